This design comes from an exercise in tuning for small area and a short achievable clock period on the open sky130 flow, not from production work.
At most, simulation tests tie the RTL to the original design; equivalence was not proved.
Order is by start time. A run may have started before the one above it ended, and the first run may already hold edits.
The series may have gaps, and a smaller design here may also do less where the tests do not look.
Function not checked in run 17: the RTL went through the layout flow alone.
Power is estimated from default activity; no workload was simulated.

--- flow/config.mk ---
export PLATFORM = sky130hd
export DESIGN_NAME = qos_out_arb
export DESIGN_NICKNAME = qos_out_arb
export VERILOG_FILES = /design/flow/design.v
export SDC_FILE = /design/flow/constraint.sdc
export NUM_CORES = 4
export LEC_CHECK = 0
export CAP_MARGIN = 20
export CORE_MARGIN = 2
export CORE_UTILIZATION = 40
export PLACE_DENSITY = 0.6
export SLEW_MARGIN = 20
--- flow/constraint.sdc ---
create_clock -name core_clock -period 26.0 [get_ports {clk}]
set_input_delay 5.2000 -clock core_clock [delete_from_list [all_inputs] [get_ports {clk}]]
set_output_delay 5.2000 -clock core_clock [all_outputs]
set_load 0.01 [all_outputs]
--- flow/design.v ---
module qos_out_arb (
    input  wire        clk,
    input  wire        rst,           
    input  wire [17:0] cfg_level,     
    input  wire [71:0] cfg_weight,    
    input  wire [7:0]  cfg_starve,    
    input  wire        arb_en,        
    input  wire [9:0]  req,           
    input  wire [35:0] req_cells,     
    output reg         gnt_valid,
    output reg  [3:0]  gnt_id,
    output wire [15:0] starve_promotions
);
    localparam N = 9;
    reg signed [9:0] deficit  [0:N-1];
    reg        [3:0] ptr      [0:3];
    reg       [13:0] wait_cnt [0:N-1];
    reg      [N-1:0] starved;
    reg       [15:0] promo_cnt;
    assign starve_promotions = promo_cnt;
    function [1:0] eff_level;
        input integer e;
        begin
            eff_level = starved[e] ? 2'd0 : cfg_level[2*e +: 2];
        end
    endfunction
    reg        any_ready;
    reg  [1:0] win_level;
    reg  [3:0] win;
    reg        found;
    reg  [N-1:0] passed;        
    reg  [4:0] pos;
    reg  [3:0] idx;
    integer e, k;
    always @(*) begin
        any_ready = 1'b0;
        win_level = 2'd3;
        for (e = 0; e < N; e = e + 1)
            if (req[e] && eff_level(e) <= win_level) begin
                win_level = eff_level(e);
                any_ready = 1'b1;
            end
        if (!any_ready)
            win_level = 2'd0;
        win    = 4'd0;
        found  = 1'b0;
        passed = {N{1'b0}};
        for (k = 0; k < N; k = k + 1) begin
            pos = ptr[win_level] + k;
            idx = (pos >= N) ? pos - N : pos;
            if (!found && eff_level(idx) == win_level) begin
                if (req[idx]) begin
                    found = 1'b1;
                    win   = idx;
                end else begin
                    passed[idx] = 1'b1;
                end
            end
        end
        if (arb_en && req[9]) begin
            gnt_valid = 1'b1;
            gnt_id    = 4'd9;
        end else if (arb_en && any_ready) begin
            gnt_valid = 1'b1;
            gnt_id    = win;
        end else begin
            gnt_valid = 1'b0;
            gnt_id    = 4'd0;
        end
    end
    wire grant_entry = gnt_valid && (gnt_id != 4'd9);
    reg signed [9:0]  cost;
    reg signed [9:0]  left;
    reg        [13:0] limit;
    reg        [3:0]  promo_add;     
    reg signed [9:0]  refill;        
    always @(*) begin
        cost  = 10'sd1 + $signed({6'd0, req_cells[4*win +: 4]});
        left  = deficit[win] - cost;
        limit = {cfg_starve, 6'd0};
        refill = left + $signed({2'b00, cfg_weight[8*win +: 8]});
        if (refill < -10'sd9)
            refill = -10'sd9;
    end
    integer i;
    always @(posedge clk) begin
        if (rst) begin
            for (i = 0; i < N; i = i + 1) begin
                deficit[i]  <= $signed({2'b00, cfg_weight[8*i +: 8]});
                wait_cnt[i] <= 14'd0;
            end
            for (i = 0; i < 4; i = i + 1)
                ptr[i] <= 4'd0;
            starved   <= {N{1'b0}};
            promo_cnt <= 16'd0;
        end else begin
            promo_add = 4'd0;
            if (grant_entry) begin
                for (i = 0; i < N; i = i + 1)
                    if (passed[i])
                        deficit[i] <= $signed({2'b00, cfg_weight[8*i +: 8]});
                if (left <= 0) begin
                    deficit[win] <= refill;
                    ptr[win_level] <= (win == N - 1) ? 4'd0 : win + 4'd1;
                end else begin
                    deficit[win] <= left;
                end
            end
            for (i = 0; i < N; i = i + 1) begin
                if (grant_entry && win == i) begin
                    wait_cnt[i] <= 14'd0;
                    starved[i]  <= 1'b0;
                end else if (cfg_level[2*i +: 2] == 2'd0 || limit == 14'd0 || !req[i]) begin
                    wait_cnt[i] <= 14'd0;
                end else if (wait_cnt[i] + 14'd1 >= limit) begin
                    wait_cnt[i] <= 14'd0;
                    if (!starved[i]) begin
                        starved[i] <= 1'b1;
                        promo_add = promo_add + 4'd1;
                    end
                end else begin
                    wait_cnt[i] <= wait_cnt[i] + 14'd1;
                end
            end
            promo_cnt <= promo_cnt + {12'd0, promo_add};
        end
    end
endmodule
--- flow/run.sh ---
#!/bin/bash
# synth_recipe.tcl (not shown) runs the flow's synth.tcl, then flattens the netlist and writes it again
# the make line also repeats each setting of config.mk as NAME=value (left out here)
make -C /OpenROAD-flow-scripts/flow DESIGN_CONFIG=/design/flow/config.mk WORK_HOME=/design/flow/orfs CLKGATE_MAP_FILE= SYNTH_SCRIPT=/design/flow/synth_recipe.tcl finish
==> metrics.csv, run 1 <==
metric;value;unit
cp_data_arrival_time;20.07;ns
clock-root-buffer;sky130_fd_sc_hd__clkbuf_16;
yosys_register_bits;281;
crit_path_max_fanout;11;
post_route_ant_nets;0;
grt_max_degree;45;
clock_skew;0.0170;ns
utilization;50.8;%
worstHoldPathCells;1;
coreArea;68600;µm²
syn-cell-area;27700;µm²
1st_iter_drt_viols;3315;
place_congestion;1.08;
outcome;timing/DRC/antenna clean;
track_usage;30.6;%
antenna_cells_inserted;0;
layout-drive-gt1-share;20.5;%
setup.worst_path.start_class;input pin;
synthCells;3442;
row_count;96;
grt_antenna_before_repair;6;
worst-setup-path-type;in -> out;
pre_cts_setup_slack;-0.674;ns
synth.lib_cells_used.distinct;125;
drtPass1Iterations;8;
post-dp-hpwl;84000;µm
vias_per_cell;6.05;
synth-async-reset-ratio;0;%
synthToLayoutAreaGrowth;25.8;%
die-area;71400;µm²
wire_length_reported_by_the_detailed_router;113000;µm
max-slew-margin-rel;18.1;%
fp.dieH;267;µm
timing.reg2reg.worst_path_depth;101;
cap_violations;0;
overflow;0;
vias;29200;
postLayoutSetupSlackWorst;0.726;ns
floorplan.initialDensity;40.4;%
avgSynthCellArea;8.05;µm²
cts_tree;done;
synth_enable_flop_cells;130;
first_global_vias;27300;
finalSetupViolations;0;
finish.cell_count_without_fillers;4823;
routed_length_per_instance;23.4;µm
die_x;267;µm
final_min_period_over_clock_period;97.2;%
cp_slowest_cell;sky130_fd_sc_hd__or4b_4;
synth-warning-count;2;
worst_skew_pair.late_latency;0.58;ns
crit_path_frequent_cell;sky130_fd_sc_hd__ha_1;
clock_sinks;281;
drc_violations_left;0;
ff2ff_setup_slack;5.26;ns
worstHoldPathType;reg -> reg;
synth.yosys.seq_area_share;25.0;%
placed_cells;4743;
worst_hold_path.endpoint;wait_cnt[2][0]$_SDFF_PP0_;
number_of_hold_buffers_added_after_cts;0;
critical-path-max-stage-delay;0.59;ns
hp-start;wait_cnt[2][0]$_SDFF_PP0_;
cts.reportedPaths.clkPinSlew;0.06;ns
ctsLongestPathBuffers;3;
final-max-slew-violation-count;0;
finalCriticalPeriod;25.27;ns
cp.required;20.80;ns
nets;4209;
cts.htree.levels;1;
syn_nets;3778;
worst-slew-pin-transition;1.22;ns
worstReg2RegEnd;promo_cnt[9]$_SDFF_PP0_;
regToRegStartpoint;starved[0]$_SDFFE_PP0P_;
cts_made_buffers;30;
io_pins;168;
grt_first_pass_wirelength;168000;µm
final_hold_viol_count;0;
finalHoldWorstSlack;0.462;ns
synth_top_flop_cell;sky130_fd_sc_hd__dfxtp_1;
max_clock_freq;0.0396;GHz
category_of_the_worst_setup_path_capture_point;output pin;
numPortBuffers;167;
## through the flow
step                      cell area (µm²)  TNS, ns
after detailed placement            33000   -55.68
after CTS                           34000        0
final                               34900        0
after global placement              33000   -46.68
after global routing                34900   -0.343
after floorplan                     27900        0
## final cells by class
cell class,count,area (µm²)
Inverter,128,485
Clock inverter,6,61.3
Multi-Input combinational cell,2820,20200
Clock buffer,45,868
Timing Repair Buffer,612,5170
Fill cell,6619,33700
Sequential cell,281,6930
Tap cell,931,1160
## cells by family (layout without fill, tap and decap cells)
logic type | after synthesis | in the layout | share of synthesized area, %
simple gates | 1464 | 1464 | 26.1
buf+inv | 341 | 791 | 5.10
flops | 281 | 281 | 25.0
fa+ha+maj | 191 | 191 | 8.70
xor+xnor | 183 | 183 | 6.01
mux | 217 | 217 | 9.43
compound gates | 765 | 765 | 19.7
## critical path: cells and delay by family
family / cells / cell delay [ns]
buffers and inverters: 9 / 1.53
adder cells (fa/ha/maj): 10 / 2.94
AO/OA/AOI/OAI: 29 / 5.47
AND/OR/NAND/NOR: 19 / 3.45
multiplexers: 4 / 1.46
## metal layers
layer / routed length [µm] / track usage (%) / up-vias
met4: 6360 / 14.4 / 4
met1: 46600 / 41.1 / 13800
met2: 48300 / 47.3 / 1560
met5: 25 / 0 / -
li1: - / - / 13500
met3: 11600 / 5.91 / 340
## cell usage in the layout (no fill, tap or decap), types with 12 or more instances in the layout
cell type	n
sky130_fd_sc_hd__nor2b_1	115
sky130_fd_sc_hd__and3_1	62
sky130_fd_sc_hd__or3_1	15
sky130_fd_sc_hd__o21ai_0	103
sky130_fd_sc_hd__a211o_1	15
sky130_fd_sc_hd__o31ai_1	29
sky130_fd_sc_hd__o2111ai_1	17
sky130_fd_sc_hd__a21oi_1	129
sky130_fd_sc_hd__mux2i_1	105
sky130_fd_sc_hd__mux4_2	22
sky130_fd_sc_hd__mux2_2	73
sky130_fd_sc_hd__xnor2_1	106
sky130_fd_sc_hd__edfxtp_1	130
sky130_fd_sc_hd__buf_4	429
sky130_fd_sc_hd__nand2b_1	55
sky130_fd_sc_hd__nand4_1	39
sky130_fd_sc_hd__a221oi_1	23
sky130_fd_sc_hd__a22oi_1	19
sky130_fd_sc_hd__nand3_1	219
sky130_fd_sc_hd__a211oi_1	30
sky130_fd_sc_hd__o221ai_1	14
sky130_fd_sc_hd__o22ai_1	17
sky130_fd_sc_hd__inv_1	114
sky130_fd_sc_hd__clkbuf_16	31
sky130_fd_sc_hd__nor4_1	27
sky130_fd_sc_hd__nand2_1	428
sky130_fd_sc_hd__a21o_1	27
sky130_fd_sc_hd__o21ai_1	31
sky130_fd_sc_hd__a31o_2	12
sky130_fd_sc_hd__xor2_1	70
sky130_fd_sc_hd__ha_1	181
sky130_fd_sc_hd__nor2_1	257
sky130_fd_sc_hd__o21a_1	19
sky130_fd_sc_hd__o211ai_1	39
sky130_fd_sc_hd__and2_1	26
sky130_fd_sc_hd__dfxtp_1	151
sky130_fd_sc_hd__clkdlybuf4s50_1	161
sky130_fd_sc_hd__nor3_1	87
sky130_fd_sc_hd__a31oi_1	32
sky130_fd_sc_hd__a21oi_2	14
## what timing repair did
item                                    in CTS  in global routing
endpoints found under the setup margin      47                133
resized for setup                           19                133
pin swaps                                    0                 49
setup buffers                                0                 29
## sequential cells by signal, indices dropped and copies added (netlist names)
signal and count:
starved 9, promo_cnt 16, wait_cnt 126, ptr 16, deficit 114
## worst max-delay path by stage
stage,endpoint,slack [ns],startpoint
after floorplan,promo_cnt[9]$_SDFF_PP0_,0.03,cfg_level[3]
after global routing,promo_cnt[9]$_SDFF_PP0_,-0.12,cfg_level[3]
after CTS,gnt_id[0],0.00004,req[0]
final,gnt_id[0],0.73,cfg_level[3]
after global placement,deficit[8][4]$_DFFE_PP_,-0.56,cfg_level[2]
after detailed placement,promo_cnt[9]$_SDFF_PP0_,-0.67,cfg_level[2]
## cell usage after synthesis (all sizes together), types with 11 or more instances
cell type / count / area share [%]
a211o: 15 / 0.47
a211oi: 37 / 1.1
a21boi: 11 / 0.31
a21o: 28 / 0.76
a21oi: 147 / 2.7
a221oi: 27 / 0.92
a22oi: 24 / 0.69
a31o: 12 / 0.38
a31oi: 37 / 0.84
a32oi: 12 / 0.41
and2: 29 / 0.65
and3: 67 / 1.5
buf: 71 / 1.4
clkbuf: 142 / 1.9
dfxtp: 151 / 11
edfxtp: 130 / 14
ha: 186 / 8.4
inv: 126 / 1.7
mux2: 80 / 3.3
mux2i: 115 / 4.4
mux4: 22 / 1.8
nand2: 431 / 5.8
nand2b: 57 / 1.3
nand3: 220 / 4.0
nand4: 39 / 0.88
nor2: 273 / 3.7
nor2b: 120 / 2.7
nor3: 97 / 1.8
nor3b: 11 / 0.30
nor4: 32 / 0.75
o2111ai: 18 / 0.57
o211ai: 40 / 1.1
o21a: 19 / 0.51
o21ai: 144 / 2.7
o221ai: 14 / 0.44
o22ai: 18 / 0.46
o311ai: 13 / 0.41
o31a: 11 / 0.35
o31ai: 32 / 0.89
o32ai: 11 / 0.37
or2: 16 / 0.36
or3: 16 / 0.36
xnor2: 109 / 3.5
xor2: 72 / 2.3
Power of run 1 is not shown: default switching activity piles up to over one toggle a cycle in this logic, so the estimate is an artifact.
==> run 2: changes to the inputs <==
==> flow/design.v (replaced) <==
module qos_out_arb (
    input  wire        clk,
    input  wire        rst,           
    input  wire [17:0] cfg_level,     
    input  wire [71:0] cfg_weight,    
    input  wire [7:0]  cfg_starve,    
    input  wire        arb_en,        
    input  wire [9:0]  req,           
    input  wire [35:0] req_cells,     
    output wire        gnt_valid,
    output wire [3:0]  gnt_id,
    output wire [15:0] starve_promotions
);
    localparam N = 9;
    reg        [7:0] used     [0:N-1];
    reg        [3:0] ptr      [0:3];
    reg        [5:0] wait_lo  [0:N-1];
    reg        [7:0] wait_hi  [0:N-1];
    reg      [N-1:0] starved;
    reg       [15:0] promo_cnt;
    assign starve_promotions = promo_cnt;
    reg  [1:0]   lvl [0:N-1];   
    reg  [N-1:0] at0, at1, at2, at3;
    reg  [1:0]   win_level;
    reg  [N-1:0] in_lvl;        
    reg  [N-1:0] m;             
    reg  [3:0]   p;
    reg  [N-1:0] ge;            
    reg  [N-1:0] hi;
    reg          wrap;          
    reg  [N-1:0] sel;
    reg  [N-1:0] below;        
    reg  [N-1:0] onehot;
    reg  [N-1:0] passed;
    reg  [3:0]   win;
    integer e;
    always @(*) begin
        for (e = 0; e < N; e = e + 1) begin
            lvl[e] = starved[e] ? 2'd0 : cfg_level[2*e +: 2];
            at0[e] = lvl[e] == 2'd0;
            at1[e] = lvl[e] == 2'd1;
            at2[e] = lvl[e] == 2'd2;
            at3[e] = lvl[e] == 2'd3;
        end
        if (|(req[8:0] & at0))      win_level = 2'd0;
        else if (|(req[8:0] & at1)) win_level = 2'd1;
        else if (|(req[8:0] & at2)) win_level = 2'd2;
        else                        win_level = 2'd3;
        case (win_level)
            2'd0: in_lvl = at0;
            2'd1: in_lvl = at1;
            2'd2: in_lvl = at2;
            default: in_lvl = at3;
        endcase
        m = in_lvl & req[8:0];
        p = ptr[win_level];
        for (e = 0; e < N; e = e + 1)
            ge[e] = e >= p;
        hi   = m & ge;
        wrap = ~|hi;
        sel  = wrap ? m : hi;
        for (e = 0; e < N; e = e + 1)
            below[e] = ~|(sel & ((2 << e) - 1));
        onehot[0] = sel[0];
        for (e = 1; e < N; e = e + 1)
            onehot[e] = sel[e] & below[e-1];
        win = 4'd0;
        for (e = 0; e < N; e = e + 1)
            if (onehot[e])
                win = win | e;
        for (e = 0; e < N; e = e + 1)
            passed[e] = in_lvl[e] & (wrap ? (ge[e] | below[e]) : (ge[e] & below[e]));
    end
    assign gnt_valid = arb_en & |req;
    assign gnt_id    = req[9] ? 4'd9 : win;
    wire grant_entry = arb_en & ~req[9] & |req[8:0];
    reg  [7:0] u_w;
    reg  [7:0] w_w;
    reg  [3:0] c_w;
    reg  [8:0] s;             
    reg  [9:0] t;             
    reg        refill;        
    reg  [4:0] lim;           
    reg  [7:0] used_new;
    reg  [3:0] ptr_new;
    always @(*) begin
        u_w = used[win];
        w_w = cfg_weight[8*win +: 8];
        c_w = req_cells[4*win +: 4];
        s = {1'b0, u_w} + {5'd0, c_w} + 9'd1;
        t = {1'b0, s} - {2'b00, w_w};
        refill = ~t[9];
        lim = {1'b0, w_w[3:0]} + 5'd9;
        if (!refill)
            used_new = s[7:0];
        else if (w_w[7:4] == 4'd0 && t[4:0] > lim)
            used_new = {3'd0, lim};
        else
            used_new = {3'd0, t[4:0]};
        ptr_new = (win == N - 1) ? 4'd0 : win + 4'd1;
    end
    wire [7:0] starve_m1 = cfg_starve - 8'd1;
    wire       guard_off = cfg_starve == 8'd0;
    reg  [N-1:0] gi, clr, hit, promo;
    reg  [3:0]   promo_add;
    integer i;
    always @(*) begin
        promo_add = 4'd0;
        for (i = 0; i < N; i = i + 1) begin
            gi[i]    = grant_entry & onehot[i];
            clr[i]   = cfg_level[2*i +: 2] == 2'd0 || guard_off || !req[i];
            hit[i]   = wait_lo[i] == 6'd63 && wait_hi[i] == starve_m1;
            promo[i] = !gi[i] && !clr[i] && hit[i] && !starved[i];
            promo_add = promo_add + {3'd0, promo[i]};
        end
    end
    always @(posedge clk) begin
        for (i = 0; i < N; i = i + 1) begin
            if (rst || (grant_entry && passed[i]))
                used[i] <= 8'd0;
            else if (gi[i])
                used[i] <= used_new;
            if (rst || gi[i] || clr[i] || hit[i]) begin
                wait_lo[i] <= 6'd0;
                wait_hi[i] <= 8'd0;
            end else begin
                wait_lo[i] <= wait_lo[i] + 6'd1;
                if (wait_lo[i] == 6'd63)
                    wait_hi[i] <= wait_hi[i] + 8'd1;
            end
            if (rst || gi[i])
                starved[i] <= 1'b0;
            else if (promo[i])
                starved[i] <= 1'b1;
        end
        for (i = 0; i < 4; i = i + 1)
            if (rst)
                ptr[i] <= 4'd0;
            else if (grant_entry && refill && win_level == i)
                ptr[i] <= ptr_new;
        if (rst)
            promo_cnt <= 16'd0;
        else
            promo_cnt <= promo_cnt + {12'd0, promo_add};
    end
endmodule
==> run 2 against run 1 <==
Worst setup slack better by 8.7 ns. Largest cell class unchanged. Core utilization shrank 2.2 points. Worst hold slack worse by 0.016 ns. Die area down 44%. Non-clock buffer count down 420. Critical path depth shrank 54. Clock-buffer cell count down 4. Fmax rose by 53%. Sequential cell count decreased by 42. Clock skew increased by 0.0031 ns. Register-to-register slack improved by 9.0 ns. Area after synthesis is 45% lower.
==> metrics.csv, run 2 <==
metric;value;unit
outcome;timing/DRC/antenna clean;
crit_path_max_fanout;24;
cts_repair_resize_count;0;
row_count;71;
setup.worst_path.start_class;input pin;
timing.reg2reg.worst_path_depth;34;
ff2ff_setup_slack;14.25;ns
yosys_register_bits;239;
syn_nets;2082;
track_usage;24.8;%
switching_share;44.0;%
coreArea;37800;µm²
top_regs;used (72), wait_hi (72), wait_lo (54);
routed_length_per_instance;19.8;µm
switching_power;0.680;mW
synth.cells.most_frequent;242 x sky130_fd_sc_hd__nor2_1, 239 x sky130_fd_sc_hd__dfxtp_1, 179 x sky130_fd_sc_hd__nand2_1;
synth_enable_flop_cells;0;
synth-warning-count;6;
avgSynthCellArea;8.18;µm²
finish.cell_count_without_fillers;2537;
met1_usage;31.5;%
worstReg2RegEnd;used[4][3]$_SDFFE_PP0P_;
synthDominantAreaCellType;sky130_fd_sc_hd__dfxtp_1;
cp_data_arrival_time;11.36;ns
post_route_ant_nets;0;
cts.reportedPaths.clkPinSlew;0.05;ns
grt.met2_usage;42.4;%
synthCells;1878;
ctsLongestPathBuffers;3;
grt_setup_unrepaired;no;
worst-slew-pin-transition;1.06;ns
layout.cells.most_common_list;242 x sky130_fd_sc_hd__nor2_1, 239 x sky130_fd_sc_hd__dfxtp_1, 179 x sky130_fd_sc_hd__nand2_1;
final_min_period_over_clock_period;63.7;%
clock-root-buffer;sky130_fd_sc_hd__clkbuf_16;
vias_per_cell;5.72;
intPower;0.865;mW
synth.yosys.seq_area_share;31.1;%
syn-cell-area;15400;µm²
cp.buffers_inverters;5;
die_x;200;µm
final_hold_viol_count;0;
clockPowerShare;24.3;%
finalSetupViolations;0;
clock_skew;0.0200;ns
hp-start;wait_lo[8][0]$_SDFF_PP0_;
cp_cell_sequence;clkdlybuf4s50_1 > o21bai_1 > a222oi_1 > and4_1 > nand4_2 > o2111ai_1 > nand4_1 > a21boi_1 > o21ai_1 > o31ai_2 > o31ai_2 > buf_4 > o31ai_4 > buf_4 > inv_1 > nor2_1 > clkdlybuf4s50_1;
final-max-slew-violation-count;0;
first_global_vias;14000;
layout-drive-gt1-share;7.60;%
grt_first_pass_wirelength;77800;µm
comb_power_share;51.4;%
io_pins;168;
number_of_hold_buffers_added_after_cts;0;
setup_tns;0;ns
finalCriticalPeriod;16.56;ns
worstHoldPathCells;1;
synthToLayoutAreaGrowth;19.4;%
wire_length_reported_by_the_detailed_router;50100;µm
synth-async-reset-ratio;0;%
cts.repair_timing.setup_buffer_count;0;
regToRegStartpoint;starved[2]$_SDFFE_PP0P_;
die-area;40000;µm²
cp_top_family;compound AO/OA/AOI/OAI gates;
worst_hold_path.endpoint;wait_lo[8][0]$_SDFF_PP0_;
category_of_the_worst_setup_path_capture_point;output pin;
cts_tree;done;
seqPwrFrac;24.3;%
placed_cells;2489;
vias;14500;
overflow;0;
worst-setup-path-type;in -> out;
synth.lib_cells_used.distinct;113;
cts.htree.levels;1;
worst_skew_pair.late_latency;0.55;ns
nets;2211;
synth_top_area_share;31.1;%
antenna_cells_inserted;0;
synthMostInstantiatedCell;sky130_fd_sc_hd__nor2_1;
post-dp-hpwl;37500;µm
cap_violations;0;
cp.required;20.80;ns
floorplan.initialDensity;40.7;%
critical-path-max-stage-delay;0.87;ns
1st_iter_drt_viols;1175;
ir_drop;0.0921;mV
power.density_cell_area;84.2;nW/µm²
cts_made_buffers;27;
numPortBuffers;167;
clock_sinks;239;
cp_slowest_cell;sky130_fd_sc_hd__and4_1;
grt_antenna_before_repair;0;
worstHoldPathType;reg -> reg;
max_clock_freq;0.0604;GHz
finalHoldWorstSlack;0.446;ns
synth_top_flop_cell;sky130_fd_sc_hd__dfxtp_1;
max-slew-margin-rel;29.3;%
routing_usage_on_met3;3.21;%
drc_violations_left;0;
grt_max_degree;56;
power.static_leakage;6.88;nW
synth_area_leaders;sky130_fd_sc_hd__dfxtp_1 31%, sky130_fd_sc_hd__xor2_1 7.2%, sky130_fd_sc_hd__nor2_1 5.9%;
drtPass1Iterations;6;
layout_commonest_cell;sky130_fd_sc_hd__nor2_1;
layout.filler_cells;3673;
grt.busiest_layer;met2;
fp.dieH;200;µm
place_congestion;0.907;
run 2: cell types whose count changed in the layout (fill, tap and decap cells not counted), sizes merged, moves of 99 or more:
cell    delta
buf      -420
edfxtp   -130
ha       -137
nand2    -248
nand3    -132
nor2b     -99
run 2: layout make-up:
| class | instances | area, µm² | share of cell area [%] |
|---|---|---|---|
| timing repair buffer | 192 | 1850 | 10.1 |
| multi-input combinational | 1487 | 9960 | 54.3 |
| clock buffer | 41 | 808 | 4.41 |
| sequential | 239 | 4780 | 26.1 |
| tap | 511 | 639 | 3.49 |
| clock inverter | 7 | 71.3 | 0.389 |
| inverter | 60 | 225 | 1.23 |
run 2: cell families (layout without fill, tap and decap cells):
| group | Yosys count | in the layout | synth area share, % |
|---|---|---|---|
| multiplexers | 46 | 46 | 3.05 |
| AO/OA/AOI/OAI | 382 | 382 | 18.8 |
| flip-flops | 239 | 239 | 31.1 |
| buffers and inverters | 152 | 300 | 4.18 |
| AND/OR/NAND/NOR | 796 | 796 | 26.1 |
| XOR/XNOR | 206 | 206 | 11.7 |
| adder cells (fa/ha/maj) | 57 | 57 | 5.03 |
run 2: power by group through the flow:
stage / logic [mW] / clock network, mW / registers, mW
after global placement: 0.785 / 0 / 0.383
final: 0.794 / 0.376 / 0.375
after detailed placement: 0.788 / 0 / 0.383
after floorplan: 0.570 / 0 / 0.382
after CTS: 0.791 / 0.388 / 0.375
after global routing: 0.878 / 0.401 / 0.375
run 2: stage by stage:
step	utilization [%]	worst slack, ns	power (mW)	area (µm²)
finish	48.6	9.44	1.55	18300
global placement	46.2	9.37	1.17	17500
global route	48.6	8.53	1.66	18300
CTS	48.6	9.55	1.55	18300
floorplan	-	11.88	0.952	15400
detailed placement	46.2	9.09	1.17	17500
run 2: per-layer routing:
metal  vias up  share of wire, %
li1       6984                 -
met1      6897                43
met2       514                47
met3       105               6.5
met4         0               3.9
met5         -                 0
run 2: worst register-to-register path, delay by kind of cell, from the launching register on:
family / cells / cell delay, ns
buffers and inverters: 2 / 0.89
and+or+nand+nor: 11 / 3.20
xor gates and xnor gates: 1 / 0.60
AOI/OAI and AO/OA: 15 / 4.61
DFF: 1 / 0.39
adders and majority gates: 5 / 1.98
run 2: worst max-delay path by stage:
stage | start | endpoint | slack [ns] | depth (start not counted)
6_report | cfg_level[4] | gnt_id[1] | 9.44 | 17
5_1_grt | cfg_level[4] | used[6][3]$_SDFFE_PP0P_ | 8.53 | 35
4_1_cts | cfg_level[4] | gnt_id[1] | 9.55 | 17
3_5_place_dp | cfg_level[4] | used[4][3]$_SDFFE_PP0P_ | 9.09 | 35
3_3_place_gp | cfg_level[4] | used[5][3]$_SDFFE_PP0P_ | 9.37 | 35
2_1_floorplan | cfg_level[17] | gnt_id[3] | 11.88 | 15
==> run 3: changes to the inputs <==
==> flow/design.v (replaced) <==
module qos_out_arb (
    input  wire        clk,
    input  wire        rst,           
    input  wire [17:0] cfg_level,     
    input  wire [71:0] cfg_weight,    
    input  wire [7:0]  cfg_starve,    
    input  wire        arb_en,        
    input  wire [9:0]  req,           
    input  wire [35:0] req_cells,     
    output wire        gnt_valid,
    output wire [3:0]  gnt_id,
    output wire [15:0] starve_promotions
);
    localparam N = 9;
    reg        [1:0] lvl      [0:N-1];    
    reg        [7:0] used     [0:N-1];
    reg        [3:0] ptr      [0:3];
    reg        [5:0] wait_lo  [0:N-1];
    reg        [7:0] wait_hi  [0:N-1];
    reg       [15:0] promo_cnt;
    assign starve_promotions = promo_cnt;
    reg  [N-1:0] starved;
    reg  [2:0]   key [0:N-1];
    reg  [N-1:0] beats [0:N-1];    
    reg  [N-1:0] first;            
    reg  [N-1:0] onehot;           
    reg  [3:0]   any_at;           
    reg  [N-1:0] passed;
    reg  [3:0]   win;
    reg  [3:0]   win_next;
    reg  [1:0]   win_level;
    integer e, j;
    always @(*) begin
        for (e = 0; e < N; e = e + 1) begin
            starved[e] = lvl[e] == 2'd0 && cfg_level[2*e +: 2] != 2'd0;
            key[e] = {lvl[e], e < ptr[lvl[e]]};
        end
        for (e = 0; e < N; e = e + 1)
            for (j = 0; j < N; j = j + 1)
                beats[e][j] = (e < j) ? key[e] <= key[j] : key[e] < key[j];
        for (e = 0; e < N; e = e + 1) begin
            first[e] = 1'b1;
            for (j = 0; j < N; j = j + 1)
                if (j != e && req[j] && !beats[e][j])
                    first[e] = 1'b0;
        end
        onehot = first & req[8:0];
        any_at = 4'd0;
        for (e = 0; e < N; e = e + 1)
            if (req[e])
                any_at[lvl[e]] = 1'b1;
        for (e = 0; e < N; e = e + 1)
            passed[e] = first[e] & ~req[e] & any_at[lvl[e]];
        win = 4'd0;
        win_next = 4'd0;
        win_level = 2'd0;
        for (e = 0; e < N; e = e + 1)
            if (onehot[e]) begin
                win = win | e;
                win_next = win_next | ((e + 1) % N);
                win_level = win_level | lvl[e];
            end
    end
    assign gnt_valid = arb_en & |req;
    assign gnt_id    = req[9] ? 4'd9 : win;
    wire grant_entry = arb_en & ~req[9];    
    reg  [7:0] u_w;
    reg  [7:0] w_w;
    reg  [3:0] c_w;
    reg  [8:0] s;             
    reg  [9:0] t;             
    reg        refill;        
    reg  [4:0] lim;           
    reg  [7:0] used_new;
    always @(*) begin
        u_w = 8'd0;
        w_w = 8'd0;
        c_w = 4'd0;
        for (e = 0; e < N; e = e + 1)
            if (onehot[e]) begin
                u_w = u_w | used[e];
                w_w = w_w | cfg_weight[8*e +: 8];
                c_w = c_w | req_cells[4*e +: 4];
            end
        s = {1'b0, u_w} + {5'd0, c_w} + 9'd1;
        t = {1'b0, s} - {2'b00, w_w};
        refill = ~t[9];
        lim = {1'b0, w_w[3:0]} + 5'd9;
        if (!refill)
            used_new = s[7:0];
        else if (w_w[7:4] == 4'd0 && t[4:0] > lim)
            used_new = {3'd0, lim};
        else
            used_new = {3'd0, t[4:0]};
    end
    wire [7:0] starve_m1 = cfg_starve - 8'd1;
    wire       guard_off = cfg_starve == 8'd0;
    reg  [N-1:0] gi, clr, hit, promo;
    reg  [3:0]   promo_add;
    integer i;
    always @(*) begin
        promo_add = 4'd0;
        for (i = 0; i < N; i = i + 1) begin
            gi[i]    = grant_entry & onehot[i];
            clr[i]   = cfg_level[2*i +: 2] == 2'd0 || guard_off || !req[i];
            hit[i]   = wait_lo[i] == 6'd63 && wait_hi[i] == starve_m1;
            promo[i] = !gi[i] && !clr[i] && hit[i] && !starved[i];
            promo_add = promo_add + {3'd0, promo[i]};
        end
    end
    always @(posedge clk) begin
        for (i = 0; i < N; i = i + 1) begin
            if (rst || (grant_entry && passed[i]))
                used[i] <= 8'd0;
            else if (gi[i])
                used[i] <= used_new;
            if (rst || gi[i] || clr[i] || hit[i]) begin
                wait_lo[i] <= 6'd0;
                wait_hi[i] <= 8'd0;
            end else begin
                wait_lo[i] <= wait_lo[i] + 6'd1;
                if (wait_lo[i] == 6'd63)
                    wait_hi[i] <= wait_hi[i] + 8'd1;
            end
            if (rst || gi[i])
                lvl[i] <= cfg_level[2*i +: 2];
            else if (promo[i])
                lvl[i] <= 2'd0;
        end
        for (i = 0; i < 4; i = i + 1)
            if (rst)
                ptr[i] <= 4'd0;
            else if (grant_entry && |onehot && refill && win_level == i)
                ptr[i] <= win_next;
        if (rst)
            promo_cnt <= 16'd0;
        else
            promo_cnt <= promo_cnt + {12'd0, promo_add};
    end
endmodule
==> run 3 against run 2 <==
Register-to-register slack improved by 1.4 ns. Worst setup slack gained 2.7 ns. Sequential power up 7.2%. Critical path depth down 8. Design area rose by 11%. Routed wire length is 20% higher. Worst hold slack got worse by 0.013 ns.
==> metrics.csv, run 3 <==
metric;value;unit
layout.filler_cells;4115;
wire_length_reported_by_the_detailed_router;60100;µm
outcome;timing/DRC/antenna clean;
synthMostInstantiatedCell;sky130_fd_sc_hd__nor2_1;
synth-async-reset-ratio;0;%
clock-root-buffer;sky130_fd_sc_hd__clkbuf_16;
worst_hold_path.endpoint;wait_lo[5][0]$_SDFF_PP0_;
timing.reg2reg.worst_path_depth;35;
number_of_hold_buffers_added_after_cts;0;
layout_commonest_cell;sky130_fd_sc_hd__nor2_1;
overflow;0;
nets;2509;
power.static_leakage;7.75;nW
track_usage;26.5;%
synthDominantAreaCellType;sky130_fd_sc_hd__dfxtp_1;
1st_iter_drt_viols;1323;
drc_violations_left;0;
fp.dieH;211;µm
worst-slew-pin-transition;1.15;ns
coreArea;42100;µm²
worstReg2RegEnd;used[4][2]$_SDFFE_PP0P_;
cts_repair_resize_count;0;
synth.lib_cells_used.distinct;79;
max_clock_freq;0.0719;GHz
first_global_vias;16100;
worstHoldPathCells;1;
finalSetupViolations;0;
die-area;44500;µm²
grt_first_pass_wirelength;92500;µm
setup.worst_path.start_class;input pin;
synthToLayoutAreaGrowth;18.8;%
synth_top_area_share;26.9;%
hp-start;wait_lo[5][0]$_SDFF_PP0_;
ff2ff_setup_slack;15.62;ns
final_min_period_over_clock_period;53.5;%
crit_path_frequent_cell;sky130_fd_sc_hd__clkdlybuf4s50_1;
grt_antenna_before_repair;2;
cts_made_buffers;28;
max-slew-margin-rel;23.5;%
cap_violations;0;
vias_per_cell;5.93;
routed_length_per_instance;21.7;µm
cp.buffers_inverters;4;
worstSetupPathDepth;9;
ir_drop;0.0533;mV
grt_max_degree;50;
cts.repair_timing.setup_buffer_count;0;
drtPass1Iterations;6;
worst_skew_pair.late_latency;0.58;ns
post_route_ant_nets;0;
synthCells;2073;
cp_top_family;buffers and inverters;
final_hold_viol_count;0;
layout-drive-gt1-share;5.44;%
category_of_the_worst_setup_path_capture_point;output pin;
post-dp-hpwl;43200;µm
ctsLongestPathBuffers;3;
synth_top_flop_cell;sky130_fd_sc_hd__dfxtp_1;
yosys_register_bits;248;
syn-cell-area;17100;µm²
grt_setup_unrepaired;no;
worst-setup-path-type;in -> out;
cp_cell_sequence;clkdlybuf4s50_1 > inv_1 > a211oi_1 > or4_1 > nor4_4 > buf_4 > nor3_1 > a21oi_1 > clkdlybuf4s50_1;
clock_skew;0.0398;ns
place_congestion;0.962;
cp_slowest_cell;sky130_fd_sc_hd__clkdlybuf4s50_1;
cp.required;20.80;ns
finalCriticalPeriod;13.91;ns
io_pins;168;
synth_area_leaders;sky130_fd_sc_hd__dfxtp_1 27%, sky130_fd_sc_hd__ha_1 11%, sky130_fd_sc_hd__xor2_1 6.1%;
final-max-slew-violation-count;0;
layout.cells.most_common_list;273 x sky130_fd_sc_hd__nor2_1, 230 x sky130_fd_sc_hd__dfxtp_1, 197 x sky130_fd_sc_hd__nand2_1;
worstHoldPathType;reg -> reg;
cts.reportedPaths.clkPinSlew;0.05;ns
power.density_cell_area;59.1;nW/µm²
vias;16400;
floorplan.initialDensity;40.6;%
synth.yosys.seq_area_share;30.1;%
critical-path-max-stage-delay;0.76;ns
utilization;48.3;%
row_count;75;
synth_enable_flop_cells;18;
cts_tree;done;
synth-warning-count;8;
die_x;211;µm
avgSynthCellArea;8.26;µm²
clock_sinks;248;
cts.htree.levels;1;
synth.cells.most_frequent;273 x sky130_fd_sc_hd__nor2_1, 230 x sky130_fd_sc_hd__dfxtp_1, 197 x sky130_fd_sc_hd__nand2_1;
syn_nets;2380;
regToRegStartpoint;lvl[6][1]$_SDFFCE_PN0P_;
top_regs;used (72), wait_hi (72), wait_lo (54);
crit_path_max_fanout;28;
cp_data_arrival_time;8.71;ns
numPortBuffers;167;
setup_tns;0;ns
run 3: changes by cell type after synthesis, sizes merged, moves of 18 or more:
cell,previous run,this run
nand4,51,29
mux2i,43,15
a21oi,73,99
nor2,242,273
clkbuf,60,80
edfxtp,0,18
a211oi,19,39
o21ai,71,51
ha,49,152
a22o,5,27
run 3: power breakdown:
part           leakage [nW]  total (mW)  switching (mW)  internal, mW
sequential             2.04       0.402          0.0112         0.390
combinational          5.24       0.392           0.247         0.145
clock                 0.473       0.407           0.168         0.240
run 3: cells by family after synthesis:
kind of cell	after synthesis	share of synthesized area [%]
XOR/XNOR	196	10.0
adder cells (fa/ha/maj)	160	12.0
flip-flops	248	30.1
AND/OR/NAND/NOR	858	24.3
AO/OA/AOI/OAI	409	17.3
multiplexers	27	2.35
buffers and inverters	175	3.93
run 3: metrics by stage:
stage	cell area [µm²]	hold slack (ns)	power [mW]	setup WS [ns]	cells
floorplan	17100	0.413	0.659	13.29	2073
global placement	19400	0.421	0.784	12.20	2711
detailed placement	19400	0.432	0.791	12.17	2711
CTS	20300	0.440	1.20	12.17	2763
global route	20300	0.462	1.26	12.03	2763
finish	20300	0.434	1.20	12.09	2764
run 3: area by class of cell:
cell class	instances	area [µm²]	share of cell area [%]
antenna	1	2.50	0.0123
tap	539	674	3.32
sequential	248	5140	25.3
clock inverter	12	149	0.732
inverter	77	289	1.42
timing repair buffer	197	1890	9.30
multi-input combinational	1650	11400	55.9
clock buffer	40	816	4.01
run 3: how the worst max path moves through the flow:
stage / startpoint / end / slack, ns
2_1_floorplan: req[5] / gnt_id[2] / 13.29
3_3_place_gp: req[5] / gnt_id[2] / 12.20
3_5_place_dp: req[1] / gnt_id[2] / 12.17
4_1_cts: req[1] / gnt_id[2] / 12.17
5_1_grt: req[1] / gnt_id[2] / 12.03
6_report: req[1] / gnt_id[2] / 12.09
run 3: metal layers:
metal  track usage, %  up-vias  wire length [µm]
li1                 -     7776                 -
met1             34.1     7843             25700
met2             44.7      651             27700
met3             4.88      130              4740
met4             9.18        2              1940
met5                0        -                13
==> run 4: changes to the inputs <==
==> flow/flow/run.sh (new file) <==
#!/bin/bash
# Standard layout, with a plain buffer on each port instead of the delay buffer buffer_ports picks.
cp standard.sh standard_sh.txt
export BUFFER_PORTS_ARGS="-buffer_cell sky130_fd_sc_hd__buf_2"
bash standard.sh > standard.log 2>&1
==> flow/standard.sh (new file) <==
#!/bin/bash
# synth_recipe.tcl (not shown) runs the flow's synth.tcl, then flattens the netlist and writes it again
# the make line also repeats each setting of config.mk as NAME=value (left out here)
make -C /OpenROAD-flow-scripts/flow DESIGN_CONFIG=/design/flow/config.mk WORK_HOME=/design/flow/orfs CLKGATE_MAP_FILE= SYNTH_SCRIPT=/design/flow/synth_recipe.tcl "${@:-finish}"
removed: flow/run.sh
==> run 4 against run 3 <==
Via count is 1.1% higher. Synthesized cell count stayed put. Core utilization is 2.0 points lower. First-iteration DRC count is 26% higher. Design area is 4.1% lower. Sequential share of layout area is 1.1 points higher. Critical path type unchanged. Largest cell class unchanged.
==> metrics.csv, run 4 <==
metric;value;unit
numPortBuffers;167;
cts_made_buffers;28;
die_x;211;µm
post_route_ant_nets;0;
power.static_leakage;7.77;nW
final_min_period_over_clock_period;49.3;%
top_regs;used (72), wait_hi (72), wait_lo (54);
place_congestion;0.962;
routed.top_layer;met5;
grt_setup_unrepaired;no;
1st_iter_drt_viols;1669;
layout.cells.most_common_list;272 x sky130_fd_sc_hd__nor2_1, 230 x sky130_fd_sc_hd__dfxtp_1, 197 x sky130_fd_sc_hd__nand2_1;
setup.worst_path.start_class;input pin;
finalCriticalPeriod;12.83;ns
fp.dieH;211;µm
row_count;75;
layout_commonest_cell;sky130_fd_sc_hd__nor2_1;
synth.cells.most_frequent;273 x sky130_fd_sc_hd__nor2_1, 230 x sky130_fd_sc_hd__dfxtp_1, 197 x sky130_fd_sc_hd__nand2_1;
layout-drive-gt1-share;12.4;%
ctsLongestPathBuffers;3;
nets;2503;
met2_length;27500;µm
utilization;46.3;%
worstHoldPathCells;1;
drtPass1Iterations;6;
synthDominantAreaCellType;sky130_fd_sc_hd__dfxtp_1;
synthToLayoutAreaGrowth;13.9;%
clockPowerShare;35.7;%
wl_met3;5120;µm
finalInstanceArea;19500;µm²
category_of_the_worst_setup_path_capture_point;output pin;
timing.reg2reg.worst_path_depth;34;
cts.repair_timing.setup_buffer_count;0;
cts_tree;done;
synth-warning-count;8;
vias_per_cell;6.01;
outcome;timing/DRC/antenna clean;
number_of_hold_buffers_added_after_cts;0;
finalSetupViolations;0;
synthCells;2073;
crit_path_frequent_cell;sky130_fd_sc_hd__buf_2;
final-max-slew-violation-count;0;
seqPwrFrac;33.3;%
floorplan.initialDensity;40.6;%
cp_cell_sequence;buf_2 > clkinv_1 > a311oi_1 > nor4_1 > and2_0 > buf_4 > or4_1 > buf_2;
clock-root-buffer;sky130_fd_sc_hd__clkbuf_16;
io_pins;168;
worst_skew_pair.late_latency;0.56;ns
switching_share;34.6;%
cp.buffers_inverters;4;
worst-slew-pin-transition;1.12;ns
wire_length_reported_by_the_detailed_router;60100;µm
worstHoldPathType;reg -> reg;
track_usage;26.6;%
clock_sinks;248;
syn_nets;2380;
switching_power;0.419;mW
intPower;0.794;mW
cp_slowest_cell;sky130_fd_sc_hd__or4_1;
synth_top_flop_cell;sky130_fd_sc_hd__dfxtp_1;
setup_tns;0;ns
power.density_cell_area;62.2;nW/µm²
worstSetupPathDepth;8;
max-slew-margin-rel;25.3;%
cap_violations;0;
ir_drop;0.0644;mV
met1Wirelength;25300;µm
die-area;44500;µm²
critical-path-max-stage-delay;0.51;ns
p_total;1.21;mW
max_clock_freq;0.0780;GHz
cp_top_family;buffers and inverters;
crit_path_max_fanout;24;
cts.reportedPaths.clkPinSlew;0.06;ns
grt_first_pass_wirelength;92200;µm
cp.required;20.80;ns
cp_data_arrival_time;7.63;ns
synth.yosys.seq_area_share;30.1;%
drc_violations_left;0;
routed_length_per_instance;21.8;µm
avgSynthCellArea;8.26;µm²
synth_top_area_share;26.9;%
synth-async-reset-ratio;0;%
overflow;0;
synthMostInstantiatedCell;sky130_fd_sc_hd__nor2_1;
grt_max_degree;50;
vias;16600;
comb_power_share;31.0;%
grt_antenna_before_repair;9;
place_area;18500;µm²
first_global_vias;16000;
synth.lib_cells_used.distinct;79;
synth_area_leaders;sky130_fd_sc_hd__dfxtp_1 27%, sky130_fd_sc_hd__ha_1 11%, sky130_fd_sc_hd__xor2_1 6.1%;
post-dp-hpwl;43100;µm
yosys_register_bits;248;
final_hold_viol_count;0;
coreArea;42100;µm²
cts_repair_resize_count;0;
synth_enable_flop_cells;18;
worst-setup-path-type;in -> out;
cts.htree.levels;1;
clock_skew;0.0130;ns
syn-cell-area;17100;µm²
==> run 4: metrics by stage <==
stage | worst slack, ns | hold slack [ns] | cells
detailed placement | 13.11 | 0.434 | 2705
global placement | 13.29 | 0.422 | 2705
finish | 13.17 | 0.442 | 2760
floorplan | 13.29 | 0.413 | 2073
CTS | 13.20 | 0.447 | 2755
global route | 13.03 | 0.465 | 2756
==> run 4: cell families (layout without fill, tap and decap cells) <==
group	count (synthesis)	after routing	share of synthesized area (%)
AO/OA/AOI/OAI	409	409	17.3
XOR/XNOR	196	196	10.0
adder cells (fa/ha/maj)	160	160	12.0
buffers and inverters	175	318	3.93
flip-flops	248	248	30.1
multiplexers	27	27	2.35
other	0	5	0
AND/OR/NAND/NOR	858	858	24.3
==> run 4: cell type report <==
cell class	instances	area, µm²
tap	539	674
inverter	77	289
clock inverter	10	204
timing repair buffer	191	1020
clock buffer	40	797
antenna	5	12.5
sequential	248	5140
fill	4169	22600
multi-input combinational	1650	11400
==> run 4: per-layer routing <==
metal,GRT usage (%),vias to the layer above
met5,0,-
met4,9.98,10
met3,4.34,151
met2,43.9,785
met1,34.9,7871
li1,-,7766
==> run 4: power groups by stage <==
stage | Combinational (mW) | Sequential [mW] | Clock, mW
final | 0.376 | 0.404 | 0.433
after global routing | 0.415 | 0.404 | 0.457
after CTS | 0.368 | 0.403 | 0.441
after detailed placement | 0.365 | 0.412 | 0
after global placement | 0.359 | 0.412 | 0
after floorplan | 0.256 | 0.403 | 0
==> run 4: final timing paths <==
check / startpoint / slack [ns] / end
worst min-delay path: wait_lo[6][0]$_SDFF_PP0_ / 0.44 / wait_lo[6][0]$_SDFF_PP0_
worst min register to register: wait_lo[6][0]$_SDFF_PP0_ / 0.44 / wait_lo[6][0]$_SDFF_PP0_
worst max register to register: lvl[6][1]$_SDFFCE_PN0P_ / 15.78 / used[3][2]$_SDFFE_PP0P_
worst max-delay path: req[5] / 13.17 / gnt_id[0]
==> run 5: changes to the inputs <==
==> flow/flow/run.sh (replaced) <==
#!/bin/bash
# The standard layout with three changes:
# * synthesis maps the logic with flow/area.abc, an area-oriented ABC script
#   (flow/synth.tcl is synth_recipe.tcl with the abc call pointed at it; the
#   registers come out of the same steps as in the standard synthesis);
# * each port gets a plain buf_2 instead of the delay buffer buffer_ports picks;
# * clock tree synthesis uses smaller clock buffers and no dummy loads.
set -uo pipefail
F=$PWD/flow
export MY_ABC_SCRIPT=$F/area.abc
export BUFFER_PORTS_ARGS="-buffer_cell sky130_fd_sc_hd__buf_2"
export CTS_ARGS="-sink_clustering_enable -repair_clock_nets -dont_use_dummy_load -buf_list {sky130_fd_sc_hd__clkbuf_4 sky130_fd_sc_hd__clkbuf_8} -sink_clustering_size 20"
bash standard.sh SYNTH_SCRIPT=$F/synth.tcl finish > standard.log 2>&1
==> flow/flow/area.abc (new file) <==
strash
dc2
&get -n
&dch -f
&nf -R 1000
&put
topo
stime -c
==> flow/flow/synth.tcl (new file) <==
proc synth {args} { yosys synth -nofsm -noshare {*}$args }
proc abc {args} {
  set i [lsearch -exact $args -script]
  if {$i >= 0 && [info exists ::env(MY_ABC_SCRIPT)]} { lset args [expr {$i + 1}] $::env(MY_ABC_SCRIPT) }
  yosys abc {*}$args
}
source $::env(SCRIPTS_DIR)/synth.tcl
# left out here: clear keep_hierarchy, flatten, clean up, hide names made inside functions, write 1_2_yosys.v
==> run 5 against run 4 <==
Still clean on timing, DRC and antenna. Worst hold slack better by 0.015 ns. Synthesized cell count down 9.6%. Worst setup slack better by 0.37 ns. Largest cell class unchanged. Largest power group is now registers.
==> metrics.csv, run 5 <==
metric;value;unit
post-dp-hpwl;39900;µm
synthCells;1873;
power.density_cell_area;57.4;nW/µm²
layout_commonest_cell;sky130_fd_sc_hd__nor2_1;
critical-path-max-stage-delay;0.33;ns
synthDominantAreaCellType;sky130_fd_sc_hd__dfxtp_1;
cts.repair_timing.setup_buffer_count;0;
clock-root-buffer;sky130_fd_sc_hd__clkbuf_8;
regToRegStartpoint;lvl[4][0]$_SDFFCE_PN0P_;
io_pins;168;
max_clock_freq;0.0803;GHz
floorplan.initialDensity;40.5;%
crit_path_frequent_cell;sky130_fd_sc_hd__buf_2;
vias_per_cell;6.15;
drtPass1Iterations;7;
grt_setup_unrepaired;no;
synth_enable_flop_cells;18;
synthToLayoutAreaGrowth;14.6;%
synth_top_area_share;29.4;%
clock_sinks;248;
cap_violations;0;
worst-slew-pin-transition;1.17;ns
number_of_hold_buffers_added_after_cts;0;
drc_violations_left;0;
overflow;0;
grt_first_pass_wirelength;85300;µm
1st_iter_drt_viols;1967;
place_congestion;0.965;
cp.required;20.80;ns
top_regs;used (72), wait_hi (72), wait_lo (54);
vias;16200;
layout.area.seq;5140;µm²
final-max-slew-violation-count;0;
outcome;timing/DRC/antenna clean;
fp.dieH;202;µm
avgSynthCellArea;8.35;µm²
cts_tree;done;
setup.worst_path.start_class;input pin;
cp.buffers_inverters;4;
grt_max_degree;59;
cts_made_buffers;44;
layout.cells.most_common_list;291 x sky130_fd_sc_hd__nor2_1, 230 x sky130_fd_sc_hd__dfxtp_1, 167 x sky130_fd_sc_hd__buf_2;
synth.yosys.seq_area_share;32.9;%
final_min_period_over_clock_period;47.9;%
power.static_leakage;7.27;nW
syn-cell-area;15600;µm²
synth_top_flop_cell;sky130_fd_sc_hd__dfxtp_1;
cp_cell_sequence;buf_2 > clkinv_1 > a311oi_1 > a31oi_1 > and4_1 > and2_0 > buf_4 > nor4_1 > nor2_1 > buf_2;
met1_usage;34.4;%
synthMostInstantiatedCell;sky130_fd_sc_hd__nor2_1;
setup_tns;0;ns
yosys_register_bits;248;
antenna_cells_inserted;0;
final_hold_viol_count;0;
ir_drop;0.0475;mV
worst_hold_path.endpoint;wait_lo[4][0]$_SDFF_PP0_;
synth-async-reset-ratio;0;%
timing.reg2reg.worst_path_depth;34;
category_of_the_worst_setup_path_capture_point;output pin;
grt_antenna_before_repair;0;
ctsLongestPathBuffers;3;
layout.filler_cells;3817;
cts.htree.levels;2;
hp-start;wait_lo[4][0]$_SDFF_PP0_;
worst_skew_pair.late_latency;0.59;ns
row_count;72;
cp_slowest_cell;sky130_fd_sc_hd__buf_2;
worstHoldPathType;reg -> reg;
post_route_ant_nets;0;
die-area;40700;µm²
synth_area_leaders;sky130_fd_sc_hd__dfxtp_1 29%, sky130_fd_sc_hd__ha_1 12%, sky130_fd_sc_hd__nor2_1 7.0%;
synth.cells.most_frequent;291 x sky130_fd_sc_hd__nor2_1, 230 x sky130_fd_sc_hd__dfxtp_1, 152 x sky130_fd_sc_hd__ha_1;
cp_top_family;buffers and inverters;
die_x;202;µm
syn_nets;2180;
cp_data_arrival_time;7.25;ns
nets;2419;
grt.busiest_layer;met2;
worst-setup-path-type;in -> out;
finalSetupViolations;0;
finalCriticalPeriod;12.45;ns
layout-drive-gt1-share;11.3;%
clock_skew;0.111;ns
synth-warning-count;8;
worstReg2RegEnd;used[1][2]$_SDFFE_PP0P_;
routed_length_per_instance;20.9;µm
coreArea;38600;µm²
ff2ff_setup_slack;16.49;ns
synth.lib_cells_used.distinct;59;
max-slew-margin-rel;20.6;%
grt.met2_usage;43.0;%
crit_path_max_fanout;26;
numPortBuffers;167;
routing_usage_on_met3;5.08;%
cts.reportedPaths.clkPinSlew;0.05;ns
first_global_vias;15400;
track_usage;26.4;%
cts_repair_resize_count;0;
p_total;1.03;mW
worstHoldPathCells;1;
multi_input_area;10300;µm²
wire_length_reported_by_the_detailed_router;54900;µm
run 5: final cells by class:
| cell class | count | area share (%) |
|---|---|---|
| timing repair buffer | 193 | 5.74 |
| inverter | 63 | 1.32 |
| clock buffer | 44 | 3.38 |
| tap | 518 | 3.61 |
| multi-input combinational | 1562 | 57.3 |
| sequential | 248 | 28.7 |
run 5: routing by layer:
layer	part of all wire, %	vias to the layer above
li1	-	7591
met4	3.3	0
met3	9.1	139
met2	45	783
met1	43	7644
met5	0	-
run 5: through the flow:
| step | cells | setup slack (ns) | area [µm²] | util [%] | hold WS (ns) |
|---|---|---|---|---|---|
| global route | 2628 | 13.44 | 17900 | 46.4 | 0.475 |
| detailed placement | 2583 | 13.62 | 17300 | 44.8 | 0.451 |
| floorplan | 1873 | 13.87 | 15600 | - | 0.426 |
| CTS | 2627 | 13.63 | 17900 | 46.4 | 0.464 |
| global placement | 2583 | 13.71 | 17300 | 44.8 | 0.437 |
| finish | 2628 | 13.55 | 17900 | 46.4 | 0.457 |
run 5: logic make-up after synthesis:
logic type,count (synthesis),share of synthesized area [%]
and+or+nand+nor,780,23.5
AOI/OAI and AO/OA,491,21.4
DFF,248,32.9
adders and majority gates,160,13.2
xor gates and xnor gates,112,6.27
buffers and inverters,63,1.51
muxes,19,1.22
run 5: where the power goes:
part	total (mW)	switching [mW]	internal, mW
registers	0.407	0.0138	0.393
clock network	0.289	0.141	0.148
logic	0.333	0.215	0.118
run 5: worst max-delay path by stage:
stage / startpoint / end / cells after the start
2_1_floorplan: req[1] / gnt_id[2] / 6
3_3_place_gp: req[6] / gnt_id[1] / 10
3_5_place_dp: req[7] / gnt_id[1] / 10
4_1_cts: req[6] / gnt_id[1] / 10
5_1_grt: req[6] / gnt_id[1] / 10
6_report: req[6] / gnt_id[1] / 10
==> run 6: changes to the inputs <==
==> flow/flow/run.sh (replaced) <==
#!/bin/bash
# The standard layout with three changes:
# * synthesis maps the logic with flow/area.abc, an area-oriented ABC script
#   (flow/synth.tcl is synth_recipe.tcl with the abc call pointed at it), and
#   leaves adders to ABC instead of mapping them to full-adder cells first;
#   the registers come out of the same steps as in the standard synthesis;
# * each port gets a plain buf_2 instead of the delay buffer buffer_ports picks;
# * clock tree synthesis uses smaller clock buffers and no dummy loads.
set -uo pipefail
F=$PWD/flow
export MY_ABC_SCRIPT=$F/area.abc
export BUFFER_PORTS_ARGS="-buffer_cell sky130_fd_sc_hd__buf_2"
export CTS_ARGS="-sink_clustering_enable -repair_clock_nets -dont_use_dummy_load -buf_list {sky130_fd_sc_hd__clkbuf_8} -sink_clustering_size 14 -sink_clustering_max_diameter 100"
bash standard.sh SYNTH_SCRIPT=$F/synth.tcl ADDER_MAP_FILE= finish > standard.log 2>&1
==> run 6 against run 5 <==
Worst hold slack better by 0.0074 ns. Design area is 13% lower. Sequential power is 2% lower. Sequential cell count stayed put. Sequential share of layout area is 4.4 points higher. Register-to-register slack better by 0.03 ns. Largest power group unchanged.
==> metrics.csv, run 6 <==
metric;value;unit
numPortBuffers;167;
synth.lib_cells_used.distinct;61;
top_regs;used (72), wait_hi (72), wait_lo (54);
ff2ff_setup_slack;16.52;ns
finalHoldWorstSlack;0.465;ns
setup_tns;0;ns
layout.cells.most_common_list;230 x sky130_fd_sc_hd__dfxtp_1, 194 x sky130_fd_sc_hd__nor2_1, 167 x sky130_fd_sc_hd__buf_2;
fp.dieH;188;µm
synth.yosys.seq_area_share;37.9;%
grt_max_degree;64;
yosys_register_bits;248;
synth_top_flop_cell;sky130_fd_sc_hd__dfxtp_1;
switching_share;33.3;%
floorplan.initialDensity;40.6;%
worst-setup-path-type;in -> out;
synth_enable_flop_cells;18;
layout_commonest_cell;sky130_fd_sc_hd__dfxtp_1;
cap_violations;0;
first_global_vias;13300;
worstReg2RegEnd;promo_cnt[15]$_SDFF_PP0_;
synthToLayoutAreaGrowth;14.5;%
clock_skew;0.0383;ns
finalInstanceArea;15500;µm²
vias;14300;
grt_setup_unrepaired;no;
routed_length_per_instance;21.2;µm
synth.area.mux_share;0.904;%
seqPwrFrac;49.7;%
crit_path_max_fanout;25;
worst_skew_pair.late_latency;0.56;ns
worstHoldPathType;reg -> reg;
drc_violations_left;0;
power.static_leakage;5.60;nW
synth_area_leaders;sky130_fd_sc_hd__dfxtp_1 34%, sky130_fd_sc_hd__a21oi_1 6.0%, sky130_fd_sc_hd__nor2_1 5.4%;
drtPass1Iterations;10;
layout-drive-gt1-share;12.2;%
setup.worst_path.start_class;input pin;
synthCells;1635;
nets;2005;
io_pins;168;
synth-adder-area-share;0.811;%
clock_sinks;248;
largest_family_of_logic_cells_by_synthesized_area;compound AO/OA/AOI/OAI gates;
grt_first_pass_wirelength;75300;µm
final-max-slew-violation-count;0;
row_count;67;
cts.reportedPaths.clkPinSlew;0.05;ns
intPower;0.536;mW
post-dp-hpwl;34400;µm
die-area;35400;µm²
cts_made_buffers;22;
cts_tree;done;
cts.htree.levels;1;
worst_hold_path.endpoint;wait_lo[7][0]$_SDFF_PP0_;
power.density_cell_area;51.8;nW/µm²
grt_antenna_before_repair;1;
clock-root-buffer;sky130_fd_sc_hd__clkbuf_8;
clockPowerShare;24.8;%
synthDominantAreaCellType;sky130_fd_sc_hd__dfxtp_1;
syn_nets;1782;
overflow;0;
max_clock_freq;0.0788;GHz
ir_drop;0.0370;mV
finalSetupViolations;0;
track_usage;26.5;%
regToRegStartpoint;lvl[4][1]$_SDFFCE_PN0P_;
timing.reg2reg.worst_path_depth;34;
coreArea;33400;µm²
antenna_cells_inserted;0;
cts_repair_resize_count;0;
synthXorXnorAreaFrac;9.27;%
cp_data_arrival_time;7.50;ns
synthMostInstantiatedCell;sky130_fd_sc_hd__dfxtp_1;
syn-cell-area;13600;µm²
1st_iter_drt_viols;1774;
number_of_hold_buffers_added_after_cts;0;
worst-slew-pin-transition;1.16;ns
final_min_period_over_clock_period;48.8;%
worstHoldPathCells;1;
max-slew-margin-rel;22.0;%
cts.repair_timing.setup_buffer_count;0;
switching_power;0.268;mW
avgSynthCellArea;8.30;µm²
comb_power_share;25.5;%
post_route_ant_nets;0;
synth-warning-count;8;
hp-start;wait_lo[7][0]$_SDFF_PP0_;
cp.required;20.80;ns
post_synthesis_simple_gate_area_fraction;22.3;%
vias_per_cell;6.22;
finalCriticalPeriod;12.70;ns
post_synthesis_compound_gate_area_fraction;27.7;%
place_congestion;0.978;
final_hold_viol_count;0;
category_of_the_worst_setup_path_capture_point;output pin;
synth-async-reset-ratio;0;%
synth_top_area_share;33.9;%
ctsLongestPathBuffers;3;
outcome;timing/DRC/antenna clean;
wire_length_reported_by_the_detailed_router;48900;µm
die_x;188;µm
synth.cells.most_frequent;230 x sky130_fd_sc_hd__dfxtp_1, 194 x sky130_fd_sc_hd__nor2_1, 162 x sky130_fd_sc_hd__a21oi_1;
place_area;15200;µm²
[run 6: area by class of cell]
| cell class | instances | area [µm²] |
|---|---|---|
| Inverter | 40 | 150 |
| Timing Repair Buffer | 199 | 1080 |
| Tap cell | 448 | 561 |
| Multi-Input combinational cell | 1347 | 8300 |
| Clock buffer | 22 | 303 |
| Sequential cell | 248 | 5140 |
| Fill cell | 3310 | 17900 |
[run 6: how the worst max path moves through the flow]
stage | startpoint | endpoint | cells after the start | slack [ns]
after CTS | req[7] | gnt_id[0] | 10 | 13.39
after detailed placement | req[7] | gnt_id[0] | 10 | 13.41
final | req[7] | gnt_id[0] | 10 | 13.30
after global placement | req[7] | gnt_id[0] | 10 | 13.40
after floorplan | req[7] | gnt_id[0] | 7 | 13.53
after global routing | req[7] | gnt_id[0] | 10 | 13.24
[run 6: worst max-delay path, cell delays in order]
cell and delay (ns):
sky130_fd_sc_hd__buf_2 0.21, sky130_fd_sc_hd__clkinv_1 0.29, sky130_fd_sc_hd__o221ai_1 0.27, sky130_fd_sc_hd__a221oi_1 0.08, sky130_fd_sc_hd__and2_0 0.19, sky130_fd_sc_hd__and2_0 0.17
sky130_fd_sc_hd__buf_4 0.24, sky130_fd_sc_hd__or2_0 0.29, sky130_fd_sc_hd__or4_1 0.39, sky130_fd_sc_hd__buf_2 0.15
[run 6: metrics by stage]
step / util (%) / instances / setup WS [ns] / power, mW
2_1_floorplan: - / 1635 / 13.53 / 0.527
4_1_cts: 46.5 / 2304 / 13.39 / 0.807
3_3_place_gp: 45.5 / 2282 / 13.40 / 0.608
6_report: 46.5 / 2304 / 13.30 / 0.804
3_5_place_dp: 45.5 / 2282 / 13.41 / 0.607
5_1_grt: 46.5 / 2304 / 13.24 / 0.845
[run 6: power groups by stage]
stage | registers (mW) | logic, mW | clock network [mW]
after floorplan | 0.406 | 0.121 | 0
after global placement | 0.408 | 0.200 | 0
after detailed placement | 0.408 | 0.199 | 0
after CTS | 0.399 | 0.200 | 0.208
after global routing | 0.400 | 0.222 | 0.222
final | 0.400 | 0.205 | 0.199
[run 6: logic make-up (layout without fill, tap and decap cells)]
| logic type | after synthesis | in the layout |
|---|---|---|
| DFF | 248 | 248 |
| buffers and inverters | 40 | 261 |
| and+or+nand+nor | 609 | 609 |
| adders and majority gates | 11 | 11 |
| muxes | 12 | 12 |
| AOI/OAI and AO/OA | 573 | 573 |
| xor gates and xnor gates | 142 | 142 |
[run 6: metal layers]
layer | vias to the layer above | part of all wire (%) | wire length (µm) | GRT usage, %
met5 | - | 0.014 | 7 | 0
met4 | 2 | 3.6 | 1760 | 9.69
met3 | 139 | 10 | 4880 | 5.29
met2 | 795 | 44 | 21700 | 43.2
met1 | 6652 | 42 | 20500 | 34.8
li1 | 6744 | - | - | -
==> run 7: changes to the inputs <==
--- a/flow/flow/run.sh
+++ b/flow/flow/run.sh
@@ -11,4 +11,5 @@
 export MY_ABC_SCRIPT=$F/area.abc
 export BUFFER_PORTS_ARGS="-buffer_cell sky130_fd_sc_hd__buf_2"
 export CTS_ARGS="-sink_clustering_enable -repair_clock_nets -dont_use_dummy_load -buf_list {sky130_fd_sc_hd__clkbuf_8} -sink_clustering_size 14 -sink_clustering_max_diameter 100"
+export SETUP_SLACK_MARGIN=14
 bash standard.sh SYNTH_SCRIPT=$F/synth.tcl ADDER_MAP_FILE= finish > standard.log 2>&1
==> run 7 against run 6 <==
Critical path type unchanged. Worst setup slack gained 0.68 ns. Worst hold slack gained 0.0031 ns. Non-clock buffer count grew 51. Global-route usage grew 0.80 points. Clock-buffer cell count is the same. Routed wire length grew 4.8%. Total power grew 3.0%. Register-to-register slack gained 0.44 ns.
==> metrics.csv, run 7 <==
metric;value;unit
first_global_vias;13600;
max_clock_freq;0.0832;GHz
synth_top_flop_cell;sky130_fd_sc_hd__dfxtp_1;
layout-drive-gt1-share;16.5;%
cts.reportedPaths.clkPinSlew;0.07;ns
p_total;0.828;mW
final-max-slew-violation-count;0;
synth_area_leaders;sky130_fd_sc_hd__dfxtp_1 34%, sky130_fd_sc_hd__a21oi_1 6.0%, sky130_fd_sc_hd__nor2_1 5.4%;
vias_per_cell;6.22;
finalInstanceArea;16500;µm²
die-area;35400;µm²
worstHoldPathCells;1;
layout.cells.most_common_list;230 x sky130_fd_sc_hd__dfxtp_1, 193 x sky130_fd_sc_hd__nor2_1, 161 x sky130_fd_sc_hd__a21oi_1;
max-slew-margin-rel;24.6;%
timing.reg2reg.worst_path_depth;38;
yosys_register_bits;248;
wire_length_reported_by_the_detailed_router;51200;µm
synth-async-reset-ratio;0;%
finalSetupViolations;0;
synthCells;1635;
syn_nets;1782;
crit_path_max_fanout;13;
drtPass1Iterations;8;
finalCriticalPeriod;12.02;ns
setup.worst_path.start_class;input pin;
synth_top_area_share;33.9;%
post-dp-hpwl;34800;µm
top_regs;used (72), wait_hi (72), wait_lo (54);
synthToLayoutAreaGrowth;21.9;%
power.density_cell_area;50.0;nW/µm²
numPortBuffers;167;
setup_tns;0;ns
placed_cells;2284;
hp-start;wait_lo[7][0]$_SDFF_PP0_;
final_min_period_over_clock_period;46.2;%
clock_sinks;248;
category_of_the_worst_setup_path_capture_point;output pin;
synthMostInstantiatedCell;sky130_fd_sc_hd__dfxtp_1;
die_x;188;µm
synth-warning-count;8;
synth_enable_flop_cells;18;
synth.cells.most_frequent;230 x sky130_fd_sc_hd__dfxtp_1, 194 x sky130_fd_sc_hd__nor2_1, 162 x sky130_fd_sc_hd__a21oi_1;
drc_violations_left;0;
place_congestion;0.976;
overflow;0;
avgSynthCellArea;8.30;µm²
track_usage;27.3;%
syn-cell-area;13600;µm²
outcome;timing/DRC/antenna clean;
worstHoldPathType;reg -> reg;
finish.cell_count_without_fillers;2356;
cts_made_buffers;22;
fp.dieH;188;µm
synth.lib_cells_used.distinct;61;
finalHoldWorstSlack;0.468;ns
nets;2056;
cap_violations;0;
number_of_hold_buffers_added_after_cts;0;
clock_skew;0.0625;ns
coreArea;33400;µm²
worstSetupStartpoint;req[6];
cts_tree;done;
cp_data_arrival_time;6.82;ns
worst-setup-path-type;in -> out;
vias;14700;
synth.yosys.seq_area_share;37.9;%
floorplan.initialDensity;40.6;%
worst-slew-pin-transition;1.13;ns
cp.required;20.80;ns
synthDominantAreaCellType;sky130_fd_sc_hd__dfxtp_1;
row_count;67;
post_route_ant_nets;0;
ctsLongestPathBuffers;3;
layout_commonest_cell;sky130_fd_sc_hd__dfxtp_1;
grt_setup_unrepaired;yes;
cts.htree.levels;1;
regToRegStartpoint;lvl[5][1]$_SDFFCE_PN0P_;
ir_drop;0.0416;mV
worst_skew_pair.late_latency;0.57;ns
place_area;15300;µm²
routed_length_per_instance;21.7;µm
power.static_leakage;6.06;nW
1st_iter_drt_viols;1796;
grt_antenna_before_repair;3;
io_pins;168;
grt_max_degree;64;
clock-root-buffer;sky130_fd_sc_hd__clkbuf_8;
grt_first_pass_wirelength;77300;µm
final_hold_viol_count;0;
run 7: cell types whose count changed in the layout (fill, tap and decap cells not counted), moves of 6 or more:
cell / delta
sky130_fd_sc_hd__and2_0: -7
sky130_fd_sc_hd__buf_4: +36
sky130_fd_sc_hd__buf_12: +15
sky130_fd_sc_hd__and2_4: +6
sky130_fd_sc_hd__clkinv_1: -8
sky130_fd_sc_hd__buf_2: -9
run 7: metrics by stage:
step / setup slack [ns] / utilization, %
finish: 13.98 / 49.5
global route: 13.93 / 49.5
CTS: 13.93 / 48.4
detailed placement: 13.34 / 45.7
global placement: 13.33 / 45.6
floorplan: 13.84 / -
run 7: path summary, 6_finish.rpt:
| check | end | slack [ns] |
|---|---|---|
| min reg2reg | wait_lo[7][0]$_SDFF_PP0_ | 0.47 |
| max reg2reg | promo_cnt[15]$_SDFF_PP0_ | 16.96 |
| min | wait_lo[7][0]$_SDFF_PP0_ | 0.47 |
| max | gnt_id[0] | 13.98 |
run 7: cell type report:
class,count,area (µm²)
inverter,40,195
fill,3234,16900
multi-input combinational,1347,8510
timing repair buffer,250,1830
sequential,248,5140
antenna,1,2.50
clock buffer,22,303
tap,448,561
run 7: kinds of logic (layout without fill, tap and decap cells):
kind of cell	Yosys count	count (layout)	synth area share, %
multiplexers	12	12	0.904
AO/OA/AOI/OAI	573	573	27.7
XOR/XNOR	142	142	9.27
flip-flops	248	248	37.9
AND/OR/NAND/NOR	609	609	22.3
buffers and inverters	40	312	1.11
other	0	1	0
adder cells (fa/ha/maj)	11	11	0.811
run 7: metal layers:
layer	up-vias	wire, µm	GRT usage, %
met3	160	5200	5.20
met2	802	23100	44.7
met5	-	11	0
met4	2	2060	10.5
met1	6841	20900	35.6
li1	6853	-	-
run 7: timing repair:
action | CTS | global route
pin swaps | 10 | 12
gates resized for setup | 87 | 31
cloned | 3 | 4
endpoints found under the setup margin | 4 | 10
setup buffers | 24 | 18
run 7: worst max-delay path, stage by stage:
cell and delay (ns):
sky130_fd_sc_hd__buf_12 0.10, sky130_fd_sc_hd__clkinv_8 0.06, sky130_fd_sc_hd__o221a_1 0.26, sky130_fd_sc_hd__o211a_1 0.16, sky130_fd_sc_hd__and2_4 0.21, sky130_fd_sc_hd__buf_12 0.16, sky130_fd_sc_hd__or4_1 0.51, sky130_fd_sc_hd__buf_2 0.16
run 7: where the power goes:
part	switching, mW	internal, mW
sequential	0.00774	0.390
clock	0.126	0.0757
combinational	0.145	0.0837
==> run 8: changes to the inputs <==
--- a/flow/flow/run.sh
+++ b/flow/flow/run.sh
@@ -11,5 +11,5 @@
 export MY_ABC_SCRIPT=$F/area.abc
 export BUFFER_PORTS_ARGS="-buffer_cell sky130_fd_sc_hd__buf_2"
 export CTS_ARGS="-sink_clustering_enable -repair_clock_nets -dont_use_dummy_load -buf_list {sky130_fd_sc_hd__clkbuf_8} -sink_clustering_size 14 -sink_clustering_max_diameter 100"
-export SETUP_SLACK_MARGIN=14
+export SETUP_SLACK_MARGIN=15
 bash standard.sh SYNTH_SCRIPT=$F/synth.tcl ADDER_MAP_FILE= finish > standard.log 2>&1
==> run 8 against run 7 <==
Still clean. Sequential cell count stayed put. Routed wire length is 1.8% lower. Non-clock buffer count shrank 17. Clock skew up 0.0033 ns. Register-to-register slack lost 0.27 ns. Area after synthesis stayed put. Design area fell by 0.13%. Synthesized cell count stayed put. Largest power group unchanged.
==> metrics.csv, run 8 <==
metric;value;unit
floorplan.initialDensity;40.6;%
synth.cells.most_frequent;230 x sky130_fd_sc_hd__dfxtp_1, 194 x sky130_fd_sc_hd__nor2_1, 162 x sky130_fd_sc_hd__a21oi_1;
cts.htree.levels;1;
synth_top_flop_cell;sky130_fd_sc_hd__dfxtp_1;
drtPass1Iterations;9;
category_of_the_worst_setup_path_capture_point;output pin;
ir_drop;0.0331;mV
final-max-slew-violation-count;0;
max_clock_freq;0.0832;GHz
cp_cell_sequence;buf_4 > a222oi_1 > o2111ai_1 > a211oi_2 > and2_4 > nor3_4 > a21oi_2 > buf_2;
top_regs;used (72), wait_hi (72), wait_lo (54);
synth-adder-area-share;0.811;%
synthMostInstantiatedCell;sky130_fd_sc_hd__dfxtp_1;
clockPowerShare;24.2;%
cp_slowest_cell;sky130_fd_sc_hd__a222oi_1;
max-slew-margin-rel;25.7;%
cp_top_family;compound AO/OA/AOI/OAI gates;
cts_tree;done;
place_area;15300;µm²
worstHoldPathType;reg -> reg;
1st_iter_drt_viols;1872;
synthToLayoutAreaGrowth;21.8;%
wire_length_reported_by_the_detailed_router;50300;µm
grt_antenna_before_repair;3;
drc_violations_left;0;
finalSetupViolations;0;
timing.reg2reg.worst_path_depth;32;
die-area;35400;µm²
cts.reportedPaths.clkPinSlew;0.08;ns
synthCells;1635;
critical-path-max-stage-delay;0.31;ns
post_synthesis_simple_gate_area_fraction;22.3;%
seqPwrFrac;48.7;%
yosys_register_bits;248;
clock_sinks;248;
synthXorXnorAreaFrac;9.27;%
vias_per_cell;6.23;
coreArea;33400;µm²
die_x;188;µm
power.density_cell_area;49.8;nW/µm²
post-dp-hpwl;33300;µm
outcome;timing/DRC/antenna clean;
switching_share;33.4;%
layout.cells.most_common_list;230 x sky130_fd_sc_hd__dfxtp_1, 193 x sky130_fd_sc_hd__nor2_1, 158 x sky130_fd_sc_hd__a21oi_1;
overflow;0;
worstReg2RegEnd;used[0][2]$_SDFFE_PP0P_;
ctsLongestPathBuffers;3;
comb_power_share;27.2;%
switching_power;0.275;mW
cp.buffers_inverters;2;
post_route_ant_nets;0;
synth_enable_flop_cells;18;
worst-slew-pin-transition;1.10;ns
final_hold_viol_count;0;
worstSetupStartpoint;req[1];
post_synthesis_compound_gate_area_fraction;27.7;%
worst_skew_pair.late_latency;0.57;ns
cp.required;20.80;ns
cts_made_buffers;22;
finalInstanceArea;16500;µm²
place_congestion;0.993;
synth.area.mux_share;0.904;%
largest_family_of_logic_cells_by_synthesized_area;compound AO/OA/AOI/OAI gates;
nets;2045;
grt_first_pass_wirelength;77200;µm
track_usage;27.4;%
intPower;0.548;mW
synth-warning-count;8;
critPathCapture;gnt_id[2];
ff2ff_setup_slack;16.69;ns
final_min_period_over_clock_period;46.2;%
syn_nets;1782;
synth.yosys.seq_area_share;37.9;%
layout_commonest_cell;sky130_fd_sc_hd__dfxtp_1;
first_global_vias;13600;
clock_skew;0.0658;ns
crit_path_max_fanout;11;
row_count;67;
synth-async-reset-ratio;0;%
synth_area_leaders;sky130_fd_sc_hd__dfxtp_1 34%, sky130_fd_sc_hd__a21oi_1 6.0%, sky130_fd_sc_hd__nor2_1 5.4%;
worstSetupPathDepth;8;
cap_violations;0;
numPortBuffers;167;
grt_setup_unrepaired;yes;
regToRegStartpoint;lvl[4][1]$_SDFFCE_PN0P_;
fp.dieH;188;µm
grt_max_degree;64;
cp_data_arrival_time;6.81;ns
syn-cell-area;13600;µm²
setup.worst_path.start_class;input pin;
finalCriticalPeriod;12.01;ns
layout-drive-gt1-share;17.2;%
avgSynthCellArea;8.30;µm²
synthDominantAreaCellType;sky130_fd_sc_hd__dfxtp_1;
routed_length_per_instance;21.5;µm
clock-root-buffer;sky130_fd_sc_hd__clkbuf_8;
power.static_leakage;6.00;nW
worst-setup-path-type;in -> out;
synth.lib_cells_used.distinct;61;
layout.filler_cells;3247;
setup_tns;0;ns
io_pins;168;
synth_top_area_share;33.9;%
vias;14600;
[run 8: changes by cell type in the layout (fill, tap and decap cells not counted), moves of 4 or more]
cell	previous run	this run
sky130_fd_sc_hd__and2_2	0	7
sky130_fd_sc_hd__buf_12	15	3
sky130_fd_sc_hd__buf_16	0	4
sky130_fd_sc_hd__buf_4	68	61
sky130_fd_sc_hd__buf_6	1	5
[run 8: power groups by stage]
stage          registers, mW  logic, mW  clock network, mW
2_1_floorplan          0.406      0.124                  0
3_3_place_gp           0.408      0.196                  0
3_5_place_dp           0.408      0.195                  0
4_1_cts                0.400      0.211              0.207
5_1_grt                0.401      0.240              0.220
6_report               0.400      0.224              0.199
[run 8: repair_timing]
| action | 4_1_cts | 5_1_grt |
|---|---|---|
| pin swaps | 13 | 13 |
| hold endpoints to repair | 0 | 0 |
| endpoints found under the setup margin | 10 | 15 |
| hold buffers | 0 | 0 |
| cloned | 7 | 1 |
| setup buffers | 26 | 14 |
| resized for setup | 83 | 28 |
[run 8: worst min-delay path by stage]
stage,from,end,depth (start not counted)
global placement,wait_lo[5][0]$_SDFF_PP0_,wait_lo[5][0]$_SDFF_PP0_,1
CTS,wait_lo[5][0]$_SDFF_PP0_,wait_lo[5][0]$_SDFF_PP0_,1
global route,wait_lo[4][0]$_SDFF_PP0_,wait_lo[4][0]$_SDFF_PP0_,1
detailed placement,wait_lo[3][0]$_SDFF_PP0_,wait_lo[3][0]$_SDFF_PP0_,1
floorplan,wait_lo[0][0]$_SDFF_PP0_,wait_lo[0][0]$_SDFF_PP0_,1
finish,wait_lo[5][0]$_SDFF_PP0_,wait_lo[5][0]$_SDFF_PP0_,1
[run 8: metrics by stage]
stage	instances	hold WS, ns	util (%)	worst slack, ns	total power [mW]
global placement	2274	0.442	45.8	13.41	0.604
floorplan	1635	0.433	-	14.25	0.531
global route	2344	0.495	49.4	13.94	0.860
CTS	2329	0.475	48.6	14.01	0.818
detailed placement	2274	0.449	45.8	13.38	0.603
finish	2346	0.469	49.4	13.99	0.823
[run 8: logic make-up after synthesis]
kind of cell	count (synthesis)
muxes	12
DFF	248
buffers and inverters	40
AOI/OAI and AO/OA	573
xor gates and xnor gates	142
and+or+nand+nor	609
adders and majority gates	11
[run 8: final cells by class]
type	count	area [µm²]	area share, %
antenna	2	5.00	0.0303
multi-input combinational	1353	8710	52.7
timing repair buffer	233	1560	9.46
tap	448	561	3.39
clock buffer	22	303	1.83
sequential	248	5140	31.1
inverter	40	236	1.43
[run 8: worst reg2reg max path, delay by kind of cell (launching register included)]
family                     cells  cell delay [ns]
DFF                            1             0.85
adders and majority gates      2             0.72
xor gates and xnor gates       2             0.42
and+or+nand+nor                9             1.42
buffers and inverters          3             0.97
muxes                          1             0.39
AOI/OAI and AO/OA             15             4.36
[run 8: metal layers]
layer | vias up | GRT usage (%) | wire (µm)
met1 | 6854 | 35.8 | 20400
li1 | 6825 | - | -
met4 | 2 | 10.4 | 2080
met3 | 151 | 6.22 | 5340
met2 | 780 | 44.1 | 22500
met5 | - | 0 | 13
==> run 9: changes to the inputs <==
--- a/flow/design.v
+++ b/flow/design.v
@@ -15,8 +15,7 @@
     reg        [1:0] lvl      [0:N-1];    
     reg        [7:0] used     [0:N-1];
     reg        [3:0] ptr      [0:3];
-    reg        [5:0] wait_lo  [0:N-1];
-    reg        [7:0] wait_hi  [0:N-1];
+    reg       [13:0] wait_cnt [0:N-1];    
     reg       [15:0] promo_cnt;
     assign starve_promotions = promo_cnt;
     reg  [N-1:0] starved;
@@ -93,7 +92,7 @@
         else
             used_new = {3'd0, t[4:0]};
     end
-    wire [7:0] starve_m1 = cfg_starve - 8'd1;
+    wire [13:0] wait_zero = {8'd0 - cfg_starve, 6'd0};
     wire       guard_off = cfg_starve == 8'd0;
     reg  [N-1:0] gi, clr, hit, promo;
     reg  [3:0]   promo_add;
@@ -103,7 +102,7 @@
         for (i = 0; i < N; i = i + 1) begin
             gi[i]    = grant_entry & onehot[i];
             clr[i]   = cfg_level[2*i +: 2] == 2'd0 || guard_off || !req[i];
-            hit[i]   = wait_lo[i] == 6'd63 && wait_hi[i] == starve_m1;
+            hit[i]   = &wait_cnt[i];
             promo[i] = !gi[i] && !clr[i] && hit[i] && !starved[i];
             promo_add = promo_add + {3'd0, promo[i]};
         end
@@ -114,14 +113,10 @@
                 used[i] <= 8'd0;
             else if (gi[i])
                 used[i] <= used_new;
-            if (rst || gi[i] || clr[i] || hit[i]) begin
-                wait_lo[i] <= 6'd0;
-                wait_hi[i] <= 8'd0;
-            end else begin
-                wait_lo[i] <= wait_lo[i] + 6'd1;
-                if (wait_lo[i] == 6'd63)
-                    wait_hi[i] <= wait_hi[i] + 8'd1;
-            end
+            if (rst || gi[i] || clr[i] || hit[i])
+                wait_cnt[i] <= wait_zero;
+            else
+                wait_cnt[i] <= wait_cnt[i] + 14'd1;
             if (rst || gi[i])
                 lvl[i] <= cfg_level[2*i +: 2];
             else if (promo[i])
--- a/flow/flow/run.sh
+++ b/flow/flow/run.sh
@@ -11,5 +11,4 @@
 export MY_ABC_SCRIPT=$F/area.abc
 export BUFFER_PORTS_ARGS="-buffer_cell sky130_fd_sc_hd__buf_2"
 export CTS_ARGS="-sink_clustering_enable -repair_clock_nets -dont_use_dummy_load -buf_list {sky130_fd_sc_hd__clkbuf_8} -sink_clustering_size 14 -sink_clustering_max_diameter 100"
-export SETUP_SLACK_MARGIN=15
 bash standard.sh SYNTH_SCRIPT=$F/synth.tcl ADDER_MAP_FILE= finish > standard.log 2>&1
==> run 9 against run 8 <==
Routed wire length fell by 0.19%. Clock power shrank 3%. Non-clock buffer count fell by 43. Via count fell by 3.3%. Critical path depth rose by 2. Fmax down 3.8%. Largest power group unchanged.
==> metrics.csv, run 9 <==
metric;value;unit
synth-async-reset-ratio;0;%
multi_input_area;7920;µm²
clock_skew;0.0396;ns
io_pins;168;
cap_violations;0;
grt.busiest_layer;met2;
synthToLayoutAreaGrowth;14.2;%
cts_repair_resize_count;0;
synth_top_area_share;34.9;%
layout.filler_cells;3314;
synth_area_leaders;sky130_fd_sc_hd__dfxtp_1 35%, sky130_fd_sc_hd__nor2_1 6.1%, sky130_fd_sc_hd__a21oi_1 5.3%;
synth_top_flop_cell;sky130_fd_sc_hd__dfxtp_1;
row_count;66;
first_global_vias;13100;
avgSynthCellArea;8.19;µm²
cp_slowest_cell;sky130_fd_sc_hd__clkinv_1;
max-slew-margin-rel;32.2;%
yosys_register_bits;248;
largest_register;wait_cnt;
cts.repair_timing.setup_buffer_count;0;
final-max-slew-violation-count;0;
worst-slew-pin-transition;1.01;ns
cts.htree.levels;1;
worst_skew_pair.late_latency;0.55;ns
syn-cell-area;13200;µm²
crit_path_max_fanout;25;
post_synthesis_compound_gate_area_fraction;30.4;%
largest_family_of_logic_cells_by_synthesized_area;compound AO/OA/AOI/OAI gates;
synthDominantAreaCellType;sky130_fd_sc_hd__dfxtp_1;
grt_setup_unrepaired;no;
top_regs;wait_cnt (126), used (72), lvl (18);
routed_length_per_instance;22.2;µm
synth.cells.most_frequent;230 x sky130_fd_sc_hd__dfxtp_1, 213 x sky130_fd_sc_hd__nor2_1, 140 x sky130_fd_sc_hd__a21oi_1;
final_min_period_over_clock_period;48.0;%
outcome;timing/DRC/antenna clean;
drc_violations_left;0;
worst_hold_path.endpoint;wait_cnt[2][0]$_SDFF_PP0_;
final_hold_viol_count;0;
nets;1972;
synth.yosys.seq_area_share;39.0;%
worstHoldPathType;reg -> reg;
largest_register_ff_count;126;
numPortBuffers;167;
cp_top_family;buffers and inverters;
cp_cell_sequence;buf_2 > clkinv_1 > o221ai_1 > and4b_1 > and2_0 > buf_4 > nor2_1 > nand2_1 > or2_0 > buf_2;
routing_usage_on_met3;4.97;%
antenna_cells_inserted;0;
met1_usage;35.7;%
cts_tree;done;
synth.area.mux_share;1.44;%
overflow;0;
cts.reportedPaths.clkPinSlew;0.08;ns
category_of_the_worst_setup_path_capture_point;output pin;
finalCriticalPeriod;12.49;ns
ir_drop;0.0543;mV
wire_length_reported_by_the_detailed_router;50200;µm
1st_iter_drt_viols;1719;
place_congestion;0.992;
cts_made_buffers;21;
ctsLongestPathBuffers;3;
grt_max_degree;60;
cp_data_arrival_time;7.29;ns
layout_commonest_cell;sky130_fd_sc_hd__dfxtp_1;
grt_first_pass_wirelength;75500;µm
number_of_hold_buffers_added_after_cts;0;
layout.area.seq;5140;µm²
hp-start;wait_cnt[2][0]$_SDFF_PP0_;
synth-warning-count;7;
max_clock_freq;0.0801;GHz
setup.worst_path.start_class;input pin;
finalSetupViolations;0;
cp.buffers_inverters;4;
worstReg2RegEnd;promo_cnt[15]$_SDFF_PP0_;
die_x;186;µm
post-dp-hpwl;35600;µm
track_usage;28.4;%
fp.dieH;186;µm
syn_nets;1759;
cp.required;20.80;ns
clock_sinks;248;
grt_antenna_before_repair;0;
layout.cells.most_common_list;230 x sky130_fd_sc_hd__dfxtp_1, 212 x sky130_fd_sc_hd__nor2_1, 167 x sky130_fd_sc_hd__buf_2;
p_total;0.822;mW
post_route_ant_nets;0;
setup_tns;0;ns
ff2ff_setup_slack;16.46;ns
critical-path-max-stage-delay;0.29;ns
die-area;34500;µm²
power.density_cell_area;54.5;nW/µm²
layout-drive-gt1-share;11.8;%
synthXorXnorAreaFrac;4.45;%
floorplan.initialDensity;40.6;%
vias;14100;
power.static_leakage;5.65;nW
post_synthesis_simple_gate_area_fraction;22.7;%
regToRegStartpoint;lvl[8][1]$_SDFFCE_PN0P_;
grt.met2_usage;46.6;%
synthCells;1612;
synth.lib_cells_used.distinct;52;
timing.reg2reg.worst_path_depth;33;
coreArea;32500;µm²
drtPass1Iterations;9;
worst-setup-path-type;in -> out;
vias_per_cell;6.24;
synth_enable_flop_cells;18;
crit_path_frequent_cell;sky130_fd_sc_hd__buf_2;
synthMostInstantiatedCell;sky130_fd_sc_hd__dfxtp_1;
worstHoldPathCells;1;
synth-adder-area-share;0.834;%
clock-root-buffer;sky130_fd_sc_hd__clkbuf_8;
## run 9: changes by cell type after synthesis, sizes merged, moves of 10 or more
cell / change
nand2: +65
nor3: -65
a211oi: +58
xor2: -47
xnor2: -27
a21oi: -22
nor2: +19
or2: +17
and2: -16
a222oi: +13
and4: +10
## run 9: final cells by class
class	instances	area share [%]
well taps	442	3.67
multi-input cells	1322	52.5
clock buffers	21	1.92
inverters	42	1.05
flip-flops and latches	248	34.1
repair buffers	190	6.69
## run 9: routing by layer
layer,vias to the layer above,wire [µm]
li1,6678,-
met1,6505,20900
met2,770,22200
met3,183,4480
met4,0,2740
met5,-,0
## run 9: worst max path at each step
stage	startpoint	to	slack, ns	cells past startpoint
after global placement	req[7]	gnt_id[0]	13.58	10
after global routing	req[6]	gnt_id[1]	13.36	9
after floorplan	req[7]	gnt_id[0]	13.82	9
final	req[3]	gnt_id[0]	13.51	10
after detailed placement	req[3]	gnt_id[0]	13.58	10
after CTS	req[3]	gnt_id[0]	13.57	10
## run 9: power breakdown
| part | switching, mW | internal [mW] |
|---|---|---|
| sequential | 0.0202 | 0.402 |
| clock | 0.121 | 0.0725 |
| combinational | 0.134 | 0.0718 |
## run 9: cell families (layout without fill, tap and decap cells)
family | Yosys count | in the layout
simple gates | 627 | 627
compound gates | 598 | 598
flops | 248 | 248
xor+xnor | 67 | 67
buf+inv | 42 | 253
mux | 19 | 19
fa+ha+maj | 11 | 11
## run 9: stage by stage
| stage | hold slack [ns] | worst slack, ns | instance area [µm²] | cells | utilization, % |
|---|---|---|---|---|---|
| 3_3_place_gp | 0.443 | 13.58 | 14800 | 2243 | 45.4 |
| 6_report | 0.470 | 13.51 | 15100 | 2265 | 46.3 |
| 3_5_place_dp | 0.452 | 13.58 | 14800 | 2243 | 45.4 |
| 4_1_cts | 0.475 | 13.57 | 15100 | 2264 | 46.3 |
| 2_1_floorplan | 0.431 | 13.82 | 13200 | 1612 | - |
| 5_1_grt | 0.485 | 13.36 | 15100 | 2265 | 46.3 |
==> run 10: changes to the inputs <==
==> flow/flow/run.sh (replaced) <==
#!/bin/bash
# The standard layout with these changes:
# * synthesis maps the logic with flow/area.abc, an area-oriented ABC script
#   (flow/synth.tcl is synth_recipe.tcl with the abc call pointed at it), and
#   leaves adders to ABC instead of mapping them to full-adder cells first;
#   the registers come out of the same steps as in the standard synthesis;
# * each port gets a plain buf_1 instead of the delay buffer buffer_ports picks,
#   and after global placement flow/upsize_ports.tcl makes the buffers of the
#   ports on the request-to-grant path buf_4 (inputs) and buf_2 (outputs);
# * clock tree synthesis uses smaller clock buffers and no dummy loads.
set -uo pipefail
F=$PWD/flow
export MY_ABC_SCRIPT=$F/area.abc
export BUFFER_PORTS_ARGS="-buffer_cell sky130_fd_sc_hd__buf_1"
export POST_GLOBAL_PLACE_TCL=$F/upsize_ports.tcl
export CTS_ARGS="-sink_clustering_enable -repair_clock_nets -dont_use_dummy_load -buf_list {sky130_fd_sc_hd__clkbuf_8} -sink_clustering_size 14 -sink_clustering_max_diameter 100"
bash standard.sh SYNTH_SCRIPT=$F/synth.tcl ADDER_MAP_FILE= finish > standard.log 2>&1
==> flow/flow/upsize_ports.tcl (new file) <==
# Port buffers start as buf_1; the ports on the request-to-grant path get stronger ones.
set block [ord::get_db_block]
foreach bterm [$block getBTerms] {
  set name [$bterm getName]
  if {[regexp {^(req\[\d+\]|arb_en)$} $name]} {
    set cell sky130_fd_sc_hd__buf_4
  } elseif {[regexp {^(gnt_id\[\d+\]|gnt_valid)$} $name]} {
    set cell sky130_fd_sc_hd__buf_2
  } else {
    continue
  }
  set net [$bterm getNet]
  foreach iterm [$net getITerms] {
    set inst [$iterm getInst]
    if {[string match "sky130_fd_sc_hd__buf_*" [[$inst getMaster] getName]]} {
      replace_cell [$inst getName] $cell
    }
  }
}
==> run 10 against run 9 <==
Global-route usage is 0.42 points lower. Sequential power about the same. Die area unchanged. Clock-buffer cell count unchanged. Via count increased by 0.40%.
==> metrics.csv, run 10 <==
metric;value;unit
cp_slowest_cell;sky130_fd_sc_hd__nor4_1;
finalSetupViolations;0;
clock-root-buffer;sky130_fd_sc_hd__clkbuf_8;
fp.dieH;186;µm
track_usage;27.9;%
category_of_the_worst_setup_path_capture_point;output pin;
final_min_period_over_clock_period;47.4;%
worstReg2RegEnd;promo_cnt[15]$_SDFF_PP0_;
synth.lib_cells_used.distinct;52;
max-slew-margin-rel;31.0;%
layout-drive-gt1-share;3.78;%
overflow;0;
largest_register;wait_cnt;
syn-cell-area;13200;µm²
number_of_hold_buffers_added_after_cts;0;
cp_cell_sequence;buf_4 > clkinv_1 > o21ai_0 > nor4_1 > and2_0 > buf_4 > nor2_1 > a21oi_1 > buf_2;
routed_length_per_instance;21.9;µm
worst-setup-path-type;in -> out;
worstSetupPathDepth;9;
grt_setup_unrepaired;no;
cp_data_arrival_time;7.12;ns
drc_violations_left;0;
cts.repair_timing.setup_buffer_count;0;
grt_first_pass_wirelength;74900;µm
synthToLayoutAreaGrowth;13.2;%
final_hold_viol_count;0;
vias_per_cell;6.25;
timing.reg2reg.worst_path_depth;33;
drtPass1Iterations;7;
max_clock_freq;0.0812;GHz
cts_tree;done;
synth_top_area_share;34.9;%
floorplan.initialDensity;40.6;%
synth-warning-count;7;
synth.yosys.seq_area_share;39.0;%
wire_length_reported_by_the_detailed_router;49600;µm
hp-start;wait_cnt[2][0]$_SDFF_PP0_;
cp.required;20.80;ns
worstHoldPathType;reg -> reg;
worst_skew_pair.late_latency;0.54;ns
regToRegStartpoint;lvl[8][0]$_SDFFCE_PN0P_;
die-area;34500;µm²
coreArea;32500;µm²
cts.htree.levels;1;
synthDominantAreaCellType;sky130_fd_sc_hd__dfxtp_1;
ctsLongestPathBuffers;3;
power.density_cell_area;54.8;nW/µm²
cts.reportedPaths.clkPinSlew;0.08;ns
yosys_register_bits;248;
vias;14200;
synthMostInstantiatedCell;sky130_fd_sc_hd__dfxtp_1;
grt_max_degree;60;
worst-slew-pin-transition;1.03;ns
cap_violations;0;
antenna_cells_inserted;0;
cts_made_buffers;21;
power.static_leakage;5.24;nW
setup.worst_path.start_class;input pin;
clock_skew;0.0481;ns
cp_top_family;buffers and inverters;
critPathCapture;gnt_id[1];
crit_path_frequent_cell;sky130_fd_sc_hd__buf_4;
synth_enable_flop_cells;18;
post_route_ant_nets;0;
synthCells;1612;
ir_drop;0.0417;mV
crit_path_max_fanout;25;
nets;1976;
grt_antenna_before_repair;0;
layout.filler_cells;3288;
clock_sinks;248;
first_global_vias;13000;
post-dp-hpwl;35300;µm
layout_commonest_cell;sky130_fd_sc_hd__dfxtp_1;
numPortBuffers;167;
1st_iter_drt_viols;1683;
layout.cells.most_common_list;230 x sky130_fd_sc_hd__dfxtp_1, 212 x sky130_fd_sc_hd__nor2_1, 150 x sky130_fd_sc_hd__buf_1;
worstSetupStartpoint;req[1];
critical-path-max-stage-delay;0.48;ns
synth_top_flop_cell;sky130_fd_sc_hd__dfxtp_1;
outcome;timing/DRC/antenna clean;
final-max-slew-violation-count;0;
setup_tns;0;ns
synth.cells.most_frequent;230 x sky130_fd_sc_hd__dfxtp_1, 213 x sky130_fd_sc_hd__nor2_1, 140 x sky130_fd_sc_hd__a21oi_1;
largest_register_ff_count;126;
utilization;45.9;%
die_x;186;µm
finalCriticalPeriod;12.32;ns
synth_area_leaders;sky130_fd_sc_hd__dfxtp_1 35%, sky130_fd_sc_hd__nor2_1 6.1%, sky130_fd_sc_hd__a21oi_1 5.3%;
syn_nets;1759;
avgSynthCellArea;8.19;µm²
cp.buffers_inverters;4;
top_regs;wait_cnt (126), used (72), lvl (18);
ff2ff_setup_slack;16.40;ns
row_count;66;
synth-async-reset-ratio;0;%
io_pins;168;
cts_repair_resize_count;0;
[run 10: how the worst min path moves through the flow]
stage | to | cells past startpoint | slack, ns
2_1_floorplan | wait_cnt[1][0]$_SDFF_PP0_ | 1 | 0.43
3_3_place_gp | wait_cnt[8][0]$_SDFF_PP0_ | 1 | 0.44
3_5_place_dp | wait_cnt[2][0]$_SDFF_PP0_ | 1 | 0.46
4_1_cts | wait_cnt[3][1]$_SDFF_PP0_ | 1 | 0.48
5_1_grt | wait_cnt[1][1]$_SDFF_PP0_ | 1 | 0.50
6_report | wait_cnt[2][0]$_SDFF_PP0_ | 1 | 0.47
[run 10: layer usage]
metal	global-route usage (%)	part of all wire (%)
met5	0.741	0
met4	13.7	5.3
met3	5.09	8.9
met2	45.9	44
met1	35.3	42
[run 10: cell families (layout without fill, tap and decap cells)]
kind of cell,Yosys count,after routing,synth area share (%)
flops,248,248,39.0
mux,19,19,1.44
compound gates,598,598,30.4
simple gates,627,627,22.7
fa+ha+maj,11,11,0.834
xor+xnor,67,67,4.45
buf+inv,42,257,1.19
[run 10: final cells by class]
type | count | area [µm²] | share of cell area (%)
Multi-Input combinational cell | 1322 | 7920 | 53.0
Sequential cell | 248 | 5140 | 34.4
Timing Repair Buffer | 194 | 878 | 5.88
Tap cell | 442 | 553 | 3.70
Clock buffer | 21 | 289 | 1.93
Inverter | 42 | 158 | 1.06
[run 10: power breakdown]
| group | leakage [nW] | internal, mW | switching (mW) |
|---|---|---|---|
| sequential | 2.07 | 0.402 | 0.0195 |
| combinational | 3.02 | 0.0701 | 0.135 |
| clock | 0.151 | 0.0726 | 0.120 |
| total | 5.24 | 0.545 | 0.274 |
[run 10: through the flow]
stage	power [mW]	setup slack, ns	hold WS (ns)	instance area (µm²)	std cells
after floorplan	0.554	13.82	0.431	13200	1612
after global placement	0.626	13.24	0.445	14600	2248
after detailed placement	0.629	13.71	0.456	14600	2248
after CTS	0.823	13.70	0.476	14900	2269
after global routing	0.865	13.54	0.496	14900	2269
final	0.819	13.68	0.472	14900	2269
==> run 11: changes to the inputs <==
--- a/flow/flow/run.sh
+++ b/flow/flow/run.sh
@@ -13,5 +13,5 @@
 export MY_ABC_SCRIPT=$F/area.abc
 export BUFFER_PORTS_ARGS="-buffer_cell sky130_fd_sc_hd__buf_1"
 export POST_GLOBAL_PLACE_TCL=$F/upsize_ports.tcl
-export CTS_ARGS="-sink_clustering_enable -repair_clock_nets -dont_use_dummy_load -buf_list {sky130_fd_sc_hd__clkbuf_8} -sink_clustering_size 14 -sink_clustering_max_diameter 100"
+export CTS_ARGS="-sink_clustering_enable -repair_clock_nets -dont_use_dummy_load -buf_list {sky130_fd_sc_hd__clkbuf_8} -sink_clustering_size 12 -sink_clustering_max_diameter 80"
 bash standard.sh SYNTH_SCRIPT=$F/synth.tcl ADDER_MAP_FILE= finish > standard.log 2>&1
==> run 11 against run 10 <==
Die area is the same. Combinational power is essentially flat. Sequential power is essentially flat. Fmax is essentially flat. Largest cell class unchanged. Highest routed layer unchanged.
==> metrics.csv, run 11 <==
metric;value;unit
io_pins;168;
drc_violations_left;0;
category_of_the_worst_setup_path_capture_point;output pin;
worstHoldPathType;reg -> reg;
layout.cells.most_common_list;230 x sky130_fd_sc_hd__dfxtp_1, 212 x sky130_fd_sc_hd__nor2_1, 150 x sky130_fd_sc_hd__buf_1;
routed_length_per_instance;21.8;µm
layout_commonest_cell;sky130_fd_sc_hd__dfxtp_1;
yosys_register_bits;248;
overflow;0;
final-max-slew-violation-count;0;
grt_antenna_before_repair;0;
nets;1980;
intPower;0.558;mW
synthDominantAreaCellType;sky130_fd_sc_hd__dfxtp_1;
largest_register_ff_count;126;
grt_first_pass_wirelength;75000;µm
clock_skew;0.0895;ns
worst_skew_pair.late_latency;0.57;ns
synth_area_leaders;sky130_fd_sc_hd__dfxtp_1 35%, sky130_fd_sc_hd__nor2_1 6.1%, sky130_fd_sc_hd__a21oi_1 5.3%;
cp.required;20.80;ns
synthToLayoutAreaGrowth;13.6;%
regToRegStartpoint;lvl[8][0]$_SDFFCE_PN0P_;
largest_register;wait_cnt;
floorplan.initialDensity;40.6;%
finalCriticalPeriod;12.31;ns
vias_per_cell;6.26;
pre_cts_setup_slack;13.71;ns
die_x;186;µm
comb_power_share;24.4;%
final_min_period_over_clock_period;47.4;%
switching_power;0.279;mW
synth.yosys.seq_area_share;39.0;%
timing.reg2reg.worst_path_depth;33;
synth_top_flop_cell;sky130_fd_sc_hd__dfxtp_1;
synth_top_area_share;34.9;%
syn-cell-area;13200;µm²
grt_setup_unrepaired;no;
worst-slew-pin-transition;1.03;ns
first_global_vias;13100;
ff2ff_setup_slack;16.42;ns
synth.lib_cells_used.distinct;52;
crit_path_max_fanout;24;
fp.dieH;186;µm
finish.cell_count_without_fillers;2274;
number_of_hold_buffers_added_after_cts;0;
cts.htree.levels;1;
clock_sinks;248;
clockPowerShare;25.1;%
coreArea;32500;µm²
top_regs;wait_cnt (126), used (72), lvl (18);
track_usage;28.0;%
layout-drive-gt1-share;3.99;%
synth-async-reset-ratio;0;%
cp_data_arrival_time;7.11;ns
cts.reportedPaths.clkPinSlew;0.08;ns
grt_max_degree;60;
max-slew-margin-rel;31.4;%
wire_length_reported_by_the_detailed_router;49600;µm
worstHoldPathCells;1;
hp-start;wait_cnt[1][0]$_SDFF_PP0_;
postLayoutSetupSlackWorst;13.69;ns
post_route_ant_nets;0;
drtPass1Iterations;8;
post-dp-hpwl;35300;µm
worst_hold_path.endpoint;wait_cnt[1][0]$_SDFF_PP0_;
power.static_leakage;5.27;nW
row_count;66;
worst-setup-path-type;in -> out;
synth.cells.most_frequent;230 x sky130_fd_sc_hd__dfxtp_1, 213 x sky130_fd_sc_hd__nor2_1, 140 x sky130_fd_sc_hd__a21oi_1;
placed_cells;2248;
clock-root-buffer;sky130_fd_sc_hd__clkbuf_8;
vias;14200;
setup_tns;0;ns
power.density_cell_area;55.8;nW/µm²
switching_share;33.3;%
finalSetupViolations;0;
ir_drop;0.0426;mV
syn_nets;1759;
cap_violations;0;
final_hold_viol_count;0;
synthCells;1612;
avgSynthCellArea;8.19;µm²
cts_tree;done;
seqPwrFrac;50.4;%
cts_made_buffers;25;
synth_enable_flop_cells;18;
max_clock_freq;0.0812;GHz
numPortBuffers;167;
setup.worst_path.start_class;input pin;
cts_repair_resize_count;0;
1st_iter_drt_viols;1697;
synth-warning-count;7;
ctsLongestPathBuffers;3;
outcome;timing/DRC/antenna clean;
synthMostInstantiatedCell;sky130_fd_sc_hd__dfxtp_1;
cts.repair_timing.setup_buffer_count;0;
die-area;34500;µm²
worstReg2RegEnd;promo_cnt[15]$_SDFF_PP0_;
run 11: logic make-up (layout without fill, tap and decap cells):
| logic type | count (synthesis) | count (layout) | share of synthesized area [%] |
|---|---|---|---|
| AO/OA/AOI/OAI | 598 | 598 | 30.4 |
| XOR/XNOR | 67 | 67 | 4.45 |
| adder cells (fa/ha/maj) | 11 | 11 | 0.834 |
| buffers and inverters | 42 | 261 | 1.19 |
| flip-flops | 248 | 248 | 39.0 |
| multiplexers | 19 | 19 | 1.44 |
| other | 0 | 1 | 0 |
| AND/OR/NAND/NOR | 627 | 627 | 22.7 |
run 11: through the flow:
stage	util [%]	instance area [µm²]	total power [mW]	hold slack, ns
3_5_place_dp	45.0	14600	0.629	0.456
6_report	46.1	15000	0.836	0.470
3_3_place_gp	44.9	14600	0.626	0.445
2_1_floorplan	-	13200	0.554	0.431
5_1_grt	46.1	15000	0.882	0.494
4_1_cts	46.1	15000	0.841	0.474
run 11: worst max-delay path, cell delays in order:
cell	delay, ns
sky130_fd_sc_hd__buf_4	0.17
sky130_fd_sc_hd__clkinv_1	0.19
sky130_fd_sc_hd__o22a_1	0.18
sky130_fd_sc_hd__o211ai_1	0.08
sky130_fd_sc_hd__a211oi_1	0.37
sky130_fd_sc_hd__and2_0	0.18
sky130_fd_sc_hd__buf_4	0.30
sky130_fd_sc_hd__nor2_1	0.11
sky130_fd_sc_hd__a21oi_1	0.16
sky130_fd_sc_hd__buf_2	0.16
run 11: cell type report:
cell class                 count  area [µm²]
clock buffer                  25         344
fill                        3295       17500
multi-input combinational   1322        7920
timing repair buffer         194         878
tap                          442         553
sequential                   248        5140
inverter                      42         158
antenna                        1        2.50
run 11: worst max-delay path by stage:
stage	start	end	slack [ns]
2_1_floorplan	req[7]	gnt_id[0]	13.82
3_3_place_gp	req[7]	gnt_id[0]	13.24
3_5_place_dp	req[2]	gnt_id[2]	13.71
4_1_cts	req[2]	gnt_id[2]	13.70
5_1_grt	req[2]	gnt_id[2]	13.54
6_report	req[2]	gnt_id[2]	13.69
run 11: power by group through the flow:
stage | combinational, mW | sequential (mW) | clock (mW)
after global placement | 0.197 | 0.429 | 0
after CTS | 0.201 | 0.421 | 0.219
after global routing | 0.224 | 0.424 | 0.234
after floorplan | 0.130 | 0.424 | 0
final | 0.204 | 0.422 | 0.210
after detailed placement | 0.200 | 0.429 | 0
run 11: metal layers:
metal	share of wire (%)	wire, µm	track usage (%)	up-vias
met5	0	0	0.741	-
met4	5.4	2670	14.0	0
met3	8.8	4360	5.13	174
met2	44	22000	46.1	766
met1	42	20600	35.1	6606
li1	-	-	-	6686
==> run 12: changes to the inputs <==
--- a/flow/flow/run.sh
+++ b/flow/flow/run.sh
@@ -14,4 +14,5 @@
 export BUFFER_PORTS_ARGS="-buffer_cell sky130_fd_sc_hd__buf_1"
 export POST_GLOBAL_PLACE_TCL=$F/upsize_ports.tcl
 export CTS_ARGS="-sink_clustering_enable -repair_clock_nets -dont_use_dummy_load -buf_list {sky130_fd_sc_hd__clkbuf_8} -sink_clustering_size 12 -sink_clustering_max_diameter 80"
+export SETUP_SLACK_MARGIN=14.2
 bash standard.sh SYNTH_SCRIPT=$F/synth.tcl ADDER_MAP_FILE= finish > standard.log 2>&1
==> run 12 against run 11 <==
Critical endpoint is now gnt_id[0]. Routed wire length rose by 5.3%. Cell count up 1.2%. Largest cell class unchanged. Worst setup slack better by 0.51 ns. Still clean on timing, DRC and antenna.
==> metrics.csv, run 12 <==
metric;value;unit
outcome;timing/DRC/antenna clean;
finish.cell_count_without_fillers;2301;
finalSetupViolations;0;
final_hold_viol_count;0;
power.density_cell_area;55.1;nW/µm²
track_usage;29.8;%
routed_length_per_instance;22.7;µm
layout.filler_cells;3307;
grt.busiest_layer;met2;
cts.htree.levels;1;
synth_area_leaders;sky130_fd_sc_hd__dfxtp_1 35%, sky130_fd_sc_hd__nor2_1 6.1%, sky130_fd_sc_hd__a21oi_1 5.3%;
coreArea;32500;µm²
ctsLongestPathBuffers;3;
syn_nets;1759;
layout-drive-gt1-share;6.83;%
worst_skew_pair.late_latency;0.58;ns
top_regs;wait_cnt (126), used (72), lvl (18);
nets;2008;
max_clock_freq;0.0847;GHz
avgSynthCellArea;8.19;µm²
synth_enable_flop_cells;18;
met1_usage;36.8;%
post-dp-hpwl;35700;µm
synth_top_area_share;34.9;%
worst-setup-path-type;in -> out;
crit_path_max_fanout;12;
synth-async-reset-ratio;0;%
post_route_ant_nets;0;
cts_made_buffers;25;
drtPass1Iterations;7;
floorplan.initialDensity;40.6;%
cap_violations;0;
synthMostInstantiatedCell;sky130_fd_sc_hd__dfxtp_1;
largest_register;wait_cnt;
setup_tns;0;ns
drc_violations_left;0;
final_min_period_over_clock_period;45.4;%
die-area;34500;µm²
regToRegStartpoint;lvl[8][1]$_SDFFCE_PN0P_;
cp_data_arrival_time;6.60;ns
placed_cells;2243;
hp-start;wait_cnt[8][0]$_SDFF_PP0_;
vias;14500;
numPortBuffers;167;
grt_antenna_before_repair;0;
grt_setup_unrepaired;yes;
max-slew-margin-rel;33.5;%
power.static_leakage;5.49;nW
worst-slew-pin-transition;0.993;ns
cts.reportedPaths.clkPinSlew;0.07;ns
ir_drop;0.0484;mV
synthDominantAreaCellType;sky130_fd_sc_hd__dfxtp_1;
row_count;66;
finalCriticalPeriod;11.80;ns
synth-warning-count;7;
routing_usage_on_met3;5.99;%
synthCells;1612;
layout_commonest_cell;sky130_fd_sc_hd__dfxtp_1;
1st_iter_drt_viols;1904;
clock_sinks;248;
number_of_hold_buffers_added_after_cts;0;
die_x;186;µm
synthToLayoutAreaGrowth;17.2;%
grt.met2_usage;48.0;%
vias_per_cell;6.30;
largest_register_ff_count;126;
synth.lib_cells_used.distinct;52;
finalHoldWorstSlack;0.465;ns
syn-cell-area;13200;µm²
grt_first_pass_wirelength;79300;µm
first_global_vias;13600;
overflow;0;
cts_tree;done;
fp.dieH;186;µm
cp.required;20.80;ns
grt_max_degree;60;
synth_top_flop_cell;sky130_fd_sc_hd__dfxtp_1;
utilization;47.6;%
synth.cells.most_frequent;230 x sky130_fd_sc_hd__dfxtp_1, 213 x sky130_fd_sc_hd__nor2_1, 140 x sky130_fd_sc_hd__a21oi_1;
final-max-slew-violation-count;0;
worstSetupStartpoint;req[7];
io_pins;168;
yosys_register_bits;248;
category_of_the_worst_setup_path_capture_point;output pin;
clock-root-buffer;sky130_fd_sc_hd__clkbuf_8;
synth.yosys.seq_area_share;39.0;%
layout.cells.most_common_list;230 x sky130_fd_sc_hd__dfxtp_1, 210 x sky130_fd_sc_hd__nor2_1, 150 x sky130_fd_sc_hd__buf_1;
wire_length_reported_by_the_detailed_router;52300;µm
antenna_cells_inserted;0;
setup.worst_path.start_class;input pin;
clock_skew;0.0884;ns
worstHoldPathType;reg -> reg;
==> run 12: cell families (layout without fill, tap and decap cells) <==
logic type               after synthesis  count (layout)  share of synthesized area [%]
AO/OA/AOI/OAI                        598             598                           30.4
XOR/XNOR                              67              67                           4.45
adder cells (fa/ha/maj)               11              11                          0.834
buffers and inverters                 42             283                           1.19
flip-flops                           248             248                           39.0
multiplexers                          19              19                           1.44
AND/OR/NAND/NOR                      627             633                           22.7
==> run 12: layer usage <==
metal	routed length [µm]	up-vias
li1	-	6759
met1	20700	6662
met2	23000	866
met3	5040	217
met4	3450	0
met5	0	-
==> run 12: worst max-delay path: stages <==
cell and delay (ns):
sky130_fd_sc_hd__buf_12 0.14, sky130_fd_sc_hd__clkinv_8 0.08, sky130_fd_sc_hd__o221ai_2 0.13, sky130_fd_sc_hd__and4b_1 0.24, sky130_fd_sc_hd__and2_4 0.18, sky130_fd_sc_hd__buf_12 0.12, sky130_fd_sc_hd__nor2_4 0.10, sky130_fd_sc_hd__nand2_2 0.07
sky130_fd_sc_hd__or2_0 0.19, sky130_fd_sc_hd__buf_2 0.14
==> run 12: layout make-up <==
class	instances	area (µm²)	share of cell area, %
well taps	442	553	3.57
multi-input cells	1328	8070	52.2
inverters	42	200	1.29
flip-flops and latches	248	5140	33.3
clock buffers	25	344	2.22
repair buffers	216	1160	7.48
==> run 12: timing repair <==
action	in CTS	in global routing
pin swaps	15	7
gates resized for setup	54	7
setup buffers	25	1
cloned	7	0
setup endpoints to repair	4	4
==> run 12: report_power, final <==
group,internal (mW),total [mW],switching (mW)
logic,0.0774,0.221,0.144
registers,0.402,0.422,0.0196
clock network,0.0855,0.210,0.124
==> run 12: final timing paths <==
check                              end  slack, ns  cells past startpoint
min          wait_cnt[8][0]$_SDFF_PP0_       0.47                      1
max reg2reg   promo_cnt[15]$_SDFF_PP0_      16.49                     34
min reg2reg  wait_cnt[8][0]$_SDFF_PP0_       0.47                      1
max                          gnt_id[0]      14.20                     10
==> run 12: stage by stage <==
step                power, mW  instance area, µm²  setup slack [ns]
CTS                     0.854               15400             14.20
global route            0.897               15500             14.11
global placement        0.627               14600             13.13
finish                  0.853               15500             14.20
floorplan               0.554               13200             14.21
detailed placement      0.630               14600             13.48
==> run 13: changes to the inputs <==
--- a/flow/design.v
+++ b/flow/design.v
@@ -23,7 +23,6 @@
     reg  [N-1:0] beats [0:N-1];    
     reg  [N-1:0] first;            
     reg  [N-1:0] onehot;           
-    reg  [3:0]   any_at;           
     reg  [N-1:0] passed;
     reg  [3:0]   win;
     reg  [3:0]   win_next;
@@ -44,12 +43,6 @@
                     first[e] = 1'b0;
         end
         onehot = first & req[8:0];
-        any_at = 4'd0;
-        for (e = 0; e < N; e = e + 1)
-            if (req[e])
-                any_at[lvl[e]] = 1'b1;
-        for (e = 0; e < N; e = e + 1)
-            passed[e] = first[e] & ~req[e] & any_at[lvl[e]];
         win = 4'd0;
         win_next = 4'd0;
         win_level = 2'd0;
@@ -59,6 +52,8 @@
                 win_next = win_next | ((e + 1) % N);
                 win_level = win_level | lvl[e];
             end
+        for (e = 0; e < N; e = e + 1)
+            passed[e] = first[e] & ~req[e] & (lvl[e] == win_level) & |req[8:0];
     end
     assign gnt_valid = arb_en & |req;
     assign gnt_id    = req[9] ? 4'd9 : win;
--- a/flow/flow/run.sh
+++ b/flow/flow/run.sh
@@ -14,5 +14,4 @@
 export BUFFER_PORTS_ARGS="-buffer_cell sky130_fd_sc_hd__buf_1"
 export POST_GLOBAL_PLACE_TCL=$F/upsize_ports.tcl
 export CTS_ARGS="-sink_clustering_enable -repair_clock_nets -dont_use_dummy_load -buf_list {sky130_fd_sc_hd__clkbuf_8} -sink_clustering_size 12 -sink_clustering_max_diameter 80"
-export SETUP_SLACK_MARGIN=14.2
 bash standard.sh SYNTH_SCRIPT=$F/synth.tcl ADDER_MAP_FILE= finish > standard.log 2>&1
==> run 13 against run 12 <==
Fmax down 4.6%. Still clean on timing, DRC and antenna. Largest power group unchanged. Critical path type unchanged. Via count down 7.9%. Sequential share of layout area up 1.8 points.
==> metrics.csv, run 13 <==
metric;value;unit
comb_power_share;24.4;%
yosys_register_bits;248;
finalHoldWorstSlack;0.467;ns
drtPass1Iterations;6;
syn-cell-area;12900;µm²
cp_cell_sequence;buf_4 > clkinv_1 > o22ai_1 > a221o_1 > nor3_1 > and2_0 > buf_4 > nor2_1 > clkinv_1 > nor2_1 > nor2_1 > buf_2;
finalCriticalPeriod;12.38;ns
nets;1922;
grt_max_degree;55;
critical-path-max-stage-delay;0.33;ns
cts_repair_resize_count;0;
grt_setup_unrepaired;no;
setup.worst_path.start_class;input pin;
1st_iter_drt_viols;1498;
synth.cells.most_frequent;230 x sky130_fd_sc_hd__dfxtp_1, 203 x sky130_fd_sc_hd__nor2_1, 187 x sky130_fd_sc_hd__a21oi_1;
synth-warning-count;7;
setup_tns;0;ns
top_regs;wait_cnt (126), used (72), lvl (18);
layout.cells.most_common_list;230 x sky130_fd_sc_hd__dfxtp_1, 200 x sky130_fd_sc_hd__nor2_1, 187 x sky130_fd_sc_hd__a21oi_1;
io_pins;168;
clock_skew;0.0656;ns
synth-async-reset-ratio;0;%
grt_first_pass_wirelength;68300;µm
clock-root-buffer;sky130_fd_sc_hd__clkbuf_8;
synthCells;1558;
cts.reportedPaths.clkPinSlew;0.08;ns
final-max-slew-violation-count;0;
layout_commonest_cell;sky130_fd_sc_hd__dfxtp_1;
worst-slew-pin-transition;1.10;ns
routed_length_per_instance;20.5;µm
intPower;0.561;mW
clock_sinks;248;
finish.cell_count_without_fillers;2178;
largest_register;wait_cnt;
vias_per_cell;6.13;
number_of_hold_buffers_added_after_cts;0;
synth.lib_cells_used.distinct;52;
clockPowerShare;25.1;%
synth_top_area_share;35.7;%
vias;13400;
switching_power;0.275;mW
synth_enable_flop_cells;18;
numPortBuffers;167;
finalSetupViolations;0;
synth_area_leaders;sky130_fd_sc_hd__dfxtp_1 36%, sky130_fd_sc_hd__a21oi_1 7.3%, sky130_fd_sc_hd__nor2_1 5.9%;
worst_skew_pair.late_latency;0.56;ns
synthToLayoutAreaGrowth;13.6;%
synthDominantAreaCellType;sky130_fd_sc_hd__dfxtp_1;
drc_violations_left;0;
seqPwrFrac;50.5;%
synth.yosys.seq_area_share;39.9;%
cts_tree;done;
cts.htree.levels;1;
final_min_period_over_clock_period;47.6;%
cts.repair_timing.setup_buffer_count;0;
fp.dieH;184;µm
syn_nets;1705;
worstHoldPathType;reg -> reg;
cp_slowest_cell;sky130_fd_sc_hd__buf_4;
pre_cts_setup_slack;13.68;ns
max-slew-margin-rel;25.7;%
grt_antenna_before_repair;3;
avgSynthCellArea;8.28;µm²
layout-drive-gt1-share;4.34;%
power.density_cell_area;57.0;nW/µm²
post_route_ant_nets;0;
wire_length_reported_by_the_detailed_router;44700;µm
placed_cells;2149;
outcome;timing/DRC/antenna clean;
track_usage;25.6;%
worst-setup-path-type;in -> out;
cts_made_buffers;25;
ir_drop;0.0392;mV
overflow;0;
category_of_the_worst_setup_path_capture_point;output pin;
crit_path_frequent_cell;sky130_fd_sc_hd__nor2_1;
largest_register_ff_count;126;
floorplan.initialDensity;40.8;%
final_hold_viol_count;0;
synthMostInstantiatedCell;sky130_fd_sc_hd__dfxtp_1;
ctsLongestPathBuffers;3;
postLayoutSetupSlackWorst;13.62;ns
die_x;184;µm
cap_violations;0;
die-area;33700;µm²
cp.required;20.80;ns
cp_data_arrival_time;7.18;ns
first_global_vias;12400;
crit_path_max_fanout;23;
post-dp-hpwl;31400;µm
power.static_leakage;5.16;nW
switching_share;32.9;%
coreArea;31600;µm²
max_clock_freq;0.0808;GHz
synth_top_flop_cell;sky130_fd_sc_hd__dfxtp_1;
row_count;65;
## run 13: changes by cell type after synthesis, sizes merged, moves of 8 or more
cell | before | now
a21oi | 140 | 187
nand2 | 131 | 98
nand3 | 44 | 17
a211oi | 71 | 47
xnor2 | 54 | 74
nor3 | 42 | 56
and3 | 62 | 49
o21ai | 133 | 120
a22oi | 27 | 17
nor2 | 213 | 203
a21boi | 0 | 9
a22o | 13 | 5
## run 13: final cells by class
| cell class | instances | area, µm² |
|---|---|---|
| Antenna cell | 3 | 7.51 |
| Clock buffer | 25 | 344 |
| Fill cell | 3194 | 17000 |
| Inverter | 42 | 158 |
| Multi-Input combinational cell | 1268 | 7660 |
| Sequential cell | 248 | 5140 |
| Tap cell | 402 | 503 |
| Timing Repair Buffer | 190 | 846 |
## run 13: stage by stage
stage / util, % / area (µm²) / total power [mW]
after floorplan: - / 12900 / 0.561
after global placement: 45.0 / 14200 / 0.626
after detailed placement: 45.2 / 14300 / 0.629
after CTS: 46.3 / 14600 / 0.838
after global routing: 46.3 / 14700 / 0.882
final: 46.3 / 14700 / 0.836
## run 13: worst paths after layout
| check | start | endpoint | slack (ns) | cells past startpoint |
|---|---|---|---|---|
| max | req[2] | gnt_id[2] | 13.62 | 12 |
| min | wait_cnt[6][0]$_SDFF_PP0_ | wait_cnt[6][0]$_SDFF_PP0_ | 0.47 | 1 |
| max reg2reg | lvl[6][0]$_SDFFCE_PN0P_ | used[4][3]$_SDFFE_PP0P_ | 17.40 | 34 |
| min reg2reg | wait_cnt[6][0]$_SDFF_PP0_ | wait_cnt[6][0]$_SDFF_PP0_ | 0.47 | 1 |
## run 13: cells by family (layout without fill, tap and decap cells)
| logic type | after synthesis | count (layout) | share of synthesized area (%) |
|---|---|---|---|
| AOI/OAI and AO/OA | 585 | 585 | 29.3 |
| xor gates and xnor gates | 89 | 89 | 6.04 |
| adders and majority gates | 12 | 12 | 0.931 |
| buffers and inverters | 42 | 257 | 1.22 |
| DFF | 248 | 248 | 39.9 |
| muxes | 19 | 19 | 1.57 |
| other | 0 | 3 | 0 |
| and+or+nand+nor | 563 | 563 | 21.0 |
## run 13: per-layer routing
metal | routed length (µm) | vias up | GRT usage (%) | part of all wire (%)
met4 | 1950 | 0 | 11.5 | 4.4
met1 | 18000 | 6139 | 31.6 | 40
met3 | 4670 | 123 | 6.06 | 10
met2 | 20000 | 692 | 42.6 | 45
li1 | - | 6397 | - | -
met5 | 0 | - | 0 | 0
## run 13: worst max-delay path, delay by kind of cell
family / cells / cell delay [ns]
AOI/OAI and AO/OA: 2 / 0.37
buffers and inverters: 5 / 0.90
and+or+nand+nor: 5 / 0.69
## run 13: power by group through the flow
stage               Sequential (mW)  Clock [mW]  Combinational [mW]
floorplan                     0.424           0               0.137
global placement              0.430           0               0.196
detailed placement            0.430           0               0.199
CTS                           0.421       0.218               0.199
global route                  0.424       0.233               0.225
finish                        0.422       0.210               0.204
==> run 14: changes to the inputs <==
--- a/flow/flow/run.sh
+++ b/flow/flow/run.sh
@@ -14,4 +14,5 @@
 export BUFFER_PORTS_ARGS="-buffer_cell sky130_fd_sc_hd__buf_1"
 export POST_GLOBAL_PLACE_TCL=$F/upsize_ports.tcl
 export CTS_ARGS="-sink_clustering_enable -repair_clock_nets -dont_use_dummy_load -buf_list {sky130_fd_sc_hd__clkbuf_8} -sink_clustering_size 12 -sink_clustering_max_diameter 80"
+export GPL_TIMING_DRIVEN=0
 bash standard.sh SYNTH_SCRIPT=$F/synth.tcl ADDER_MAP_FILE= finish > standard.log 2>&1
==> run 14 against run 13 <==
Sequential power is essentially flat. Sequential share of layout area grew 0.075 points. Worst hold slack lost 0.0068 ns. Register-to-register slack lost 0.39 ns. Synthesized cell count is the same. Total power is essentially flat. Fmax shrank 3.9%. Cell count shrank 0.41%. Critical endpoint unchanged. Combinational power is essentially flat. Largest cell class unchanged. Critical path depth is the same. Clock skew grew 0.018 ns. Design area shrank 0.21%.
==> metrics.csv, run 14 <==
metric;value;unit
cts_tree;done;
first_global_vias;11900;
synth_enable_flop_cells;18;
ir_drop;0.0387;mV
cts.reportedPaths.clkPinSlew;0.05;ns
synth-async-reset-ratio;0;%
worst_skew_pair.late_latency;0.56;ns
nets;1914;
coreArea;31600;µm²
grt_antenna_before_repair;2;
post-dp-hpwl;30500;µm
synth_top_area_share;35.7;%
place_area;14300;µm²
synthToLayoutAreaGrowth;13.4;%
synth.cells.most_frequent;230 x sky130_fd_sc_hd__dfxtp_1, 203 x sky130_fd_sc_hd__nor2_1, 187 x sky130_fd_sc_hd__a21oi_1;
cp_data_arrival_time;7.68;ns
finish.cell_count_without_fillers;2169;
number_of_hold_buffers_added_after_cts;0;
row_count;65;
yosys_register_bits;248;
pre_cts_setup_slack;13.25;ns
synthMostInstantiatedCell;sky130_fd_sc_hd__dfxtp_1;
grt_first_pass_wirelength;67300;µm
1st_iter_drt_viols;1566;
setup_tns;0;ns
top_regs;wait_cnt (126), used (72), lvl (18);
synth_top_flop_cell;sky130_fd_sc_hd__dfxtp_1;
cts.repair_timing.setup_buffer_count;0;
power.static_leakage;5.12;nW
synth.lib_cells_used.distinct;52;
timing.reg2reg.worst_path_depth;29;
drtPass1Iterations;9;
vias;13200;
finalCriticalPeriod;12.88;ns
worst-slew-pin-transition;1.13;ns
synthCells;1558;
postLayoutSetupSlackWorst;13.12;ns
max_clock_freq;0.0776;GHz
worstHoldPathType;reg -> reg;
overflow;0;
final_hold_viol_count;0;
grt_setup_unrepaired;no;
drc_violations_left;0;
worstHoldPathCells;1;
avgSynthCellArea;8.28;µm²
track_usage;25.1;%
largest_register;wait_cnt;
post_route_ant_nets;0;
cap_violations;0;
numPortBuffers;167;
vias_per_cell;6.10;
cp.required;20.80;ns
crit_path_max_fanout;13;
finalInstanceArea;14600;µm²
die_x;184;µm
largest_register_ff_count;126;
synth_area_leaders;sky130_fd_sc_hd__dfxtp_1 36%, sky130_fd_sc_hd__a21oi_1 7.3%, sky130_fd_sc_hd__nor2_1 5.9%;
synthDominantAreaCellType;sky130_fd_sc_hd__dfxtp_1;
final-max-slew-violation-count;0;
cts.htree.levels;1;
finalSetupViolations;0;
syn-cell-area;12900;µm²
max-slew-margin-rel;24.1;%
clock_sinks;248;
ctsLongestPathBuffers;3;
layout_commonest_cell;sky130_fd_sc_hd__dfxtp_1;
cts_made_buffers;25;
category_of_the_worst_setup_path_capture_point;output pin;
cts_repair_resize_count;0;
placed_cells;2141;
io_pins;168;
setup.worst_path.start_class;input pin;
worst-setup-path-type;in -> out;
die-area;33700;µm²
wire_length_reported_by_the_detailed_router;44000;µm
fp.dieH;184;µm
clock-root-buffer;sky130_fd_sc_hd__clkbuf_8;
clock_skew;0.0836;ns
synth.yosys.seq_area_share;39.9;%
synth-warning-count;7;
power.density_cell_area;57.1;nW/µm²
grt_max_degree;43;
outcome;timing/DRC/antenna clean;
routed_length_per_instance;20.3;µm
floorplan.initialDensity;40.8;%
layout-drive-gt1-share;4.19;%
syn_nets;1705;
layout.cells.most_common_list;230 x sky130_fd_sc_hd__dfxtp_1, 198 x sky130_fd_sc_hd__nor2_1, 187 x sky130_fd_sc_hd__a21oi_1;
final_min_period_over_clock_period;49.6;%
run 14: cell counts after synthesis:
Identical to the previous run, type by type.
run 14: per-stage QoR:
step                hold WS (ns)  total power, mW  utilization, %
floorplan                  0.430            0.561               -
global placement           0.442            0.622            44.4
detailed placement         0.451            0.627            45.1
CTS                        0.468            0.837            46.2
global route               0.497            0.881            46.2
finish                     0.460            0.835            46.2
run 14: critical path, cell delays in order:
cell and delay, ns:
sky130_fd_sc_hd__buf_4 0.15, sky130_fd_sc_hd__clkinv_1 0.20, sky130_fd_sc_hd__o22ai_1 0.10, sky130_fd_sc_hd__a221o_1 0.27, sky130_fd_sc_hd__nor3_1 0.38, sky130_fd_sc_hd__and2_1 0.66, sky130_fd_sc_hd__buf_8 0.24, sky130_fd_sc_hd__nor2_1 0.08
sky130_fd_sc_hd__clkinv_1 0.09, sky130_fd_sc_hd__nor2_1 0.06, sky130_fd_sc_hd__nor2_1 0.09, sky130_fd_sc_hd__buf_2 0.15
run 14: final timing paths:
check / start / end / slack (ns)
worst min register to register: wait_cnt[7][0]$_SDFF_PP0_ / wait_cnt[7][0]$_SDFF_PP0_ / 0.46
worst max register to register: lvl[8][1]$_SDFFCE_PN0P_ / used[4][1]$_SDFFE_PP0P_ / 17.01
worst max-delay path: req[2] / gnt_id[2] / 13.12
worst min-delay path: wait_cnt[7][0]$_SDFF_PP0_ / wait_cnt[7][0]$_SDFF_PP0_ / 0.46
run 14: layout make-up:
cell class              instances  area [µm²]
diodes                          2        5.00
inverters                      42         158
multi-input cells            1268        7670
flip-flops and latches        248        5140
clock buffers                  25         344
fillers                      3128       17000
repair buffers                182         802
well taps                     402         503
run 14: kinds of logic (layout without fill, tap and decap cells):
| logic type | after synthesis | in the layout | share of synthesized area [%] |
|---|---|---|---|
| flops | 248 | 248 | 39.9 |
| other cells | 0 | 2 | 0 |
| buf+inv | 42 | 249 | 1.22 |
| mux | 19 | 19 | 1.57 |
| simple gates | 563 | 563 | 21.0 |
| compound gates | 585 | 585 | 29.3 |
| xor+xnor | 89 | 89 | 6.04 |
| fa+ha+maj | 12 | 12 | 0.931 |
run 14: per-layer routing:
metal / GRT usage (%) / wire length [µm] / vias up
met5: 0 / 0 / -
met4: 8.86 / 1550 / 0
met3: 4.54 / 4210 / 128
met2: 41.3 / 19500 / 694
met1: 33.0 / 18700 / 6023
li1: - / - / 6383
run 14: report_power, final:
part           leakage, nW  switching (mW)  internal, mW
combinational         2.88           0.130        0.0732
sequential            2.07          0.0198         0.402
clock                0.180           0.124        0.0855
==> run 15: changes to the inputs <==
--- a/flow/flow/run.sh
+++ b/flow/flow/run.sh
@@ -14,5 +14,5 @@
 export BUFFER_PORTS_ARGS="-buffer_cell sky130_fd_sc_hd__buf_1"
 export POST_GLOBAL_PLACE_TCL=$F/upsize_ports.tcl
 export CTS_ARGS="-sink_clustering_enable -repair_clock_nets -dont_use_dummy_load -buf_list {sky130_fd_sc_hd__clkbuf_8} -sink_clustering_size 12 -sink_clustering_max_diameter 80"
-export GPL_TIMING_DRIVEN=0
+export SETUP_SLACK_MARGIN=14.2
 bash standard.sh SYNTH_SCRIPT=$F/synth.tcl ADDER_MAP_FILE= finish > standard.log 2>&1
==> run 15 against run 14 <==
Sequential share of layout area fell by 1.5 points. Worst setup slack improved by 1.1 ns. Area after synthesis did not move. Sequential power hardly changed. Via count increased by 3.7%. Cell count increased by 2.4%. Routed wire length is 9.6% higher. Critical path depth fell by 3. Fmax is 8.9% higher. Critical path type unchanged.
==> metrics.csv, run 15 <==
metric;value;unit
cap_violations;0;
clock-root-buffer;sky130_fd_sc_hd__clkbuf_8;
synth.lib_cells_used.distinct;52;
grt_max_degree;55;
die-area;33700;µm²
setup.worst_path.start_class;input pin;
nets;1964;
post-dp-hpwl;31600;µm
worst-slew-pin-transition;1.21;ns
synth_area_leaders;sky130_fd_sc_hd__dfxtp_1 36%, sky130_fd_sc_hd__a21oi_1 7.3%, sky130_fd_sc_hd__nor2_1 5.9%;
worstReg2RegEnd;used[4][1]$_SDFFE_PP0P_;
timing.reg2reg.worst_path_depth;35;
finalCriticalPeriod;11.83;ns
1st_iter_drt_viols;1911;
power.static_leakage;5.45;nW
io_pins;168;
coreArea;31600;µm²
placed_cells;2141;
power.density_cell_area;56.0;nW/µm²
avgSynthCellArea;8.28;µm²
numPortBuffers;167;
synth.yosys.seq_area_share;39.9;%
final-max-slew-violation-count;0;
clock_skew;0.0674;ns
cp_data_arrival_time;6.63;ns
cts_tree;done;
floorplan.initialDensity;40.8;%
critical-path-max-stage-delay;0.33;ns
cp.required;20.80;ns
final_min_period_over_clock_period;45.5;%
synth_enable_flop_cells;18;
finalInstanceArea;15300;µm²
layout.cells.most_common_list;230 x sky130_fd_sc_hd__dfxtp_1, 196 x sky130_fd_sc_hd__nor2_1, 187 x sky130_fd_sc_hd__a21oi_1;
top_regs;wait_cnt (126), used (72), lvl (18);
synth-async-reset-ratio;0;%
ff2ff_setup_slack;17.26;ns
category_of_the_worst_setup_path_capture_point;output pin;
worst_skew_pair.late_latency;0.58;ns
syn-cell-area;12900;µm²
synth_top_area_share;35.7;%
largest_register;wait_cnt;
wire_length_reported_by_the_detailed_router;48200;µm
fp.dieH;184;µm
syn_nets;1705;
worst-setup-path-type;in -> out;
routed_length_per_instance;21.7;µm
finalSetupViolations;0;
drc_violations_left;0;
post_route_ant_nets;0;
synth.cells.most_frequent;230 x sky130_fd_sc_hd__dfxtp_1, 203 x sky130_fd_sc_hd__nor2_1, 187 x sky130_fd_sc_hd__a21oi_1;
first_global_vias;12600;
cp_slowest_cell;sky130_fd_sc_hd__a222oi_1;
synth-warning-count;7;
track_usage;27.7;%
outcome;timing/DRC/antenna clean;
cp_cell_sequence;buf_4 > a222oi_1 > and3_4 > and2_4 > buf_12 > or2_4 > nor2_2 > nor2_1 > buf_2;
layout_commonest_cell;sky130_fd_sc_hd__dfxtp_1;
place_area;14300;µm²
hp-start;wait_cnt[8][0]$_SDFF_PP0_;
layout-drive-gt1-share;8.10;%
drtPass1Iterations;9;
number_of_hold_buffers_added_after_cts;0;
synthMostInstantiatedCell;sky130_fd_sc_hd__dfxtp_1;
clock_sinks;248;
grt_setup_unrepaired;yes;
ir_drop;0.0435;mV
crit_path_max_fanout;9;
row_count;65;
synth_top_flop_cell;sky130_fd_sc_hd__dfxtp_1;
grt_antenna_before_repair;5;
final_hold_viol_count;0;
setup_tns;0;ns
cts.htree.levels;1;
finish.cell_count_without_fillers;2220;
cts.reportedPaths.clkPinSlew;0.08;ns
overflow;0;
worstHoldPathType;reg -> reg;
vias_per_cell;6.18;
worst_hold_path.endpoint;wait_cnt[8][0]$_SDFF_PP0_;
ctsLongestPathBuffers;3;
die_x;184;µm
synthCells;1558;
largest_register_ff_count;126;
yosys_register_bits;248;
worstHoldPathCells;1;
synthToLayoutAreaGrowth;18.5;%
synthDominantAreaCellType;sky130_fd_sc_hd__dfxtp_1;
grt_first_pass_wirelength;72800;µm
cts_made_buffers;25;
vias;13700;
max-slew-margin-rel;19.2;%
regToRegStartpoint;lvl[6][0]$_SDFFCE_PN0P_;
max_clock_freq;0.0845;GHz
-- run 15: area by class of cell --
type,count,area [µm²]
Antenna cell,3,7.51
Clock buffer,25,344
Fill cell,3137,16300
Inverter,42,225
Multi-Input combinational cell,1273,7780
Sequential cell,248,5140
Tap cell,402,503
Timing Repair Buffer,227,1290
-- run 15: power by group --
group	internal, mW	switching (mW)	leakage (nW)
registers	0.402	0.0197	2.07
logic	0.0832	0.140	3.20
clock network	0.0852	0.125	0.180
total	0.571	0.285	5.45
-- run 15: worst max path at each step --
stage               startpoint   endpoint  cells after the start
floorplan               req[3]  gnt_id[3]                      4
global placement        req[3]  gnt_id[2]                     10
detailed placement      req[2]  gnt_id[2]                     11
CTS                     req[0]  gnt_id[2]                     11
global route            req[0]  gnt_id[2]                     11
finish                  req[6]  gnt_id[2]                      9
-- run 15: cells by family after synthesis --
| logic type | share of synthesized area [%] |
|---|---|
| adders and majority gates | 0.931 |
| muxes | 1.57 |
| xor gates and xnor gates | 6.04 |
| AOI/OAI and AO/OA | 29.3 |
| and+or+nand+nor | 21.0 |
| DFF | 39.9 |
| buffers and inverters | 1.22 |
-- run 15: critical path: cells and delay by family --
kind                   cells  cell delay (ns)
buffers and inverters      3             0.43
AOI/OAI and AO/OA          1             0.33
and+or+nand+nor            5             0.65
-- run 15: timing repair --
| action | CTS | global route |
|---|---|---|
| pin swaps | 18 | 12 |
| endpoints found under the setup margin | 4 | 7 |
| gates cloned | 8 | 0 |
| gates resized for setup | 57 | 18 |
| setup buffers | 31 | 11 |
-- run 15: layer usage --
layer	part of all wire, %	track usage (%)	vias to the layer above
met5	0.025	0	-
met4	5.9	16.1	2
met3	9.3	7.19	191
met2	44	44.3	755
met1	41	33.9	6275
li1	-	-	6500
-- run 15: per-stage QoR --
stage | utilization, % | power [mW] | setup slack (ns) | hold WS (ns)
floorplan | - | 0.561 | 14.16 | 0.430
global placement | 44.9 | 0.627 | 13.25 | 0.442
detailed placement | 45.1 | 0.629 | 13.49 | 0.450
CTS | 47.8 | 0.854 | 14.15 | 0.470
global route | 48.3 | 0.900 | 14.09 | 0.491
finish | 48.3 | 0.856 | 14.17 | 0.467
==> run 16: changes to the inputs <==
--- a/flow/flow/run.sh
+++ b/flow/flow/run.sh
@@ -14,5 +14,4 @@
 export BUFFER_PORTS_ARGS="-buffer_cell sky130_fd_sc_hd__buf_1"
 export POST_GLOBAL_PLACE_TCL=$F/upsize_ports.tcl
 export CTS_ARGS="-sink_clustering_enable -repair_clock_nets -dont_use_dummy_load -buf_list {sky130_fd_sc_hd__clkbuf_8} -sink_clustering_size 12 -sink_clustering_max_diameter 80"
-export SETUP_SLACK_MARGIN=14.2
 bash standard.sh SYNTH_SCRIPT=$F/synth.tcl ADDER_MAP_FILE= finish > standard.log 2>&1
--- a/flow/config.mk
+++ b/flow/config.mk
@@ -7,6 +7,6 @@
 export LEC_CHECK = 0
 export CAP_MARGIN = 20
 export CORE_MARGIN = 2
-export CORE_UTILIZATION = 40
-export PLACE_DENSITY = 0.6
+export CORE_UTILIZATION = 65
+export PLACE_DENSITY = 0.75
 export SLEW_MARGIN = 20
==> run 16 against run 15 <==
Design area is 5.5% lower. Worst setup slack worse by 0.54 ns. Core utilization is 26 points higher. Critical path type unchanged. Synthesized cell count stayed put. Sequential share of layout area is 2.0 points higher. Routed wire length is 7.7% lower. Sequential power hardly changed. Still clean on timing, DRC and antenna. Area after synthesis stayed put. Via count is 2.0% higher. Largest power group unchanged. Worst hold slack better by 0.0034 ns. Clock power is 2% lower. Critical endpoint unchanged.
==> metrics.csv, run 16 <==
metric;value;unit
cts.htree.levels;1;
row_count;51;
synthXorXnorAreaFrac;6.04;%
wire_length_reported_by_the_detailed_router;44400;µm
worst-slew-pin-transition;1.20;ns
max_clock_freq;0.0808;GHz
layout.area.seq;5140;µm²
die_x;145;µm
final-max-slew-violation-count;0;
vias_per_cell;6.88;
ctsLongestPathBuffers;3;
number_of_hold_buffers_added_after_cts;0;
floorplan.initialDensity;66.3;%
io_pins;168;
synthDominantAreaCellType;sky130_fd_sc_hd__dfxtp_1;
worst-setup-path-type;in -> out;
crit_path_max_fanout;23;
timing.reg2reg.worst_path_depth;31;
category_of_the_worst_setup_path_capture_point;output pin;
grt_first_pass_wirelength;69600;µm
layout-drive-gt1-share;4.12;%
ir_drop;0.0528;mV
post_synthesis_simple_gate_area_fraction;21.0;%
post_synthesis_compound_gate_area_fraction;29.3;%
synth_top_flop_cell;sky130_fd_sc_hd__dfxtp_1;
worstHoldPathType;reg -> reg;
finalSetupViolations;0;
syn-cell-area;12900;µm²
avgSynthCellArea;8.28;µm²
top_regs;wait_cnt (126), used (72), lvl (18);
synthToLayoutAreaGrowth;12.0;%
routed_length_per_instance;21.8;µm
clock_sinks;248;
synthMostInstantiatedCell;sky130_fd_sc_hd__dfxtp_1;
layout.filler_cells;1457;
synth.area.mux_share;1.57;%
synth_enable_flop_cells;18;
cts_repair_resize_count;0;
synth.lib_cells_used.distinct;52;
drc_violations_left;0;
power.static_leakage;5.14;nW
synth-adder-area-share;0.931;%
synth-async-reset-ratio;0;%
drtPass1Iterations;8;
layout_commonest_cell;sky130_fd_sc_hd__dfxtp_1;
cts.reportedPaths.clkPinSlew;0.07;ns
ff2ff_setup_slack;17.30;ns
clock-root-buffer;sky130_fd_sc_hd__clkbuf_8;
cts.repair_timing.setup_buffer_count;0;
coreArea;19500;µm²
cts_tree;done;
grt_max_degree;55;
finalCriticalPeriod;12.38;ns
largest_register_ff_count;126;
multi_input_area;7640;µm²
synthCells;1558;
post-dp-hpwl;31400;µm
nets;1920;
worstHoldPathCells;1;
syn_nets;1705;
final_min_period_over_clock_period;47.6;%
antenna_cells_inserted;0;
cp.required;20.80;ns
largest_family_of_logic_cells_by_synthesized_area;compound AO/OA/AOI/OAI gates;
largest_register;wait_cnt;
cts_made_buffers;25;
clock_skew;0.0637;ns
yosys_register_bits;248;
synth_top_area_share;35.7;%
layout.cells.most_common_list;230 x sky130_fd_sc_hd__dfxtp_1, 200 x sky130_fd_sc_hd__nor2_1, 187 x sky130_fd_sc_hd__a21oi_1;
synth.yosys.seq_area_share;39.9;%
grt_antenna_before_repair;0;
synth.cells.most_frequent;230 x sky130_fd_sc_hd__dfxtp_1, 203 x sky130_fd_sc_hd__nor2_1, 187 x sky130_fd_sc_hd__a21oi_1;
grt_setup_unrepaired;no;
1st_iter_drt_viols;2196;
placed_cells;2011;
worst_skew_pair.late_latency;0.57;ns
overflow;0;
finalInstanceArea;14500;µm²
first_global_vias;13400;
outcome;timing/DRC/antenna clean;
track_usage;40.6;%
fp.dieH;145;µm
die-area;21000;µm²
post_route_ant_nets;0;
numPortBuffers;167;
cp_data_arrival_time;7.18;ns
max-slew-margin-rel;18.9;%
final_hold_viol_count;0;
setup.worst_path.start_class;input pin;
synth_area_leaders;sky130_fd_sc_hd__dfxtp_1 36%, sky130_fd_sc_hd__a21oi_1 7.3%, sky130_fd_sc_hd__nor2_1 5.9%;
setup_tns;0;ns
synth-warning-count;7;
place_area;14100;µm²
finish.cell_count_without_fillers;2036;
cap_violations;0;
power.density_cell_area;57.7;nW/µm²
vias;14000;
-- run 16: cell types whose count changed in the layout (fill, tap and decap cells not counted), sizes merged --
cell,delta
clkinvlp,-2
nor2,-3
diode,-3
inv,-2
buf,-36
clkbuf,-1
clkinv,+4
and2,-2
bufbuf,-2
-- run 16: power breakdown --
group	leakage [nW]	internal (mW)	switching [mW]
registers	2.07	0.402	0.0201
logic	2.89	0.0729	0.132
clock network	0.180	0.0853	0.122
-- run 16: cell families after synthesis --
kind of cell,Yosys count
AO/OA/AOI/OAI,585
AND/OR/NAND/NOR,563
flip-flops,248
multiplexers,19
adder cells (fa/ha/maj),12
buffers and inverters,42
XOR/XNOR,89
-- run 16: worst max-delay path: stages --
cell and delay [ns]:
sky130_fd_sc_hd__buf_4 0.15, sky130_fd_sc_hd__clkinv_1 0.20, sky130_fd_sc_hd__o22ai_1 0.11, sky130_fd_sc_hd__a221o_1 0.27, sky130_fd_sc_hd__nor3_1 0.31, sky130_fd_sc_hd__and2_0 0.18
sky130_fd_sc_hd__buf_4 0.31, sky130_fd_sc_hd__nor2_1 0.11, sky130_fd_sc_hd__clkinv_1 0.07, sky130_fd_sc_hd__nor2_1 0.05, sky130_fd_sc_hd__nor2_1 0.08, sky130_fd_sc_hd__buf_2 0.14
-- run 16: final cells by class --
type                            instances  share of cell area (%)
Timing Repair Buffer                  188                    5.76
Clock buffer                           25                    2.38
Sequential cell                       248                    35.6
Tap cell                              265                    2.29
Multi-Input combinational cell       1268                    52.9
Inverter                               42                    1.09
-- run 16: path summary, 6_finish.rpt --
kind,from,to
max reg2reg,lvl[4][0]$_SDFFCE_PN0P_,promo_cnt[15]$_SDFF_PP0_
min reg2reg,wait_cnt[7][0]$_SDFF_PP0_,wait_cnt[7][0]$_SDFF_PP0_
max,req[2],gnt_id[2]
min,wait_cnt[7][0]$_SDFF_PP0_,wait_cnt[7][0]$_SDFF_PP0_
-- run 16: metal layers --
| metal | global-route usage (%) | share of wire [%] | up-vias |
|---|---|---|---|
| met4 | 24.4 | 6.8 | 0 |
| met2 | 68.0 | 46 | 938 |
| met5 | 0 | 0 | - |
| li1 | - | - | 6394 |
| met1 | 47.7 | 36 | 6440 |
| met3 | 8.84 | 11 | 228 |
-- run 16: per-stage QoR --
step	hold slack, ns	total power, mW	utilization (%)	setup slack [ns]
final	0.470	0.834	74.3	13.62
after global routing	0.491	0.869	74.3	13.49
after CTS	0.473	0.827	74.2	13.65
after detailed placement	0.455	0.627	72.5	13.65
after global placement	0.443	0.620	72.2	13.35
after floorplan	0.430	0.561	-	13.70
==> run 17: changes to the inputs <==
--- a/flow/design.v
+++ b/flow/design.v
@@ -15,7 +15,8 @@
     reg        [1:0] lvl      [0:N-1];    
     reg        [7:0] used     [0:N-1];
     reg        [3:0] ptr      [0:3];
-    reg       [13:0] wait_cnt [0:N-1];    
+    reg        [5:0] wait_lo  [0:N-1];    
+    reg        [7:0] wait_hi  [0:N-1];    
     reg       [15:0] promo_cnt;
     assign starve_promotions = promo_cnt;
     reg  [N-1:0] starved;
@@ -87,9 +88,9 @@
         else
             used_new = {3'd0, t[4:0]};
     end
-    wire [13:0] wait_zero = {8'd0 - cfg_starve, 6'd0};
+    wire [7:0] wait_hi_zero = 8'd0 - cfg_starve;
     wire       guard_off = cfg_starve == 8'd0;
-    reg  [N-1:0] gi, clr, hit, promo;
+    reg  [N-1:0] gi, clr, hit, promo, lo_end;
     reg  [3:0]   promo_add;
     integer i;
     always @(*) begin
@@ -97,7 +98,8 @@
         for (i = 0; i < N; i = i + 1) begin
             gi[i]    = grant_entry & onehot[i];
             clr[i]   = cfg_level[2*i +: 2] == 2'd0 || guard_off || !req[i];
-            hit[i]   = &wait_cnt[i];
+            lo_end[i] = wait_lo[i] == 6'b100000;
+            hit[i]   = lo_end[i] && &wait_hi[i];
             promo[i] = !gi[i] && !clr[i] && hit[i] && !starved[i];
             promo_add = promo_add + {3'd0, promo[i]};
         end
@@ -108,10 +110,14 @@
                 used[i] <= 8'd0;
             else if (gi[i])
                 used[i] <= used_new;
-            if (rst || gi[i] || clr[i] || hit[i])
-                wait_cnt[i] <= wait_zero;
-            else
-                wait_cnt[i] <= wait_cnt[i] + 14'd1;
+            if (rst || gi[i] || clr[i] || hit[i]) begin
+                wait_lo[i] <= 6'd0;
+                wait_hi[i] <= wait_hi_zero;
+            end else begin
+                wait_lo[i] <= {wait_lo[i][4:0],
+                               wait_lo[i][5] ^ wait_lo[i][4] ^ (wait_lo[i][4:0] == 5'd0)};
+                wait_hi[i] <= wait_hi[i] + {7'd0, lo_end[i]};
+            end
             if (rst || gi[i])
                 lvl[i] <= cfg_level[2*i +: 2];
             else if (promo[i])
--- a/flow/config.mk
+++ b/flow/config.mk
@@ -7,6 +7,6 @@
 export LEC_CHECK = 0
 export CAP_MARGIN = 20
 export CORE_MARGIN = 2
-export CORE_UTILIZATION = 65
-export PLACE_DENSITY = 0.75
+export CORE_UTILIZATION = 55
+export PLACE_DENSITY = 0.7
 export SLEW_MARGIN = 20
==> run 17 against run 16 <==
Clock skew is 0.0099 ns higher. Still clean. Via count is 4.5% lower. Worst hold slack worse by 0.048 ns. Synthesized cell count is 0.58% higher. Critical endpoint is now gnt_id[0]. Critical path depth is 2 lower. Worst setup slack worse by 0.049 ns. Sequential cell count stayed put. Largest power group unchanged. Cell count is 3.0% higher. Largest cell class unchanged. Design area is 0.36% higher. Core utilization is 11 points lower.
==> metrics.csv, run 17 <==
metric;value;unit
final_min_period_over_clock_period;47.8;%
io_pins;168;
synth.lib_cells_used.distinct;57;
number_of_hold_buffers_added_after_cts;0;
cts_made_buffers;25;
antenna_cells_inserted;0;
worst-slew-pin-transition;1.22;ns
cts.htree.levels;1;
die_x;157;µm
1st_iter_drt_viols;1651;
synth_top_flop_cell;sky130_fd_sc_hd__dfxtp_1;
worstReg2RegEnd;ptr[2][2]$_SDFFE_PP0P_;
grt_antenna_before_repair;1;
final_hold_viol_count;0;
finish.cell_count_without_fillers;2097;
crit_path_max_fanout;25;
max-slew-margin-rel;18.1;%
top_regs;used (72), wait_hi (72), wait_lo (54);
coreArea;22800;µm²
vias_per_cell;6.38;
ctsLongestPathBuffers;3;
power.static_leakage;5.16;nW
worst-setup-path-type;in -> out;
first_global_vias;12400;
timing.reg2reg.worst_path_depth;30;
setup_tns;0;ns
cp_slowest_cell;sky130_fd_sc_hd__or4_1;
vias;13400;
syn_nets;1714;
synth.cells.most_frequent;238 x sky130_fd_sc_hd__nor2_1, 230 x sky130_fd_sc_hd__dfxtp_1, 163 x sky130_fd_sc_hd__a21oi_1;
synthDominantAreaCellType;sky130_fd_sc_hd__dfxtp_1;
drc_violations_left;0;
category_of_the_worst_setup_path_capture_point;output pin;
cts.repair_timing.setup_buffer_count;0;
overflow;0;
cap_violations;0;
grt_first_pass_wirelength;67600;µm
ff2ff_setup_slack;17.76;ns
synthMostInstantiatedCell;sky130_fd_sc_hd__nor2_1;
clock-root-buffer;sky130_fd_sc_hd__clkbuf_8;
setup.worst_path.start_class;input pin;
synthCells;1567;
worst_skew_pair.late_latency;0.56;ns
drtPass1Iterations;6;
avgSynthCellArea;8.20;µm²
layout_commonest_cell;sky130_fd_sc_hd__nor2_1;
cp.buffers_inverters;4;
wl_met3;5050;µm
cts_repair_resize_count;0;
worstHoldPathType;reg -> reg;
utilization;63.7;%
placed_cells;2072;
ir_drop;0.0524;mV
finalSetupViolations;0;
numPortBuffers;167;
floorplan.initialDensity;56.4;%
pre_cts_setup_slack;13.63;ns
cts_tree;done;
row_count;55;
synthToLayoutAreaGrowth;13.0;%
critPathCapture;gnt_id[0];
regToRegStartpoint;lvl[6][1]$_SDFFCE_PN0P_;
max_clock_freq;0.0805;GHz
finalCriticalPeriod;12.43;ns
wire_length_reported_by_the_detailed_router;43600;µm
grt_max_degree;51;
cp_data_arrival_time;7.23;ns
synth-warning-count;8;
syn-cell-area;12800;µm²
worstSetupPathDepth;10;
post_route_ant_nets;0;
crit_path_frequent_cell;sky130_fd_sc_hd__buf_4;
die-area;24600;µm²
cp_cell_sequence;buf_4 > clkinv_1 > o21ai_0 > a21oi_1 > and3_1 > and2_0 > buf_4 > or2_0 > or4_1 > buf_2;
synth_top_area_share;35.8;%
worstSetupStartpoint;req[4];
postLayoutSetupSlackWorst;13.57;ns
synth-async-reset-ratio;0;%
power.density_cell_area;56.8;nW/µm²
clock_skew;0.0736;ns
fp.dieH;157;µm
cts.reportedPaths.clkPinSlew;0.07;ns
post-dp-hpwl;30800;µm
layout-drive-gt1-share;4.48;%
finalHoldWorstSlack;0.422;ns
met2_length;19700;µm
met1Wirelength;16700;µm
critical-path-max-stage-delay;0.41;ns
clock_sinks;248;
final-max-slew-violation-count;0;
cp_top_family;simple AND/OR/NAND/NOR gates;
routed_length_per_instance;20.8;µm
routed.top_layer;met5;
nets;1933;
grt_setup_unrepaired;no;
synth_area_leaders;sky130_fd_sc_hd__dfxtp_1 36%, sky130_fd_sc_hd__nor2_1 7.0%, sky130_fd_sc_hd__a21oi_1 6.4%;
outcome;timing/DRC/antenna clean;
cp.required;20.80;ns
yosys_register_bits;248;
layout.cells.most_common_list;235 x sky130_fd_sc_hd__nor2_1, 230 x sky130_fd_sc_hd__dfxtp_1, 163 x sky130_fd_sc_hd__a21oi_1;
synth.yosys.seq_area_share;40.1;%
track_usage;35.0;%
synth_enable_flop_cells;18;
-- run 17: cell count changes after synthesis, moves of 11 or more --
| cell | delta |
|---|---|
| sky130_fd_sc_hd__a21oi_1 | -24 |
| sky130_fd_sc_hd__a31oi_1 | -16 |
| sky130_fd_sc_hd__clkinv_1 | +46 |
| sky130_fd_sc_hd__nand3_1 | +21 |
| sky130_fd_sc_hd__nor2_1 | +35 |
| sky130_fd_sc_hd__nor3_1 | -28 |
| sky130_fd_sc_hd__nor4_1 | +11 |
| sky130_fd_sc_hd__xor2_1 | +13 |
-- run 17: worst min-delay path, delay by kind of cell, from the launching register on --
kind	cells	cell delay (ns)
flip-flops	1	0.31
AND/OR/NAND/NOR	1	0.03
buffers and inverters	1	0.04
-- run 17: through the flow --
step,area (µm²),power [mW]
finish,14500,0.825
global route,14500,0.861
CTS,14500,0.821
detailed placement,14200,0.618
global placement,14100,0.615
floorplan,12800,0.554
-- run 17: routing by layer --
layer  vias up  GRT usage, %
met2       777          57.5
met4         2          17.3
met5         -             0
met3       151          8.58
met1      6133          43.0
li1       6312             -
-- run 17: layout make-up --
cell class / instances / area [µm²]
timing repair buffer: 192 / 863
inverter: 88 / 330
multi-input combinational: 1231 / 7430
fill: 2030 / 8270
tap: 313 / 392
clock buffer: 25 / 344
sequential: 248 / 5140
-- run 17: power breakdown --
| group | switching [mW] | internal [mW] |
|---|---|---|
| clock network | 0.122 | 0.0854 |
| logic | 0.124 | 0.0719 |
| registers | 0.0192 | 0.402 |
-- run 17: how the worst min path moves through the flow --
stage / cells past startpoint / slack, ns / end / startpoint
after CTS: 2 / 0.43 / wait_lo[4][4]$_SDFF_PP0_ / wait_lo[4][3]$_SDFF_PP0_
after floorplan: 2 / 0.40 / wait_lo[1][3]$_SDFF_PP0_ / wait_lo[1][2]$_SDFF_PP0_
after global placement: 2 / 0.41 / wait_lo[6][3]$_SDFF_PP0_ / wait_lo[6][2]$_SDFF_PP0_
after detailed placement: 2 / 0.41 / wait_lo[4][4]$_SDFF_PP0_ / wait_lo[4][3]$_SDFF_PP0_
final: 2 / 0.42 / wait_lo[7][3]$_SDFF_PP0_ / wait_lo[7][2]$_SDFF_PP0_
after global routing: 2 / 0.44 / wait_lo[3][3]$_SDFF_PP0_ / wait_lo[3][2]$_SDFF_PP0_
-- run 17: logic make-up (layout without fill, tap and decap cells) --
kind of cell	Yosys count	after routing	synth area share [%]
simple gates	552	552	20.0
compound gates	544	544	27.6
flops	248	248	40.1
xor+xnor	101	101	7.00
buf+inv	88	305	2.57
mux	18	18	1.50
fa+ha+maj	16	16	1.25
==> run 18: changes to the inputs <==
--- a/flow/design.v
+++ b/flow/design.v
@@ -15,8 +15,7 @@
     reg        [1:0] lvl      [0:N-1];    
     reg        [7:0] used     [0:N-1];
     reg        [3:0] ptr      [0:3];
-    reg        [5:0] wait_lo  [0:N-1];    
-    reg        [7:0] wait_hi  [0:N-1];    
+    reg       [13:0] wait_cnt [0:N-1];    
     reg       [15:0] promo_cnt;
     assign starve_promotions = promo_cnt;
     reg  [N-1:0] starved;
@@ -88,9 +87,9 @@
         else
             used_new = {3'd0, t[4:0]};
     end
-    wire [7:0] wait_hi_zero = 8'd0 - cfg_starve;
+    wire [13:0] wait_zero = {8'd0 - cfg_starve, 6'd0};
     wire       guard_off = cfg_starve == 8'd0;
-    reg  [N-1:0] gi, clr, hit, promo, lo_end;
+    reg  [N-1:0] gi, clr, hit, promo;
     reg  [3:0]   promo_add;
     integer i;
     always @(*) begin
@@ -98,8 +97,7 @@
         for (i = 0; i < N; i = i + 1) begin
             gi[i]    = grant_entry & onehot[i];
             clr[i]   = cfg_level[2*i +: 2] == 2'd0 || guard_off || !req[i];
-            lo_end[i] = wait_lo[i] == 6'b100000;
-            hit[i]   = lo_end[i] && &wait_hi[i];
+            hit[i]   = &wait_cnt[i];
             promo[i] = !gi[i] && !clr[i] && hit[i] && !starved[i];
             promo_add = promo_add + {3'd0, promo[i]};
         end
@@ -110,14 +108,10 @@
                 used[i] <= 8'd0;
             else if (gi[i])
                 used[i] <= used_new;
-            if (rst || gi[i] || clr[i] || hit[i]) begin
-                wait_lo[i] <= 6'd0;
-                wait_hi[i] <= wait_hi_zero;
-            end else begin
-                wait_lo[i] <= {wait_lo[i][4:0],
-                               wait_lo[i][5] ^ wait_lo[i][4] ^ (wait_lo[i][4:0] == 5'd0)};
-                wait_hi[i] <= wait_hi[i] + {7'd0, lo_end[i]};
-            end
+            if (rst || gi[i] || clr[i] || hit[i])
+                wait_cnt[i] <= wait_zero;
+            else
+                wait_cnt[i] <= wait_cnt[i] + 14'd1;
             if (rst || gi[i])
                 lvl[i] <= cfg_level[2*i +: 2];
             else if (promo[i])
==> run 18 against run 17 <==
Combinational power grew 4%. Critical endpoint is now gnt_id[2]. Total power grew 0.53%. Largest cell class unchanged. Global-route usage shrank 0.53 points. Critical path type unchanged. Design area is essentially flat. Clock skew shrank 0.032 ns.
==> metrics.csv, run 18 <==
metric;value;unit
1st_iter_drt_viols;1545;
vias_per_cell;6.44;
synthXorXnorAreaFrac;6.04;%
nets;1918;
synth.cells.most_frequent;230 x sky130_fd_sc_hd__dfxtp_1, 203 x sky130_fd_sc_hd__nor2_1, 187 x sky130_fd_sc_hd__a21oi_1;
clock_sinks;248;
p_total;0.829;mW
final-max-slew-violation-count;0;
io_pins;168;
hp-start;wait_cnt[1][0]$_SDFF_PP0_;
ff2ff_setup_slack;17.15;ns
grt_setup_unrepaired;no;
final_min_period_over_clock_period;47.4;%
largest_register_ff_count;126;
met2_length;19500;µm
drtPass1Iterations;6;
final_hold_viol_count;0;
post-dp-hpwl;31000;µm
timing.reg2reg.worst_path_depth;26;
cts_tree;done;
clockPowerShare;24.6;%
synthDominantAreaCellType;sky130_fd_sc_hd__dfxtp_1;
drc_violations_left;0;
ctsLongestPathBuffers;3;
synth_top_area_share;35.7;%
max-slew-margin-rel;24.8;%
top_regs;wait_cnt (126), used (72), lvl (18);
cts_made_buffers;24;
critical-path-max-stage-delay;0.30;ns
avgSynthCellArea;8.28;µm²
cts.htree.levels;1;
cp_slowest_cell;sky130_fd_sc_hd__buf_4;
worstHoldPathType;reg -> reg;
die-area;24700;µm²
vias;13500;
grt_antenna_before_repair;0;
worstHoldPathCells;1;
routed.top_layer;met4;
power.density_cell_area;57.1;nW/µm²
synth.lib_cells_used.distinct;52;
syn_nets;1705;
synthCells;1558;
power.static_leakage;5.13;nW
clock_skew;0.0414;ns
routed_length_per_instance;21.1;µm
switching_power;0.272;mW
number_of_hold_buffers_added_after_cts;0;
cap_violations;0;
synth-adder-area-share;0.931;%
cp.required;20.80;ns
grt_max_degree;55;
grt_first_pass_wirelength;66700;µm
finalSetupViolations;0;
row_count;56;
cp_top_family;buffers and inverters;
max_clock_freq;0.0811;GHz
yosys_register_bits;248;
coreArea;23300;µm²
first_global_vias;12200;
worst_skew_pair.late_latency;0.56;ns
outcome;timing/DRC/antenna clean;
switching_share;32.8;%
worst-setup-path-type;in -> out;
worst-slew-pin-transition;1.11;ns
finalCriticalPeriod;12.33;ns
category_of_the_worst_setup_path_capture_point;output pin;
synth_enable_flop_cells;18;
crit_path_frequent_cell;sky130_fd_sc_hd__nor2_1;
synth_area_leaders;sky130_fd_sc_hd__dfxtp_1 36%, sky130_fd_sc_hd__a21oi_1 7.3%, sky130_fd_sc_hd__nor2_1 5.9%;
synthMostInstantiatedCell;sky130_fd_sc_hd__dfxtp_1;
fp.dieH;157;µm
layout_commonest_cell;sky130_fd_sc_hd__dfxtp_1;
wire_length_reported_by_the_detailed_router;44100;µm
comb_power_share;24.5;%
cts.repair_timing.setup_buffer_count;0;
antenna_cells_inserted;0;
layout-drive-gt1-share;4.07;%
synth-warning-count;7;
synthToLayoutAreaGrowth;12.4;%
post_synthesis_compound_gate_area_fraction;29.3;%
crit_path_max_fanout;23;
setup.worst_path.start_class;input pin;
layout.cells.most_common_list;230 x sky130_fd_sc_hd__dfxtp_1, 200 x sky130_fd_sc_hd__nor2_1, 187 x sky130_fd_sc_hd__a21oi_1;
post_route_ant_nets;0;
seqPwrFrac;50.9;%
setup_tns;0;ns
cts_repair_resize_count;0;
overflow;0;
syn-cell-area;12900;µm²
layout.filler_cells;2119;
cp_cell_sequence;buf_4 > clkinv_1 > o22ai_1 > a221o_1 > nor3_1 > and2_0 > buf_4 > nor2_1 > clkinv_1 > nor2_1 > nor2_1 > buf_2;
largest_register;wait_cnt;
largest_family_of_logic_cells_by_synthesized_area;compound AO/OA/AOI/OAI gates;
intPower;0.557;mW
clock-root-buffer;sky130_fd_sc_hd__clkbuf_8;
worst_hold_path.endpoint;wait_cnt[1][0]$_SDFF_PP0_;
worstReg2RegEnd;used[2][1]$_SDFFE_PP0P_;
floorplan.initialDensity;55.5;%
synth_top_flop_cell;sky130_fd_sc_hd__dfxtp_1;
synth.yosys.seq_area_share;39.9;%
ir_drop;0.0569;mV
regToRegStartpoint;lvl[8][1]$_SDFFCE_PN0P_;
cts.reportedPaths.clkPinSlew;0.08;ns
numPortBuffers;167;
post_synthesis_simple_gate_area_fraction;21.0;%
die_x;157;µm
met1Wirelength;17400;µm
cp.buffers_inverters;5;
worstSetupPathDepth;12;
cp_data_arrival_time;7.13;ns
synth.area.mux_share;1.57;%
track_usage;34.5;%
wl_met3;4540;µm
synth-async-reset-ratio;0;%
==> run 18: stage by stage <==
| stage | worst slack, ns | hold WS, ns | instance area (µm²) | instances | util, % |
|---|---|---|---|---|---|
| 3_5_place_dp | 13.70 | 0.450 | 14200 | 2064 | 60.9 |
| 3_3_place_gp | 13.37 | 0.438 | 14100 | 2064 | 60.7 |
| 2_1_floorplan | 13.70 | 0.430 | 12900 | 1558 | - |
| 5_1_grt | 13.51 | 0.488 | 14500 | 2088 | 62.4 |
| 4_1_cts | 13.70 | 0.469 | 14500 | 2088 | 62.3 |
| 6_report | 13.67 | 0.464 | 14500 | 2088 | 62.4 |
==> run 18: layout make-up <==
| class | instances | area, µm² | share of cell area (%) |
|---|---|---|---|
| Clock buffer | 24 | 330 | 2.28 |
| Tap cell | 319 | 399 | 2.75 |
| Timing Repair Buffer | 187 | 826 | 5.69 |
| Sequential cell | 248 | 5140 | 35.5 |
| Multi-Input combinational cell | 1268 | 7650 | 52.7 |
| Inverter | 42 | 158 | 1.09 |
==> run 18: worst max path at each step <==
stage                      start   endpoint  slack (ns)
after floorplan           req[3]  gnt_id[3]       13.70
after global placement    req[8]  gnt_id[2]       13.37
after detailed placement  req[2]  gnt_id[2]       13.70
after CTS                 req[2]  gnt_id[2]       13.70
after global routing      req[2]  gnt_id[2]       13.51
final                     req[2]  gnt_id[2]       13.67
==> run 18: cell families (layout without fill, tap and decap cells) <==
group | count (synthesis) | count (layout)
and+or+nand+nor | 563 | 563
adders and majority gates | 12 | 12
muxes | 19 | 19
buffers and inverters | 42 | 253
DFF | 248 | 248
xor gates and xnor gates | 89 | 89
AOI/OAI and AO/OA | 585 | 585
==> run 18: power by group through the flow <==
| stage | sequential, mW | clock [mW] | combinational, mW |
|---|---|---|---|
| after floorplan | 0.424 | 0 | 0.137 |
| after global placement | 0.429 | 0 | 0.195 |
| after detailed placement | 0.430 | 0 | 0.198 |
| after CTS | 0.421 | 0.207 | 0.199 |
| after global routing | 0.424 | 0.220 | 0.222 |
| final | 0.422 | 0.204 | 0.203 |
==> run 18: per-layer routing <==
| metal | up-vias | track usage (%) |
|---|---|---|
| met1 | 6180 | 42.7 |
| li1 | 6392 | - |
| met2 | 737 | 55.6 |
| met3 | 146 | 7.65 |
| met4 | 0 | 19.6 |
| met5 | - | 0 |
==> run 19: changes to the inputs <==
--- a/flow/flow/run.sh
+++ b/flow/flow/run.sh
@@ -14,4 +14,5 @@
 export BUFFER_PORTS_ARGS="-buffer_cell sky130_fd_sc_hd__buf_1"
 export POST_GLOBAL_PLACE_TCL=$F/upsize_ports.tcl
 export CTS_ARGS="-sink_clustering_enable -repair_clock_nets -dont_use_dummy_load -buf_list {sky130_fd_sc_hd__clkbuf_8} -sink_clustering_size 12 -sink_clustering_max_diameter 80"
+export SETUP_SLACK_MARGIN=13.9
 bash standard.sh SYNTH_SCRIPT=$F/synth.tcl ADDER_MAP_FILE= finish > standard.log 2>&1
==> run 19 against run 18 <==
Worst hold slack improved by 0.0025 ns. Largest cell class unchanged. Critical path type unchanged. Fmax rose by 2.6%. Sequential cell count did not move. Clock skew rose by 0.037 ns. Core utilization rose by 1.3 points.
==> metrics.csv, run 19 <==
metric;value;unit
synth.cells.most_frequent;230 x sky130_fd_sc_hd__dfxtp_1, 203 x sky130_fd_sc_hd__nor2_1, 187 x sky130_fd_sc_hd__a21oi_1;
clock_sinks;248;
coreArea;23300;µm²
critical-path-max-stage-delay;0.29;ns
ctsLongestPathBuffers;3;
worstHoldPathType;reg -> reg;
intPower;0.564;mW
placed_cells;2063;
cts.htree.levels;1;
track_usage;34.7;%
cts.reportedPaths.clkPinSlew;0.07;ns
setup_tns;0;ns
largest_register_ff_count;126;
first_global_vias;12200;
synth-warning-count;7;
comb_power_share;25.1;%
drtPass1Iterations;10;
cap_violations;0;
clock-root-buffer;sky130_fd_sc_hd__clkbuf_8;
cp.buffers_inverters;3;
final_hold_viol_count;0;
vias;13800;
cp_data_arrival_time;6.83;ns
multi_input_area;7680;µm²
finalSetupViolations;0;
1st_iter_drt_viols;1626;
grt_setup_unrepaired;yes;
syn_nets;1705;
finish.cell_count_without_fillers;2101;
ir_drop;0.0584;mV
cp.required;20.80;ns
vias_per_cell;6.55;
largest_register;wait_cnt;
layout.filler_cells;2122;
worst_skew_pair.late_latency;0.57;ns
synth.lib_cells_used.distinct;52;
grt_antenna_before_repair;2;
setup.worst_path.start_class;input pin;
row_count;56;
syn-cell-area;12900;µm²
wire_length_reported_by_the_detailed_router;45000;µm
category_of_the_worst_setup_path_capture_point;output pin;
cp_top_family;compound AO/OA/AOI/OAI gates;
avgSynthCellArea;8.28;µm²
synth_area_leaders;sky130_fd_sc_hd__dfxtp_1 36%, sky130_fd_sc_hd__a21oi_1 7.3%, sky130_fd_sc_hd__nor2_1 5.9%;
synth_top_flop_cell;sky130_fd_sc_hd__dfxtp_1;
die-area;24700;µm²
cts_made_buffers;25;
crit_path_max_fanout;13;
synth_top_area_share;35.7;%
outcome;timing/DRC/antenna clean;
routed_length_per_instance;21.4;µm
clockPowerShare;24.7;%
top_regs;wait_cnt (126), used (72), lvl (18);
worst-setup-path-type;in -> out;
nets;1930;
post-dp-hpwl;31100;µm
floorplan.initialDensity;55.5;%
synthCells;1558;
grt_max_degree;55;
power.static_leakage;5.25;nW
synth-async-reset-ratio;0;%
io_pins;168;
seqPwrFrac;50.2;%
grt_first_pass_wirelength;67300;µm
layout.area.seq;5140;µm²
number_of_hold_buffers_added_after_cts;0;
finalCriticalPeriod;12.03;ns
cts_tree;done;
synthDominantAreaCellType;sky130_fd_sc_hd__dfxtp_1;
layout-drive-gt1-share;5.67;%
synthToLayoutAreaGrowth;14.7;%
max_clock_freq;0.0832;GHz
synth.yosys.seq_area_share;39.9;%
overflow;0;
synth_enable_flop_cells;18;
layout_commonest_cell;sky130_fd_sc_hd__dfxtp_1;
final_min_period_over_clock_period;46.3;%
numPortBuffers;167;
cp_slowest_cell;sky130_fd_sc_hd__a222oi_1;
power.density_cell_area;56.8;nW/µm²
yosys_register_bits;248;
layout.cells.most_common_list;230 x sky130_fd_sc_hd__dfxtp_1, 198 x sky130_fd_sc_hd__nor2_1, 187 x sky130_fd_sc_hd__a21oi_1;
fp.dieH;157;µm
synthMostInstantiatedCell;sky130_fd_sc_hd__dfxtp_1;
cp_cell_sequence;buf_4 > a222oi_1 > a21boi_0 > and4_1 > and2_4 > buf_12 > nor2_1 > a21oi_1 > buf_2;
drc_violations_left;0;
switching_share;32.9;%
final-max-slew-violation-count;0;
clock_skew;0.0788;ns
post_route_ant_nets;0;
worst-slew-pin-transition;1.17;ns
switching_power;0.277;mW
max-slew-margin-rel;21.4;%
die_x;157;µm
==> run 19: cell count changes in the layout (fill, tap and decap cells not counted), moves of 3 or more <==
cell	before	now
sky130_fd_sc_hd__and2_4	0	3
sky130_fd_sc_hd__buf_6	0	3
sky130_fd_sc_hd__buf_12	0	4
sky130_fd_sc_hd__inv_4	0	3
sky130_fd_sc_hd__clkinv_1	42	33
sky130_fd_sc_hd__and2_0	26	23
sky130_fd_sc_hd__clkinvlp_4	0	4
sky130_fd_sc_hd__clkbuf_16	0	4
==> run 19: stage by stage <==
| step | cell area [µm²] | setup slack [ns] | hold slack, ns | utilization (%) | power (mW) |
|---|---|---|---|---|---|
| 2_1_floorplan | 12900 | 13.90 | 0.430 | - | 0.561 |
| 3_3_place_gp | 14100 | 13.32 | 0.436 | 60.7 | 0.624 |
| 3_5_place_dp | 14200 | 13.70 | 0.455 | 60.9 | 0.629 |
| 4_1_cts | 14500 | 13.91 | 0.470 | 62.5 | 0.834 |
| 5_1_grt | 14800 | 13.86 | 0.489 | 63.7 | 0.881 |
| 6_report | 14800 | 13.97 | 0.467 | 63.7 | 0.842 |
==> run 19: path summary, 6_finish.rpt <==
path	startpoint	end	slack [ns]	cells past startpoint
worst min register to register	wait_cnt[2][0]$_SDFF_PP0_	wait_cnt[2][0]$_SDFF_PP0_	0.47	1
worst max register to register	lvl[8][1]$_SDFFCE_PN0P_	used[7][1]$_SDFFE_PP0P_	17.24	29
worst min-delay path	wait_cnt[2][0]$_SDFF_PP0_	wait_cnt[2][0]$_SDFF_PP0_	0.47	1
worst max-delay path	req[7]	gnt_id[1]	13.97	9
==> run 19: power by group through the flow <==
| stage | clock network (mW) | registers, mW | logic (mW) |
|---|---|---|---|
| floorplan | 0 | 0.424 | 0.137 |
| global placement | 0 | 0.429 | 0.195 |
| detailed placement | 0 | 0.430 | 0.199 |
| CTS | 0.213 | 0.421 | 0.200 |
| global route | 0.227 | 0.425 | 0.229 |
| finish | 0.208 | 0.423 | 0.211 |
==> run 19: cell type report <==
cell class,count,share of cell area (%)
diodes,1,0.0169
clock buffers,25,2.32
inverters,42,1.25
multi-input cells,1268,51.9
flip-flops and latches,248,34.7
well taps,319,2.70
repair buffers,198,7.07
==> run 19: cell families after synthesis <==
group	share of synthesized area [%]
AO/OA/AOI/OAI	29.3
multiplexers	1.57
XOR/XNOR	6.04
flip-flops	39.9
adder cells (fa/ha/maj)	0.931
AND/OR/NAND/NOR	21.0
buffers and inverters	1.22
==> run 19: worst reg2reg max path: cells and delay by family (launching register included) <==
family,cells,cell delay [ns]
AO/OA/AOI/OAI,11,3.58
XOR/XNOR,3,0.62
adder cells (fa/ha/maj),3,1.14
buffers and inverters,3,0.92
flip-flops,1,0.75
AND/OR/NAND/NOR,9,1.56
==> run 19: layer usage <==
layer	up-vias	global-route usage, %	share of wire (%)
li1	6428	-	-
met4	0	20.9	6.5
met2	784	54.9	44
met1	6360	43.1	39
met5	-	0	0
met3	183	7.96	10
==> run 19: what timing repair did <==
action,CTS,global route
setup buffers,0,8
resized for setup,10,36
endpoints found under the setup margin,3,3
hold endpoints to repair,0,0
gates cloned,0,4
pin swaps,1,6
==> run 20: changes to the inputs <==
--- a/flow/flow/run.sh
+++ b/flow/flow/run.sh
@@ -14,5 +14,4 @@
 export BUFFER_PORTS_ARGS="-buffer_cell sky130_fd_sc_hd__buf_1"
 export POST_GLOBAL_PLACE_TCL=$F/upsize_ports.tcl
 export CTS_ARGS="-sink_clustering_enable -repair_clock_nets -dont_use_dummy_load -buf_list {sky130_fd_sc_hd__clkbuf_8} -sink_clustering_size 12 -sink_clustering_max_diameter 80"
-export SETUP_SLACK_MARGIN=13.9
 bash standard.sh SYNTH_SCRIPT=$F/synth.tcl ADDER_MAP_FILE= finish > standard.log 2>&1
--- a/flow/config.mk
+++ b/flow/config.mk
@@ -5,8 +5,8 @@
 export SDC_FILE = /design/flow/constraint.sdc
 export NUM_CORES = 4
 export LEC_CHECK = 0
-export CAP_MARGIN = 20
+export CAP_MARGIN = 0
 export CORE_MARGIN = 2
 export CORE_UTILIZATION = 55
 export PLACE_DENSITY = 0.7
-export SLEW_MARGIN = 20
+export SLEW_MARGIN = 0
==> run 20 against run 19 <==
Still clean. Worst setup slack got worse by 0.34 ns. Critical path depth rose by 3. Area after synthesis did not move. Combinational power fell by 4%. Worst hold slack got worse by 0.0025 ns. Clock skew fell by 0.032 ns. Critical endpoint is now gnt_id[2]. Largest cell class unchanged.
==> metrics.csv, run 20 <==
metric;value;unit
synthCells;1558;
grt_setup_unrepaired;no;
first_global_vias;12200;
cp.required;20.80;ns
final_hold_viol_count;0;
pre_cts_setup_slack;13.70;ns
largest_register;wait_cnt;
synthDominantAreaCellType;sky130_fd_sc_hd__dfxtp_1;
worstReg2RegEnd;used[2][1]$_SDFFE_PP0P_;
finalCriticalPeriod;12.36;ns
setup.worst_path.start_class;input pin;
nets;1918;
finalInstanceArea;14500;µm²
grt_max_degree;55;
synthXorXnorAreaFrac;6.04;%
final_min_period_over_clock_period;47.5;%
synthMostInstantiatedCell;sky130_fd_sc_hd__dfxtp_1;
numPortBuffers;167;
synth-adder-area-share;0.931;%
ir_drop;0.0569;mV
post_synthesis_compound_gate_area_fraction;29.3;%
layout-drive-gt1-share;4.01;%
clock_skew;0.0463;ns
worst-setup-path-type;in -> out;
avgSynthCellArea;8.28;µm²
grt_first_pass_wirelength;66700;µm
layout.area.seq;5140;µm²
wire_length_reported_by_the_detailed_router;44000;µm
coreArea;23300;µm²
1st_iter_drt_viols;1643;
placed_cells;2064;
finalSetupViolations;0;
synth.lib_cells_used.distinct;52;
largest_family_of_logic_cells_by_synthesized_area;compound AO/OA/AOI/OAI gates;
worstHoldPathCells;1;
drtPass1Iterations;9;
category_of_the_worst_setup_path_capture_point;output pin;
vias_per_cell;6.48;
synth_enable_flop_cells;18;
post_route_ant_nets;0;
syn-cell-area;12900;µm²
drc_violations_left;0;
max-slew-margin-rel;19.0;%
cts.reportedPaths.clkPinSlew;0.08;ns
grt_antenna_before_repair;0;
vias;13500;
layout.cells.most_common_list;230 x sky130_fd_sc_hd__dfxtp_1, 200 x sky130_fd_sc_hd__nor2_1, 187 x sky130_fd_sc_hd__a21oi_1;
layout.filler_cells;2116;
synth_top_area_share;35.7;%
ff2ff_setup_slack;17.13;ns
cp_data_arrival_time;7.16;ns
worst_hold_path.endpoint;wait_cnt[1][0]$_SDFF_PP0_;
top_regs;wait_cnt (126), used (72), lvl (18);
place_area;14200;µm²
crit_path_max_fanout;23;
largest_register_ff_count;126;
syn_nets;1705;
synth_top_flop_cell;sky130_fd_sc_hd__dfxtp_1;
routed_length_per_instance;21.0;µm
ctsLongestPathBuffers;3;
die_x;157;µm
finish.cell_count_without_fillers;2088;
clock-root-buffer;sky130_fd_sc_hd__clkbuf_8;
fp.dieH;157;µm
row_count;56;
layout_commonest_cell;sky130_fd_sc_hd__dfxtp_1;
cts.htree.levels;1;
synth-warning-count;7;
synth.area.mux_share;1.57;%
timing.reg2reg.worst_path_depth;26;
cts_tree;done;
overflow;0;
worst-slew-pin-transition;1.21;ns
post-dp-hpwl;31000;µm
hp-start;wait_cnt[1][0]$_SDFF_PP0_;
cap_violations;0;
power.density_cell_area;57.3;nW/µm²
io_pins;168;
number_of_hold_buffers_added_after_cts;0;
setup_tns;0;ns
yosys_register_bits;248;
postLayoutSetupSlackWorst;13.64;ns
final-max-slew-violation-count;0;
cts_made_buffers;24;
synthToLayoutAreaGrowth;12.4;%
synth.yosys.seq_area_share;39.9;%
synth.cells.most_frequent;230 x sky130_fd_sc_hd__dfxtp_1, 203 x sky130_fd_sc_hd__nor2_1, 187 x sky130_fd_sc_hd__a21oi_1;
antenna_cells_inserted;0;
clock_sinks;248;
multi_input_area;7640;µm²
synth_area_leaders;sky130_fd_sc_hd__dfxtp_1 36%, sky130_fd_sc_hd__a21oi_1 7.3%, sky130_fd_sc_hd__nor2_1 5.9%;
synth-async-reset-ratio;0;%
worstHoldPathType;reg -> reg;
post_synthesis_simple_gate_area_fraction;21.0;%
floorplan.initialDensity;55.5;%
outcome;timing/DRC/antenna clean;
power.static_leakage;5.12;nW
track_usage;34.5;%
cts.repair_timing.setup_buffer_count;0;
worst_skew_pair.late_latency;0.57;ns
cts_repair_resize_count;0;
die-area;24700;µm²
max_clock_freq;0.0809;GHz
finalHoldWorstSlack;0.464;ns
regToRegStartpoint;lvl[8][1]$_SDFFCE_PN0P_;
run 20: cell count changes in the layout (fill, tap and decap cells not counted), moves of 4 or more:
cell                         change
sky130_fd_sc_hd__clkbuf_16       -4
sky130_fd_sc_hd__clkinv_1        +9
sky130_fd_sc_hd__buf_12          -4
sky130_fd_sc_hd__clkinvlp_4      -4
run 20: cell type report:
cell class	instances	area share, %
Clock buffer	24	2.28
Inverter	42	1.09
Multi-Input combinational cell	1268	52.7
Sequential cell	248	35.5
Tap cell	319	2.75
Timing Repair Buffer	187	5.69
run 20: where the power goes:
group          internal, mW  switching, mW
logic                0.0725          0.131
clock network        0.0822          0.122
registers             0.402         0.0199
total                 0.557          0.273
run 20: worst max-delay path by stage:
stage | startpoint | endpoint | slack (ns)
after floorplan | req[3] | gnt_id[3] | 13.70
after global placement | req[8] | gnt_id[2] | 13.37
after detailed placement | req[2] | gnt_id[2] | 13.70
after CTS | req[2] | gnt_id[2] | 13.70
after global routing | req[2] | gnt_id[2] | 13.51
final | req[2] | gnt_id[2] | 13.64
run 20: layer usage:
| metal | wire length [µm] | track usage (%) |
|---|---|---|
| met1 | 17200 | 42.7 |
| met2 | 19300 | 55.6 |
| met3 | 4550 | 7.65 |
| met4 | 2830 | 19.6 |
| met5 | 0 | 0 |
run 20: worst max-delay path, cell delays in order:
cell and delay, ns:
sky130_fd_sc_hd__buf_4 0.15, sky130_fd_sc_hd__clkinv_1 0.20, sky130_fd_sc_hd__o22ai_1 0.10, sky130_fd_sc_hd__a221o_1 0.28
sky130_fd_sc_hd__nor3_1 0.28, sky130_fd_sc_hd__and2_0 0.17, sky130_fd_sc_hd__buf_4 0.31, sky130_fd_sc_hd__nor2_1 0.11
sky130_fd_sc_hd__clkinv_1 0.07, sky130_fd_sc_hd__nor2_1 0.05, sky130_fd_sc_hd__nor2_1 0.08, sky130_fd_sc_hd__buf_2 0.13
run 20: kinds of logic (layout without fill, tap and decap cells):
group / after synthesis / in the layout
buffers and inverters: 42 / 253
muxes: 19 / 19
xor gates and xnor gates: 89 / 89
AOI/OAI and AO/OA: 585 / 585
and+or+nand+nor: 563 / 563
adders and majority gates: 12 / 12
DFF: 248 / 248
run 20: through the flow:
| stage | utilization [%] | power, mW |
|---|---|---|
| 2_1_floorplan | - | 0.561 |
| 3_3_place_gp | 60.7 | 0.624 |
| 3_5_place_dp | 60.9 | 0.628 |
| 4_1_cts | 62.3 | 0.827 |
| 5_1_grt | 62.3 | 0.867 |
| 6_report | 62.3 | 0.830 |
==> run 21: changes to the inputs <==
--- a/flow/flow/run.sh
+++ b/flow/flow/run.sh
@@ -13,5 +13,5 @@
 export MY_ABC_SCRIPT=$F/area.abc
 export BUFFER_PORTS_ARGS="-buffer_cell sky130_fd_sc_hd__buf_1"
 export POST_GLOBAL_PLACE_TCL=$F/upsize_ports.tcl
-export CTS_ARGS="-sink_clustering_enable -repair_clock_nets -dont_use_dummy_load -buf_list {sky130_fd_sc_hd__clkbuf_8} -sink_clustering_size 12 -sink_clustering_max_diameter 80"
+export CTS_ARGS="-sink_clustering_enable -repair_clock_nets -dont_use_dummy_load -buf_list {sky130_fd_sc_hd__clkbuf_4} -sink_clustering_size 8 -sink_clustering_max_diameter 60"
 bash standard.sh SYNTH_SCRIPT=$F/synth.tcl ADDER_MAP_FILE= finish > standard.log 2>&1
--- a/flow/config.mk
+++ b/flow/config.mk
@@ -5,8 +5,8 @@
 export SDC_FILE = /design/flow/constraint.sdc
 export NUM_CORES = 4
 export LEC_CHECK = 0
-export CAP_MARGIN = 0
+export CAP_MARGIN = 20
 export CORE_MARGIN = 2
 export CORE_UTILIZATION = 55
 export PLACE_DENSITY = 0.7
-export SLEW_MARGIN = 0
+export SLEW_MARGIN = 20
==> run 21 against run 20 <==
Core utilization down 0.17 points. Non-clock buffer count unchanged. Clock power down 6%. Critical path depth unchanged. Worst hold slack better by 0.0048 ns. Area after synthesis unchanged.
==> metrics.csv, run 21 <==
metric;value;unit
avgSynthCellArea;8.28;µm²
vias_per_cell;6.47;
floorplan.initialDensity;55.5;%
synthMostInstantiatedCell;sky130_fd_sc_hd__dfxtp_1;
synth_area_leaders;sky130_fd_sc_hd__dfxtp_1 36%, sky130_fd_sc_hd__a21oi_1 7.3%, sky130_fd_sc_hd__nor2_1 5.9%;
overflow;0;
met1_usage;42.8;%
grt.met2_usage;56.1;%
worstReg2RegEnd;used[4][1]$_SDFFE_PP0P_;
drtPass1Iterations;6;
intPower;0.541;mW
synth-async-reset-ratio;0;%
synth_top_flop_cell;sky130_fd_sc_hd__dfxtp_1;
wire_length_reported_by_the_detailed_router;44300;µm
numPortBuffers;167;
io_pins;168;
cp_cell_sequence;buf_4 > clkinv_1 > o22ai_1 > a221o_1 > nor3_1 > and2_0 > buf_4 > nor2_1 > clkinv_1 > nor2_1 > nor2_1 > buf_2;
seqPwrFrac;51.7;%
fp.dieH;157;µm
cts.reportedPaths.clkPinSlew;0.08;ns
final_min_period_over_clock_period;47.5;%
clock-root-buffer;sky130_fd_sc_hd__clkbuf_4;
finalSetupViolations;0;
worstHoldPathCells;1;
comb_power_share;25.0;%
p_total;0.817;mW
grt_antenna_before_repair;1;
track_usage;34.9;%
yosys_register_bits;248;
die-area;24700;µm²
1st_iter_drt_viols;1665;
synth_top_area_share;35.7;%
cap_violations;0;
finalCriticalPeriod;12.35;ns
worst-slew-pin-transition;1.11;ns
max-slew-margin-rel;25.1;%
post_route_ant_nets;0;
cp.buffers_inverters;5;
crit_path_frequent_cell;sky130_fd_sc_hd__nor2_1;
syn_nets;1705;
synthCells;1558;
max_clock_freq;0.0810;GHz
setup.worst_path.start_class;input pin;
clockPowerShare;23.3;%
regToRegStartpoint;lvl[8][1]$_SDFFCE_PN0P_;
ff2ff_setup_slack;17.19;ns
routed_length_per_instance;21.1;µm
cp_top_family;buffers and inverters;
cp_data_arrival_time;7.15;ns
hp-start;wait_cnt[1][0]$_SDFF_PP0_;
clock_skew;0.0706;ns
first_global_vias;12300;
clock_sinks;248;
power.static_leakage;5.13;nW
layout-drive-gt1-share;4.77;%
largest_register;wait_cnt;
layout_commonest_cell;sky130_fd_sc_hd__dfxtp_1;
outcome;timing/DRC/antenna clean;
cts.htree.levels;2;
synth.cells.most_frequent;230 x sky130_fd_sc_hd__dfxtp_1, 203 x sky130_fd_sc_hd__nor2_1, 187 x sky130_fd_sc_hd__a21oi_1;
post-dp-hpwl;31000;µm
place_area;14200;µm²
power.density_cell_area;56.5;nW/µm²
synth_enable_flop_cells;18;
crit_path_max_fanout;23;
grt_first_pass_wirelength;67300;µm
synthDominantAreaCellType;sky130_fd_sc_hd__dfxtp_1;
switching_power;0.276;mW
setup_tns;0;ns
number_of_hold_buffers_added_after_cts;0;
cts.repair_timing.setup_buffer_count;0;
vias;13600;
synth.yosys.seq_area_share;39.9;%
syn-cell-area;12900;µm²
row_count;56;
synthToLayoutAreaGrowth;12.1;%
worstHoldPathType;reg -> reg;
largest_register_ff_count;126;
worst-setup-path-type;in -> out;
switching_share;33.8;%
routing_usage_on_met3;8.73;%
cp.required;20.80;ns
timing.reg2reg.worst_path_depth;26;
nets;1931;
drc_violations_left;0;
grt_max_degree;55;
ir_drop;0.0451;mV
ctsLongestPathBuffers;3;
top_regs;wait_cnt (126), used (72), lvl (18);
synth-warning-count;7;
die_x;157;µm
critical-path-max-stage-delay;0.31;ns
grt_setup_unrepaired;no;
category_of_the_worst_setup_path_capture_point;output pin;
cts_repair_resize_count;0;
cts_tree;done;
cp_slowest_cell;sky130_fd_sc_hd__buf_4;
worst_skew_pair.late_latency;0.65;ns
grt.busiest_layer;met2;
synth.lib_cells_used.distinct;52;
coreArea;23300;µm²
cts_made_buffers;37;
worst_hold_path.endpoint;wait_cnt[1][0]$_SDFF_PP0_;
final_hold_viol_count;0;
finalInstanceArea;14500;µm²
final-max-slew-violation-count;0;
layout.cells.most_common_list;230 x sky130_fd_sc_hd__dfxtp_1, 200 x sky130_fd_sc_hd__nor2_1, 187 x sky130_fd_sc_hd__a21oi_1;
-- run 21: cell counts after synthesis --
No cell type changed its count.
-- run 21: metal layers --
metal	vias to the layer above	wire (µm)	part of all wire, %
met5	-	0	0
met4	0	2520	5.7
met3	156	4470	10
met2	738	19600	44
met1	6299	17600	40
li1	6416	-	-
-- run 21: cell families after synthesis --
| family | after synthesis | synth area share [%] |
|---|---|---|
| flip-flops | 248 | 39.9 |
| multiplexers | 19 | 1.57 |
| AO/OA/AOI/OAI | 585 | 29.3 |
| XOR/XNOR | 89 | 6.04 |
| buffers and inverters | 42 | 1.22 |
| adder cells (fa/ha/maj) | 12 | 0.931 |
| AND/OR/NAND/NOR | 563 | 21.0 |
-- run 21: worst register-to-register path, cell delays in order (launching register included) --
cell and delay [ns]:
sky130_fd_sc_hd__edfxtp_1 0.70, sky130_fd_sc_hd__clkinv_1 0.58, sky130_fd_sc_hd__o311ai_0 0.33, sky130_fd_sc_hd__a21oi_1 0.13, sky130_fd_sc_hd__a21oi_1 0.64, sky130_fd_sc_hd__o211ai_1 0.17, sky130_fd_sc_hd__o221ai_1 0.11, sky130_fd_sc_hd__o21ai_0 0.20
sky130_fd_sc_hd__o221a_1 0.29, sky130_fd_sc_hd__and3_1 0.21, sky130_fd_sc_hd__and2_0 0.15, sky130_fd_sc_hd__buf_4 0.24, sky130_fd_sc_hd__a222oi_1 0.72, sky130_fd_sc_hd__nand3_1 0.16, sky130_fd_sc_hd__a211oi_1 0.39, sky130_fd_sc_hd__xnor2_1 0.21
sky130_fd_sc_hd__xor2_1 0.29, sky130_fd_sc_hd__clkinv_1 0.11, sky130_fd_sc_hd__maj3_1 0.38, sky130_fd_sc_hd__maj3_1 0.41, sky130_fd_sc_hd__xnor2_1 0.18, sky130_fd_sc_hd__clkinv_1 0.10, sky130_fd_sc_hd__maj3_1 0.33, sky130_fd_sc_hd__nor2_1 0.40
sky130_fd_sc_hd__o21ai_0 0.18, sky130_fd_sc_hd__o21ai_0 0.83, sky130_fd_sc_hd__a211oi_1 0.17
-- run 21: metrics by stage --
stage	std cells	hold slack (ns)	utilization (%)	setup slack (ns)
2_1_floorplan	1558	0.430	-	13.70
3_3_place_gp	2064	0.438	60.7	13.37
3_5_place_dp	2064	0.450	60.9	13.70
4_1_cts	2101	0.471	62.1	13.70
5_1_grt	2102	0.490	62.2	13.51
6_report	2103	0.469	62.2	13.65
-- run 21: power by group through the flow --
stage	registers, mW	clock network [mW]	logic, mW
6_report	0.422	0.191	0.204
5_1_grt	0.424	0.210	0.222
4_1_cts	0.421	0.195	0.199
3_5_place_dp	0.430	0	0.198
3_3_place_gp	0.429	0	0.195
2_1_floorplan	0.424	0	0.137
-- run 21: final cells by class --
class / instances / area, µm²
Fill cell: 2136 / 8800
Multi-Input combinational cell: 1268 / 7650
Sequential cell: 248 / 5140
Timing Repair Buffer: 187 / 826
Tap cell: 319 / 399
Clock buffer: 37 / 278
Inverter: 42 / 158
Antenna cell: 2 / 5.00
-- run 21: worst max path at each step --
stage | to | depth (start not counted) | slack [ns] | startpoint
detailed placement | gnt_id[2] | 12 | 13.70 | req[2]
floorplan | gnt_id[3] | 4 | 13.70 | req[3]
global placement | gnt_id[2] | 10 | 13.37 | req[8]
finish | gnt_id[2] | 12 | 13.65 | req[2]
global route | gnt_id[2] | 12 | 13.51 | req[2]
CTS | gnt_id[2] | 12 | 13.70 | req[2]
==> run 22: changes to the inputs <==
--- a/flow/design.v
+++ b/flow/design.v
@@ -18,37 +18,32 @@
     reg       [13:0] wait_cnt [0:N-1];    
     reg       [15:0] promo_cnt;
     assign starve_promotions = promo_cnt;
-    reg  [N-1:0] starved;
-    reg  [2:0]   key [0:N-1];
-    reg  [N-1:0] beats [0:N-1];    
-    reg  [N-1:0] first;            
-    reg  [N-1:0] onehot;           
-    reg  [N-1:0] passed;
-    reg  [3:0]   win;
-    reg  [3:0]   win_next;
-    reg  [1:0]   win_level;
-    integer e, j;
+    wire [2*N-1:0] lvl_bus;
+    wire    [15:0] ptr_bus;
+    wire   [N-1:0] first;          
+    reg    [N-1:0] onehot;         
+    reg    [N-1:0] passed;
+    reg      [3:0] win_next;
+    reg      [1:0] win_level;
+    integer e;
+    genvar g;
+    generate
+        for (g = 0; g < N; g = g + 1) begin : g_lvl
+            assign lvl_bus[2*g +: 2] = lvl[g];
+        end
+        for (g = 0; g < 4; g = g + 1) begin : g_ptr
+            assign ptr_bus[4*g +: 4] = ptr[g];
+        end
+    endgenerate
+    qos_out_arb_pick pick (
+        .req(req), .lvl(lvl_bus), .ptr(ptr_bus), .first(first), .gnt_id(gnt_id)
+    );
     always @(*) begin
-        for (e = 0; e < N; e = e + 1) begin
-            starved[e] = lvl[e] == 2'd0 && cfg_level[2*e +: 2] != 2'd0;
-            key[e] = {lvl[e], e < ptr[lvl[e]]};
-        end
-        for (e = 0; e < N; e = e + 1)
-            for (j = 0; j < N; j = j + 1)
-                beats[e][j] = (e < j) ? key[e] <= key[j] : key[e] < key[j];
-        for (e = 0; e < N; e = e + 1) begin
-            first[e] = 1'b1;
-            for (j = 0; j < N; j = j + 1)
-                if (j != e && req[j] && !beats[e][j])
-                    first[e] = 1'b0;
-        end
         onehot = first & req[8:0];
-        win = 4'd0;
         win_next = 4'd0;
         win_level = 2'd0;
         for (e = 0; e < N; e = e + 1)
             if (onehot[e]) begin
-                win = win | e;
                 win_next = win_next | ((e + 1) % N);
                 win_level = win_level | lvl[e];
             end
@@ -56,7 +51,6 @@
             passed[e] = first[e] & ~req[e] & (lvl[e] == win_level) & |req[8:0];
     end
     assign gnt_valid = arb_en & |req;
-    assign gnt_id    = req[9] ? 4'd9 : win;
     wire grant_entry = arb_en & ~req[9];    
     reg  [7:0] u_w;
     reg  [7:0] w_w;
@@ -98,7 +92,7 @@
             gi[i]    = grant_entry & onehot[i];
             clr[i]   = cfg_level[2*i +: 2] == 2'd0 || guard_off || !req[i];
             hit[i]   = &wait_cnt[i];
-            promo[i] = !gi[i] && !clr[i] && hit[i] && !starved[i];
+            promo[i] = !gi[i] && !clr[i] && hit[i] && lvl[i] != 2'd0;
             promo_add = promo_add + {3'd0, promo[i]};
         end
     end
@@ -128,3 +122,36 @@
             promo_cnt <= promo_cnt + {12'd0, promo_add};
     end
 endmodule
+module qos_out_arb_pick (
+    input  wire [9:0]  req,
+    input  wire [17:0] lvl,           
+    input  wire [15:0] ptr,           
+    output reg  [8:0]  first,         
+    output wire [3:0]  gnt_id
+);
+    localparam N = 9;
+    reg  [2:0]   key [0:N-1];
+    reg  [N-1:0] beats [0:N-1];    
+    reg  [N-1:0] onehot;
+    reg  [3:0]   win;
+    integer e, j;
+    always @(*) begin
+        for (e = 0; e < N; e = e + 1)
+            key[e] = {lvl[2*e +: 2], e < ptr[4*lvl[2*e +: 2] +: 4]};
+        for (e = 0; e < N; e = e + 1)
+            for (j = 0; j < N; j = j + 1)
+                beats[e][j] = (e < j) ? key[e] <= key[j] : key[e] < key[j];
+        for (e = 0; e < N; e = e + 1) begin
+            first[e] = 1'b1;
+            for (j = 0; j < N; j = j + 1)
+                if (j != e && req[j] && !beats[e][j])
+                    first[e] = 1'b0;
+        end
+        onehot = first & req[8:0];
+        win = 4'd0;
+        for (e = 0; e < N; e = e + 1)
+            if (onehot[e])
+                win = win | e;
+    end
+    assign gnt_id = req[9] ? 4'd9 : win;
+endmodule
--- a/flow/flow/run.sh
+++ b/flow/flow/run.sh
@@ -3,7 +3,10 @@
 # * synthesis maps the logic with flow/area.abc, an area-oriented ABC script
 #   (flow/synth.tcl is synth_recipe.tcl with the abc call pointed at it), and
 #   leaves adders to ABC instead of mapping them to full-adder cells first;
-#   the registers come out of the same steps as in the standard synthesis;
+#   the module qos_out_arb_pick (the choice, no registers) is kept apart
+#   until after ABC, so its logic is mapped on its own, and then flattened
+#   as in the standard synthesis; the registers come out of the same steps
+#   as in the standard synthesis;
 # * each port gets a plain buf_1 instead of the delay buffer buffer_ports picks,
 #   and after global placement flow/upsize_ports.tcl makes the buffers of the
 #   ports on the request-to-grant path buf_4 (inputs) and buf_2 (outputs);
@@ -11,6 +14,8 @@
 set -uo pipefail
 F=$PWD/flow
 export MY_ABC_SCRIPT=$F/area.abc
+export MY_ABC_PICK_SCRIPT=$F/area.abc
+export SYNTH_KEEP_MODULES=qos_out_arb_pick
 export BUFFER_PORTS_ARGS="-buffer_cell sky130_fd_sc_hd__buf_1"
 export POST_GLOBAL_PLACE_TCL=$F/upsize_ports.tcl
 export CTS_ARGS="-sink_clustering_enable -repair_clock_nets -dont_use_dummy_load -buf_list {sky130_fd_sc_hd__clkbuf_4} -sink_clustering_size 8 -sink_clustering_max_diameter 60"
==> flow/flow/synth.tcl (replaced) <==
proc synth {args} { yosys synth -nofsm -noshare {*}$args }
proc abc {args} {
  set i [lsearch -exact $args -script]
  set a_pick $args
  lset a_pick [expr {$i + 1}] $::env(MY_ABC_PICK_SCRIPT)
  set a_rest $args
  lset a_rest [expr {$i + 1}] $::env(MY_ABC_SCRIPT)
  yosys abc {*}$a_pick qos_out_arb_pick
  yosys abc {*}$a_rest qos_out_arb
}
source $::env(SCRIPTS_DIR)/synth.tcl
# left out here: clear keep_hierarchy, flatten, clean up, hide names made inside functions, write 1_2_yosys.v
==> run 22 against run 21 <==
Clock power hardly changed. Non-clock buffer count is 6 higher. Worst hold slack worse by 0.0052 ns. Still clean. Total power is 1.1% higher. Clock-buffer cell count stayed put. Sequential power hardly changed. Worst setup slack better by 0.35 ns. Design area is 0.52% higher. First-iteration DRC count is 3.2% lower. Routed wire length is 0.94% lower. Critical path depth is 4 lower.
==> metrics.csv, run 22 <==
metric;value;unit
outcome;timing/DRC/antenna clean;
layout_commonest_cell;sky130_fd_sc_hd__dfxtp_1;
max-slew-margin-rel;16.9;%
post_route_ant_nets;0;
cts.repair_timing.setup_buffer_count;0;
routed_length_per_instance;20.8;µm
synth_area_leaders;sky130_fd_sc_hd__dfxtp_1 35%, sky130_fd_sc_hd__nor2_1 6.6%, sky130_fd_sc_hd__a21oi_1 5.6%;
clock_skew;0.119;ns
synthDominantAreaCellType;sky130_fd_sc_hd__dfxtp_1;
synth_top_area_share;35.5;%
grt_setup_unrepaired;no;
synth.area.mux_share;0.434;%
cts_repair_resize_count;0;
first_global_vias;12200;
worstHoldPathType;reg -> reg;
finalHoldWorstSlack;0.464;ns
grt_first_pass_wirelength;66900;µm
clock-root-buffer;sky130_fd_sc_hd__clkbuf_4;
io_pins;168;
finalCriticalPeriod;12.00;ns
synth.lib_cells_used.distinct;55;
drtPass1Iterations;10;
synth_enable_flop_cells;18;
post_synthesis_simple_gate_area_fraction;23.2;%
synth-warning-count;8;
die_x;158;µm
synthXorXnorAreaFrac;6.48;%
cts.reportedPaths.clkPinSlew;0.06;ns
vias_per_cell;6.43;
cp.required;20.80;ns
worst_skew_pair.late_latency;0.68;ns
ir_drop;0.0433;mV
wire_length_reported_by_the_detailed_router;43900;µm
avgSynthCellArea;8.31;µm²
cts.htree.levels;2;
coreArea;23300;µm²
final_min_period_over_clock_period;46.2;%
number_of_hold_buffers_added_after_cts;0;
drc_violations_left;0;
synth_top_flop_cell;sky130_fd_sc_hd__dfxtp_1;
layout-drive-gt1-share;4.63;%
multi_input_area;7680;µm²
layout.filler_cells;2154;
top_regs;wait_cnt (126), used (72), lvl (18);
layout.cells.most_common_list;230 x sky130_fd_sc_hd__dfxtp_1, 227 x sky130_fd_sc_hd__nor2_1, 150 x sky130_fd_sc_hd__buf_1;
fp.dieH;158;µm
post_synthesis_compound_gate_area_fraction;27.8;%
synthMostInstantiatedCell;sky130_fd_sc_hd__dfxtp_1;
worst_hold_path.endpoint;wait_cnt[5][0]$_SDFF_PP0_;
cts_made_buffers;37;
syn-cell-area;13000;µm²
power.static_leakage;5.04;nW
synth.yosys.seq_area_share;39.6;%
worstReg2RegEnd;ptr[3][1]$_SDFFE_PP0P_;
final-max-slew-violation-count;0;
post-dp-hpwl;31100;µm
cap_violations;0;
floorplan.initialDensity;55.6;%
synth.cells.most_frequent;230 x sky130_fd_sc_hd__dfxtp_1, 227 x sky130_fd_sc_hd__nor2_1, 144 x sky130_fd_sc_hd__a21oi_1;
layout.area.seq;5140;µm²
worst-setup-path-type;in -> out;
die-area;24800;µm²
largest_register;wait_cnt;
vias;13600;
setup_tns;0;ns
ff2ff_setup_slack;17.30;ns
timing.reg2reg.worst_path_depth;28;
grt_max_degree;66;
row_count;56;
yosys_register_bits;248;
max_clock_freq;0.0833;GHz
track_usage;34.3;%
setup.worst_path.start_class;input pin;
nets;1941;
clock_sinks;248;
grt_antenna_before_repair;5;
worstHoldPathCells;1;
1st_iter_drt_viols;1612;
synth-async-reset-ratio;0;%
ctsLongestPathBuffers;3;
final_hold_viol_count;0;
finalSetupViolations;0;
cts_tree;done;
synth-adder-area-share;1.31;%
largest_register_ff_count;126;
overflow;0;
regToRegStartpoint;lvl[8][0]$_SDFFCE_PN0P_;
worst-slew-pin-transition;1.23;ns
category_of_the_worst_setup_path_capture_point;output pin;
largest_family_of_logic_cells_by_synthesized_area;compound AO/OA/AOI/OAI gates;
numPortBuffers;167;
crit_path_max_fanout;12;
synthToLayoutAreaGrowth;12.0;%
power.density_cell_area;56.8;nW/µm²
hp-start;wait_cnt[5][0]$_SDFF_PP0_;
syn_nets;1709;
synthCells;1562;
cp_data_arrival_time;6.80;ns
run 22: logic make-up (layout without fill, tap and decap cells):
| family | count (synthesis) | after routing |
|---|---|---|
| AO/OA/AOI/OAI | 528 | 528 |
| other | 0 | 2 |
| buffers and inverters | 42 | 272 |
| flip-flops | 248 | 248 |
| AND/OR/NAND/NOR | 628 | 628 |
| XOR/XNOR | 96 | 96 |
| multiplexers | 3 | 3 |
| adder cells (fa/ha/maj) | 17 | 17 |
run 22: per-module statistics from Yosys, one instance, submodules excluded:
| module | area (µm²) | times used | flip-flops and latches |
|---|---|---|---|
| qos_out_arb_pick | 1750 | 1 | 0 |
| qos_out_arb | 11200 | 1 | 248 |
run 22: cell type report:
| type | instances | share of cell area (%) |
|---|---|---|
| multi-input combinational | 1272 | 52.9 |
| timing repair buffer | 193 | 5.97 |
| clock buffer | 37 | 1.91 |
| sequential | 248 | 35.4 |
| inverter | 42 | 1.08 |
| antenna | 2 | 0.0344 |
| tap | 319 | 2.75 |
run 22: worst max-delay path: stages:
cell,delay (ns)
sky130_fd_sc_hd__buf_4,0.17
sky130_fd_sc_hd__a32o_1,0.22
sky130_fd_sc_hd__a221oi_1,0.22
sky130_fd_sc_hd__and3_1,0.27
sky130_fd_sc_hd__and2_0,0.21
sky130_fd_sc_hd__a21oi_1,0.07
sky130_fd_sc_hd__a31oi_1,0.24
sky130_fd_sc_hd__buf_2,0.20
run 22: stage by stage:
step | cells | power, mW | area, µm² | setup slack [ns] | utilization (%)
floorplan | 1562 | 0.564 | 13000 | 14.58 | -
global route | 2112 | 0.862 | 14500 | 13.88 | 62.3
detailed placement | 2073 | 0.637 | 14200 | 14.02 | 61.0
finish | 2113 | 0.825 | 14500 | 14.00 | 62.3
CTS | 2110 | 0.823 | 14500 | 14.02 | 62.2
global placement | 2073 | 0.633 | 14200 | 13.77 | 60.8
run 22: per-layer routing:
metal | up-vias | global-route usage (%) | part of all wire [%]
met4 | 4 | 16.0 | 5.0
met5 | - | 0 | 0.078
met2 | 727 | 55.7 | 45
li1 | 6430 | - | -
met1 | 6232 | 43.1 | 40
met3 | 186 | 8.46 | 9.9
run 22: report_power, final:
| group | total, mW | internal (mW) | switching (mW) |
|---|---|---|---|
| Sequential | 0.422 | 0.403 | 0.0190 |
| Combinational | 0.215 | 0.0753 | 0.139 |
| Clock | 0.189 | 0.0656 | 0.123 |
run 22: worst max path at each step:
| stage | startpoint | endpoint | slack, ns | depth (start not counted) |
|---|---|---|---|---|
| after floorplan | req[3] | gnt_id[1] | 14.58 | 6 |
| after global placement | req[1] | gnt_id[2] | 13.77 | 8 |
| after detailed placement | req[3] | gnt_id[2] | 14.02 | 8 |
| after CTS | req[1] | gnt_id[2] | 14.02 | 8 |
| after global routing | req[1] | gnt_id[2] | 13.88 | 8 |
| final | req[1] | gnt_id[2] | 14.00 | 8 |
==> run 23: changes to the inputs <==
--- a/flow/flow/run.sh
+++ b/flow/flow/run.sh
@@ -3,7 +3,8 @@
 # * synthesis maps the logic with flow/area.abc, an area-oriented ABC script
 #   (flow/synth.tcl is synth_recipe.tcl with the abc call pointed at it), and
 #   leaves adders to ABC instead of mapping them to full-adder cells first;
-#   the module qos_out_arb_pick (the choice, no registers) is kept apart
+#   the module qos_out_arb_pick (the choice, no registers) is kept apart,
+#   mapped for delay with flow/pick.abc,
 #   until after ABC, so its logic is mapped on its own, and then flattened
 #   as in the standard synthesis; the registers come out of the same steps
 #   as in the standard synthesis;
@@ -14,7 +15,7 @@
 set -uo pipefail
 F=$PWD/flow
 export MY_ABC_SCRIPT=$F/area.abc
-export MY_ABC_PICK_SCRIPT=$F/area.abc
+export MY_ABC_PICK_SCRIPT=$F/pick.abc
 export SYNTH_KEEP_MODULES=qos_out_arb_pick
 export BUFFER_PORTS_ARGS="-buffer_cell sky130_fd_sc_hd__buf_1"
 export POST_GLOBAL_PLACE_TCL=$F/upsize_ports.tcl
==> flow/flow/pick.abc (new file) <==
strash
dc2
&get -n
&dch -f
&nf
&put
topo
stime -c
==> run 23 against run 22 <==
Still clean on timing, DRC and antenna. Area after synthesis increased by 1.3%. Worst hold slack better by 0.0058 ns. Critical path depth fell by 2. First-iteration DRC count up 1.7%.
==> metrics.csv, run 23 <==
metric;value;unit
power.density_cell_area;56.0;nW/µm²
synth_top_area_share;35.0;%
cts.htree.levels;2;
final_hold_viol_count;0;
cts_repair_resize_count;0;
cts.repair_timing.setup_buffer_count;0;
outcome;timing/DRC/antenna clean;
synth_top_flop_cell;sky130_fd_sc_hd__dfxtp_1;
first_global_vias;12100;
hp-start;wait_cnt[8][0]$_SDFF_PP0_;
synth_enable_flop_cells;18;
final_min_period_over_clock_period;45.5;%
post_route_ant_nets;0;
finalInstanceArea;14700;µm²
layout.cells.most_common_list;251 x sky130_fd_sc_hd__nor2_1, 230 x sky130_fd_sc_hd__dfxtp_1, 150 x sky130_fd_sc_hd__buf_1;
1st_iter_drt_viols;1640;
grt_antenna_before_repair;1;
drtPass1Iterations;7;
worstSetupStartpoint;req[3];
worst-slew-pin-transition;1.20;ns
ir_drop;0.0473;mV
largest_register;wait_cnt;
worst-setup-path-type;in -> out;
routed_length_per_instance;20.6;µm
io_pins;168;
number_of_hold_buffers_added_after_cts;0;
place_area;14400;µm²
cp_data_arrival_time;6.64;ns
synth-warning-count;8;
floorplan.initialDensity;56.0;%
synthDominantAreaCellType;sky130_fd_sc_hd__dfxtp_1;
crit_path_max_fanout;10;
ctsLongestPathBuffers;3;
postLayoutSetupSlackWorst;14.16;ns
clock-root-buffer;sky130_fd_sc_hd__clkbuf_4;
synth.yosys.seq_area_share;39.1;%
numPortBuffers;167;
grt_setup_unrepaired;no;
grt_first_pass_wirelength;66100;µm
worst_skew_pair.late_latency;0.64;ns
synthToLayoutAreaGrowth;11.5;%
worstHoldPathType;reg -> reg;
p_total;0.820;mW
cap_violations;0;
category_of_the_worst_setup_path_capture_point;output pin;
synthCells;1593;
vias;13800;
finalSetupViolations;0;
fp.dieH;159;µm
clock_skew;0.0802;ns
die-area;25200;µm²
drc_violations_left;0;
clock_sinks;248;
cts_made_buffers;36;
max-slew-margin-rel;19.3;%
overflow;0;
cts_tree;done;
largest_register_ff_count;126;
vias_per_cell;6.46;
setup.worst_path.start_class;input pin;
syn_nets;1740;
avgSynthCellArea;8.25;µm²
power.static_leakage;5.05;nW
layout_commonest_cell;sky130_fd_sc_hd__nor2_1;
synth.cells.most_frequent;251 x sky130_fd_sc_hd__nor2_1, 230 x sky130_fd_sc_hd__dfxtp_1, 127 x sky130_fd_sc_hd__a21oi_1;
layout-drive-gt1-share;4.24;%
pre_cts_setup_slack;14.18;ns
grt_max_degree;66;
regToRegStartpoint;lvl[4][1]$_SDFFCE_PN0P_;
yosys_register_bits;248;
finalCriticalPeriod;11.84;ns
cp.required;20.80;ns
wire_length_reported_by_the_detailed_router;44100;µm
top_regs;wait_cnt (126), used (72), lvl (18);
setup_tns;0;ns
cts.reportedPaths.clkPinSlew;0.09;ns
synth_area_leaders;sky130_fd_sc_hd__dfxtp_1 35%, sky130_fd_sc_hd__nor2_1 7.2%, sky130_fd_sc_hd__a21oi_1 4.8%;
synth.lib_cells_used.distinct;60;
track_usage;33.9;%
syn-cell-area;13100;µm²
synthMostInstantiatedCell;sky130_fd_sc_hd__nor2_1;
die_x;159;µm
max_clock_freq;0.0845;GHz
row_count;56;
final-max-slew-violation-count;0;
nets;1967;
synth-async-reset-ratio;0;%
post-dp-hpwl;31800;µm
coreArea;23500;µm²
[run 23: final timing paths]
kind | to | slack (ns) | cells past startpoint
min reg2reg | wait_cnt[8][0]$_SDFF_PP0_ | 0.47 | 1
max | gnt_id[1] | 14.16 | 6
min | wait_cnt[8][0]$_SDFF_PP0_ | 0.47 | 1
max reg2reg | ptr[2][1]$_SDFFE_PP0P_ | 17.30 | 26
[run 23: layout make-up]
class / count / area [µm²]
multi-input combinational: 1304 / 7850
timing repair buffer: 189 / 838
sequential: 248 / 5140
antenna: 1 / 2.50
fill: 2153 / 8820
inverter: 41 / 154
tap: 319 / 399
clock buffer: 36 / 270
[run 23: kinds of logic after synthesis]
logic type	share of synthesized area [%]
buffers and inverters	1.17
flip-flops	39.1
XOR/XNOR	6.40
multiplexers	0.428
AND/OR/NAND/NOR	24.6
adder cells (fa/ha/maj)	0.838
AO/OA/AOI/OAI	27.5
[run 23: through the flow]
stage	hold WS, ns	instances	util, %
floorplan	0.430	1593	-
global placement	0.443	2100	61.1
detailed placement	0.449	2101	61.3
CTS	0.469	2137	62.4
global route	0.482	2138	62.4
finish	0.470	2138	62.4
[run 23: modules after synthesis, one instance, submodules excluded]
module            copies in the design  area [µm²]  flops+latches
qos_out_arb_pick                     1        1910              0
qos_out_arb                          1       11200            248
[run 23: where the power goes]
part	leakage [nW]	total, mW	switching (mW)	internal, mW
sequential	2.07	0.425	0.0221	0.403
combinational	2.82	0.212	0.136	0.0755
clock	0.166	0.183	0.119	0.0641
[run 23: worst max-delay path, stage by stage]
cell	delay [ns]
sky130_fd_sc_hd__buf_4	0.17
sky130_fd_sc_hd__a22oi_1	0.18
sky130_fd_sc_hd__o2111a_1	0.25
sky130_fd_sc_hd__or4b_1	0.45
sky130_fd_sc_hd__a41oi_1	0.22
sky130_fd_sc_hd__buf_2	0.16
[run 23: layer usage]
layer | track usage, % | routed length [µm] | up-vias
li1 | - | - | 6546
met1 | 44.2 | 18100 | 6351
met2 | 54.3 | 19400 | 783
met3 | 8.27 | 4810 | 123
met4 | 13.6 | 1810 | 0
met5 | 0 | 0 | -
==> run 24: changes to the inputs <==
--- a/flow/flow/run.sh
+++ b/flow/flow/run.sh
@@ -3,11 +3,10 @@
 # * synthesis maps the logic with flow/area.abc, an area-oriented ABC script
 #   (flow/synth.tcl is synth_recipe.tcl with the abc call pointed at it), and
 #   leaves adders to ABC instead of mapping them to full-adder cells first;
-#   the module qos_out_arb_pick (the choice, no registers) is kept apart,
-#   mapped for delay with flow/pick.abc,
-#   until after ABC, so its logic is mapped on its own, and then flattened
-#   as in the standard synthesis; the registers come out of the same steps
-#   as in the standard synthesis;
+#   the module qos_out_arb_pick (the choice, no registers) is kept apart
+#   until after ABC, so its logic is mapped on its own, for delay with
+#   flow/pick.abc, and then flattened as in the standard synthesis; the
+#   registers come out of the same steps as in the standard synthesis;
 # * each port gets a plain buf_1 instead of the delay buffer buffer_ports picks,
 #   and after global placement flow/upsize_ports.tcl makes the buffers of the
 #   ports on the request-to-grant path buf_4 (inputs) and buf_2 (outputs);
==> run 24 against run 23 <==
Clock-buffer cell count stayed put. Global-route usage stayed put. Area after synthesis stayed put. Still clean. Worst hold slack stayed put.
==> metrics.csv, run 24 <==
metric;value;unit
cts.htree.levels;2;
p_total;0.820;mW
die-area;25200;µm²
wire_length_reported_by_the_detailed_router;44100;µm
placed_cells;2101;
setup_tns;0;ns
utilization;62.4;%
finalCriticalPeriod;11.84;ns
synth.yosys.seq_area_share;39.1;%
critical-path-max-stage-delay;0.45;ns
cts_made_buffers;36;
synth_area_leaders;sky130_fd_sc_hd__dfxtp_1 35%, sky130_fd_sc_hd__nor2_1 7.2%, sky130_fd_sc_hd__a21oi_1 4.8%;
max-slew-margin-rel;19.3;%
cap_violations;0;
yosys_register_bits;248;
power.density_cell_area;56.0;nW/µm²
synth_top_area_share;35.0;%
synth_enable_flop_cells;18;
nets;1967;
vias_per_cell;6.46;
cp_cell_sequence;buf_4 > a22oi_1 > o2111a_1 > or4b_1 > a41oi_1 > buf_2;
worst-slew-pin-transition;1.20;ns
cp.required;20.80;ns
category_of_the_worst_setup_path_capture_point;output pin;
setup.worst_path.start_class;input pin;
first_global_vias;12100;
synth_top_flop_cell;sky130_fd_sc_hd__dfxtp_1;
cp_slowest_cell;sky130_fd_sc_hd__or4b_1;
grt_setup_unrepaired;no;
ff2ff_setup_slack;17.30;ns
synth-async-reset-ratio;0;%
ctsLongestPathBuffers;3;
finalHoldWorstSlack;0.470;ns
synth-warning-count;8;
numPortBuffers;167;
cts_tree;done;
worst_skew_pair.late_latency;0.64;ns
finish.cell_count_without_fillers;2138;
ir_drop;0.0473;mV
largest_register;wait_cnt;
grt_max_degree;66;
grt_first_pass_wirelength;66100;µm
1st_iter_drt_viols;1640;
final_hold_viol_count;0;
grt_antenna_before_repair;1;
post-dp-hpwl;31800;µm
layout.cells.most_common_list;251 x sky130_fd_sc_hd__nor2_1, 230 x sky130_fd_sc_hd__dfxtp_1, 150 x sky130_fd_sc_hd__buf_1;
cts_repair_resize_count;0;
cp_data_arrival_time;6.64;ns
regToRegStartpoint;lvl[4][1]$_SDFFCE_PN0P_;
number_of_hold_buffers_added_after_cts;0;
io_pins;168;
outcome;timing/DRC/antenna clean;
max_clock_freq;0.0845;GHz
worstSetupStartpoint;req[3];
layout.filler_cells;2153;
synthCells;1593;
coreArea;23500;µm²
track_usage;33.9;%
worst-setup-path-type;in -> out;
vias;13800;
synthMostInstantiatedCell;sky130_fd_sc_hd__nor2_1;
drc_violations_left;0;
syn_nets;1740;
drtPass1Iterations;7;
layout.area.seq;5140;µm²
top_regs;wait_cnt (126), used (72), lvl (18);
power.static_leakage;5.05;nW
multi_input_area;7850;µm²
overflow;0;
timing.reg2reg.worst_path_depth;26;
final_min_period_over_clock_period;45.5;%
floorplan.initialDensity;56.0;%
final-max-slew-violation-count;0;
cts.reportedPaths.clkPinSlew;0.09;ns
layout-drive-gt1-share;4.24;%
worstReg2RegEnd;ptr[2][1]$_SDFFE_PP0P_;
clock-root-buffer;sky130_fd_sc_hd__clkbuf_4;
die_x;159;µm
routed_length_per_instance;20.6;µm
syn-cell-area;13100;µm²
finalSetupViolations;0;
synthDominantAreaCellType;sky130_fd_sc_hd__dfxtp_1;
crit_path_max_fanout;10;
clock_sinks;248;
cts.repair_timing.setup_buffer_count;0;
post_route_ant_nets;0;
synthToLayoutAreaGrowth;11.5;%
worstHoldPathType;reg -> reg;
largest_register_ff_count;126;
critPathCapture;gnt_id[1];
layout_commonest_cell;sky130_fd_sc_hd__nor2_1;
row_count;56;
synth.cells.most_frequent;251 x sky130_fd_sc_hd__nor2_1, 230 x sky130_fd_sc_hd__dfxtp_1, 127 x sky130_fd_sc_hd__a21oi_1;
clock_skew;0.0802;ns
synth.lib_cells_used.distinct;60;
avgSynthCellArea;8.25;µm²
fp.dieH;159;µm
-- run 24: cell counts in the layout (fill, tap and decap cells not counted) --
No cell type changed its count.
-- run 24: worst min-delay path by stage --
| stage | start | end | depth (start not counted) |
|---|---|---|---|
| 6_report | wait_cnt[8][0]$_SDFF_PP0_ | wait_cnt[8][0]$_SDFF_PP0_ | 1 |
| 5_1_grt | wait_cnt[7][0]$_SDFF_PP0_ | wait_cnt[7][0]$_SDFF_PP0_ | 1 |
| 4_1_cts | wait_cnt[7][0]$_SDFF_PP0_ | wait_cnt[7][0]$_SDFF_PP0_ | 1 |
| 3_5_place_dp | wait_cnt[7][0]$_SDFF_PP0_ | wait_cnt[7][0]$_SDFF_PP0_ | 1 |
| 3_3_place_gp | wait_cnt[0][0]$_SDFF_PN0_ | wait_cnt[0][0]$_SDFF_PN0_ | 1 |
| 2_1_floorplan | wait_cnt[1][0]$_SDFF_PP0_ | wait_cnt[1][0]$_SDFF_PP0_ | 1 |
-- run 24: logic make-up (layout without fill, tap and decap cells) --
kind of cell	after synthesis	after routing	synth area share, %
and+or+nand+nor	672	672	24.6
xor gates and xnor gates	96	96	6.40
buffers and inverters	41	266	1.17
DFF	248	248	39.1
other	0	1	0
adders and majority gates	11	11	0.838
muxes	3	3	0.428
AOI/OAI and AO/OA	522	522	27.5
-- run 24: critical path, delay by kind of cell --
kind / cells / cell delay [ns]
AND/OR/NAND/NOR: 1 / 0.45
AO/OA/AOI/OAI: 3 / 0.65
buffers and inverters: 2 / 0.33
-- run 24: power breakdown --
group	total [mW]	switching, mW	internal [mW]
sequential	0.425	0.0221	0.403
combinational	0.212	0.136	0.0755
clock	0.183	0.119	0.0641
-- run 24: layer usage --
metal | up-vias | GRT usage [%] | share of wire (%) | routed length [µm]
li1 | 6546 | - | - | -
met1 | 6351 | 44.2 | 41 | 18100
met2 | 783 | 54.3 | 44 | 19400
met3 | 123 | 8.27 | 11 | 4810
met4 | 0 | 13.6 | 4.1 | 1810
met5 | - | 0 | 0 | 0
-- run 24: per-module statistics from Yosys, one instance, submodules excluded --
module / cells inside / flops+latches / area, µm²
qos_out_arb: 1282 / 248 / 11200
qos_out_arb_pick: 311 / 0 / 1910
-- run 24: through the flow --
| step | instance area, µm² | setup slack (ns) |
|---|---|---|
| after floorplan | 13100 | 14.54 |
| after global placement | 14300 | 13.87 |
| after detailed placement | 14400 | 14.18 |
| after CTS | 14700 | 14.17 |
| after global routing | 14700 | 14.08 |
| final | 14700 | 14.16 |
-- run 24: cell type report --
cell class,instances,share of cell area (%)
inverter,41,1.05
sequential,248,35.1
antenna,1,0.0171
timing repair buffer,189,5.72
tap,319,2.72
multi-input combinational,1304,53.5
clock buffer,36,1.84
==> run 25: changes to the inputs <==
--- a/flow/flow/run.sh
+++ b/flow/flow/run.sh
@@ -9,7 +9,7 @@
 #   registers come out of the same steps as in the standard synthesis;
 # * each port gets a plain buf_1 instead of the delay buffer buffer_ports picks,
 #   and after global placement flow/upsize_ports.tcl makes the buffers of the
-#   ports on the request-to-grant path buf_4 (inputs) and buf_2 (outputs);
+#   ports on the request-to-grant path buf_8 (inputs) and buf_4 (outputs);
 # * clock tree synthesis uses smaller clock buffers and no dummy loads.
 set -uo pipefail
 F=$PWD/flow
--- a/flow/flow/upsize_ports.tcl
+++ b/flow/flow/upsize_ports.tcl
@@ -3,9 +3,9 @@
 foreach bterm [$block getBTerms] {
   set name [$bterm getName]
   if {[regexp {^(req\[\d+\]|arb_en)$} $name]} {
+    set cell sky130_fd_sc_hd__buf_8
+  } elseif {[regexp {^(gnt_id\[\d+\]|gnt_valid)$} $name]} {
     set cell sky130_fd_sc_hd__buf_4
-  } elseif {[regexp {^(gnt_id\[\d+\]|gnt_valid)$} $name]} {
-    set cell sky130_fd_sc_hd__buf_2
   } else {
     continue
   }
==> run 25 against run 24 <==
Core utilization rose by 0.41 points. Non-clock buffer count did not move. Fmax rose by 0.30%. Design area rose by 0.65%. Clock power barely moved.
==> metrics.csv, run 25 <==
metric;value;unit
clock-root-buffer;sky130_fd_sc_hd__clkbuf_4;
numPortBuffers;167;
setup.worst_path.start_class;input pin;
post_route_ant_nets;0;
wire_length_reported_by_the_detailed_router;44300;µm
cp.required;20.80;ns
ctsLongestPathBuffers;3;
number_of_hold_buffers_added_after_cts;0;
layout-drive-gt1-share;4.24;%
cp_data_arrival_time;6.60;ns
synth.lib_cells_used.distinct;60;
cts_tree;done;
cts_made_buffers;36;
final-max-slew-violation-count;0;
outcome;timing/DRC/antenna clean;
synthCells;1593;
overflow;0;
layout.cells.most_common_list;251 x sky130_fd_sc_hd__nor2_1, 230 x sky130_fd_sc_hd__dfxtp_1, 150 x sky130_fd_sc_hd__buf_1;
synth_top_area_share;35.0;%
cts.reportedPaths.clkPinSlew;0.08;ns
clock_skew;0.0668;ns
syn-cell-area;13100;µm²
final_min_period_over_clock_period;45.4;%
synth_top_flop_cell;sky130_fd_sc_hd__dfxtp_1;
max_clock_freq;0.0847;GHz
final_hold_viol_count;0;
synth_area_leaders;sky130_fd_sc_hd__dfxtp_1 35%, sky130_fd_sc_hd__nor2_1 7.2%, sky130_fd_sc_hd__a21oi_1 4.8%;
synth-warning-count;8;
floorplan.initialDensity;56.0;%
worst_skew_pair.late_latency;0.64;ns
clock_sinks;248;
cp_slowest_cell;sky130_fd_sc_hd__or4b_1;
synth-async-reset-ratio;0;%
cts.repair_timing.setup_buffer_count;0;
largest_register_ff_count;126;
syn_nets;1740;
first_global_vias;12200;
drtPass1Iterations;8;
synthMostInstantiatedCell;sky130_fd_sc_hd__nor2_1;
top_regs;wait_cnt (126), used (72), lvl (18);
fp.dieH;159;µm
worstHoldPathType;reg -> reg;
io_pins;168;
setup_tns;0;ns
layout_commonest_cell;sky130_fd_sc_hd__nor2_1;
cap_violations;0;
worst-setup-path-type;in -> out;
worst-slew-pin-transition;1.12;ns
row_count;56;
die-area;25200;µm²
cts_repair_resize_count;0;
synthToLayoutAreaGrowth;12.2;%
crit_path_max_fanout;10;
track_usage;34.4;%
grt_setup_unrepaired;no;
avgSynthCellArea;8.25;µm²
yosys_register_bits;248;
routed_length_per_instance;20.7;µm
power.static_leakage;5.08;nW
synth_enable_flop_cells;18;
category_of_the_worst_setup_path_capture_point;output pin;
finalHoldWorstSlack;0.468;ns
nets;1967;
synth.yosys.seq_area_share;39.1;%
1st_iter_drt_viols;1671;
vias;13700;
critical-path-max-stage-delay;0.46;ns
die_x;159;µm
ir_drop;0.0455;mV
max-slew-margin-rel;24.7;%
drc_violations_left;0;
layout.filler_cells;2146;
synth.cells.most_frequent;251 x sky130_fd_sc_hd__nor2_1, 230 x sky130_fd_sc_hd__dfxtp_1, 127 x sky130_fd_sc_hd__a21oi_1;
grt_max_degree;66;
cts.htree.levels;2;
power.density_cell_area;55.7;nW/µm²
finalCriticalPeriod;11.80;ns
grt_first_pass_wirelength;67200;µm
cp_cell_sequence;buf_8 > a22oi_1 > o2111a_1 > or4b_1 > a41oi_1 > buf_4;
vias_per_cell;6.41;
grt_antenna_before_repair;1;
coreArea;23500;µm²
largest_register;wait_cnt;
finalSetupViolations;0;
synthDominantAreaCellType;sky130_fd_sc_hd__dfxtp_1;
post-dp-hpwl;31800;µm
[run 25: critical path, delay by kind of cell]
| family | cells | cell delay, ns |
|---|---|---|
| AOI/OAI and AO/OA | 3 | 0.66 |
| buffers and inverters | 2 | 0.28 |
| and+or+nand+nor | 1 | 0.46 |
[run 25: logic make-up (layout without fill, tap and decap cells)]
family                   count (synthesis)  in the layout  share of synthesized area [%]
AND/OR/NAND/NOR                        672            672                           24.6
AO/OA/AOI/OAI                          522            522                           27.5
flip-flops                             248            248                           39.1
XOR/XNOR                                96             96                           6.40
buffers and inverters                   41            266                           1.17
adder cells (fa/ha/maj)                 11             11                          0.838
multiplexers                             3              3                          0.428
other                                    0              1                              0
[run 25: worst paths after layout]
check	startpoint	cells past startpoint	slack (ns)	to
worst max-delay path	req[3]	6	14.20	gnt_id[1]
worst min-delay path	wait_cnt[4][0]$_SDFF_PP0_	1	0.47	wait_cnt[4][0]$_SDFF_PP0_
worst max register to register	lvl[4][1]$_SDFFCE_PN0P_	26	17.22	ptr[2][3]$_SDFFE_PP0P_
worst min register to register	wait_cnt[4][0]$_SDFF_PP0_	1	0.47	wait_cnt[4][0]$_SDFF_PP0_
[run 25: modules after synthesis (local to each module, per instance)]
module / copies in the design / flops+latches
qos_out_arb_pick: 1 / 0
qos_out_arb: 1 / 248
[run 25: report_power, final]
| group | leakage (nW) | internal [mW] | switching (mW) |
|---|---|---|---|
| clock network | 0.166 | 0.0641 | 0.119 |
| logic | 2.85 | 0.0772 | 0.136 |
| registers | 2.07 | 0.403 | 0.0222 |
| total | 5.08 | 0.544 | 0.278 |
[run 25: final cells by class]
cell class | count | area, µm² | share of cell area (%)
Antenna cell | 1 | 2.50 | 0.0170
Clock buffer | 36 | 270 | 1.83
Inverter | 41 | 154 | 1.04
Multi-Input combinational cell | 1304 | 7850 | 53.2
Sequential cell | 248 | 5140 | 34.9
Tap cell | 319 | 399 | 2.71
Timing Repair Buffer | 189 | 933 | 6.33
[run 25: per-layer routing]
| layer | share of wire (%) | GRT usage, % | vias to the layer above | routed length (µm) |
|---|---|---|---|---|
| met5 | 0 | 0 | - | 0 |
| met4 | 4.8 | 16.4 | 0 | 2130 |
| met3 | 12 | 9.69 | 128 | 5240 |
| met2 | 43 | 52.9 | 744 | 19000 |
| met1 | 40 | 44.7 | 6287 | 17900 |
| li1 | - | - | 6555 | - |
[run 25: metrics by stage]
step	std cells	utilization [%]	setup WS [ns]	power (mW)	area [µm²]
after floorplan	1593	-	14.54	0.565	13100
after global placement	2100	61.1	13.87	0.634	14300
after CTS	2137	62.8	14.20	0.821	14700
after global routing	2138	62.8	14.13	0.861	14800
final	2138	62.8	14.20	0.822	14800
after detailed placement	2101	61.7	14.20	0.640	14500
==> run 26: changes to the inputs <==
--- a/flow/flow/run.sh
+++ b/flow/flow/run.sh
@@ -9,7 +9,7 @@
 #   registers come out of the same steps as in the standard synthesis;
 # * each port gets a plain buf_1 instead of the delay buffer buffer_ports picks,
 #   and after global placement flow/upsize_ports.tcl makes the buffers of the
-#   ports on the request-to-grant path buf_8 (inputs) and buf_4 (outputs);
+#   ports on the request-to-grant path buf_4 (inputs) and buf_2 (outputs);
 # * clock tree synthesis uses smaller clock buffers and no dummy loads.
 set -uo pipefail
 F=$PWD/flow
==> flow/flow/pick.abc (replaced) <==
strash
dc2
&get -n
&dch -f
&nf
&put
topo
stime -c
upsize -c
dnsize -c
--- a/flow/flow/upsize_ports.tcl
+++ b/flow/flow/upsize_ports.tcl
@@ -3,9 +3,9 @@
 foreach bterm [$block getBTerms] {
   set name [$bterm getName]
   if {[regexp {^(req\[\d+\]|arb_en)$} $name]} {
-    set cell sky130_fd_sc_hd__buf_8
+    set cell sky130_fd_sc_hd__buf_4
   } elseif {[regexp {^(gnt_id\[\d+\]|gnt_valid)$} $name]} {
-    set cell sky130_fd_sc_hd__buf_4
+    set cell sky130_fd_sc_hd__buf_2
   } else {
     continue
   }
==> run 26 against run 25 <==
Total power rose by 0.30%. Largest cell class unchanged. Highest routed layer unchanged. First-iteration DRC count fell by 2.2%. Global-route usage shrank 0.75 points. Critical path depth grew 1. Synthesized cell count did not move. Clock skew rose by 0.0025 ns. Clock-buffer cell count up 1.
==> metrics.csv, run 26 <==
metric;value;unit
ir_drop;0.0501;mV
die-area;25200;µm²
overflow;0;
postLayoutSetupSlackWorst;14.18;ns
max_clock_freq;0.0846;GHz
post_route_ant_nets;0;
largest_register_ff_count;126;
synth-async-reset-ratio;0;%
synth-warning-count;8;
final_hold_viol_count;0;
cts.repair_timing.setup_buffer_count;0;
ctsLongestPathBuffers;3;
yosys_register_bits;248;
cts.reportedPaths.clkPinSlew;0.08;ns
synthDominantAreaCellType;sky130_fd_sc_hd__dfxtp_1;
cap_violations;0;
synth_enable_flop_cells;18;
finalSetupViolations;0;
max-slew-margin-rel;26.7;%
post-dp-hpwl;31800;µm
grt_max_degree;66;
setup_tns;0;ns
cts_tree;done;
finalHoldWorstSlack;0.466;ns
synth_top_flop_cell;sky130_fd_sc_hd__dfxtp_1;
power.static_leakage;5.08;nW
outcome;timing/DRC/antenna clean;
syn-cell-area;13200;µm²
synthMostInstantiatedCell;sky130_fd_sc_hd__nor2_1;
wire_length_reported_by_the_detailed_router;44000;µm
final-max-slew-violation-count;0;
final_min_period_over_clock_period;45.4;%
multi_input_area;7890;µm²
cts_made_buffers;37;
first_global_vias;12800;
grt_antenna_before_repair;1;
cts.htree.levels;2;
setup.worst_path.start_class;input pin;
nets;1965;
avgSynthCellArea;8.27;µm²
layout.filler_cells;2157;
worst-slew-pin-transition;1.09;ns
grt_setup_unrepaired;no;
syn_nets;1740;
synth.cells.most_frequent;251 x sky130_fd_sc_hd__nor2_1, 230 x sky130_fd_sc_hd__dfxtp_1, 127 x sky130_fd_sc_hd__a21oi_1;
worst_skew_pair.late_latency;0.62;ns
layout-drive-gt1-share;4.79;%
io_pins;168;
floorplan.initialDensity;56.2;%
clock-root-buffer;sky130_fd_sc_hd__clkbuf_4;
number_of_hold_buffers_added_after_cts;0;
1st_iter_drt_viols;1635;
vias_per_cell;6.48;
top_regs;wait_cnt (126), used (72), lvl (18);
drc_violations_left;0;
worst-setup-path-type;in -> out;
worstHoldPathType;reg -> reg;
grt_first_pass_wirelength;68800;µm
coreArea;23500;µm²
layout_commonest_cell;sky130_fd_sc_hd__nor2_1;
synthCells;1593;
cp_data_arrival_time;6.62;ns
clock_skew;0.0693;ns
category_of_the_worst_setup_path_capture_point;output pin;
pre_cts_setup_slack;14.22;ns
fp.dieH;159;µm
cts_repair_resize_count;0;
largest_register;wait_cnt;
routed_length_per_instance;20.6;µm
track_usage;33.7;%
power.density_cell_area;56.2;nW/µm²
synth_top_area_share;34.9;%
die_x;159;µm
layout.cells.most_common_list;251 x sky130_fd_sc_hd__nor2_1, 230 x sky130_fd_sc_hd__dfxtp_1, 150 x sky130_fd_sc_hd__buf_1;
vias;13800;
cp.required;20.80;ns
crit_path_max_fanout;10;
synthToLayoutAreaGrowth;11.4;%
clock_sinks;248;
layout.area.seq;5140;µm²
synth.yosys.seq_area_share;39.0;%
finalCriticalPeriod;11.82;ns
synth.lib_cells_used.distinct;70;
numPortBuffers;167;
drtPass1Iterations;6;
row_count;56;
synth_area_leaders;sky130_fd_sc_hd__dfxtp_1 35%, sky130_fd_sc_hd__nor2_1 7.1%, sky130_fd_sc_hd__a21oi_1 4.8%;
[run 26: cell type report]
cell class                 instances  area share [%]
tap                              319            2.72
inverter                          41            1.05
timing repair buffer             186            5.57
sequential                       248            35.0
antenna                            1          0.0170
multi-input combinational       1304            53.7
clock buffer                      37            1.89
[run 26: routing by layer]
layer	GRT usage [%]	share of wire, %	vias to the layer above
met2	53.8	44	823
met5	0	0	-
li1	-	-	6527
met4	15.3	4.6	0
met3	7.65	11	147
met1	43.4	40	6340
[run 26: power breakdown]
group | total (mW) | internal, mW | switching, mW
clock network | 0.187 | 0.0657 | 0.121
logic | 0.213 | 0.0758 | 0.137
registers | 0.425 | 0.403 | 0.0218
total | 0.825 | 0.544 | 0.280
[run 26: cells by family after synthesis]
| kind of cell | Yosys count | synth area share (%) |
|---|---|---|
| compound gates | 522 | 27.6 |
| simple gates | 672 | 24.5 |
| flops | 248 | 39.0 |
| buf+inv | 41 | 1.17 |
| fa+ha+maj | 11 | 0.845 |
| xor+xnor | 96 | 6.38 |
| mux | 3 | 0.427 |
[run 26: path summary, 6_finish.rpt]
| path | end | start | slack [ns] | depth (start not counted) |
|---|---|---|---|---|
| max | gnt_id[0] | req[8] | 14.18 | 7 |
| min | wait_cnt[2][0]$_SDFF_PP0_ | wait_cnt[2][0]$_SDFF_PP0_ | 0.47 | 1 |
| max reg2reg | ptr[1][2]$_SDFFE_PP0P_ | lvl[2][1]$_SDFFCE_PN0P_ | 17.38 | 27 |
| min reg2reg | wait_cnt[2][0]$_SDFF_PP0_ | wait_cnt[2][0]$_SDFF_PP0_ | 0.47 | 1 |
[run 26: modules after synthesis (local to each module, per instance)]
module	cells	flip-flops and latches	cell area, µm²
qos_out_arb_pick	311	0	1950
qos_out_arb	1282	248	11200
[run 26: critical path: stages]
cell,delay [ns]
sky130_fd_sc_hd__buf_4,0.17
sky130_fd_sc_hd__clkinv_1,0.12
sky130_fd_sc_hd__o22ai_1,0.08
sky130_fd_sc_hd__nor4_1,0.64
sky130_fd_sc_hd__a21oi_1,0.15
sky130_fd_sc_hd__nand4_1,0.11
sky130_fd_sc_hd__buf_2,0.14
[run 26: per-stage QoR]
stage	util (%)	power, mW	std cells	instance area (µm²)
after global placement	61.1	0.635	2098	14400
after CTS	62.5	0.822	2135	14700
final	62.6	0.825	2136	14700
after global routing	62.6	0.864	2136	14700
after detailed placement	61.3	0.639	2098	14400
after floorplan	-	0.566	1593	13200

[static timing again, ports no longer ideal]
How much do the figures lean on ideal ports? The routed layouts below were timed once more, with nothing changed but the port constraints.
Step 1 (the two cells are an assumption about what drives the block):
set clk [get_ports {clk}]
set_driving_cell -lib_cell sky130_fd_sc_hd__clkbuf_16 $clk
set_driving_cell -lib_cell sky130_fd_sc_hd__buf_2 [delete_from_list [all_inputs] $clk]
Step 2 adds t to the input delays and takes it off the output delays; t is the mean of the earliest and latest rising clock arrival at the registers after step 1. Input paths then give back, and output paths get back, about the clock's delay inside the block.
Three values: ideal, step 1, step 2; two values: the first two.
| run | t (ns) | setup WS [ns] | worst setup path after step 2 | latest minus earliest clock arrival (ns) | cell pins on the clock port's net |
|---|---|---|---|---|---|
| run 1 | 0.629 | 0.726 / 0.695 / 0.424 | input to register | 0.017 / 0.017 | 1 |
| run 2 | 0.598 | 9.438 / 9.413 / 8.907 | input to register | 0.020 / 0.020 | 1 |
| run 3 | 0.616 | 12.090 / 12.068 / 12.068 | input to output | 0.040 / 0.040 | 1 |
| run 4 | 0.605 | 13.173 / 13.148 / 13.075 | input to register | 0.013 / 0.013 | 1 |
| run 5 | 0.580 | 13.547 / 13.525 / 13.525 | input to output | 0.112 / 0.112 | 1 |
| run 6 | 0.593 | 13.302 / 13.277 / 13.277 | input to output | 0.040 / 0.040 | 1 |
| run 7 | 0.591 | 13.983 / 13.907 / 13.907 | input to output | 0.062 / 0.062 | 1 |
| run 8 | 0.587 | 13.986 / 13.933 / 13.933 | input to output | 0.066 / 0.066 | 1 |
| run 9 | 0.570 | 13.510 / 13.472 / 13.472 | input to output | 0.040 / 0.039 | 1 |
| run 10 | 0.561 | 13.679 / 13.651 / 13.651 | input to output | 0.049 / 0.049 | 1 |
| run 11 | 0.579 | 13.685 / 13.656 / 13.656 | input to output | 0.090 / 0.089 | 1 |
| run 12 | 0.580 | 14.198 / 14.128 / 14.128 | input to output | 0.088 / 0.088 | 1 |
| run 13 | 0.575 | 13.623 / 13.585 / 13.585 | input to output | 0.071 / 0.071 | 1 |
| run 14 | 0.561 | 13.116 / 13.069 / 13.069 | input to output | 0.087 / 0.087 | 1 |
| run 15 | 0.588 | 14.167 / 14.121 / 14.122 | input to output | 0.068 / 0.068 | 1 |
| run 16 | 0.583 | 13.623 / 13.600 / 13.600 | input to output | 0.063 / 0.064 | 1 |
| run 17 | 0.570 | 13.574 / 13.547 / 13.547 | input to output | 0.077 / 0.077 | 1 |
| run 18 | 0.583 | 13.667 / 13.645 / 13.645 | input to output | 0.041 / 0.041 | 1 |
| run 19 | 0.572 | 13.975 / 13.952 / 13.952 | input to output | 0.079 / 0.078 | 1 |
| run 20 | 0.591 | 13.639 / 13.616 / 13.616 | input to output | 0.047 / 0.046 | 1 |
| run 21 | 0.662 | 13.652 / 13.629 / 13.629 | input to output | 0.070 / 0.070 | 1 |
| run 22 | 0.664 | 13.999 / 13.977 / 13.977 | input to output | 0.118 / 0.119 | 1 |
| run 23 | 0.645 | 14.161 / 14.134 / 14.134 | input to output | 0.084 / 0.084 | 1 |
| run 24 | 0.645 | 14.161 / 14.134 / 14.134 | input to output | 0.084 / 0.084 | 1 |
| run 25 | 0.649 | 14.196 / 14.150 / 14.150 | input to output | 0.066 / 0.067 | 1 |
| run 26 | 0.622 | 14.184 / 14.161 / 14.161 | input to output | 0.072 / 0.072 | 1 |
After both steps every run listed still meets setup and hold. For run 2, which loses most, drivers alone change the setup slack by -0.025 ns; drivers and shift together by -0.531 ns.
